This is an optimization exercise on Yosys and OpenROAD, whose aim is small area, a short achievable clock period and few clock cycles per item, not a production implementation.
RTL that was checked went through simulation tests only; none was proved equivalent to the original.
Order is by start time. A run may have started before the one above it ended, and the first run may already hold edits.
The series may have gaps, and a smaller design here may also do less where the tests do not look.
The RTL of runs 2, 12, 13, 16 and 17 was laid out without a check of its function.

[flow/config.mk]
export PLATFORM = sky130hd
export DESIGN_NAME = shot_unit
export DESIGN_NICKNAME = shot_unit
export VERILOG_FILES = /design/flow/design.v
export SDC_FILE = /design/flow/constraint.sdc
export NUM_CORES = 4
export LEC_CHECK = 0
export CAP_MARGIN = 20
export CORE_MARGIN = 2
export CORE_UTILIZATION = 40
export SLEW_MARGIN = 20
[flow/constraint.sdc]
create_clock -name core_clock -period 300.0 [get_ports {clk}]
set_input_delay 60.0000 -clock core_clock [delete_from_list [all_inputs] [get_ports {clk}]]
set_output_delay 60.0000 -clock core_clock [all_outputs]
set_load 0.01 [all_outputs]
[flow/design.v]
module shot_unit (
  input  wire        clk,
  input  wire        rst,           
  input  wire        in_valid,
  output wire        in_ready,
  input  wire [7:0]  p00,           
  input  wire [7:0]  p10,           
  input  wire [7:0]  p01,           
  input  wire [7:0]  p11,           
  input  wire [5:0]  fx,            
  input  wire [5:0]  fy,
  input  wire [15:0] f_pix,         
  input  wire [7:0]  nominal,       
  input  wire [16:0] s_x,           
  input  wire [5:0]  l_x,           
  input  wire [4:0]  rank,          
  input  wire [3:0]  rho_in,        
  input  wire [15:0] gain,          
  input  wire [3:0]  state,         
  input  wire        blank,         
  output reg         out_valid,
  output reg  [7:0]  code,
  output reg  [3:0]  rho_out,
  output reg         rho_we,
  output reg  [31:0] loss,
  output reg         sat,
  output reg         missed,
  output reg         stuck_over
);
  assign in_ready = 1'b1;
  reg        v_q;
  reg [7:0]  p00_q, p10_q, p01_q, p11_q;
  reg [5:0]  fx_q, fy_q;
  reg [15:0] f_q;
  reg [7:0]  n_q;
  reg [16:0] s_q;
  reg [5:0]  l_q;
  reg [4:0]  j_q;
  reg [3:0]  rho_q;
  reg [15:0] g_q;
  reg [3:0]  st_q;
  reg        bl_q;
  always @(posedge clk) begin
    if (rst) begin
      v_q <= 1'b0;
    end else begin
      v_q <= in_valid;
    end
    if (in_valid) begin
      p00_q <= p00; p10_q <= p10; p01_q <= p01; p11_q <= p11;
      fx_q  <= fx;  fy_q  <= fy;
      f_q   <= f_pix;
      n_q   <= nominal;
      s_q   <= s_x;
      l_q   <= l_x;
      j_q   <= rank;
      rho_q <= rho_in;
      g_q   <= gain;
      st_q  <= state;
      bl_q  <= blank;
    end
  end
  wire [6:0]  wx1 = {1'b0, fx_q};
  wire [6:0]  wx0 = 7'd64 - wx1;
  wire [6:0]  wy1 = {1'b0, fy_q};
  wire [6:0]  wy0 = 7'd64 - wy1;
  wire [19:0] p_i = p00_q * wx0 * wy0
                  + p10_q * wx1 * wy0
                  + p01_q * wx0 * wy1
                  + p11_q * wx1 * wy1;
  wire [43:0] prod  = p_i * f_q * n_q;
  wire [44:0] t_num = {1'b0, prod} + 45'd4177920;
  wire [44:0] t_w   = t_num / 45'd8355840;
  wire [21:0] t     = t_w[21:0];
  wire signed [24:0] d = $signed({3'b000, t}) - $signed({8'b0, s_q})
                       + $signed({19'b0, l_q}) - 25'sd1
                       - $signed({20'b0, j_q});
  wire               d_neg = d[24];
  wire        [24:0] d_abs = d_neg ? (-d + {19'b0, l_q} - 25'd1) : d;
  wire        [24:0] sh_q  = d_abs / {19'b0, l_q};
  wire signed [24:0] share = d_neg ? -$signed(sh_q) : $signed(sh_q);
  wire signed [25:0] want = $signed({share[24], share})
                         + $signed({{22{rho_q[3]}}, rho_q});
  wire signed [38:0] c_num = ($signed(want) <<< 12) + $signed({23'b0, g_q});
  wire               c_neg = c_num[38];
  wire        [38:0] c_den = {22'b0, g_q, 1'b0};
  wire        [38:0] c_abs = c_neg ? (-c_num + c_den - 39'd1) : c_num;
  wire        [38:0] cq    = c_abs / c_den;
  wire        [7:0]  c     = c_neg               ? 8'd0   :
                             (cq > 39'd255)      ? 8'd255 : cq[7:0];
  wire        [23:0] cg    = c * g_q;
  wire        [12:0] acc   = (cg + 24'd1024) >> 11;
  wire signed [26:0] r_full = want - $signed({14'b0, acc});
  wire signed [3:0]  rho_n  = (r_full < -27'sd8) ? -4'sd8 :
                              (r_full >  27'sd7) ?  4'sd7 : r_full[3:0];
  wire signed [26:0] lost   = r_full - {{23{rho_n[3]}}, rho_n};
  wire in_window = (g_q >= 16'h0400) && (g_q <= 16'h7800);
  wire live      = (st_q == 4'd0) && in_window;
  wire shoot     = live && !bl_q;
  always @(posedge clk) begin
    if (rst) begin
      out_valid  <= 1'b0;
    end else begin
      out_valid  <= v_q;
    end
    code       <= shoot ? c : 8'd0;
    rho_out    <= shoot ? rho_n : 4'd0;
    rho_we     <= shoot;
    loss       <= shoot ? {{5{lost[26]}}, lost} : 32'd0;
    sat        <= shoot && (lost != 27'sd0);
    missed     <= live && bl_q;
    stuck_over <= shoot && (t < {5'b0, s_q});
  end
endmodule
[flow/run.sh]
#!/bin/bash
# synth_recipe.tcl (not shown) runs the flow's synth.tcl, then flattens the netlist and writes it again
# the make line also repeats each setting of config.mk as NAME=value (left out here)
make -C /OpenROAD-flow-scripts/flow DESIGN_CONFIG=/design/flow/config.mk WORK_HOME=/design/flow/orfs CLKGATE_MAP_FILE= SYNTH_SCRIPT=/design/flow/synth_recipe.tcl finish
==> impl_results.md, run 1 <==
* Tmin final at 270.83 ns
* Crit path launch: fx_q[0]$_DFFE_PP_
* Setup tns final at 0 ns
* Cell mode on critical path: o21a_1
* Placed instance count at 16,284
* RSZ-0062 raised after global routing: no
* Number of primary I/O pins at 174
* Overflow after GRT at 0
* Slew Viols, Final at 0
* Critical path type: register to register
* Longest Clk Path Bufs at 3
* Die Span X at 504 um
* Post-DR vias/cell at 5.74
* CP Data Required Time at 300.50 ns
* Setup Fix Bufs, Post-CTS at 0
* Status: finished clean
* Core area at 0.249 mm2
* Clock sink count at 166
* Ys Warns at 1
* # DRC at 0
* Main synth FF type: edfxtp_1
* Hold buffer count at CTS at 0
* Hold path cells at 1
* Nets@finish at 15,290
* DIE HEIGHT at 504 um
* Die footprint at 0.254 mm2
* Post-synth EDFFs at 121
* Wirelength per Cell at 19.4 um
* Sequential element share of the synthesized area at 0.0453
* Layout fillers at 25,775
* Commonest non-fill, non-tap cell in the layout: inv_1
* Fin crit share at 0.903
* Num CTS Buffers at 25
* Clock skew at 0.0322 ns
* Gr usage total at 0.245
* Share of layout cells above drive strength 1 at 0.0470
* Worst path arrival time at 271.33 ns
* Reg2Reg Depth at 1,166
* Synthesized flop and latch total at 166
* Hold Path Class: register to register
* Max incr delay on CP at 0.86 ns
* Mean Syn Cell Area at 7.68 um2
* Final WL at 317,000 um
* Met2 Use GR at 0.406
* Resize count post-CTS at 0
* Cell count after synthesis at 13,023
* First-pass GRT wire length at 506,000 um
* Num rows at 183
* H-Tree Depth at 4
* Initial DRT Pass Iterations at 6
* Max cap viols at 0
* FMAX at 3.69 MHz
* Reg2reg start: fx_q[0]$_DFFE_PP_
* Largest net degree at the start of global routing at 55
* Crit-path max FO at 48
* Global Route met1 Usage at 0.335
* Area growth syn-to-layout at 6.27%
* Flop2flop setup slack at 29.17 ns
* CP endpoint: sat$_DFF_P_
* Final setup violation count at 0
* Worst-path clk slew at 0.09 ns
* Critical path's top delay family: compound AO/OA/AOI/OAI gates
* Vias at 93,703
* Hold endpoint: out_valid$_SDFF_PP0_
* WP depth at 835
* Vias in the first global route at 89,937
* Slew headroom at 0.148
* Met3 Use GR at 0.0291
* Initial antenna violation count at 10
* Hold Vio Cnt, Final at 0
* Critical path buffers and inverters at 48
* Post-synth ARST share at 0
* R2R Path End: sat$_DFF_P_
* Mapped Area at 0.100 mm2
* Gr busiest metal: met2
* Slew of the pin with the lowest slew margin at 1.27 ns
* Slowest CP cell: nor4_1
* CTS tree: done
* Gpl congestion at 0.979
* Hold_sp: v_q$_SDFF_PP0_
* # port buffers at 172
* Crit end category: register
* Most frequent cells in the layout: inv_1 (1,462), nand2_1 (1,317), ha_1 (1,206)
* Initial drt markers at 7,200
* Non-Filler Instances at 16,321
* Setup crit start kind: register
* Dpl hpwl at 262,000 um
* Antenna Nets Post-Route at 0
* Clock root buffer: clkbuf_16
* Synth unique cells at 140
* Clk Latency, worst-skew pair at 0.61 ns
* Initial core utilization at 0.402
## flip-flops by register name, summed over array words and instances (netlist names), 8 cells and up
signal / count
s_q: 17
g_q: 16
f_q: 16
code: 8
loss: 27
p00_q: 8
p10_q: 8
n_q: 8
p01_q: 8
p11_q: 8
## layout make-up
class,instances,area (um2),area share
diodes,4,10.0,0.0000942
clock buffers,28,647,0.00609
clock inverters,5,51.3,0.000483
inverters,1480,5560,0.0523
multi-input cells,10979,88400,0.832
flip-flops and latches,166,4530,0.0427
well taps,3330,4170,0.0392
repair buffers,329,2900,0.0273
## routing by layer
| layer | share of wire | up-vias |
|---|---|---|
| met3 | 0.055 | 420 |
| met4 | 0.028 | 10 |
| met2 | 0.46 | 2618 |
| met5 | 0.00020 | - |
| met1 | 0.45 | 45217 |
| li1 | - | 45438 |
## cell usage after synthesis (all sizes together) (36+ instances only)
master  count  area, um2
nand2    1318       4950
nand4     161       1040
nor2b     112        701
ha       1206      15100
or2       132        826
o31a       42        368
nor4       96        689
mux2i      77        783
nor3      620       3170
o21ai     455       2290
or4        37        293
mux2      128       1450
and3      124        777
nand2b    145        907
edfxtp    121       3630
xnor2     481       4220
a211o      36        315
nand3     230       1170
and4       40        350
and2      634       3970
a21o      211       1590
o22ai      44        288
a211oi     90        743
a21oi     658       3330
inv      1480       5560
o211ai     81        613
dfxtp      45        901
a21boi     40        308
clkbuf    328       1230
fa        979      19600
o21a      469       3520
or3        94        588
buf        71        380
o31ai     281       2130
o21bai    117        878
nor2      963       3630
a31oi     113        707
xor2      223       1950
## stage by stage
| step | worst slack, ns | util | hold slack (ns) | cell area, um2 |
|---|---|---|---|---|
| after detailed placement | 32.53 | 0.425 | 0.432 | 106000 |
| after global routing | 5.60 | 0.427 | 0.488 | 106000 |
| after floorplan | 54.45 | - | 0.414 | 100000 |
| final | 29.17 | 0.427 | 0.446 | 106000 |
| after global placement | 37.81 | 0.425 | 0.420 | 106000 |
| after CTS | 31.75 | 0.427 | 0.452 | 106000 |
## cells by family after synthesis
group,Yosys count,share of synthesized area
AND/OR/NAND/NOR,4843,0.242
XOR/XNOR,704,0.0617
other,2,0.0000751
flip-flops,166,0.0453
adder cells (fa/ha/maj),2194,0.348
buffers and inverters,1879,0.0717
multiplexers,205,0.0223
AO/OA/AOI/OAI,3030,0.209
Testbench counts, summed over its fixed seeds: cycles 24,016, items 24,000.
Power of run 1 is not shown: the default activity estimate is doubtful for this run.
## Run 2: large edit since run 1, in outline
flow/design.v: 114 -> 4612 lines; modules unchanged: 0
  shot_unit: edited, 114 -> 4612 lines, shown in part
==> module shot_unit, changes in run 2, first 59 of 4700 lines <==
@@ -1,34 +1,33 @@
 module shot_unit (
   input  wire        clk,
-  input  wire        rst,           
+  input  wire        rst,
   input  wire        in_valid,
   output wire        in_ready,
-  input  wire [7:0]  p00,           
-  input  wire [7:0]  p10,           
-  input  wire [7:0]  p01,           
-  input  wire [7:0]  p11,           
-  input  wire [5:0]  fx,            
+  input  wire [7:0]  p00,
+  input  wire [7:0]  p10,
+  input  wire [7:0]  p01,
+  input  wire [7:0]  p11,
+  input  wire [5:0]  fx,
   input  wire [5:0]  fy,
-  input  wire [15:0] f_pix,         
-  input  wire [7:0]  nominal,       
-  input  wire [16:0] s_x,           
-  input  wire [5:0]  l_x,           
-  input  wire [4:0]  rank,          
-  input  wire [3:0]  rho_in,        
-  input  wire [15:0] gain,          
-  input  wire [3:0]  state,         
-  input  wire        blank,         
-  output reg         out_valid,
-  output reg  [7:0]  code,
-  output reg  [3:0]  rho_out,
-  output reg         rho_we,
-  output reg  [31:0] loss,
-  output reg         sat,
-  output reg         missed,
-  output reg         stuck_over
+  input  wire [15:0] f_pix,
+  input  wire [7:0]  nominal,
+  input  wire [16:0] s_x,
+  input  wire [5:0]  l_x,
+  input  wire [4:0]  rank,
+  input  wire [3:0]  rho_in,
+  input  wire [15:0] gain,
+  input  wire [3:0]  state,
+  input  wire        blank,
+  output wire        out_valid,
+  output wire [7:0]  code,
+  output wire [3:0]  rho_out,
+  output wire        rho_we,
+  output wire [31:0] loss,
+  output wire        sat,
+  output wire        missed,
+  output wire        stuck_over
 );
   assign in_ready = 1'b1;
-  reg        v_q;
   reg [7:0]  p00_q, p10_q, p01_q, p11_q;
   reg [5:0]  fx_q, fy_q;
   reg [15:0] f_q;
@@ -40,75 +39,4574 @@
==> run 2 against run 1 <==
Wire length fell by 71%. First-iteration DRC count fell by 88%. Cell count fell by 64%. Still clean on timing, DRC and antenna. Critical path type is now register to primary output. Die area fell by 54%. Synthesized cell count fell by 67%. Synthesized area fell by 54%. Highest routed layer is now met4.
==> impl_results.md, run 2 <==
* Vias in the first global route at 30,832 (-66%)
* Die footprint at 0.117 mm2 (-54%)
* Post-synth EDFFs at 0 (-100%)
* H-Tree Depth at 2 (-2)
* Slew of the pin with the lowest slew margin at 1.08 ns (-0.184 ns)
* Area growth syn-to-layout at 11.2%
* Non-Filler Instances at 5,931 (-64%)
* Crit end category: primary output
* Ys Warns at 1 (unchanged)
* Area contributors post-synth: fa_1 (45%), dfxtp_1 (19%), inv_1 (7.8%), ha_1 (5.3%), and2_1 (4.2%)
* Mapped Area at 0.0458 mm2 (-54%)
* Worst path arrival time at 1.69 ns (-269.64 ns)
* Clock sink count at 433 (+160%)
* WP depth at 1 (-99.9%)
* Flop2flop setup slack at 257.25 ns (+228.08 ns)
* Wirelength per Cell at 15.7 um (-19%)
* R2R Path End: c2_R[2]$_DFF_P_
* Clock root buffer: clkbuf_16
* Main synth FF type: dfxtp_1
* Vias at 27,710 (-70%)
* Slew Viols, Final at 0 (unchanged)
* Hold Path Class: register to register
* First-pass GRT wire length at 160,000 um (-68%)
* Fin crit share at 0.206 (-0.697)
* Commonest non-fill, non-tap cell in the layout: fa_1
* ANT cells at 0 (-4)
* Final worst slack at 238.31 ns (+209.14 ns)
* Num rows at 124 (-32%)
* # port buffers at 172 (unchanged)
* Reg2reg start: c1_y[4]$_DFF_P_
* Post-layout util at 0.447 (+0.0197)
* Hold Vio Cnt, Final at 0 (unchanged)
* Max incr delay on CP at 0.59 ns (-0.27 ns)
* CP endpoint: loss[27]
* Resize count post-CTS at 0 (unchanged)
* Hold buffer count at CTS at 0 (unchanged)
* Critical path's top delay family: buffers and inverters
* DIE HEIGHT at 342 um (-32%)
* Share of layout cells above drive strength 1 at 0.0788 (+0.0318)
* CP Data Required Time at 240.00 ns (-60.50 ns)
* RSZ-0062 raised after global routing: no
* Number of flip-flops in the largest register at 40 (+48%)
* Synthesized flop and latch total at 433 (+160%)
* Final WL at 92,900 um (-71%)
* Most frequent cells in the layout: fa_1 (1,020), inv_1 (956), dfxtp_1 (433)
* Hold path cells at 0 (-1)
* Core area at 0.114 mm2 (-54%)
* Setup Fix Bufs, Post-CTS at 0 (unchanged)
* Layout fillers at 10,827 (-58%)
* Max cap viols at 0 (unchanged)
* Final setup violation count at 0 (unchanged)
* Mean Syn Cell Area at 10.7 um2 (+40%)
* Gpl congestion at 0.824 (-16%)
* Gr usage total at 0.169 (-0.0756)
* Tmin final at 61.69 ns (-209.14 ns)
* Clock skew at 0.0346 ns (+0.00233 ns)
* Synth area leader: fa_1
* Most frequent cells after synthesis: fa_1 (1,021), inv_1 (956), dfxtp_1 (433)
* Crit path launch: o[35]$_DFF_P_
* Placed instance count at 5,838 (-64%)
* Critical path type: register to primary output
* Number of primary I/O pins at 174 (unchanged)
* Place WS at 238.95 ns (+206.42 ns)
* Initial antenna violation count at 1 (-9)
* Cell count after synthesis at 4,264 (-67%)
* CTS tree: done
* Most instantiated library cell after synthesis: fa_1
* Overflow after GRT at 0 (unchanged)
* Initial drt markers at 853 (-88%)
* Synth top area share at 0.446 (+0.250)
* Critical path buffers and inverters at 1 (-98%)
* Post-synth ARST share at 0 (unchanged)
* Crit-path cells: clkdlybuf4s50_1
* Slew headroom at 0.277 (+0.129)
* Post-DR vias/cell at 4.67 (-19%)
* Longest Clk Path Bufs at 3 (unchanged)
* Largest Register: o
* # DRC at 0 (unchanged)
* Antenna Nets Post-Route at 0 (unchanged)
* Sequential element share of the synthesized area at 0.189 (+0.144)
* Largest net degree at the start of global routing at 39 (-29%)
* Clk Latency, worst-skew pair at 0.65 ns (+0.04 ns)
* Synth unique cells at 84 (-40%)
* Reg2Reg Depth at 146 (-87%)
* FMAX at 16.2 MHz (+340%)
* Die Span X at 342 um (-32%)
* Setup crit start kind: register
* Slowest CP cell: clkdlybuf4s50_1
* Initial DRT Pass Iterations at 7 (+1)
* Initial core utilization at 0.402 (about the same)
* Num CTS Buffers at 51 (+100%)
* Dpl hpwl at 76,200 um (-71%)
* Nets@finish at 5,718 (-63%)
* Setup tns final at 0 ns (unchanged)
* Top flop regs: o x40, c1_y x29
* Status: finished clean
* Worst-path clk slew at 0.06 ns (-0.03 ns)
* Crit-path max FO at 9 (-81%)
-- run 2: cell types whose count changed in the layout (fill, tap and decap cells not counted), sizes merged, moves of 393 or more --
cell | previous run | this run
o21ai | 455 | 62
o21a | 469 | 9
xnor2 | 481 | 4
nand2 | 1318 | 353
a21oi | 658 | 45
nor2 | 963 | 64
nor3 | 620 | 9
inv | 1477 | 971
ha | 1206 | 194
-- run 2: metrics by stage --
| step | hold slack, ns | area [um2] |
|---|---|---|
| after floorplan | 0.310 | 45800 |
| after global placement | 0.311 | 49100 |
| after detailed placement | 0.312 | 49100 |
| after CTS | 0.322 | 50900 |
| after global routing | 0.323 | 50900 |
| final | 0.322 | 50900 |
-- run 2: area by class of cell --
| cell class | instances | area [um2] | share of cell area |
|---|---|---|---|
| multi-input cells | 2711 | 32900 | 0.646 |
| flip-flops and latches | 433 | 8670 | 0.170 |
| inverters | 964 | 3620 | 0.0712 |
| repair buffers | 218 | 2070 | 0.0406 |
| well taps | 1512 | 1890 | 0.0371 |
| clock buffers | 58 | 1330 | 0.0262 |
| clock inverters | 35 | 457 | 0.00897 |
-- run 2: routing by layer --
metal | track usage | up-vias | share of wire
met2 | 0.287 | 430 | 0.49
met5 | 0 | - | 0
met3 | 0.0203 | 124 | 0.036
li1 | - | 12921 | -
met1 | 0.227 | 14235 | 0.45
met4 | 0.0485 | 0 | 0.024
-- run 2: worst min-delay path by stage --
| stage | startpoint | to | slack [ns] |
|---|---|---|---|
| 3_5_place_dp | c1_G[5]$_DFF_P_ | c2_G[5]$_DFF_P_ | 0.31 |
| 5_1_grt | c2_G[1]$_DFF_P_ | c3_G[1]$_DFF_P_ | 0.32 |
| 2_1_floorplan | rho_q[0]$_DFF_P_ | c1_rho[0]$_DFF_P_ | 0.31 |
| 4_1_cts | c3_f[1]$_DFF_P_ | c4_f[1]$_DFF_P_ | 0.32 |
| 6_report | c3_f[1]$_DFF_P_ | c4_f[1]$_DFF_P_ | 0.32 |
| 3_3_place_gp | c2_G[4]$_DFF_P_ | c3_G[4]$_DFF_P_ | 0.31 |
-- run 2: cells by family after synthesis --
| kind of cell | synth area share |
|---|---|
| other | 0.0000819 |
| AO/OA/AOI/OAI | 0.0269 |
| buffers and inverters | 0.0928 |
| adder cells (fa/ha/maj) | 0.508 |
| AND/OR/NAND/NOR | 0.107 |
| flip-flops | 0.189 |
| multiplexers | 0.0737 |
| XOR/XNOR | 0.00249 |
Power of run 2 is not shown: default switching activity piles up to over one toggle a cycle in this logic, so the estimate is an artifact.
## Run 3: large edit since run 2, in outline
flow/design.v: 4612 -> 4727 lines; modules unchanged: 0
  shot_unit: edited, 4612 -> 4727 lines, shown in part
==> module shot_unit, changes in run 3, first 60 of 7360 lines <==
@@ -39,7 +39,7 @@
   reg [15:0] g_q;
   reg [3:0]  st_q;
   reg        bl_q;
-  reg [5:0] v_q;
+  reg [3:0] v_q;
   always @(posedge clk) begin
     p00_q <= p00; p10_q <= p10; p01_q <= p01; p11_q <= p11;
     fx_q  <= fx;  fy_q  <= fy;
@@ -54,10 +54,10 @@
     bl_q  <= blank;
   end
   always @(posedge clk) begin
-    if (rst) v_q <= 6'd0;
-    else     v_q <= {v_q[4:0], in_valid};
+    if (rst) v_q <= 4'd0;
+    else     v_q <= {v_q[2:0], in_valid};
   end
-  assign out_valid = v_q[5];
+  assign out_valid = v_q[3];
   wire live1   = (st_q == 4'd0) && (g_q >= 16'h0400) && (g_q <= 16'h7800);
   wire shoot1  = live1 && !bl_q;
   wire missed1 = live1 && bl_q;
@@ -953,3416 +953,3659 @@
   wire n889 = (n845 & n846) | (n845 & n887) | (n846 & n887);
   wire n890 = n667 ^ n847 ^ n889;
   wire n891 = (n667 & n847) | (n667 & n889) | (n847 & n889);
-  wire n892 = n502 & n540;
-  wire n893 = n502 & n848;
-  wire n894 = n502 & n850;
-  wire n895 = n502 & n852;
-  wire n896 = n502 & n854;
-  wire n897 = n502 & n856;
-  wire n898 = n502 & n858;
-  wire n899 = n502 & n860;
-  wire n900 = n502 & n862;
-  wire n901 = n502 & n864;
-  wire n902 = n502 & n866;
-  wire n903 = n502 & n868;
-  wire n904 = n502 & n870;
-  wire n905 = n502 & n872;
-  wire n906 = n502 & n874;
-  wire n907 = n502 & n876;
-  wire n908 = n502 & n878;
-  wire n909 = n502 & n880;
-  wire n910 = n502 & n882;
-  wire n911 = n502 & n884;
-  wire n912 = n502 & n886;
-  wire n913 = n502 & n888;
-  wire n914 = n502 & n890;
-  wire n915 = n502 & n891;
-  wire n916 = n504 & n540;
-  wire n917 = n504 & n848;
-  wire n918 = n504 & n850;
-  wire n919 = n504 & n852;
-  wire n920 = n504 & n854;
-  wire n921 = n504 & n856;
-  wire n922 = n504 & n858;
-  wire n923 = n504 & n860;
-  wire n924 = n504 & n862;
==> run 3 against run 2 <==
Still clean. Global-route usage up 2.0 points. Register-to-register slack got worse by 9.9 ns. Synthesized cell count shrank 8.9%. Clock skew grew 0.0025 ns. Critical path type unchanged. Critical endpoint is now loss[29].
==> impl_results.md, run 3 <==
* Number of flip-flops in the largest register at 40 (unchanged)
* Layout fillers at 9,461 (-13%)
* Initial drt markers at 1,356 (+59%)
* Gr usage total at 0.189 (+0.0196)
* Worst-path clk slew at 0.06 ns (about the same)
* Slew of the pin with the lowest slew margin at 1.14 ns (+0.0589 ns)
* Ys Warns at 1 (unchanged)
* Num CTS Buffers at 35 (-31%)
* Vias at 26,552 (-4.2%)
* Synth area leader: fa_1
* Antenna Nets Post-Route at 0 (unchanged)
* # port buffers at 172 (unchanged)
* Critical path type: register to primary output
* Max incr delay on CP at 0.59 ns (about the same)
* Non-Filler Instances at 5,286 (-11%)
* RSZ-0062 raised after global routing: no
* Tmin final at 61.62 ns (-0.0650 ns)
* Reg2reg start: fx_q[1]$_DFF_P_
* FMAX at 16.2 MHz (+0.11%)
* CP Data Required Time at 240.00 ns (about the same)
* Hold Path Class: register to register
* Area growth syn-to-layout at 10.6%
* Wirelength per Cell at 17.6 um (+12%)
* Most frequent cells after synthesis: fa_1 (830), inv_1 (805), dfxtp_1 (263)
* Crit-path cells: clkdlybuf4s50_1
* Setup Fix Bufs, Post-CTS at 0 (unchanged)
* Largest net degree at the start of global routing at 45 (+15%)
* Worst path arrival time at 1.62 ns (-0.07 ns)
* Largest Register: o
* Placed instance count at 5,223 (-11%)
* Resize count post-CTS at 0 (unchanged)
* Crit-path max FO at 9 (unchanged)
* Mapped Area at 0.0402 mm2 (-12%)
* Initial core utilization at 0.403 (+0.000651)
* Synth top area share at 0.413 (-0.0332)
* Max cap viols at 0 (unchanged)
* Clock skew at 0.0371 ns (+0.00251 ns)
* Hold buffer count at CTS at 0 (unchanged)
* Top flop regs: o x40, c2_w x24, s_q x17
* Number of primary I/O pins at 174 (unchanged)
* DIE HEIGHT at 321 um (-6.2%)
* Slew headroom at 0.238 (-0.0395)
* Clock sink count at 263 (-39%)
* Setup tns final at 0 ns (unchanged)
* Clock root buffer: clkbuf_16
* First-pass GRT wire length at 155,000 um (-3.1%)
* Area of the multi-input gates at 0.0311 mm2 (-5.5%)
* Crit path launch: o[35]$_DFF_P_
* Hold Vio Cnt, Final at 0 (unchanged)
* Status: finished clean
* Longest Clk Path Bufs at 3 (unchanged)
* Initial DRT Pass Iterations at 5 (-2)
* Most frequent cells in the layout: fa_1 (829), inv_1 (805), dfxtp_1 (263)
* Die footprint at 0.103 mm2 (-12%)
* Main synth FF type: dfxtp_1
* Most instantiated library cell after synthesis: fa_1
* Num rows at 116 (-6.5%)
* CTS tree: done
* Fin crit share at 0.205 (-0.000217)
* Dpl hpwl at 74,400 um (-2.3%)
* Core area at 0.0999 mm2 (-12%)
* Setup crit start kind: register
* # DRC at 0 (unchanged)
* Register area at 0.00527 mm2 (-39%)
* Slowest CP cell: clkdlybuf4s50_1
* Nets@finish at 5,152 (-9.9%)
* Overflow after GRT at 0 (unchanged)
* Sequential element share of the synthesized area at 0.131 (-0.0584)
* Final setup violation count at 0 (unchanged)
* Final WL at 93,000 um (+0.12%)
* Critical path's top delay family: buffers and inverters
* Post-DR vias/cell at 5.02 (+7.5%)
* Die Span X at 321 um (-6.2%)
* Synthesized flop and latch total at 263 (-39%)
* Share of layout cells above drive strength 1 at 0.0905 (+0.0118)
* Final worst slack at 238.38 ns (+0.0650 ns)
* H-Tree Depth at 2 (unchanged)
* Place WS at 238.97 ns (+0.0200 ns)
* Area contributors post-synth: fa_1 (41%), dfxtp_1 (13%), inv_1 (7.5%), ha_1 (7.3%), mux2_2 (5.2%)
* Post-synth EDFFs at 0 (unchanged)
* Gpl congestion at 0.830 (+0.74%)
* ANT cells at 0 (unchanged)
* Post-synth ARST share at 0 (unchanged)
* Cell count after synthesis at 3,886 (-8.9%)
* Slew Viols, Final at 0 (unchanged)
* Mean Syn Cell Area at 10.3 um2 (-3.6%)
* Hold_sp: c1_f[0]$_DFF_P_
* Critical path buffers and inverters at 1 (unchanged)
* Vias in the first global route at 28,547 (-7.4%)
* Clk Latency, worst-skew pair at 0.59 ns (-0.06 ns)
* Crit end category: primary output
* Synth unique cells at 81 (-3.6%)
* Commonest non-fill, non-tap cell in the layout: fa_1
* Initial antenna violation count at 2 (+1)
==> run 3: kinds of logic (layout without fill, tap and decap cells) <==
family,after synthesis,in the layout,share of synthesized area
AOI/OAI and AO/OA,454,454,0.0764
xor gates and xnor gates,236,236,0.0514
adders and majority gates,1109,1109,0.497
buffers and inverters,1018,1120,0.0967
DFF,263,263,0.131
muxes,321,321,0.0865
other,1,1,0.0000932
and+or+nand+nor,484,484,0.0605
==> run 3: through the flow <==
stage,utilization,instance area (um2),hold slack (ns)
2_1_floorplan,-,40200,0.310
3_3_place_gp,0.433,43300,0.310
3_5_place_dp,0.433,43300,0.312
4_1_cts,0.445,44500,0.324
5_1_grt,0.446,44500,0.330
6_report,0.446,44500,0.324
==> run 3: worst paths after layout <==
path | end | slack [ns] | cells after the start
max | loss[29] | 238.38 | 1
min | c2_f[0]$_DFF_P_ | 0.32 | 0
max reg2reg | c1_R[2]$_DFF_P_ | 247.32 | 158
min reg2reg | c2_f[0]$_DFF_P_ | 0.32 | 0
==> run 3: layout make-up <==
type / count / area share
clock buffers: 39 / 0.0210
clock inverters: 24 / 0.00593
inverters: 813 / 0.0686
multi-input cells: 2605 / 0.699
flip-flops and latches: 263 / 0.118
well taps: 1298 / 0.0365
repair buffers: 244 / 0.0509
==> run 3: routing by layer <==
layer,vias up,track usage,part of all wire
met5,-,0,0.00023
met4,4,0.0516,0.026
met3,113,0.0312,0.054
met2,593,0.316,0.48
met1,13504,0.252,0.44
li1,12338,-,-
Testbench counts for the RTL of run 3, summed over its fixed seeds: cycles 24,032, items 24,000.
Power of run 3 is left out for the same reason.
==> run 4, diff against run 3 <==
--- a/flow/config.mk
+++ b/flow/config.mk
@@ -5,6 +5,7 @@
 export SDC_FILE = /design/flow/constraint.sdc
 export NUM_CORES = 4
 export LEC_CHECK = 0
+export ABC_AREA = 1
 export CAP_MARGIN = 20
 export CORE_MARGIN = 2
 export CORE_UTILIZATION = 40
==> run 4 against run 3 <==
Die area shrank 0.60%. Critical path depth is the same. First-iteration DRC count grew 25%. Utilization grew 0.26 points. Register-to-register slack gained 0.39 ns. Cell count grew 11%. Synthesized area shrank 0.61%. Sequential share of layout area grew 0.069 points. Synthesized cell count grew 15%. Via count grew 9.3%. Flip-flop and latch count is the same. Final area shrank 0.58%.
==> impl_results.md, run 4 <==
* Critical path's top delay family: buffers and inverters
* Critical path type: register to primary output
* RSZ-0062 raised after global routing: no
* Hold endpoint: c2_G[13]$_DFF_P_
* Top flop regs: o x40, c2_w x24, s_q x17
* Share of layout cells above drive strength 1 at 0.0521 (-0.0384)
* Initial core utilization at 0.405 (+0.00221)
* Reg2reg start: n_q[0]$_DFF_P_
* Longest Clk Path Bufs at 3 (unchanged)
* Nets@finish at 5,753 (+12%)
* Initial antenna violation count at 0 (-2)
* Dpl hpwl at 78,900 um (+6.1%)
* CTS tree: done
* Register area at 0.00527 mm2 (unchanged)
* Reg2Reg Depth at 171 (+8.2%)
* Worst path arrival time at 1.63 ns (about the same)
* Slew headroom at 0.324 (+0.0861)
* Most instantiated library cell after synthesis: inv_1
* R2R Path End: c1_R[3]$_DFF_P_
* Number of primary I/O pins at 174 (unchanged)
* Fin crit share at 0.205 (about the same)
* Number of flip-flops in the largest register at 40 (unchanged)
* Post-DR vias/cell at 4.94 (-1.7%)
* Hold Vio Cnt, Final at 0 (unchanged)
* Core area at 0.0987 mm2 (-1.2%)
* Setup tns final at 0 ns (unchanged)
* Mapped Area at 0.0400 mm2 (-0.61%)
* Overflow after GRT at 0 (unchanged)
* Hold path cells at 0 (unchanged)
* # port buffers at 172 (unchanged)
* Synthesized flop and latch total at 263 (unchanged)
* Most frequent cells after synthesis: inv_1 (1,015), fa_1 (830), nand2_1 (803)
* Final setup violation count at 0 (unchanged)
* Gr usage total at 0.201 (+0.0125)
* Area of the multi-input gates at 0.0300 mm2 (-3.6%)
* FMAX at 16.2 MHz (about the same)
* Crit-path cells: clkdlybuf4s50_1
* Commonest non-fill, non-tap cell in the layout: inv_1
* Synth unique cells at 58 (-28%)
* Post-synth EDFFs at 0 (unchanged)
* # DRC at 0 (unchanged)
* Gpl congestion at 0.852 (+2.7%)
* Cell count after synthesis at 4,487 (+15%)
* Post-synth ARST share at 0 (unchanged)
* Status: finished clean
* Final WL at 98,700 um (+6.1%)
* Clock sink count at 263 (unchanged)
* Initial drt markers at 1,700 (+25%)
* Worst-path clk slew at 0.07 ns (about the same)
* Max cap viols at 0 (unchanged)
* CP Data Required Time at 240.00 ns (about the same)
* Clk Latency, worst-skew pair at 0.62 ns (+0.03 ns)
* Die Span X at 320 um (-0.30%)
* Die footprint at 0.102 mm2 (-0.60%)
* Setup Fix Bufs, Post-CTS at 0 (unchanged)
* Clock skew at 0.0446 ns (+0.00746 ns)
* Area growth syn-to-layout at 10.6% (about the same)
* Largest Register: o
* H-Tree Depth at 2 (unchanged)
* Setup crit start kind: register
* Resize count post-CTS at 0 (unchanged)
* WP depth at 1 (unchanged)
* Critical path buffers and inverters at 1 (unchanged)
* Slew Viols, Final at 0 (unchanged)
* Crit end category: primary output
* Hold Path Class: register to register
* Sequential element share of the synthesized area at 0.132 (+0.000799)
* Synth top area share at 0.416 (+0.00252)
* Hold_sp: c1_G[13]$_DFF_P_
* Area contributors post-synth: fa_1 (42%), dfxtp_1 (13%), inv_1 (9.5%), nand2_1 (7.5%), ha_1 (7.4%)
* Slew of the pin with the lowest slew margin at 1.01 ns (-0.128 ns)
* Flop2flop setup slack at 247.71 ns (+0.39 ns)
* Synth area leader: fa_1
* ANT cells at 0 (unchanged)
* Hold buffer count at CTS at 0 (unchanged)
* Max incr delay on CP at 0.59 ns (about the same)
* Layout fillers at 9,636 (+1.8%)
* Num rows at 115 (-0.86%)
* Clock root buffer: clkbuf_16
* DIE HEIGHT at 320 um (-0.30%)
* First-pass GRT wire length at 164,000 um (+5.9%)
* Mean Syn Cell Area at 8.91 um2 (-14%)
* Wirelength per Cell at 16.8 um (-4.6%)
* Ys Warns at 1 (unchanged)
* Main synth FF type: dfxtp_1
* Vias in the first global route at 30,947 (+8.4%)
* Antenna Nets Post-Route at 0 (unchanged)
* Num CTS Buffers at 35 (unchanged)
* Vias at 29,025 (+9.3%)
* Crit-path max FO at 9 (unchanged)
* Initial DRT Pass Iterations at 5 (unchanged)
* Tmin final at 61.63 ns (+0.00500 ns)
* Largest net degree at the start of global routing at 33 (-27%)
* Slowest CP cell: clkdlybuf4s50_1
* Most frequent cells in the layout: inv_1 (1,015), fa_1 (830), nand2_1 (803)
[run 4: cell families (layout without fill, tap and decap cells)]
group	Yosys count	count (layout)	share of synthesized area
compound gates	586	586	0.0843
xor+xnor	262	262	0.0574
fa+ha+maj	1068	1068	0.490
buf+inv	1246	1348	0.118
flops	263	263	0.132
mux	29	29	0.00754
other cells	1	1	0.0000938
simple gates	1032	1032	0.110
[run 4: stage by stage]
| stage | setup WS [ns] | area [um2] | instances | util | hold slack (ns) |
|---|---|---|---|---|---|
| 2_1_floorplan | 239.36 | 40000 | 4487 | - | 0.310 |
| 3_3_place_gp | 239.01 | 43000 | 5813 | 0.436 | 0.311 |
| 3_5_place_dp | 238.97 | 43000 | 5813 | 0.436 | 0.312 |
| 4_1_cts | 238.31 | 44200 | 5876 | 0.448 | 0.313 |
| 5_1_grt | 238.26 | 44200 | 5876 | 0.448 | 0.319 |
| 6_report | 238.37 | 44200 | 5876 | 0.448 | 0.316 |
[run 4: worst max path at each step]
stage / start / to / slack [ns]
2_1_floorplan: o[35]$_DFF_P_ / loss[24] / 239.36
6_report: o[35]$_DFF_P_ / loss[28] / 238.37
5_1_grt: o[35]$_DFF_P_ / loss[28] / 238.26
3_5_place_dp: o[35]$_DFF_P_ / loss[30] / 238.97
4_1_cts: o[35]$_DFF_P_ / loss[30] / 238.31
3_3_place_gp: o[35]$_DFF_P_ / loss[24] / 239.01
[run 4: final cells by class]
cell class	instances	share of cell area
Multi-Input combinational cell	2978	0.678
Tap cell	1287	0.0364
Inverter	1039	0.0882
Clock buffer	44	0.0222
Sequential cell	263	0.119
Clock inverter	19	0.00489
Timing Repair Buffer	246	0.0515
[run 4: routing by layer]
| metal | up-vias | track usage | routed length, um |
|---|---|---|---|
| met5 | - | 0 | 0 |
| met4 | 0 | 0.0602 | 3120 |
| met3 | 162 | 0.0289 | 5510 |
| met2 | 788 | 0.344 | 47900 |
| met1 | 14376 | 0.264 | 42200 |
| li1 | 13699 | - | - |
Power of run 4 is left out for the same reason.
--- run 5: outline of the changes from run 4 ---
flow/design.v: 4727 -> 4616 lines; modules unchanged: 0
  shot_unit: edited, 4727 -> 4616 lines, shown in part
==> module shot_unit as of run 5, first 67 of 4616 lines <==
module shot_unit (
  input  wire        clk,
  input  wire        rst,
  input  wire        in_valid,
  output wire        in_ready,
  input  wire [7:0]  p00,
  input  wire [7:0]  p10,
  input  wire [7:0]  p01,
  input  wire [7:0]  p11,
  input  wire [5:0]  fx,
  input  wire [5:0]  fy,
  input  wire [15:0] f_pix,
  input  wire [7:0]  nominal,
  input  wire [16:0] s_x,
  input  wire [5:0]  l_x,
  input  wire [4:0]  rank,
  input  wire [3:0]  rho_in,
  input  wire [15:0] gain,
  input  wire [3:0]  state,
  input  wire        blank,
  output wire        out_valid,
  output wire [7:0]  code,
  output wire [3:0]  rho_out,
  output wire        rho_we,
  output wire [31:0] loss,
  output wire        sat,
  output wire        missed,
  output wire        stuck_over
);
  assign in_ready = 1'b1;
  reg [7:0]  p00_q, p10_q, p01_q, p11_q;
  reg [5:0]  fx_q, fy_q;
  reg [15:0] f_q;
  reg [7:0]  n_q;
  reg [16:0] s_q;
  reg [5:0]  l_q;
  reg [4:0]  j_q;
  reg [3:0]  rho_q;
  reg [15:0] g_q;
  reg [3:0]  st_q;
  reg        bl_q;
  reg [3:0] v_q;
  always @(posedge clk) begin
    p00_q <= p00; p10_q <= p10; p01_q <= p01; p11_q <= p11;
    fx_q  <= fx;  fy_q  <= fy;
    f_q   <= f_pix;
    n_q   <= nominal;
    s_q   <= s_x;
    l_q   <= l_x;
    j_q   <= rank;
    rho_q <= rho_in;
    g_q   <= gain;
    st_q  <= state;
    bl_q  <= blank;
  end
  always @(posedge clk) begin
    if (rst) v_q <= 4'd0;
    else     v_q <= {v_q[2:0], in_valid};
  end
  assign out_valid = v_q[3];
  wire live1   = (st_q == 4'd0) && (g_q >= 16'h0400) && (g_q <= 16'h7800);
  wire shoot1  = live1 && !bl_q;
  wire missed1 = live1 && bl_q;
  wire n0 = fx_q[0] ? p10_q[0] : p00_q[0];
  wire n1 = fx_q[0] ? p10_q[1] : p00_q[1];
  wire n2 = fx_q[0] ? p10_q[2] : p00_q[2];
  wire n3 = fx_q[0] ? p10_q[3] : p00_q[3];
==> run 5 against run 4 <==
Still clean on timing, DRC and antenna. Critical path depth unchanged. First-iteration DRC count increased by 2.9%. Utilization decreased by 0.33 points. Sequential share of layout area increased by 0.13 points. Global-route usage decreased by 0.50 points. Synthesized cell count decreased by 0.13%. Register-to-register slack got worse by 1.1 ns. Cell count decreased by 0.37%. Count of clock-buffer cells in the layout decreased by 3. Worst setup slack improved by 0.0020 ns. Wire length decreased by 3.2%. Worst hold slack improved by 0.0065 ns. Critical path type unchanged.
==> impl_results.md, run 5 <==
* Final setup violation count at 0 (unchanged)
* Resize count post-CTS at 0 (unchanged)
* Critical path's top delay family: buffers and inverters
* Status: finished clean
* Main synth FF type: dfxtp_1
* Synth area leader: fa_1
* Sequential element share of the synthesized area at 0.132 (+0.000659)
* Commonest non-fill, non-tap cell in the layout: inv_1
* Area after DPL at 0.0427 mm2 (-0.67%)
* Slew headroom at 0.274 (-0.0500)
* Die footprint at 0.102 mm2 (-0.49%)
* Worst path arrival time at 1.62 ns (about the same)
* Critical path buffers and inverters at 1 (unchanged)
* Setup tns final at 0 ns (unchanged)
* Antenna Nets Post-Route at 0 (unchanged)
* FMAX at 16.2 MHz (about the same)
* Share of layout cells above drive strength 1 at 0.0482 (-0.00391)
* Num CTS Buffers at 31 (-11%)
* Clk Latency, worst-skew pair at 0.63 ns (about the same)
* DIE HEIGHT at 319 um (-0.25%)
* Critical path type: register to primary output
* Area contributors post-synth: fa_1 (42%), dfxtp_1 (13%), inv_1 (9.9%), nand2_1 (7.4%), ha_1 (7.0%)
* Max cap viols at 0 (unchanged)
* Dpl hpwl at 77,000 um (-2.3%)
* Crit end category: primary output
* Vias in the first global route at 30,617 (-1.1%)
* Place WS at 238.97 ns (+0.00100 ns)
* Initial core utilization at 0.404 (-0.000837)
* Overflow after GRT at 0 (unchanged)
* Post-synth EDFFs at 0 (unchanged)
* Final worst slack at 238.38 ns (+0.00200 ns)
* Gr usage total at 0.196 (-0.00502)
* Post-DR vias/cell at 4.87 (-1.4%)
* Vias at 28,507 (-1.8%)
* Synth top area share at 0.417 (+0.00158)
* Largest net degree at the start of global routing at 33 (unchanged)
* # port buffers at 172 (unchanged)
* Mean Syn Cell Area at 8.88 um2 (-0.36%)
* Cell area after layout at 0.0438 mm2 (-1.0%)
* Nets@finish at 5,719 (-0.59%)
* CTS tree: done
* Crit-path max FO at 9 (unchanged)
* Hold buffer count at CTS at 0 (unchanged)
* Initial DRT Pass Iterations at 5 (unchanged)
* Num rows at 115 (unchanged)
* RSZ-0062 raised after global routing: no
* Area growth syn-to-layout at 10.1%
* Initial antenna violation count at 1 (+1)
* Most frequent cells after synthesis: inv_1 (1,053), fa_1 (829), nand2_1 (788)
* Setup crit start kind: register
* Most frequent cells in the layout: inv_1 (1,053), fa_1 (829), nand2_1 (788)
* Largest Register: o
* Wirelength per Cell at 16.3 um (-2.9%)
* Tmin final at 61.63 ns (-0.00200 ns)
* Hold Vio Cnt, Final at 0 (unchanged)
* Clock sink count at 263 (unchanged)
* Gpl congestion at 0.867 (+1.7%)
* Number of primary I/O pins at 174 (unchanged)
* Synth unique cells at 61 (+5.2%)
* H-Tree Depth at 1 (-1)
* Fin crit share at 0.205 (about the same)
* ANT cells at 0 (unchanged)
* Clock root buffer: clkbuf_16
* CP Data Required Time at 240.00 ns (about the same)
* Mapped Area at 0.0398 mm2 (-0.50%)
* Most instantiated library cell after synthesis: inv_1
* Number of flip-flops in the largest register at 40 (unchanged)
* First-pass GRT wire length at 161,000 um (-1.8%)
* Max incr delay on CP at 0.58 ns (about the same)
* Clock skew at 0.0327 ns (-0.0118 ns)
* Synthesized flop and latch total at 263 (unchanged)
* Hold Path Class: register to register
* # DRC at 0 (unchanged)
* Ys Warns at 1 (unchanged)
* Final WL at 95,500 um (-3.2%)
* Setup Fix Bufs, Post-CTS at 0 (unchanged)
* Post-synth ARST share at 0 (unchanged)
* Cell count after synthesis at 4,481 (-0.13%)
* Die Span X at 319 um (-0.25%)
* Layout fillers at 9,798 (+1.7%)
* Crit-path cells: clkdlybuf4s50_1
* Longest Clk Path Bufs at 3 (unchanged)
* Top flop regs: o x40, c2_w x24, s_q x17
* Slew Viols, Final at 0 (unchanged)
* Slew of the pin with the lowest slew margin at 1.09 ns (+0.0735 ns)
* Core area at 0.0984 mm2 (-0.29%)
* Slowest CP cell: clkdlybuf4s50_1
* Initial drt markers at 1,750 (+2.9%)
* Worst-path clk slew at 0.06 ns (about the same)
-- run 5: cell count changes in the layout (fill, tap and decap cells not counted), sizes merged, moves of 4 or more --
cell,change
o221ai,-7
nand3,-8
o21ai,+7
ha,-14
o211ai,-4
mux2i,-7
nor3,+5
nor2,+19
a31oi,-7
inv,+34
buf,-8
a21oi,-19
or2,-8
nand2,-16
-- run 5: layer usage --
layer | GRT usage | share of wire
met1 | 0.255 | 0.43
met2 | 0.347 | 0.50
met3 | 0.0235 | 0.048
met4 | 0.0459 | 0.024
met5 | 0 | 0
-- run 5: layout make-up --
class | count | area [um2] | share of cell area
multi-input cells | 2932 | 29600 | 0.676
clock inverters | 15 | 168 | 0.00383
inverters | 1078 | 4050 | 0.0925
well taps | 1287 | 1610 | 0.0368
clock buffers | 41 | 863 | 0.0197
flip-flops and latches | 263 | 5270 | 0.120
repair buffers | 238 | 2220 | 0.0506
-- run 5: final timing paths --
| check | end | slack, ns | cells after the start | startpoint |
|---|---|---|---|---|
| max | loss[29] | 238.38 | 1 | o[35]$_DFF_P_ |
| min | c2_G[5]$_DFF_P_ | 0.32 | 0 | c1_G[5]$_DFF_P_ |
| max reg2reg | c1_R[0]$_DFF_P_ | 246.60 | 176 | fx_q[1]$_DFF_P_ |
| min reg2reg | c2_G[5]$_DFF_P_ | 0.32 | 0 | c1_G[5]$_DFF_P_ |
-- run 5: logic make-up after synthesis --
| logic type | Yosys count | share of synthesized area |
|---|---|---|
| adders and majority gates | 1053 | 0.488 |
| and+or+nand+nor | 1028 | 0.111 |
| buffers and inverters | 1286 | 0.123 |
| AOI/OAI and AO/OA | 562 | 0.0813 |
| xor gates and xnor gates | 263 | 0.0579 |
| muxes | 25 | 0.00667 |
| DFF | 263 | 0.132 |
| other | 1 | 0.0000943 |
-- run 5: stage by stage --
| stage | std cells | util | hold slack, ns |
|---|---|---|---|
| 6_report | 5854 | 0.445 | 0.323 |
| 5_1_grt | 5854 | 0.445 | 0.331 |
| 4_1_cts | 5854 | 0.445 | 0.326 |
| 3_5_place_dp | 5798 | 0.434 | 0.312 |
| 3_3_place_gp | 5798 | 0.434 | 0.311 |
| 2_1_floorplan | 4481 | - | 0.310 |
Testbench counts for the RTL of run 5, summed over its fixed seeds: cycles 24,032, items 24,000.
Power of run 5 is left out for the same reason.
==> run 6, diff against run 5 <==
==> flow/flow/run.sh (new file) <==
#!/bin/bash
# Layout flow: the standard synthesis, then popt.py (picks the polarity of
# each full-adder cell and swaps cells for their complements so that fewer
# inverters are needed; every register is kept as synthesized), then the standard flow's
# standard layout with sky130_fd_sc_hd__buf_1 as the port buffer.
# Each tool's output goes to a log file of its own in the work folder.
set -euo pipefail
cd "$(dirname "$0")/.."
W=$(pwd)
R=$W/orfs/results/${FLOW_PLATFORM:-sky130hd}/shot_unit/base
bash standard.sh synth > synth.log 2>&1
cp "$R/1_2_yosys.v" "$R/1_2_yosys_std.v"
python3 flow/popt.py "$R/1_2_yosys_std.v" "$R/1_2_yosys.v" > popt.log 2>&1
BUFFER_PORTS_ARGS="-buffer_cell sky130_fd_sc_hd__buf_1" bash standard.sh finish > layout.log 2>&1
==> flow/flow/popt.py (new file) <==
#!/usr/bin/env python3
"""Inverter-aware polarity assignment for full-adder cells in a flat sky130hd netlist.

A full adder is self-dual: FA(~a, ~b, ~c) = (~sum, ~cout). Yosys's extract_fa
picks each adder's polarity from whatever the earlier generic mapping left, and
adds inverters where the polarities of neighbouring adders disagree. This pass
chooses, for every fa cell, whether to implement it as is or with all of its
pins inverted, so that as few inverters as possible are needed, and rebuilds the
inverters accordingly. Every other cell (flip-flops included) is kept as it is.

usage: popt.py IN.v OUT.v
"""
import re
import sys
import random

OUT_PINS = {"X", "Y", "Q", "Q_N", "SUM", "COUT", "HI", "LO"}
INV_RE = re.compile(r"^sky130_fd_sc_hd__(clk)?inv_\d+$")
FA_RE = re.compile(r"^sky130_fd_sc_hd__fa_\d+$")


import os
LIB = os.environ.get("FLOW_HOME", "/OpenROAD-flow-scripts/flow") + "/platforms/sky130hd/lib/sky130_fd_sc_hd__tt_025C_1v80.lib"
SKIP = re.compile(r"lpflow|probe|clk|dly|conb|dfx|dfr|dfs|dfb|dl|edf|sdf|sed|einv|ebuf|tap|fill|decap|diode|macro|fa_|ha_|fah|maj3")


def liberty(path):
    """cell -> (area, [input pins], output pin, truth table int) for single-output
    combinational cells."""
    txt = open(path).read()
    cells = {}
    for m in re.finditer(r"\n\s*cell\s*\(\s*\"?(sky130_fd_sc_hd__\w+)\"?\s*\)\s*\{", txt):
        name = m.group(1)
        start = m.end()
        depth = 1
        i = start
        while depth:
            c = txt[i]
            if c == "{":
                depth += 1
            elif c == "}":
                depth -= 1
            i += 1
        body = txt[start:i]
        am = re.search(r"\barea\s*:\s*([\d.]+)", body)
        area = float(am.group(1)) if am else 0.0
        ins, outs = [], []
        for pm in re.finditer(r"\bpin\s*\(\s*\"?(\w+)\"?\s*\)\s*\{", body):
            pname = pm.group(1)
            # direction and function inside this pin group (first occurrences)
            seg = body[pm.end():pm.end() + 4000]
            dm = re.search(r"direction\s*:\s*\"?(\w+)", seg)
            fm = re.search(r'function\s*:\s*"([^"]*)"', seg[:seg.find("timing") if "timing" in seg else 4000])
            if dm and dm.group(1) == "input":
                ins.append(pname)
            elif dm and dm.group(1) == "output":
                outs.append((pname, fm.group(1) if fm else None))
        cells[name] = (area, ins, outs)
    return cells


def truth(func, ins):
    tt = 0
    terms = [t.strip().strip("()") for t in func.split("|")]
    for v in range(1 << len(ins)):
        env = {p: (v >> k) & 1 for k, p in enumerate(ins)}
        val = 0
        for t in terms:
            ok = 1
            for lit in t.split("&"):
                lit = lit.strip()
                if lit.startswith("!"):
                    if env[lit[1:]]:
                        ok = 0
                elif not env[lit]:
                    ok = 0
            if ok:
                val = 1
                break
        tt |= val << v
    return tt


def complements():
    cells = liberty(LIB)
    info = {}
    for name, (area, ins, outs) in cells.items():
        short = name[len("sky130_fd_sc_hd__"):]
        if len(outs) != 1 or outs[0][1] is None or not ins:
            continue
        if SKIP.search(short) and not short.startswith(("inv", "buf")):
            continue
        if short.startswith(("clkinv", "clkbuf", "lpflow")):
            continue
        f = outs[0][1]
        if "+" in f or "VPWR" in f:
            continue
        ins_s = tuple(sorted(ins))
        try:
            tt = truth(f, list(ins_s))
        except Exception:
            continue
        info[name] = (area, ins_s, outs[0][0], tt)
    comp = {}
    bykey = {}
    for name, (area, ins, op, tt) in info.items():
        bykey.setdefault((ins, tt), []).append(name)
    for name, (area, ins, op, tt) in info.items():
        full = (1 << (1 << len(ins))) - 1
        cands = bykey.get((ins, tt ^ full), [])
        if not cands:
            continue
        drive = name.rsplit("_", 1)[1]
        same = [c for c in cands if c.rsplit("_", 1)[1] == drive]
        pick = same[0] if same else min(cands, key=lambda c: info[c][0])
        comp[name] = (pick, op, info[pick][2], info[pick][0] - area)
    return comp, {n: v[0] for n, v in info.items()}


def parse(path):
    txt = open(path).read()
    m = re.search(r"\bmodule\b", txt)
    body_start = m.start()
    # split header (module line, declarations) from cell instances
    cell_re = re.compile(r"^\s*(sky130_fd_sc_hd__\w+)\s+(\S+)\s*\((.*?)\);\s*$", re.S | re.M)
    cells = []
    first = None
    last = None
    for cm in cell_re.finditer(txt):
        if first is None:
            first = cm.start()
        last = cm.end()
        typ, name, body = cm.group(1), cm.group(2), cm.group(3)
        pins = []
        for pm in re.finditer(r"\.(\w+)\(\s*(.*?)\s*\)\s*(,|$)", body, re.S):
            pins.append((pm.group(1), pm.group(2).strip()))
        cells.append([typ, name, pins])
    header = txt[:first]
    trailer = txt[last:]
    if "assign" in header or "assign" in trailer:
        raise SystemExit("netlist has assign statements; not handled")
    return header, cells, trailer


def main():
    inp, outp = sys.argv[1], sys.argv[2]
    header, cells, trailer = parse(inp)
    comp, area = complements()
    A_INV = area["sky130_fd_sc_hd__inv_1"]

    inv_in = {}        # inverter output net -> input net
    for ci, (typ, name, pins) in enumerate(cells):
        if INV_RE.match(typ):
            d = dict(pins)
            inv_in[d["Y"]] = d["A"]

    def base(n):
        par = 0
        seen = 0
        while n in inv_in:
            n = inv_in[n]
            par ^= 1
            seen += 1
            if seen > 100:
                raise SystemExit("inverter loop")
        return n, par

    out_ports = set()
    for m in re.finditer(r"^\s*output\s+(\[(\d+):(\d+)\]\s*)?([\w\\\[\]$.]+)\s*;", header, re.M):
        nm = m.group(4)
        if m.group(1):
            hi, lo = int(m.group(2)), int(m.group(3))
            for i in range(min(hi, lo), max(hi, lo) + 1):
                out_ports.add("%s[%d]" % (nm, i))
        else:
            out_ports.add(nm)
    for n in out_ports:
        if n in inv_in:
            raise SystemExit("output port driven by an inverter; not handled")

    # loads on non-inverter cell inputs: (cell, pin index, base, required polarity)
    loads = []
    for ci, (typ, name, pins) in enumerate(cells):
        if INV_RE.match(typ):
            continue
        for pi, (p, n) in enumerate(pins):
            if p in OUT_PINS or not n:
                continue
            b, par = base(n)
            loads.append([ci, pi, b, par])

    cnt = {}
    prod = {}
    for (ci, pi, b, par) in loads:
        cnt.setdefault(b, [0, 0])[par] += 1
    for ci, (typ, name, pins) in enumerate(cells):
        if INV_RE.match(typ):
            continue
        for p, n in pins:
            if p in OUT_PINS and n:
                cnt.setdefault(n, [0, 0])
    for b in cnt:
        prod[b] = 0

    # flippable cells: kind 'fa' (inputs and outputs) or 'out' (complement type)
    var = {}
    for ci, (typ, name, pins) in enumerate(cells):
        if FA_RE.match(typ):
            var[ci] = "fa"
        elif typ in comp and not INV_RE.match(typ):
            outs = [n for p, n in pins if p in OUT_PINS and n]
            if len(outs) == 1 and outs[0] not in out_ports:
                var[ci] = "out"
    flip = {ci: 0 for ci in var}
    cin = {ci: [] for ci in var}
    for li, (ci, pi, b, par) in enumerate(loads):
        if var.get(ci) == "fa":
            cin[ci].append(li)
    cout = {ci: [n for p, n in cells[ci][2] if p in OUT_PINS and n] for ci in var}

    def need(b):
        return 1 if cnt[b][1 - prod[b]] > 0 else 0

    def cell_area(ci):
        if var[ci] == "out" and flip[ci]:
            return comp[cells[ci][0]][3]
        return 0.0

    def do_flip(ci):
        flip[ci] ^= 1
        for li in cin[ci]:
            b = loads[li][2]
            r = loads[li][3]
            cnt[b][r] -= 1
            cnt[b][1 - r] += 1
            loads[li][3] = 1 - r
        for b in cout[ci]:
            prod[b] ^= 1

    def local_cost(ci):
        affected = set(loads[li][2] for li in cin[ci]) | set(cout[ci])
        return sum(need(b) for b in affected) * A_INV + cell_area(ci)

    def total():
        return sum(need(b) for b in cnt) * A_INV + sum(cell_area(ci) for ci in var)

    c0 = total()
    # initial assignment: make FA-to-FA connections agree, by a parity union-find
    drv_fa = {}
    for ci in var:
        if var[ci] == "fa":
            for b in cout[ci]:
                drv_fa[b] = ci
    parent = {ci: ci for ci in var if var[ci] == "fa"}
    par = {ci: 0 for ci in parent}

    def find(x):
        p = 0
        while parent[x] != x:
            p ^= par[x]
            x = parent[x]
        return x, p

    for (ci, pi, b, r) in loads:
        if var.get(ci) != "fa" or b not in drv_fa:
            continue
        u = drv_fa[b]
        # want flip[u] ^ flip[ci] == r  (then the load sees the produced polarity)
        ru, pu = find(u)
        rc, pc = find(ci)
        if ru != rc:
            parent[rc] = ru
            par[rc] = pu ^ pc ^ r
    for ci in parent:
        root, p = find(ci)
        if p != flip[ci]:
            do_flip(ci)
    c_uf = total()
    rng = random.Random(1)
    order = list(var)
    for it in range(60):
        rng.shuffle(order)
        improved = 0
        for ci in order:
            before = local_cost(ci)
            do_flip(ci)
            after = local_cost(ci)
            if after < before - 1e-9:
                improved += 1
            elif after > before + 1e-9 or rng.random() < 0.7:
                do_flip(ci)
        if improved == 0 and it > 8:
            break
    c1 = total()

    # rebuild
    newnets = []
    pol_net = {}
    k = [0]

    def netname(b, pol):
        key = (b, pol)
        if key not in pol_net:
            if pol == 0:
                pol_net[key] = b
            else:
                nm = "popt_w%d" % k[0]
                k[0] += 1
                newnets.append(nm)
                pol_net[key] = nm
        return pol_net[key]

    out_cells = {}
    order_out = []
    nflip = {"fa": 0, "out": 0}
    for ci, (typ, name, pins) in enumerate(cells):
        if INV_RE.match(typ):
            continue
        t = typ
        newpins = []
        if var.get(ci) == "out" and flip[ci]:
            t, op_old, op_new, _ = comp[typ]
            nflip["out"] += 1
        elif var.get(ci) == "fa" and flip[ci]:
            nflip["fa"] += 1
        for p, n in pins:
            if not n:
                newpins.append([p, n])
            elif p in OUT_PINS:
                pn = p
                if var.get(ci) == "out" and flip[ci]:
                    pn = comp[typ][2]
                newpins.append([pn, netname(n, prod.get(n, 0))])
            else:
                newpins.append([p, None])
        out_cells[ci] = [t, name, newpins]
        order_out.append(ci)
    for (ci, pi, b, r) in loads:
        out_cells[ci][2][pi][1] = netname(b, r)
    invs = []
    bases = set(cnt)
    for b in sorted(bases):
        p = prod.get(b, 0)
        if cnt[b][1 - p] > 0:
            invs.append((netname(b, p), netname(b, 1 - p)))

    def q(n):
        return (n + " ") if n.startswith("\\") else n
    hdr = header
    decl = "".join("  wire %s;\n" % n for n in newnets)
    pos = hdr.rfind(";")
    pos = hdr.find("\n", pos) + 1
    hdr = hdr[:pos] + decl + hdr[pos:]
    lines = [hdr]
    for ci in order_out:
        t, name, pins = out_cells[ci]
        body = ",\n".join("    .%s(%s)" % (p, q(n) if n else "") for p, n in pins)
        lines.append("  %s %s (\n%s\n  );\n" % (t, name, body))
    for i, (a, y) in enumerate(invs):
        lines.append("  sky130_fd_sc_hd__inv_1 popt_inv%d (\n    .A(%s),\n    .Y(%s)\n  );\n" % (i, q(a), q(y)))
    lines.append(trailer)
    open(outp, "w").write("".join(lines))
    n_inv_before = sum(1 for c in cells if INV_RE.match(c[0]))
    print("popt: after union-find %.1f" % c_uf)
    print("popt: %d fa, %d complementable; flipped %d fa, %d cells; inverters %d -> %d; cost %.1f -> %.1f um2"
          % (sum(1 for v in var.values() if v == "fa"), sum(1 for v in var.values() if v == "out"),
             nflip["fa"], nflip["out"], n_inv_before, len(invs), c0, c1))


if __name__ == "__main__":
    main()
==> flow/standard.sh (new file) <==
#!/bin/bash
# synth_recipe.tcl (not shown) runs the flow's synth.tcl, then flattens the netlist and writes it again
# the make line also repeats each setting of config.mk as NAME=value (left out here)
make -C /OpenROAD-flow-scripts/flow DESIGN_CONFIG=/design/flow/config.mk WORK_HOME=/design/flow/orfs CLKGATE_MAP_FILE= SYNTH_SCRIPT=/design/flow/synth_recipe.tcl "${@:-finish}"
removed: flow/run.sh
==> run 6 against run 5 <==
Critical path type unchanged. First-iteration DRC count fell by 14%. Worst hold slack better by 0.0013 ns. Flip-flop and latch count stayed put. Still clean. Synthesized cell count is 13% lower. Via count down 6.4%.
==> impl_results.md, run 6 <==
* Crit end category: primary output
* Layout fillers at 9,337 (-4.7%)
* Longest Clk Path Bufs at 3 (unchanged)
* Hold path cells at 0 (unchanged)
* CTS tree: done
* Hold buffer count at CTS at 0 (unchanged)
* Max incr delay on CP at 0.45 ns (-0.13 ns)
* Resize count post-CTS at 0 (unchanged)
* Cell count after synthesis at 3,910 (-13%)
* Dpl hpwl at 74,700 um (-3.1%)
* Share of layout cells above drive strength 1 at 0.0525 (+0.00429)
* Clock root buffer: clkbuf_16
* Vias at 26,686 (-6.4%)
* Setup Fix Bufs, Post-CTS at 0 (unchanged)
* Vias in the first global route at 28,712 (-6.2%)
* Commonest non-fill, non-tap cell in the layout: fa_1
* RSZ-0062 raised after global routing: no
* Most frequent cells in the layout: fa_1 (829), nand2_1 (678), inv_1 (511)
* Slew headroom at 0.283 (+0.00901)
* Slew of the pin with the lowest slew margin at 1.07 ns (-0.0133 ns)
* Overflow after GRT at 0 (unchanged)
* Ys Warns at 1 (unchanged)
* CP Data Required Time at 240.00 ns (about the same)
* First-pass GRT wire length at 157,000 um (-3.0%)
* Largest net degree at the start of global routing at 33 (unchanged)
* DIE HEIGHT at 313 um (-2.1%)
* Clock sink count at 263 (unchanged)
* Reg2Reg Depth at 171 (-2.8%)
* Hold Path Class: register to register
* Nets@finish at 5,157 (-9.8%)
* Die Span X at 313 um (-2.1%)
* Worst path arrival time at 1.24 ns (-0.38 ns)
* Met2 Use GR at 0.348 (+0.000522)
* Die footprint at 0.0977 mm2 (-4.2%)
* Slew Viols, Final at 0 (unchanged)
* Worst-path clk slew at 0.06 ns (about the same)
* FMAX at 16.3 MHz (+0.63%)
* Antenna Nets Post-Route at 0 (unchanged)
* Hold Vio Cnt, Final at 0 (unchanged)
* Gr busiest metal: met2
* Gpl congestion at 0.852 (-1.7%)
* WP depth at 1 (unchanged)
* Initial core utilization at 0.402 (-0.00204)
* Number of flip-flops in the largest register at 40 (unchanged)
* Largest Register: o
* Critical path type: register to primary output
* Minimum hold slack at 0.324 ns (+0.00132 ns)
* Gr usage total at 0.200 (+0.00404)
* Setup tns final at 0 ns (unchanged)
* Post-DR vias/cell at 5.07 (+4.0%)
* Number of primary I/O pins at 174 (unchanged)
* Initial drt markers at 1,506 (-14%)
* Mean Syn Cell Area at 9.74 um2 (+9.7%)
* Crit-path cells: buf_1
* Tmin final at 61.24 ns (-0.387 ns)
* Final setup violation count at 0 (unchanged)
* Slowest CP cell: dfxtp_1
* Crit-path max FO at 9 (unchanged)
* Initial antenna violation count at 1 (unchanged)
* Global Route met1 Usage at 0.260 (+0.00459)
* Setup crit start kind: register
* # port buffers at 172 (unchanged)
* Critical path's top delay family: flip-flops
* # DRC at 0 (unchanged)
* Clk Latency, worst-skew pair at 0.63 ns (about the same)
* Met3 Use GR at 0.0275 (+0.00398)
* Num CTS Buffers at 30 (-3.2%)
* ANT cells at 0 (unchanged)
* Status: finished clean
* Top flop regs: o x40, c2_w x24, s_q x17
* Mapped Area at 0.0381 mm2 (-4.2%)
* Num rows at 113 (-1.7%)
* Clock skew at 0.0220 ns (-0.0107 ns)
* H-Tree Depth at 1 (unchanged)
* Core area at 0.0947 mm2 (-3.8%)
* Critical path buffers and inverters at 1 (unchanged)
* Wirelength per Cell at 17.9 um (+9.6%)
* Max cap viols at 0 (unchanged)
* Fin crit share at 0.204 (-0.00129)
* Area growth syn-to-layout at 7.61%
* Initial DRT Pass Iterations at 7 (+2)
* Final WL at 94,200 um (-1.4%)
-- run 6: worst paths after layout --
check	startpoint	end	slack, ns
max	o[35]$_DFF_P_	loss[30]	238.76
min reg2reg	c1_G[10]$_DFF_P_	c2_G[10]$_DFF_P_	0.32
max reg2reg	n_q[1]$_DFF_P_	c1_R[0]$_DFF_P_	246.23
min	c1_G[10]$_DFF_P_	c2_G[10]$_DFF_P_	0.32
-- run 6: area by class of cell --
cell class                      count  area (um2)  area share
Clock buffer                       37         787      0.0192
Clock inverter                     16         190     0.00464
Inverter                          516        1940      0.0474
Multi-Input combinational cell   2932       30100       0.734
Sequential cell                   263        5270       0.128
Tap cell                         1265        1580      0.0386
Timing Repair Buffer              239        1150      0.0280
-- run 6: metal layers --
layer | vias to the layer above | share of wire
met3 | 172 | 0.052
met4 | 0 | 0.032
li1 | 12435 | -
met2 | 776 | 0.50
met1 | 13303 | 0.42
met5 | - | 0
-- run 6: through the flow --
stage	instance area (um2)	cells	setup slack (ns)	utilization
CTS	41000	5268	238.70	0.433
global placement	40000	5215	239.38	0.422
floorplan	38100	3910	239.36	-
detailed placement	40000	5215	239.38	0.422
finish	41000	5268	238.76	0.433
global route	41000	5268	238.65	0.433
Power of run 6 is left out for the same reason.
==> run 7, diff against run 6 <==
--- a/flow/config.mk
+++ b/flow/config.mk
@@ -8,5 +8,6 @@
 export ABC_AREA = 1
 export CAP_MARGIN = 20
 export CORE_MARGIN = 2
-export CORE_UTILIZATION = 40
+export CORE_UTILIZATION = 60
+export CTS_BUF_LIST = sky130_fd_sc_hd__clkbuf_8
 export SLEW_MARGIN = 20
==> run 7 against run 6 <==
Worst hold slack got worse by 0.0076 ns. Register-to-register slack got worse by 1.1 ns. Largest cell class unchanged. Via count rose by 2.9%. Flip-flop and latch count did not move. Critical path type unchanged. Worst setup slack got worse by 0.036 ns. Final area fell by 1.4%. Non-clock buffer count fell by 8. Critical endpoint is now loss[27]. Sequential share of layout area rose by 0.18 points. Still clean on timing, DRC and antenna. Highest routed layer unchanged. Clock skew rose by 0.021 ns.
==> impl_results.md, run 7 <==
* Die Span X at 256 um (-18%)
* First-pass GRT wire length at 157,000 um (+0.26%)
* Hold Vio Cnt, Final at 0 (unchanged)
* DIE HEIGHT at 256 um (-18%)
* Setup crit start kind: register
* Largest net degree at the start of global routing at 33 (unchanged)
* Crit-path max FO at 9 (unchanged)
* Mean Syn Cell Area at 9.74 um2 (unchanged)
* Slew headroom at 0.256 (-0.0272)
* Non-Filler Instances at 4,870 (-7.6%)
* CTS tree: done
* Place WS at 239.38 ns (+0.00900 ns)
* Slew Viols, Final at 0 (unchanged)
* H-Tree Depth at 2 (+1)
* Vias in the first global route at 30,022 (+4.6%)
* FMAX at 16.3 MHz (about the same)
* Hold buffer count at CTS at 0 (unchanged)
* Mapped Area at 0.0381 mm2 (unchanged)
* Die footprint at 0.0655 mm2 (-33%)
* Clock sink count at 263 (unchanged)
* Critical path type: register to primary output
* Area growth syn-to-layout at 6.12%
* Initial DRT Pass Iterations at 7 (unchanged)
* Number of primary I/O pins at 174 (unchanged)
* Crit end category: primary output
* Largest Register: o
* Core area at 0.0630 mm2 (-34%)
* Vias at 27,460 (+2.9%)
* Max cap viols at 0 (unchanged)
* Overflow after GRT at 0 (unchanged)
* Final worst slack at 238.73 ns (-0.0360 ns)
* Wirelength per Cell at 19.3 um (+8.2%)
* Top flop regs: o x40, c2_w x24, s_q x17
* Crit-path cells: buf_1
* Longest Clk Path Bufs at 3 (unchanged)
* Clock skew at 0.0434 ns (+0.0214 ns)
* Ys Warns at 1 (unchanged)
* Most frequent cells in the layout: fa_1 (829), nand2_1 (678), inv_1 (517)
* # port buffers at 172 (unchanged)
* Setup Fix Bufs, Post-CTS at 0 (unchanged)
* Num rows at 92 (-19%)
* Commonest non-fill, non-tap cell in the layout: fa_1
* Slowest CP cell: dfxtp_1
* CP Data Required Time at 240.00 ns (about the same)
* Worst path arrival time at 1.27 ns (+0.03 ns)
* Nets@finish at 5,165 (+0.16%)
* Antenna Nets Post-Route at 0 (unchanged)
* Gr usage total at 0.301 (+0.101)
* Cell count after synthesis at 3,910 (unchanged)
* Initial antenna violation count at 1 (unchanged)
* Dpl hpwl at 75,200 um (+0.71%)
* # DRC at 0 (unchanged)
* Cell area after layout at 0.0404 mm2 (-1.4%)
* Gpl congestion at 0.933 (+9.6%)
* Num CTS Buffers at 46 (+53%)
* Clk Latency, worst-skew pair at 0.65 ns (+0.02 ns)
* Slew of the pin with the lowest slew margin at 1.12 ns (+0.0408 ns)
* Worst-path clk slew at 0.06 ns (about the same)
* Number of flip-flops in the largest register at 40 (unchanged)
* Tmin final at 61.27 ns (+0.0360 ns)
* Placed instance count at 4,788 (-8.2%)
* Setup tns final at 0 ns (unchanged)
* Final WL at 94,200 um (about the same)
* Status: finished clean
* Final setup violation count at 0 (unchanged)
* Hold Path Class: register to register
* Max incr delay on CP at 0.43 ns (-0.02 ns)
* Fin crit share at 0.204 (about the same)
* Clock root buffer: clkbuf_8
* RSZ-0062 raised after global routing: no
* Critical path buffers and inverters at 1 (unchanged)
* Post-DR vias/cell at 5.64 (+11%)
* Resize count post-CTS at 0 (unchanged)
* Critical path's top delay family: flip-flops
* Initial core utilization at 0.605 (+0.203)
* Share of layout cells above drive strength 1 at 0.0569 (+0.00448)
* Area after DPL at 0.0394 mm2 (-1.5%)
* Initial drt markers at 1,773 (+18%)
-- run 7: area by class of cell --
cell class / count / area [um2]
multi-input combinational: 2932 / 30100
fill: 5332 / 22500
sequential: 263 / 5270
inverter: 516 / 1940
timing repair buffer: 231 / 1090
tap: 846 / 1060
clock buffer: 52 / 716
clock inverter: 28 / 275
antenna: 2 / 5.00
-- run 7: layer usage --
layer,global-route usage,wire length [um],share of wire,up-vias
met5,0,0,0,-
met2,0.514,47400,0.50,917
li1,-,-,-,12451
met1,0.389,37300,0.40,13875
met4,0.107,3350,0.036,0
met3,0.0481,6150,0.065,217
-- run 7: path summary, 6_finish.rpt --
path,startpoint,end,slack (ns),cells after the start
hold / removal,c1_f[2]$_DFF_P_,c2_f[2]$_DFF_P_,0.32,0
setup / recovery,o[35]$_DFF_P_,loss[27],238.73,1
hold reg to reg,c1_f[2]$_DFF_P_,c2_f[2]$_DFF_P_,0.32,0
setup reg to reg,c2_G[1]$_DFF_P_,o[11]$_DFF_P_,245.11,166
-- run 7: stage by stage --
stage	hold slack, ns	util
after global routing	0.335	0.642
after global placement	0.312	0.626
after floorplan	0.310	-
after detailed placement	0.312	0.626
final	0.316	0.642
after CTS	0.325	0.642
Power of run 7 is left out for the same reason.
==> run 8, diff against run 7 <==
==> flow/flow/run.sh (replaced) <==
#!/bin/bash
# Layout flow: the standard synthesis, then popt2.py (picks the polarity of
# each full adder, xor, mux and half adder, and swaps cells for complements, so that fewer
# inverters are needed; every register is kept as synthesized), then the standard flow's
# standard layout with sky130_fd_sc_hd__buf_1 as the port buffer.
# Each tool's output goes to a log file of its own in the work folder.
set -euo pipefail
cd "$(dirname "$0")/.."
W=$(pwd)
R=$W/orfs/results/${FLOW_PLATFORM:-sky130hd}/shot_unit/base
bash standard.sh synth > synth.log 2>&1
cp "$R/1_2_yosys.v" "$R/1_2_yosys_std.v"
python3 flow/popt2.py "$R/1_2_yosys_std.v" "$R/1_2_yosys.v" > popt.log 2>&1
BUFFER_PORTS_ARGS="-buffer_cell sky130_fd_sc_hd__buf_1" bash standard.sh finish > layout.log 2>&1
==> flow/flow/popt2.py (new file) <==
#!/usr/bin/env python3
"""Polarity assignment for a flat sky130hd netlist, to need fewer inverters.

Every signal can be made available in either polarity; an inverter is needed
for a signal only when some input pin wants the polarity its driver does not
make. This pass chooses, cell by cell, among equivalent ways to implement the
cell that differ in the polarities they read and make:
  - fa, maj3: self-dual, so all inputs and outputs may be inverted together;
  - xor2/xnor2/xor3/xnor3: take either polarity of any input, make either
    polarity (swapping xor and xnor);
  - ha: kept, or split into an xor/xnor for the sum and a 2-input gate
    (and2, nand2, nor2, or2, nor2b, nand2b) for the carry;
  - mux2/mux2i: both data inputs and the output may be inverted together;
  - any single-output cell with a complement of the same pins
    (and2/nand2, a21oi/a21o, ...): either type.
Flip-flops and every other cell are kept as they are. Inverters are then
rebuilt: at most one per signal.

usage: popt2.py IN.v OUT.v
"""
import os
import random
import re
import sys

OUT_PINS = {"X", "Y", "Q", "Q_N", "SUM", "COUT", "HI", "LO"}
P = "sky130_fd_sc_hd__"
INV_RE = re.compile(r"^sky130_fd_sc_hd__(clk)?inv_\d+$")
LIB = os.environ.get("FLOW_HOME", "/OpenROAD-flow-scripts/flow") + \
    "/platforms/sky130hd/lib/sky130_fd_sc_hd__tt_025C_1v80.lib"
SKIP = re.compile(r"lpflow|probe|clk|dly|conb|dfx|dfr|dfs|dfb|dl|edf|sdf|sed|einv|ebuf|tap|"
                  r"fill|decap|diode|macro|fa_|ha_|fah|maj3|mux2|xor|xnor")


def liberty(path):
    txt = open(path).read()
    cells = {}
    for m in re.finditer(r"\n\s*cell\s*\(\s*\"?(sky130_fd_sc_hd__\w+)\"?\s*\)\s*\{", txt):
        name = m.group(1)
        start = m.end()
        depth = 1
        i = start
        while depth:
            c = txt[i]
            if c == "{":
                depth += 1
            elif c == "}":
                depth -= 1
            i += 1
        body = txt[start:i]
        am = re.search(r"\barea\s*:\s*([\d.]+)", body)
        area = float(am.group(1)) if am else 0.0
        ins, outs = [], []
        for pm in re.finditer(r"\bpin\s*\(\s*\"?(\w+)\"?\s*\)\s*\{", body):
            pname = pm.group(1)
            seg = body[pm.end():pm.end() + 4000]
            dm = re.search(r"direction\s*:\s*\"?(\w+)", seg)
            cut = seg.find("timing")
            fm = re.search(r'function\s*:\s*"([^"]*)"', seg[:cut if cut >= 0 else 4000])
            if dm and dm.group(1) == "input":
                ins.append(pname)
            elif dm and dm.group(1) == "output":
                outs.append((pname, fm.group(1) if fm else None))
        cells[name] = (area, ins, outs)
    return cells


def truth(func, ins):
    tt = 0
    terms = [t.strip().strip("()") for t in func.split("|")]
    for v in range(1 << len(ins)):
        env = {p: (v >> k) & 1 for k, p in enumerate(ins)}
        val = 0
        for t in terms:
            ok = 1
            for lit in t.split("&"):
                lit = lit.strip()
                if lit.startswith("!"):
                    if env[lit[1:]]:
                        ok = 0
                elif not env[lit]:
                    ok = 0
            if ok:
                val = 1
                break
        tt |= val << v
    return tt


def complements(cells):
    info = {}
    for name, (area, ins, outs) in cells.items():
        short = name[len(P):]
        if len(outs) != 1 or outs[0][1] is None or not ins:
            continue
        if SKIP.search(short) or short.startswith(("inv", "buf")):
            continue
        f = outs[0][1]
        if "+" in f or "VPWR" in f:
            continue
        ins_s = tuple(sorted(ins))
        try:
            tt = truth(f, list(ins_s))
        except Exception:
            continue
        info[name] = (area, ins_s, outs[0][0], tt)
    bykey = {}
    for name, (area, ins, op, tt) in info.items():
        bykey.setdefault((ins, tt), []).append(name)
    comp = {}
    for name, (area, ins, op, tt) in info.items():
        full = (1 << (1 << len(ins))) - 1
        cands = bykey.get((ins, tt ^ full), [])
        if not cands:
            continue
        drive = name.rsplit("_", 1)[1]
        same = [c for c in cands if c.rsplit("_", 1)[1] == drive]
        pick = same[0] if same else min(cands, key=lambda c: info[c][0])
        comp[name] = (pick, info[pick][2], info[pick][0])
    return comp


def parse(path):
    txt = open(path).read()
    cell_re = re.compile(r"^\s*(sky130_fd_sc_hd__\w+)\s+(\S+)\s*\((.*?)\);\s*$", re.S | re.M)
    cells = []
    first = last = None
    for cm in cell_re.finditer(txt):
        if first is None:
            first = cm.start()
        last = cm.end()
        typ, name, body = cm.group(1), cm.group(2), cm.group(3)
        pins = []
        for pm in re.finditer(r"\.(\w+)\(\s*(.*?)\s*\)\s*(,|$)", body, re.S):
            pins.append((pm.group(1), pm.group(2).strip()))
        cells.append([typ, name, pins])
    header = txt[:first]
    trailer = txt[last:]
    if "assign" in header or "assign" in trailer:
        raise SystemExit("netlist has assign statements; not handled")
    return header, cells, trailer


CARRY = {  # (pa, pb, pc) -> (type, pin for a, pin for b, out pin)
    (0, 0, 0): ("and2_1", "A", "B", "X"),
    (0, 0, 1): ("nand2_1", "A", "B", "Y"),
    (1, 1, 0): ("nor2_1", "A", "B", "Y"),
    (1, 1, 1): ("or2_1", "A", "B", "X"),
    (1, 0, 0): ("nor2b_1", "A", "B_N", "Y"),
    (1, 0, 1): ("nand2b_1", "A_N", "B", "Y"),
    (0, 1, 0): ("nor2b_1", "B_N", "A", "Y"),
    (0, 1, 1): ("nand2b_1", "B", "A_N", "Y"),
}


def main():
    inp, outp = sys.argv[1], sys.argv[2]
    header, cells, trailer = parse(inp)
    lib = liberty(LIB)
    area = {n: v[0] for n, v in lib.items()}
    comp = complements(lib)
    A_INV = area[P + "inv_1"]

    inv_in = {}
    for ci, (typ, name, pins) in enumerate(cells):
        if INV_RE.match(typ):
            d = dict(pins)
            inv_in[d["Y"]] = d["A"]

    def base(n):
        par = 0
        for _ in range(1000):
            if n not in inv_in:
                return n, par
            n = inv_in[n]
            par ^= 1
        raise SystemExit("inverter loop")

    out_ports = set()
    for m in re.finditer(r"^\s*output\s+(\[(\d+):(\d+)\]\s*)?([\w\\\[\]$.]+)\s*;", header, re.M):
        nm = m.group(4)
        if m.group(1):
            hi, lo = int(m.group(2)), int(m.group(3))
            for i in range(min(hi, lo), max(hi, lo) + 1):
                out_ports.add("%s[%d]" % (nm, i))
        else:
            out_ports.add(nm)
    for n in out_ports:
        if n in inv_in:
            raise SystemExit("output port driven by an inverter; not handled")

    # loads and outputs per cell
    loads = []          # [ci, pin index, base, orig parity]
    cin = {}
    cout = {}
    for ci, (typ, name, pins) in enumerate(cells):
        if INV_RE.match(typ):
            continue
        cin[ci] = []
        cout[ci] = []
        for pi, (p, n) in enumerate(pins):
            if not n:
                continue
            if p in OUT_PINS:
                cout[ci].append((pi, n))
            else:
                b, par = base(n)
                cin[ci].append(len(loads))
                loads.append([ci, pi, b, par])

    # options per cell: list of (area, reqmode per input load (0/1/'F'), prod per output, tag)
    opts = {}
    for ci, (typ, name, pins) in enumerate(cells):
        if ci not in cin:
            continue
        short = typ[len(P):]
        nin = len(cin[ci])
        nout = len(cout[ci])
        a0 = area.get(typ, 0.0)
        touches_port = any(n in out_ports for _, n in cout[ci])
        o = [(a0, (0,) * nin, (0,) * nout, ("keep",))]
        if touches_port:
            pass
        elif re.match(r"fa_\d+$", short) or re.match(r"maj3_\d+$", short):
            o.append((a0, (1,) * nin, (1,) * nout, ("keep",)))
        elif re.match(r"x(n)?or[23]_\d+$", short) and nout == 1:
            o = [(a0, ("F",) * nin, (0,), ("xor",)), (a0, ("F",) * nin, (1,), ("xor",))]
        elif re.match(r"ha_\d+$", short):
            pn = [p for p, _ in pins]
            # input order in cin follows pin order; outputs: COUT, SUM in pin order
            outs = [p for pi, n in cout[ci] for p in [pins[pi][0]]]
            for (pa, pb, pc), (ct, _, _, _) in CARRY.items():
                for ps in (0, 1):
                    ar = area[P + "xor2_1"] + area[P + ct]
                    req = []
                    for li in cin[ci]:
                        pin = pins[loads[li][1]][0]
                        req.append(pa if pin == "A" else pb)
                    prod = tuple(pc if p == "COUT" else ps for p in outs)
                    o.append((ar, tuple(req), prod, ("ha", pa, pb, pc, ps)))
        elif re.match(r"mux2i?_\d+$", short):
            reqd = tuple(1 if pins[loads[li][1]][0] in ("A0", "A1") else 0 for li in cin[ci])
            o.append((a0, reqd, (1,), ("keep",)))
            if typ in comp:
                ct, cop, ca = comp[typ]
                o.append((ca, (0,) * nin, (1,), ("comp",)))
                o.append((ca, reqd, (0,), ("comp",)))
        elif typ in comp and nout == 1:
            ct, cop, ca = comp[typ]
            o.append((ca, (0,) * nin, (1,), ("comp",)))
        opts[ci] = o

    cur = {ci: 0 for ci in opts}
    cnt = {}
    prod = {}

    def req_of(li, mode):
        return "F" if mode == "F" else loads[li][3] ^ mode

    for ci in opts:
        for k, li in enumerate(cin[ci]):
            r = req_of(li, opts[ci][0][1][k])
            b = loads[li][2]
            cnt.setdefault(b, [0, 0])
            if r != "F":
                cnt[b][r] += 1
        for pi, n in cout[ci]:
            cnt.setdefault(n, [0, 0])
    for b in cnt:
        prod[b] = 0

    def need(b):
        return 1 if cnt[b][1 - prod[b]] > 0 else 0

    def apply(ci, new):
        old = cur[ci]
        if old == new:
            return
        oo, no = opts[ci][old], opts[ci][new]
        for k, li in enumerate(cin[ci]):
            b = loads[li][2]
            r0 = req_of(li, oo[1][k])
            r1 = req_of(li, no[1][k])
            if r0 != "F":
                cnt[b][r0] -= 1
            if r1 != "F":
                cnt[b][r1] += 1
        for k, (pi, n) in enumerate(cout[ci]):
            prod[n] = no[2][k]
        cur[ci] = new

    def affected(ci):
        s = set(loads[li][2] for li in cin[ci])
        s.update(n for _, n in cout[ci])
        return s

    aff = {ci: affected(ci) for ci in opts}

    def local(ci):
        return sum(need(b) for b in aff[ci]) * A_INV + opts[ci][cur[ci]][0]

    def total():
        return sum(need(b) for b in cnt) * A_INV + sum(opts[ci][cur[ci]][0] for ci in opts)

    c0 = total()
    rng = random.Random(1)
    multi = [ci for ci in opts if len(opts[ci]) > 1]
    best_total = c0
    best = dict(cur)
    # self-dual cells (option 1 = everything inverted): make the connections
    # between them agree first, by a union-find with parities
    sd = [ci for ci in opts if len(opts[ci]) == 2 and opts[ci][1][1] == (1,) * len(cin[ci])
          and opts[ci][1][2] == (1,) * len(cout[ci])]
    sdset = set(sd)
    drv_sd = {}
    for ci in sd:
        for _, n in cout[ci]:
            drv_sd[n] = ci
    parent = {ci: ci for ci in sd}
    par = {ci: 0 for ci in sd}

    def find(x):
        p = 0
        while parent[x] != x:
            p ^= par[x]
            x = parent[x]
        return x, p

    def uf_init():
        for ci in sd:
            parent[ci] = ci
            par[ci] = 0
        order = list(range(len(loads)))
        rng.shuffle(order)
        for li in order:
            ci, pi, b, r = loads[li]
            if ci not in sdset or b not in drv_sd:
                continue
            u = drv_sd[b]
            ru, pu = find(u)
            rc, pc = find(ci)
            if ru != rc:
                parent[rc] = ru
                par[rc] = pu ^ pc ^ r
        for ci in sd:
            root, p = find(ci)
            apply(ci, p)

    for rnd in range(6):
        if rnd % 2 == 0:
            uf_init()
        for it in range(40):
            rng.shuffle(multi)
            improved = 0
            for ci in multi:
                start = cur[ci]
                base_cost = local(ci)
                choice, cost = start, base_cost
                ties = []
                for k in range(len(opts[ci])):
                    if k == start:
                        continue
                    apply(ci, k)
                    c = local(ci)
                    if c < cost - 1e-9:
                        choice, cost = k, c
                        ties = []
                    elif abs(c - cost) < 1e-9:
                        ties.append(k)
                    apply(ci, start)
                if choice != start:
                    apply(ci, choice)
                    improved += 1
                elif ties and rng.random() < 0.5:
                    apply(ci, rng.choice(ties))
            if improved == 0 and it > 6:
                break
        t = total()
        if t < best_total - 1e-9:
            best_total = t
            best = dict(cur)
        # perturb: random moves, then descend again
        for ci in rng.sample(multi, max(1, len(multi) // 20)):
            apply(ci, rng.randrange(len(opts[ci])))
    for ci in opts:
        apply(ci, best[ci])
    c1 = total()

    # ---- rebuild
    newnets = []
    pol_net = {}
    counter = [0]

    def netname(b, pol):
        key = (b, pol)
        if key not in pol_net:
            if pol == 0:
                pol_net[key] = b
            else:
                nm = "popt_w%d" % counter[0]
                counter[0] += 1
                newnets.append(nm)
                pol_net[key] = nm
        return pol_net[key]

    def q(n):
        return (n + " ") if n.startswith("\\") else n

    def sub(name, suffix):
        if name.startswith("\\"):
            return name.rstrip() + suffix
        return name + suffix

    out_cells = []
    for ci, (typ, name, pins) in enumerate(cells):
        if INV_RE.match(typ):
            continue
        if ci not in opts:
            out_cells.append((typ, name, [(p, n) for p, n in pins]))
            continue
        ar, reqm, prods, tag = opts[ci][cur[ci]]
        loadreq = {}
        for k, li in enumerate(cin[ci]):
            loadreq[loads[li][1]] = req_of(li, reqm[k])
        outprod = {pi: prods[k] for k, (pi, n) in enumerate(cout[ci])}
        if tag[0] in ("keep", "comp"):
            t = typ
            if tag[0] == "comp":
                t = comp[typ][0]
            newpins = []
            for pi, (p, n) in enumerate(pins):
                if not n:
                    newpins.append((p, n))
                elif p in OUT_PINS:
                    pn = comp[typ][1] if tag[0] == "comp" else p
                    newpins.append((pn, netname(n, outprod[pi])))
                else:
                    b = [loads[li][2] for li in cin[ci] if loads[li][1] == pi][0]
                    newpins.append((p, netname(b, loadreq[pi])))
            out_cells.append((t, name, newpins))
        elif tag[0] == "xor":
            k = 1 if re.match(r"xnor", typ[len(P):]) else 0
            newpins = []
            for li in cin[ci]:
                b = loads[li][2]
                k ^= prod[b] ^ loads[li][3]
                newpins.append((pins[loads[li][1]][0], netname(b, prod[b])))
            (opi, on), = cout[ci]
            k ^= outprod[opi]
            n3 = len(cin[ci]) == 3
            if n3:
                t = P + ("xnor3_1" if k else "xor3_1")
                op = "X"
            else:
                t = P + ("xnor2_1" if k else "xor2_1")
                op = "Y" if k else "X"
            newpins.append((op, netname(on, outprod[opi])))
            out_cells.append((t, name, newpins))
        elif tag[0] == "ha":
            _, pa, pb, pc, ps = tag
            ins = {}
            for li in cin[ci]:
                ins[pins[loads[li][1]][0]] = li
            la, lb = ins["A"], ins["B"]
            outs = {pins[pi][0]: (pi, n) for pi, n in cout[ci]}
            # sum: xor of whatever polarity is made
            k = 0
            sp = []
            for pin, li in (("A", la), ("B", lb)):
                b = loads[li][2]
                k ^= prod[b] ^ loads[li][3]
                sp.append((pin, netname(b, prod[b])))
            if "SUM" in outs:
                spi, sn = outs["SUM"]
                k ^= outprod[spi]
                t = P + ("xnor2_1" if k else "xor2_1")
                sp.append(("Y" if k else "X", netname(sn, outprod[spi])))
                out_cells.append((t, sub(name, "_s"), sp))
            if "COUT" in outs:
                cpi, cn = outs["COUT"]
                ct, pina, pinb, pout = CARRY[(pa, pb, pc)]
                cp = [(pina, netname(loads[la][2], loadreq[loads[la][1]])),
                      (pinb, netname(loads[lb][2], loadreq[loads[lb][1]])),
                      (pout, netname(cn, outprod[cpi]))]
                out_cells.append((P + ct, sub(name, "_c"), cp))
    invs = []
    for b in sorted(cnt):
        p = prod.get(b, 0)
        if cnt[b][1 - p] > 0:
            invs.append((netname(b, p), netname(b, 1 - p)))
    hdr = header
    decl = "".join("  wire %s;\n" % n for n in newnets)
    pos = hdr.rfind(";")
    pos = hdr.find("\n", pos) + 1
    hdr = hdr[:pos] + decl + hdr[pos:]
    lines = [hdr]
    for t, name, pins in out_cells:
        body = ",\n".join("    .%s(%s)" % (p, q(n) if n else "") for p, n in pins)
        lines.append("  %s %s (\n%s\n  );\n" % (t, name if not name.startswith("\\") else name.rstrip() + " ", body))
    for i, (a, y) in enumerate(invs):
        lines.append("  %sinv_1 popt_inv%d (\n    .A(%s),\n    .Y(%s)\n  );\n" % (P, i, q(a), q(y)))
    lines.append(trailer)
    open(outp, "w").write("".join(lines))
    n_inv_before = sum(1 for c in cells if INV_RE.match(c[0]))
    kinds = {}
    for ci in opts:
        tg = opts[ci][cur[ci]][3][0]
        if cur[ci]:
            kinds[tg] = kinds.get(tg, 0) + 1
    print("popt2: %d cells with choices; changed %s; inverters %d -> %d; cost %.1f -> %.1f um2"
          % (len(multi), kinds, n_inv_before, len(invs), c0, c1))


if __name__ == "__main__":
    main()
--- a/flow/config.mk
+++ b/flow/config.mk
@@ -8,6 +8,8 @@
 export ABC_AREA = 1
 export CAP_MARGIN = 20
 export CORE_MARGIN = 2
-export CORE_UTILIZATION = 60
+export CORE_UTILIZATION = 40
 export CTS_BUF_LIST = sky130_fd_sc_hd__clkbuf_8
+export CTS_CLUSTER_DIAMETER = 60
+export CTS_CLUSTER_SIZE = 20
 export SLEW_MARGIN = 20
removed: flow/flow/popt.py
==> run 8 against run 7 <==
Still clean. Synthesized area is 1.8% lower. Sequential share of layout area is 0.13 points higher. Flip-flop and latch count stayed put. Worst setup slack worse by 0.054 ns. Clock skew is 0.013 ns lower. Worst hold slack better by 0.0035 ns. Non-clock buffer count is 11 higher. Synthesized cell count is 2.4% lower. Critical endpoint is now loss[26].
==> impl_results.md, run 8 <==
* Hold_sp: c1_f[0]$_DFF_P_
* Setup crit start kind: register
* Vias at 26,256 (-4.4%)
* Reg2reg start: n_q[2]$_DFF_P_
* Critical path's top delay family: flip-flops
* Hold buffer count at CTS at 0 (unchanged)
* Mean Syn Cell Area at 9.80 um2 (+0.60%)
* Max cap viols at 0 (unchanged)
* Worst path arrival time at 1.33 ns (+0.06 ns)
* Wirelength per Cell at 17.7 um (-8.2%)
* Slew of the pin with the lowest slew margin at 1.10 ns (-0.0157 ns)
* Dpl hpwl at 72,800 um (-3.2%)
* First-pass GRT wire length at 152,000 um (-3.4%)
* Clock sink count at 263 (unchanged)
* Number of flip-flops in the largest register at 40 (unchanged)
* H-Tree Depth at 1 (-1)
* Longest Clk Path Bufs at 3 (unchanged)
* Gr busiest metal: met2
* Most frequent cells in the layout: fa_1 (829), nand2_1 (690), inv_1 (316)
* Mapped Area at 0.0374 mm2 (-1.8%)
* Slew headroom at 0.266 (+0.0105)
* Gr usage total at 0.199 (-0.102)
* Flop2flop setup slack at 245.44 ns (+0.33 ns)
* Post-DR vias/cell at 5.09 (-9.8%)
* Commonest non-fill, non-tap cell in the layout: fa_1
* Status: finished clean
* Register area at 0.00527 mm2 (unchanged)
* Initial drt markers at 1,605 (-9.5%)
* Hold Path Class: register to register
* Area of the multi-input gates at 0.0301 mm2 (+0.12%)
* Layout fillers at 9,174 (+72%)
* Global Route met1 Usage at 0.261 (-0.128)
* Initial DRT Pass Iterations at 7 (unchanged)
* Hold Vio Cnt, Final at 0 (unchanged)
* Slew Viols, Final at 0 (unchanged)
* Reg2Reg Depth at 159 (-4.2%)
* # DRC at 0 (unchanged)
* Gpl congestion at 0.841 (-9.9%)
* Vias in the first global route at 27,561 (-8.2%)
* Critical path type: register to primary output
* RSZ-0062 raised after global routing: no
* Resize count post-CTS at 0 (unchanged)
* Slowest CP cell: dfxtp_1
* Crit end category: primary output
* Ys Warns at 1 (unchanged)
* Largest net degree at the start of global routing at 33 (unchanged)
* Cell count after synthesis at 3,817 (-2.4%)
* Clock skew at 0.0299 ns (-0.0135 ns)
* FMAX at 16.3 MHz (about the same)
* Hold endpoint: c2_f[0]$_DFF_P_
* R2R Path End: c1_R[0]$_DFF_P_
* Setup Fix Bufs, Post-CTS at 0 (unchanged)
* Initial core utilization at 0.402 (-0.203)
* Final setup violation count at 0 (unchanged)
* Hold path cells at 0 (unchanged)
* Met2 Use GR at 0.345 (-0.169)
* Clock root buffer: clkbuf_8
* Max incr delay on CP at 0.45 ns (+0.02 ns)
* Nets@finish at 4,940 (-4.4%)
* Overflow after GRT at 0 (unchanged)
* Fin crit share at 0.204 (about the same)
* Critical path buffers and inverters at 1 (unchanged)
* Setup tns final at 0 ns (unchanged)
* Clk Latency, worst-skew pair at 0.72 ns (+0.07 ns)
* Area growth syn-to-layout at 6.97%
* Top flop regs: o x40, c2_w x24, s_q x17
* DIE HEIGHT at 310 um (+21%)
* Num rows at 112 (+22%)
* # port buffers at 172 (unchanged)
* Met3 Use GR at 0.0283 (-0.0198)
* Final worst slack at 238.67 ns (-0.0540 ns)
* Place WS at 239.39 ns (+0.00800 ns)
* Crit-path cells: buf_1
* Antenna Nets Post-Route at 0 (unchanged)
* Crit-path max FO at 9 (unchanged)
* Num CTS Buffers at 28 (-39%)
* Die Span X at 310 um (+21%)
* CP Data Required Time at 240.00 ns (about the same)
* Final WL at 91,600 um (-2.8%)
* Minimum hold slack at 0.320 ns (+0.00348 ns)
* CTS tree: done
* Core area at 0.0930 mm2 (+48%)
* Largest Register: o
* Initial antenna violation count at 2 (+1)
* Worst-path clk slew at 0.11 ns (+0.05 ns)
* Number of primary I/O pins at 174 (unchanged)
* Die footprint at 0.0960 mm2 (+47%)
* Tmin final at 61.33 ns (+0.0540 ns)
* Share of layout cells above drive strength 1 at 0.0543 (-0.00259)
[run 8: layout make-up]
type	instances	area share
antenna	5	0.000313
clock buffer	28	0.00963
clock inverter	22	0.00797
inverter	316	0.0296
multi-input combinational	3030	0.752
sequential	263	0.132
tap	1254	0.0392
timing repair buffer	242	0.0293
[run 8: layer usage]
| layer | vias up | routed length, um |
|---|---|---|
| li1 | 12230 | - |
| met1 | 13170 | 39000 |
| met2 | 699 | 45400 |
| met3 | 155 | 4820 |
| met4 | 2 | 2340 |
| met5 | - | 7 |
[run 8: metrics by stage]
| step | utilization | cells | area [um2] |
|---|---|---|---|
| floorplan | - | 3817 | 37400 |
| global placement | 0.422 | 5105 | 39300 |
| detailed placement | 0.422 | 5105 | 39300 |
| CTS | 0.430 | 5155 | 40000 |
| global route | 0.430 | 5160 | 40000 |
| finish | 0.430 | 5160 | 40000 |
[run 8: how the worst max path moves through the flow]
stage / startpoint / to / slack, ns / cells after the start
global route: o[35]$_DFF_P_ / loss[27] / 238.48 / 1
floorplan: o[35]$_DFF_P_ / loss[24] / 239.36 / 1
CTS: o[35]$_DFF_P_ / loss[26] / 238.56 / 1
detailed placement: o[35]$_DFF_P_ / loss[26] / 239.39 / 1
finish: o[35]$_DFF_P_ / loss[26] / 238.67 / 1
global placement: o[35]$_DFF_P_ / loss[29] / 239.39 / 1
[run 8: worst register-to-register path: cells and delay by family (launching register included)]
kind / cells / cell delay, ns
xor+xnor: 3 / 0.65
compound gates: 20 / 4.02
flops: 1 / 0.69
fa+ha+maj: 113 / 45.19
buf+inv: 9 / 1.63
simple gates: 14 / 2.28
Power of run 8 is left out for the same reason.
==> run 9, diff against run 8 <==
--- a/flow/design.v
+++ b/flow/design.v
@@ -28,6 +28,7 @@
   output wire        stuck_over
 );
   assign in_ready = 1'b1;
+  wire live_in = (state == 4'd0) && (gain >= 16'h0400) && (gain <= 16'h7800);
   reg [7:0]  p00_q, p10_q, p01_q, p11_q;
   reg [5:0]  fx_q, fy_q;
   reg [15:0] f_q;
@@ -36,9 +37,8 @@
   reg [5:0]  l_q;
   reg [4:0]  j_q;
   reg [3:0]  rho_q;
-  reg [15:0] g_q;
-  reg [3:0]  st_q;
-  reg        bl_q;
+  reg [14:0] g_q;
+  reg        shoot_q, missed_q;
   reg [3:0] v_q;
   always @(posedge clk) begin
     p00_q <= p00; p10_q <= p10; p01_q <= p01; p11_q <= p11;
@@ -49,18 +49,15 @@
     l_q   <= l_x;
     j_q   <= rank;
     rho_q <= rho_in;
-    g_q   <= gain;
-    st_q  <= state;
-    bl_q  <= blank;
+    g_q   <= gain[14:0];
+    shoot_q  <= live_in && !blank;
+    missed_q <= live_in && blank;
   end
   always @(posedge clk) begin
     if (rst) v_q <= 4'd0;
     else     v_q <= {v_q[2:0], in_valid};
   end
   assign out_valid = v_q[3];
-  wire live1   = (st_q == 4'd0) && (g_q >= 16'h0400) && (g_q <= 16'h7800);
-  wire shoot1  = live1 && !bl_q;
-  wire missed1 = live1 && bl_q;
   wire n0 = fx_q[0] ? p10_q[0] : p00_q[0];
   wire n1 = fx_q[0] ? p10_q[1] : p00_q[1];
   wire n2 = fx_q[0] ? p10_q[2] : p00_q[2];
@@ -2939,7 +2936,7 @@
   wire n2875 = n2874 | n2869;
   wire n2876 = n2875 | n2871;
   wire n2877 = ~n2876;
-  wire n2878 = n2877 & shoot1;
+  wire n2878 = n2877 & shoot_q;
   wire n2879 = n2829 ^ n2648;
   wire n2880 = n2829 & n2648;
   wire n2881 = n2831 ^ n2650 ^ n2880;
@@ -4520,8 +4517,8 @@
     c1_G[12] <= g_q[12];
     c1_G[13] <= g_q[13];
     c1_G[14] <= g_q[14];
-    c1_f[0] <= shoot1;
-    c1_f[1] <= missed1;
+    c1_f[0] <= shoot_q;
+    c1_f[1] <= missed_q;
     c1_f[2] <= n2878;
     c2_w[0] <= n3370;
     c2_w[1] <= n3372;
--- a/flow/config.mk
+++ b/flow/config.mk
@@ -6,10 +6,10 @@
 export NUM_CORES = 4
 export LEC_CHECK = 0
 export ABC_AREA = 1
-export CAP_MARGIN = 20
+export CAP_MARGIN = 0
 export CORE_MARGIN = 2
 export CORE_UTILIZATION = 40
 export CTS_BUF_LIST = sky130_fd_sc_hd__clkbuf_8
 export CTS_CLUSTER_DIAMETER = 60
 export CTS_CLUSTER_SIZE = 20
-export SLEW_MARGIN = 20
+export SLEW_MARGIN = 0
==> run 9 against run 8 <==
Still clean. Global-route usage about the same. Non-clock buffer count up 5. Critical path depth did not move. Clock skew is 0.018 ns higher. Count of clock-buffer cells in the layout up 2. Sequential share of layout area hardly changed. Worst setup slack worse by 0.014 ns. Cell count decreased by 1.3%. Final area fell by 1.3%. First-iteration DRC count decreased by 1.0%. Critical path type unchanged. Critical endpoint is now loss[28]. Largest cell class unchanged. Highest routed layer is now met4.
==> impl_results.md, run 9 <==
* Hold_sp: rho_q[2]$_DFF_P_
* Slew of the pin with the lowest slew margin at 1.15 ns (+0.0542 ns)
* Minimum hold slack at 0.330 ns (+0.0107 ns)
* Met3 WL at 5150 um (+7.0%)
* Post-DR vias/cell at 5.15 (+1.2%)
* RSZ-0062 raised after global routing: no
* Num rows at 111 (-0.89%)
* CP Data Required Time at 240.00 ns (about the same)
* Clock skew at 0.0475 ns (+0.0176 ns)
* # DRC at 0 (unchanged)
* Max incr delay on CP at 0.45 ns (about the same)
* Cell area after layout at 0.0395 mm2 (-1.3%)
* First-pass GRT wire length at 151,000 um (-0.71%)
* Initial drt markers at 1,589 (-1.0%)
* Slew Viols, Final at 0 (unchanged)
* Status: finished clean
* Final WL at 90,400 um (-1.3%)
* Clock root buffer: clkbuf_8
* Initial DRT Pass Iterations at 6 (-1)
* Overflow after GRT at 0 (unchanged)
* Largest Register: o
* Commonest non-fill, non-tap cell in the layout: fa_1
* Vias at 26,232 (-0.091%)
* Crit-path cells: buf_1
* FMAX at 16.3 MHz (about the same)
* Crit-path max FO at 9 (unchanged)
* Placed instance count at 5,040 (-1.3%)
* Clk Latency, worst-skew pair at 0.70 ns (-0.02 ns)
* Hold Vio Cnt, Final at 0 (unchanged)
* Final setup violation count at 0 (unchanged)
* Initial core utilization at 0.403 (+0.000954)
* Worst-path clk slew at 0.11 ns (about the same)
* Mapped Area at 0.0368 mm2 (-1.6%)
* Worst path arrival time at 1.34 ns (about the same)
* Setup tns final at 0 ns (unchanged)
* Nets@finish at 4,929 (-0.22%)
* Num CTS Buffers at 28 (unchanged)
* DIE HEIGHT at 307 um (-0.77%)
* Critical path's top delay family: flip-flops
* H-Tree Depth at 1 (unchanged)
* Area growth syn-to-layout at 7.25%
* Hold Path Class: register to register
* M1 WL at 37,700 um (-3.5%)
* Ys Warns at 1 (unchanged)
* Crit path launch: o[35]$_DFF_P_
* # port buffers at 172 (unchanged)
* Share of layout cells above drive strength 1 at 0.0520 (-0.00235)
* Top Layer Used: met4
* Critical path buffers and inverters at 1 (unchanged)
* Core area at 0.0914 mm2 (-1.8%)
* Crit end category: primary output
* Non-Filler Instances at 5,093 (-1.3%)
* Number of primary I/O pins at 174 (unchanged)
* Wirelength per Cell at 17.7 um (about the same)
* Top flop regs: o x40, c2_w x24, s_q x17
* Cell count after synthesis at 3,810 (-0.18%)
* Initial antenna violation count at 1 (-1)
* Number of flip-flops in the largest register at 40 (unchanged)
* Antenna Nets Post-Route at 0 (unchanged)
* Slew headroom at 0.230 (-0.0364)
* Most frequent cells in the layout: fa_1 (829), nand2_1 (806), inv_1 (292)
* Setup crit start kind: register
* Dpl hpwl at 72,100 um (-1.0%)
* Slowest CP cell: dfxtp_1
* Area after DPL at 0.0388 mm2 (-1.4%)
* Die Span X at 307 um (-0.77%)
* Critical path type: register to primary output
* Fin crit share at 0.204 (about the same)
* Reg2reg start: fx_q[1]$_DFF_P_
* Largest net degree at the start of global routing at 33 (unchanged)
* Gpl congestion at 0.867 (+3.0%)
* Vias in the first global route at 27,822 (+0.95%)
* Tmin final at 61.34 ns (+0.0140 ns)
* Resize count post-CTS at 0 (unchanged)
* Mean Syn Cell Area at 9.67 um2 (-1.4%)
* Longest Clk Path Bufs at 3 (unchanged)
* Max cap viols at 0 (unchanged)
* Met2 routed WL at 45,000 um (-0.97%)
* Clock sink count at 259 (-1.5%)
* Die footprint at 0.0945 mm2 (-1.5%)
* Gr usage total at 0.199 (about the same)
* CTS tree: done
* Setup Fix Bufs, Post-CTS at 0 (unchanged)
* Hold buffer count at CTS at 0 (unchanged)
[run 9: metrics by stage]
stage                     utilization  worst slack (ns)
after global routing            0.432            238.51
after CTS                       0.432            238.56
after floorplan                     -            239.24
final                           0.432            238.66
after detailed placement        0.424            238.80
after global placement          0.424            238.83
[run 9: metal layers]
metal  GRT usage  up-vias
li1            -    12228
met1       0.259    13155
met2       0.345      706
met3      0.0287      143
met4      0.0568        0
met5           0        -
[run 9: path summary, 6_finish.rpt]
kind,endpoint,slack (ns),depth (start not counted)
hold / removal,c1_rho[2]$_DFF_P_,0.33,0
setup reg to reg,c1_R[1]$_DFF_P_,245.22,152
hold reg to reg,c1_rho[2]$_DFF_P_,0.33,0
setup / recovery,loss[28],238.66,1
[run 9: layout make-up]
type | instances | area [um2]
fill | 9005 | 51900
multi-input combinational | 3056 | 29800
sequential | 259 | 5180
tap | 1186 | 1480
timing repair buffer | 247 | 1210
inverter | 292 | 1100
clock buffer | 30 | 413
clock inverter | 20 | 320
antenna | 3 | 7.51
Testbench counts for the RTL of run 9, summed over its fixed seeds: cycles 24,032, items 24,000.
Power of run 9 is left out for the same reason.
==> run 10, diff against run 9 <==
--- a/flow/config.mk
+++ b/flow/config.mk
@@ -6,10 +6,10 @@
 export NUM_CORES = 4
 export LEC_CHECK = 0
 export ABC_AREA = 1
-export CAP_MARGIN = 0
+export CAP_MARGIN = 20
 export CORE_MARGIN = 2
 export CORE_UTILIZATION = 40
 export CTS_BUF_LIST = sky130_fd_sc_hd__clkbuf_8
 export CTS_CLUSTER_DIAMETER = 60
 export CTS_CLUSTER_SIZE = 20
-export SLEW_MARGIN = 0
+export SLEW_MARGIN = 20
==> run 10 against run 9 <==
Worst hold slack did not move. Final area is essentially flat. First-iteration DRC count stayed put.
==> impl_results.md, run 10 <==
* Initial drt markers at 1,589 (unchanged)
* Wirelength per Cell at 17.7 um (about the same)
* Setup Fix Bufs, Post-CTS at 0 (unchanged)
* Crit path launch: o[35]$_DFF_P_
* Hold_sp: rho_q[2]$_DFF_P_
* Top flop regs: o x40, c2_w x24, s_q x17
* Final setup violation count at 0 (unchanged)
* Critical path type: register to primary output
* Num rows at 111 (unchanged)
* Commonest non-fill, non-tap cell in the layout: fa_1
* # DRC at 0 (unchanged)
* Number of primary I/O pins at 174 (unchanged)
* Clock root buffer: clkbuf_8
* Largest net degree at the start of global routing at 33 (unchanged)
* Critical path buffers and inverters at 1 (unchanged)
* Most frequent cells in the layout: fa_1 (829), nand2_1 (806), inv_1 (292)
* Setup crit start kind: register
* Vias in the first global route at 27,822 (unchanged)
* Slew of the pin with the lowest slew margin at 1.01 ns (-0.142 ns)
* Num CTS Buffers at 28 (unchanged)
* Mapped Area at 0.0368 mm2 (unchanged)
* R2R Path End: c1_R[1]$_DFF_P_
* Slowest CP cell: dfxtp_1
* Setup tns final at 0 ns (unchanged)
* CP Data Required Time at 240.00 ns (about the same)
* Clock skew at 0.0475 ns (+0.00000260 ns)
* Longest Clk Path Bufs at 3 (unchanged)
* Post-DR vias/cell at 5.15 (about the same)
* Initial DRT Pass Iterations at 5 (-1)
* Nets@finish at 4,929 (unchanged)
* Resize count post-CTS at 0 (unchanged)
* FMAX at 16.3 MHz (unchanged)
* Area growth syn-to-layout at 7.26% (about the same)
* Critical path's top delay family: flip-flops
* CTS tree: done
* H-Tree Depth at 1 (unchanged)
* Max incr delay on CP at 0.45 ns (about the same)
* Cell count after synthesis at 3,810 (unchanged)
* Fin crit share at 0.204 (unchanged)
* Initial core utilization at 0.403 (unchanged)
* Crit-path cells: buf_1
* Antenna Nets Post-Route at 0 (unchanged)
* Clk Latency, worst-skew pair at 0.70 ns (about the same)
* Mean Syn Cell Area at 9.67 um2 (unchanged)
* Tmin final at 61.34 ns (unchanged)
* Gpl congestion at 0.867 (unchanged)
* Hold buffer count at CTS at 0 (unchanged)
* Reg2Reg Depth at 153 (+0.66%)
* Slew Viols, Final at 0 (unchanged)
* Reg2reg start: n_q[2]$_DFF_P_
* Die footprint at 0.0945 mm2 (unchanged)
* Crit-path max FO at 9 (unchanged)
* Initial antenna violation count at 1 (unchanged)
* Largest Register: o
* Gr usage total at 0.199 (unchanged)
* RSZ-0062 raised after global routing: no
* Hold path cells at 0 (unchanged)
* First-pass GRT wire length at 151,000 um (unchanged)
* Hold endpoint: c1_rho[2]$_DFF_P_
* Final WL at 90,300 um (about the same)
* Hold Path Class: register to register
* Worst path arrival time at 1.34 ns (about the same)
* Dpl hpwl at 72,100 um (unchanged)
* Number of flip-flops in the largest register at 40 (unchanged)
* Max cap viols at 0 (unchanged)
* Vias at 26,224 (-0.030%)
* Crit end category: primary output
* Flop2flop setup slack at 245.33 ns (+0.11 ns)
* Slew headroom at 0.324 (+0.0946)
* # port buffers at 172 (unchanged)
* Status: finished clean
* Die Span X at 307 um (unchanged)
* Ys Warns at 1 (unchanged)
* Hold Vio Cnt, Final at 0 (unchanged)
* DIE HEIGHT at 307 um (unchanged)
* Clock sink count at 259 (unchanged)
* Core area at 0.0914 mm2 (unchanged)
* Worst-path clk slew at 0.11 ns (about the same)
* Overflow after GRT at 0 (unchanged)
* Share of layout cells above drive strength 1 at 0.0525 (+0.000512)
## run 10: per-layer routing
| layer | part of all wire | vias up | wire length, um | GRT usage |
|---|---|---|---|---|
| li1 | - | 12227 | - | - |
| met1 | 0.42 | 13154 | 37600 | 0.259 |
| met2 | 0.50 | 702 | 45000 | 0.345 |
| met3 | 0.057 | 141 | 5140 | 0.0287 |
| met4 | 0.029 | 0 | 2580 | 0.0568 |
| met5 | 0 | - | 0 | 0 |
## run 10: how the worst max path moves through the flow
stage	slack [ns]	end	cells past startpoint
after floorplan	239.24	missed_q$_DFF_P_	5
after global placement	238.83	missed_q$_DFF_P_	6
after detailed placement	238.80	shoot_q$_DFF_P_	6
after CTS	238.56	loss[28]	1
after global routing	238.51	loss[29]	1
final	238.66	loss[28]	1
## run 10: area by class of cell
class / instances / area [um2]
Fill cell: 9005 / 51900
Multi-Input combinational cell: 3056 / 29800
Sequential cell: 259 / 5190
Tap cell: 1186 / 1480
Timing Repair Buffer: 247 / 1210
Inverter: 292 / 1100
Clock buffer: 30 / 413
Clock inverter: 20 / 320
Antenna cell: 3 / 7.51
## run 10: through the flow
| step | std cells | cell area, um2 | hold WS [ns] | utilization | setup WS (ns) |
|---|---|---|---|---|---|
| floorplan | 3810 | 36800 | 0.310 | - | 239.24 |
| global placement | 5040 | 38800 | 0.312 | 0.424 | 238.83 |
| detailed placement | 5040 | 38800 | 0.312 | 0.424 | 238.80 |
| CTS | 5090 | 39500 | 0.336 | 0.432 | 238.56 |
| global route | 5093 | 39500 | 0.343 | 0.432 | 238.51 |
| finish | 5093 | 39500 | 0.330 | 0.432 | 238.66 |
## run 10: worst reg2reg max path, delay by kind of cell, from the launching register on
kind                       cells  cell delay, ns
xor gates and xnor gates       3            0.67
DFF                            1            0.75
AOI/OAI and AO/OA             18            4.72
and+or+nand+nor               10            1.54
adders and majority gates    114           44.91
buffers and inverters          8            1.94
Power of run 10 is left out for the same reason.
==> run 11, diff against run 10 <==
==> flow/flow/run.sh (replaced) <==
#!/bin/bash
# Layout flow: the standard synthesis, then popt3.py (picks the polarity of
# each full adder, xor, mux and half adder, and swaps cells for complements, so that fewer
# inverters are needed; every register is kept as synthesized), then the standard flow's
# standard layout with sky130_fd_sc_hd__buf_1 as the port buffer.
# Each tool's output goes to a log file of its own in the work folder.
set -euo pipefail
cd "$(dirname "$0")/.."
W=$(pwd)
R=$W/orfs/results/${FLOW_PLATFORM:-sky130hd}/shot_unit/base
bash standard.sh synth > synth.log 2>&1
cp "$R/1_2_yosys.v" "$R/1_2_yosys_std.v"
python3 flow/popt3.py "$R/1_2_yosys_std.v" "$R/1_2_yosys.v" > popt.log 2>&1
BUFFER_PORTS_ARGS="-buffer_cell sky130_fd_sc_hd__buf_1" bash standard.sh finish > layout.log 2>&1
==> flow/flow/popt3.py (new file) <==
#!/usr/bin/env python3
"""Polarity assignment for a flat sky130hd netlist, to need fewer inverters.

Every signal can be made available in either polarity; an inverter is needed
for a signal only when some input pin wants the polarity its driver does not
make. This pass chooses, cell by cell, among equivalent ways to implement the
cell that differ in the polarities they read and make:
  - fa, maj3: self-dual, so all inputs and outputs may be inverted together;
  - xor2/xnor2/xor3/xnor3: take either polarity of any input, make either
    polarity (swapping xor and xnor);
  - ha: kept, or split into an xor/xnor for the sum and a 2-input gate
    (and2, nand2, nor2, or2, nor2b, nand2b) for the carry;
  - mux2/mux2i: both data inputs and the output may be inverted together;
  - any single-output cell of up to four inputs: any library cell that computes
    the same function with some of its inputs and/or its output inverted
    (and2 -> nand2, nor2 with inverted inputs, a21oi -> a21o, ...).
The choice is made by a greedy descent from a few starting points (one that
makes the connections between self-dual cells agree), then simulated annealing.
Flip-flops and every other cell are kept as they are. Inverters are then
rebuilt: at most one per signal.

usage: popt3.py IN.v OUT.v
"""
import os
import random
import re
import sys

OUT_PINS = {"X", "Y", "Q", "Q_N", "SUM", "COUT", "HI", "LO"}
P = "sky130_fd_sc_hd__"
INV_RE = re.compile(r"^sky130_fd_sc_hd__(clk)?inv_\d+$")
LIB = os.environ.get("FLOW_HOME", "/OpenROAD-flow-scripts/flow") + \
    "/platforms/sky130hd/lib/sky130_fd_sc_hd__tt_025C_1v80.lib"
SKIP = re.compile(r"lpflow|probe|clk|dly|conb|dfx|dfr|dfs|dfb|dl|edf|sdf|sed|einv|ebuf|tap|"
                  r"fill|decap|diode|macro|fa_|ha_|fah|maj3|mux2|xor|xnor")


def liberty(path):
    txt = open(path).read()
    cells = {}
    for m in re.finditer(r"\n\s*cell\s*\(\s*\"?(sky130_fd_sc_hd__\w+)\"?\s*\)\s*\{", txt):
        name = m.group(1)
        start = m.end()
        depth = 1
        i = start
        while depth:
            c = txt[i]
            if c == "{":
                depth += 1
            elif c == "}":
                depth -= 1
            i += 1
        body = txt[start:i]
        am = re.search(r"\barea\s*:\s*([\d.]+)", body)
        area = float(am.group(1)) if am else 0.0
        ins, outs = [], []
        for pm in re.finditer(r"\bpin\s*\(\s*\"?(\w+)\"?\s*\)\s*\{", body):
            pname = pm.group(1)
            seg = body[pm.end():pm.end() + 4000]
            dm = re.search(r"direction\s*:\s*\"?(\w+)", seg)
            cut = seg.find("timing")
            fm = re.search(r'function\s*:\s*"([^"]*)"', seg[:cut if cut >= 0 else 4000])
            if dm and dm.group(1) == "input":
                ins.append(pname)
            elif dm and dm.group(1) == "output":
                outs.append((pname, fm.group(1) if fm else None))
        cells[name] = (area, ins, outs)
    return cells


def truth(func, ins):
    tt = 0
    terms = [t.strip().strip("()") for t in func.split("|")]
    for v in range(1 << len(ins)):
        env = {p: (v >> k) & 1 for k, p in enumerate(ins)}
        val = 0
        for t in terms:
            ok = 1
            for lit in t.split("&"):
                lit = lit.strip()
                if lit.startswith("!"):
                    if env[lit[1:]]:
                        ok = 0
                elif not env[lit]:
                    ok = 0
            if ok:
                val = 1
                break
        tt |= val << v
    return tt


def complements(cells):
    info = {}
    for name, (area, ins, outs) in cells.items():
        short = name[len(P):]
        if len(outs) != 1 or outs[0][1] is None or not ins:
            continue
        if SKIP.search(short) or short.startswith(("inv", "buf")):
            continue
        f = outs[0][1]
        if "+" in f or "VPWR" in f:
            continue
        ins_s = tuple(sorted(ins))
        try:
            tt = truth(f, list(ins_s))
        except Exception:
            continue
        info[name] = (area, ins_s, outs[0][0], tt)
    bykey = {}
    for name, (area, ins, op, tt) in info.items():
        bykey.setdefault((ins, tt), []).append(name)
    comp = {}
    for name, (area, ins, op, tt) in info.items():
        full = (1 << (1 << len(ins))) - 1
        cands = bykey.get((ins, tt ^ full), [])
        if not cands:
            continue
        drive = name.rsplit("_", 1)[1]
        same = [c for c in cands if c.rsplit("_", 1)[1] == drive]
        pick = same[0] if same else min(cands, key=lambda c: info[c][0])
        comp[name] = (pick, info[pick][2], info[pick][0])
    return comp


def parse(path):
    txt = open(path).read()
    cell_re = re.compile(r"^\s*(sky130_fd_sc_hd__\w+)\s+(\S+)\s*\((.*?)\);\s*$", re.S | re.M)
    cells = []
    first = last = None
    for cm in cell_re.finditer(txt):
        if first is None:
            first = cm.start()
        last = cm.end()
        typ, name, body = cm.group(1), cm.group(2), cm.group(3)
        pins = []
        for pm in re.finditer(r"\.(\w+)\(\s*(.*?)\s*\)\s*(,|$)", body, re.S):
            pins.append((pm.group(1), pm.group(2).strip()))
        cells.append([typ, name, pins])
    header = txt[:first]
    trailer = txt[last:]
    if "assign" in header or "assign" in trailer:
        raise SystemExit("netlist has assign statements; not handled")
    return header, cells, trailer


def npn_table(cells):
    """(k inputs, truth table over positions 0..k-1) -> list of (area, cell, pins by
    position, out pin) for single-output combinational cells with 1..4 inputs."""
    import itertools
    tab = {}
    for name, (area, ins, outs) in cells.items():
        short = name[len(P):]
        if len(outs) != 1 or outs[0][1] is None or not (1 <= len(ins) <= 4):
            continue
        if SKIP.search(short) or short.startswith(("inv", "buf")):
            continue
        f = outs[0][1]
        if "+" in f or "VPWR" in f:
            continue
        try:
            tt0 = truth(f, list(ins))
        except Exception:
            continue
        k = len(ins)
        for perm in itertools.permutations(range(k)):
            # cell pin ins[j] reads position perm[j]
            tt = 0
            for v in range(1 << k):
                u = 0
                for j in range(k):
                    if (v >> perm[j]) & 1:
                        u |= 1 << j
                if (tt0 >> u) & 1:
                    tt |= 1 << v
            bypos = [None] * k
            for j in range(k):
                bypos[perm[j]] = ins[j]
            tab.setdefault((k, tt), []).append((area, name, tuple(bypos), outs[0][0]))
    for key in tab:
        tab[key].sort()
    return tab


CARRY = {  # (pa, pb, pc) -> (type, pin for a, pin for b, out pin)
    (0, 0, 0): ("and2_1", "A", "B", "X"),
    (0, 0, 1): ("nand2_1", "A", "B", "Y"),
    (1, 1, 0): ("nor2_1", "A", "B", "Y"),
    (1, 1, 1): ("or2_1", "A", "B", "X"),
    (1, 0, 0): ("nor2b_1", "A", "B_N", "Y"),
    (1, 0, 1): ("nand2b_1", "A_N", "B", "Y"),
    (0, 1, 0): ("nor2b_1", "B_N", "A", "Y"),
    (0, 1, 1): ("nand2b_1", "B", "A_N", "Y"),
}


def main():
    inp, outp = sys.argv[1], sys.argv[2]
    header, cells, trailer = parse(inp)
    lib = liberty(LIB)
    area = {n: v[0] for n, v in lib.items()}
    comp = complements(lib)
    npn = npn_table(lib)
    A_INV = area[P + "inv_1"]

    inv_in = {}
    for ci, (typ, name, pins) in enumerate(cells):
        if INV_RE.match(typ):
            d = dict(pins)
            inv_in[d["Y"]] = d["A"]

    def base(n):
        par = 0
        for _ in range(1000):
            if n not in inv_in:
                return n, par
            n = inv_in[n]
            par ^= 1
        raise SystemExit("inverter loop")

    out_ports = set()
    for m in re.finditer(r"^\s*output\s+(\[(\d+):(\d+)\]\s*)?([\w\\\[\]$.]+)\s*;", header, re.M):
        nm = m.group(4)
        if m.group(1):
            hi, lo = int(m.group(2)), int(m.group(3))
            for i in range(min(hi, lo), max(hi, lo) + 1):
                out_ports.add("%s[%d]" % (nm, i))
        else:
            out_ports.add(nm)
    for n in out_ports:
        if n in inv_in:
            raise SystemExit("output port driven by an inverter; not handled")

    # loads and outputs per cell
    loads = []          # [ci, pin index, base, orig parity]
    cin = {}
    cout = {}
    for ci, (typ, name, pins) in enumerate(cells):
        if INV_RE.match(typ):
            continue
        cin[ci] = []
        cout[ci] = []
        for pi, (p, n) in enumerate(pins):
            if not n:
                continue
            if p in OUT_PINS:
                cout[ci].append((pi, n))
            else:
                b, par = base(n)
                cin[ci].append(len(loads))
                loads.append([ci, pi, b, par])

    # options per cell: list of (area, reqmode per input load (0/1/'F'), prod per output, tag)
    opts = {}
    for ci, (typ, name, pins) in enumerate(cells):
        if ci not in cin:
            continue
        short = typ[len(P):]
        nin = len(cin[ci])
        nout = len(cout[ci])
        a0 = area.get(typ, 0.0)
        touches_port = any(n in out_ports for _, n in cout[ci])
        o = [(a0, (0,) * nin, (0,) * nout, ("keep",))]
        if touches_port:
            pass
        elif re.match(r"fa_\d+$", short) or re.match(r"maj3_\d+$", short):
            o.append((a0, (1,) * nin, (1,) * nout, ("keep",)))
        elif re.match(r"x(n)?or[23]_\d+$", short) and nout == 1:
            o = [(a0, ("F",) * nin, (0,), ("xor",)), (a0, ("F",) * nin, (1,), ("xor",))]
        elif re.match(r"ha_\d+$", short):
            pn = [p for p, _ in pins]
            # input order in cin follows pin order; outputs: COUT, SUM in pin order
            outs = [p for pi, n in cout[ci] for p in [pins[pi][0]]]
            for (pa, pb, pc), (ct, _, _, _) in CARRY.items():
                for ps in (0, 1):
                    ar = area[P + "xor2_1"] + area[P + ct]
                    req = []
                    for li in cin[ci]:
                        pin = pins[loads[li][1]][0]
                        req.append(pa if pin == "A" else pb)
                    prod = tuple(pc if p == "COUT" else ps for p in outs)
                    o.append((ar, tuple(req), prod, ("ha", pa, pb, pc, ps)))
        elif re.match(r"mux2i?_\d+$", short):
            reqd = tuple(1 if pins[loads[li][1]][0] in ("A0", "A1") else 0 for li in cin[ci])
            o.append((a0, reqd, (1,), ("keep",)))
            if typ in comp:
                ct, cop, ca = comp[typ]
                o.append((ca, (0,) * nin, (1,), ("comp",)))
                o.append((ca, reqd, (0,), ("comp",)))
        elif nout == 1 and typ in lib and 1 <= nin <= 4 and not SKIP.search(short) \
                and not short.startswith(("inv", "buf")):
            ins_pins = [pins[loads[li][1]][0] for li in cin[ci]]
            f = lib[typ][2][0][1]
            if f and "+" not in f and "VPWR" not in f and set(ins_pins) == set(lib[typ][1]):
                tt0 = truth(f, ins_pins)   # position k = load cin[ci][k]
                seen = {}
                for m in range(1 << nin):
                    for oneg in (0, 1):
                        if m == 0 and oneg == 0:
                            continue
                        tt = 0
                        for v in range(1 << nin):
                            if ((tt0 >> (v ^ m)) & 1) ^ oneg:
                                tt |= 1 << v
                        cands = npn.get((nin, tt))
                        if not cands:
                            continue
                        ar, ct, bypos, op = cands[0]
                        req = tuple((m >> k) & 1 for k in range(nin))
                        o.append((ar, req, (oneg,), ("npn", ct, bypos, op)))
        opts[ci] = o

    cur = {ci: 0 for ci in opts}
    cnt = {}
    prod = {}

    def req_of(li, mode):
        return "F" if mode == "F" else loads[li][3] ^ mode

    for ci in opts:
        for k, li in enumerate(cin[ci]):
            r = req_of(li, opts[ci][0][1][k])
            b = loads[li][2]
            cnt.setdefault(b, [0, 0])
            if r != "F":
                cnt[b][r] += 1
        for pi, n in cout[ci]:
            cnt.setdefault(n, [0, 0])
    for b in cnt:
        prod[b] = 0

    def need(b):
        return 1 if cnt[b][1 - prod[b]] > 0 else 0

    def apply(ci, new):
        old = cur[ci]
        if old == new:
            return
        oo, no = opts[ci][old], opts[ci][new]
        for k, li in enumerate(cin[ci]):
            b = loads[li][2]
            r0 = req_of(li, oo[1][k])
            r1 = req_of(li, no[1][k])
            if r0 != "F":
                cnt[b][r0] -= 1
            if r1 != "F":
                cnt[b][r1] += 1
        for k, (pi, n) in enumerate(cout[ci]):
            prod[n] = no[2][k]
        cur[ci] = new

    def affected(ci):
        s = set(loads[li][2] for li in cin[ci])
        s.update(n for _, n in cout[ci])
        return s

    aff = {ci: affected(ci) for ci in opts}

    def local(ci):
        return sum(need(b) for b in aff[ci]) * A_INV + opts[ci][cur[ci]][0]

    def total():
        return sum(need(b) for b in cnt) * A_INV + sum(opts[ci][cur[ci]][0] for ci in opts)

    c0 = total()
    rng = random.Random(1)
    multi = [ci for ci in opts if len(opts[ci]) > 1]
    best_total = c0
    best = dict(cur)
    # self-dual cells (option 1 = everything inverted): make the connections
    # between them agree first, by a union-find with parities
    sd = [ci for ci in opts if len(opts[ci]) == 2 and opts[ci][1][1] == (1,) * len(cin[ci])
          and opts[ci][1][2] == (1,) * len(cout[ci])]
    sdset = set(sd)
    drv_sd = {}
    for ci in sd:
        for _, n in cout[ci]:
            drv_sd[n] = ci
    parent = {ci: ci for ci in sd}
    par = {ci: 0 for ci in sd}

    def find(x):
        p = 0
        while parent[x] != x:
            p ^= par[x]
            x = parent[x]
        return x, p

    def uf_init():
        for ci in sd:
            parent[ci] = ci
            par[ci] = 0
        order = list(range(len(loads)))
        rng.shuffle(order)
        for li in order:
            ci, pi, b, r = loads[li]
            if ci not in sdset or b not in drv_sd:
                continue
            u = drv_sd[b]
            ru, pu = find(u)
            rc, pc = find(ci)
            if ru != rc:
                parent[rc] = ru
                par[rc] = pu ^ pc ^ r
        for ci in sd:
            root, p = find(ci)
            apply(ci, p)

    for rnd in range(6):
        if rnd % 2 == 0:
            uf_init()
        for it in range(40):
            rng.shuffle(multi)
            improved = 0
            for ci in multi:
                start = cur[ci]
                base_cost = local(ci)
                choice, cost = start, base_cost
                ties = []
                for k in range(len(opts[ci])):
                    if k == start:
                        continue
                    apply(ci, k)
                    c = local(ci)
                    if c < cost - 1e-9:
                        choice, cost = k, c
                        ties = []
                    elif abs(c - cost) < 1e-9:
                        ties.append(k)
                    apply(ci, start)
                if choice != start:
                    apply(ci, choice)
                    improved += 1
                elif ties and rng.random() < 0.5:
                    apply(ci, rng.choice(ties))
            if improved == 0 and it > 6:
                break
        t = total()
        if t < best_total - 1e-9:
            best_total = t
            best = dict(cur)
        # perturb: random moves, then descend again
        for ci in rng.sample(multi, max(1, len(multi) // 20)):
            apply(ci, rng.randrange(len(opts[ci])))
    for ci in opts:
        apply(ci, best[ci])
    # simulated annealing from the best point
    import math
    cur_total = total()
    moves = int(os.environ.get("POPT_MOVES", "300000"))
    T0, T1 = 3.0, 0.05
    for step in range(moves):
        T = T0 * (T1 / T0) ** (step / max(1, moves - 1))
        ci = multi[rng.randrange(len(multi))]
        start = cur[ci]
        k = rng.randrange(len(opts[ci]) - 1)
        if k >= start:
            k += 1
        before = local(ci)
        apply(ci, k)
        after = local(ci)
        d = after - before
        if d <= 0 or rng.random() < math.exp(-d / T):
            cur_total += d
            if cur_total < best_total - 1e-9:
                best_total = cur_total
                best = dict(cur) if step % 1 == 0 else best
        else:
            apply(ci, start)
    for ci in opts:
        apply(ci, best[ci])
    # final greedy descent
    for it in range(20):
        improved = 0
        for ci in multi:
            start = cur[ci]
            cost = local(ci)
            choice = start
            for k in range(len(opts[ci])):
                if k == start:
                    continue
                apply(ci, k)
                c = local(ci)
                if c < cost - 1e-9:
                    choice, cost = k, c
                apply(ci, start)
            if choice != start:
                apply(ci, choice)
                improved += 1
        if not improved:
            break
    c1 = total()

    # ---- rebuild
    newnets = []
    pol_net = {}
    counter = [0]

    def netname(b, pol):
        key = (b, pol)
        if key not in pol_net:
            if pol == 0:
                pol_net[key] = b
            else:
                nm = "popt_w%d" % counter[0]
                counter[0] += 1
                newnets.append(nm)
                pol_net[key] = nm
        return pol_net[key]

    def q(n):
        return (n + " ") if n.startswith("\\") else n

    def sub(name, suffix):
        if name.startswith("\\"):
            return name.rstrip() + suffix
        return name + suffix

    out_cells = []
    for ci, (typ, name, pins) in enumerate(cells):
        if INV_RE.match(typ):
            continue
        if ci not in opts:
            out_cells.append((typ, name, [(p, n) for p, n in pins]))
            continue
        ar, reqm, prods, tag = opts[ci][cur[ci]]
        loadreq = {}
        for k, li in enumerate(cin[ci]):
            loadreq[loads[li][1]] = req_of(li, reqm[k])
        outprod = {pi: prods[k] for k, (pi, n) in enumerate(cout[ci])}
        if tag[0] in ("keep", "comp"):
            t = typ
            if tag[0] == "comp":
                t = comp[typ][0]
            newpins = []
            for pi, (p, n) in enumerate(pins):
                if not n:
                    newpins.append((p, n))
                elif p in OUT_PINS:
                    pn = comp[typ][1] if tag[0] == "comp" else p
                    newpins.append((pn, netname(n, outprod[pi])))
                else:
                    b = [loads[li][2] for li in cin[ci] if loads[li][1] == pi][0]
                    newpins.append((p, netname(b, loadreq[pi])))
            out_cells.append((t, name, newpins))
        elif tag[0] == "npn":
            _, ct, bypos, op = tag
            newpins = []
            for k, li in enumerate(cin[ci]):
                b = loads[li][2]
                newpins.append((bypos[k], netname(b, loadreq[loads[li][1]])))
            (opi, on), = cout[ci]
            newpins.append((op, netname(on, outprod[opi])))
            out_cells.append((ct, name, newpins))
        elif tag[0] == "xor":
            k = 1 if re.match(r"xnor", typ[len(P):]) else 0
            newpins = []
            for li in cin[ci]:
                b = loads[li][2]
                k ^= prod[b] ^ loads[li][3]
                newpins.append((pins[loads[li][1]][0], netname(b, prod[b])))
            (opi, on), = cout[ci]
            k ^= outprod[opi]
            n3 = len(cin[ci]) == 3
            if n3:
                t = P + ("xnor3_1" if k else "xor3_1")
                op = "X"
            else:
                t = P + ("xnor2_1" if k else "xor2_1")
                op = "Y" if k else "X"
            newpins.append((op, netname(on, outprod[opi])))
            out_cells.append((t, name, newpins))
        elif tag[0] == "ha":
            _, pa, pb, pc, ps = tag
            ins = {}
            for li in cin[ci]:
                ins[pins[loads[li][1]][0]] = li
            la, lb = ins["A"], ins["B"]
            outs = {pins[pi][0]: (pi, n) for pi, n in cout[ci]}
            # sum: xor of whatever polarity is made
            k = 0
            sp = []
            for pin, li in (("A", la), ("B", lb)):
                b = loads[li][2]
                k ^= prod[b] ^ loads[li][3]
                sp.append((pin, netname(b, prod[b])))
            if "SUM" in outs:
                spi, sn = outs["SUM"]
                k ^= outprod[spi]
                t = P + ("xnor2_1" if k else "xor2_1")
                sp.append(("Y" if k else "X", netname(sn, outprod[spi])))
                out_cells.append((t, sub(name, "_s"), sp))
            if "COUT" in outs:
                cpi, cn = outs["COUT"]
                ct, pina, pinb, pout = CARRY[(pa, pb, pc)]
                cp = [(pina, netname(loads[la][2], loadreq[loads[la][1]])),
                      (pinb, netname(loads[lb][2], loadreq[loads[lb][1]])),
                      (pout, netname(cn, outprod[cpi]))]
                out_cells.append((P + ct, sub(name, "_c"), cp))
    invs = []
    for b in sorted(cnt):
        p = prod.get(b, 0)
        if cnt[b][1 - p] > 0:
            invs.append((netname(b, p), netname(b, 1 - p)))
    hdr = header
    decl = "".join("  wire %s;\n" % n for n in newnets)
    pos = hdr.rfind(";")
    pos = hdr.find("\n", pos) + 1
    hdr = hdr[:pos] + decl + hdr[pos:]
    lines = [hdr]
    for t, name, pins in out_cells:
        body = ",\n".join("    .%s(%s)" % (p, q(n) if n else "") for p, n in pins)
        lines.append("  %s %s (\n%s\n  );\n" % (t, name if not name.startswith("\\") else name.rstrip() + " ", body))
    for i, (a, y) in enumerate(invs):
        lines.append("  %sinv_1 popt_inv%d (\n    .A(%s),\n    .Y(%s)\n  );\n" % (P, i, q(a), q(y)))
    lines.append(trailer)
    open(outp, "w").write("".join(lines))
    n_inv_before = sum(1 for c in cells if INV_RE.match(c[0]))
    kinds = {}
    for ci in opts:
        tg = opts[ci][cur[ci]][3][0]
        if cur[ci]:
            kinds[tg] = kinds.get(tg, 0) + 1
    print("popt3: %d cells with choices; changed %s; inverters %d -> %d; cost %.1f -> %.1f um2"
          % (len(multi), kinds, n_inv_before, len(invs), c0, c1))


if __name__ == "__main__":
    main()
removed: flow/flow/popt2.py
==> run 11 against run 10 <==
Flip-flop and latch count stayed put. Die area is 0.19% lower. Non-clock buffer count is 6 higher. Via count is 0.26% lower. Highest routed layer is now met5.
==> impl_results.md, run 11 <==
* Register area at 0.00519 mm2 (about the same)
* RSZ-0062 raised after global routing: no
* # port buffers at 172 (unchanged)
* Wirelength per Cell at 18.1 um (+1.8%)
* Critical path's top delay family: flip-flops
* Slowest CP cell: dfxtp_1
* Resize count post-CTS at 0 (unchanged)
* Gr usage total at 0.200 (+0.000946)
* Critical path type: register to primary output
* CTS tree: done
* Mapped Area at 0.0368 mm2 (-0.19%)
* Clock root buffer: clkbuf_8
* Post-DR vias/cell at 5.17 (+0.49%)
* Hold buffer count at CTS at 0 (unchanged)
* Fin crit share at 0.204 (about the same)
* Area growth syn-to-layout at 7.18% (about the same)
* Crit-path cells: buf_1
* Dpl hpwl at 72,300 um (+0.24%)
* Mean Syn Cell Area at 9.75 um2 (+0.87%)
* Number of flip-flops in the largest register at 40 (unchanged)
* Longest Clk Path Bufs at 3 (unchanged)
* Most frequent cells in the layout: fa_1 (829), nand2_1 (778), dfxtp_1 (258)
* Clk Latency, worst-skew pair at 0.67 ns (-0.03 ns)
* Tmin final at 61.31 ns (-0.0310 ns)
* Slew Viols, Final at 0 (unchanged)
* Max cap viols at 0 (unchanged)
* Setup tns final at 0 ns (unchanged)
* Clock skew at 0.0272 ns (-0.0204 ns)
* Die Span X at 307 um (about the same)
* Vias in the first global route at 27,856 (+0.12%)
* Die footprint at 0.0943 mm2 (-0.19%)
* Gpl congestion at 0.856 (-1.3%)
* Nets@finish at 4,897 (-0.65%)
* FMAX at 16.3 MHz (about the same)
* Number of primary I/O pins at 174 (unchanged)
* Initial DRT Pass Iterations at 5 (unchanged)
* Cell count after synthesis at 3,770 (-1.0%)
* Clock sink count at 259 (unchanged)
* Worst path arrival time at 1.31 ns (-0.03 ns)
* Largest Register: o
* Largest net degree at the start of global routing at 33 (unchanged)
* Initial core utilization at 0.402 (-0.000767)
* Num rows at 111 (unchanged)
* CP Data Required Time at 240.00 ns (about the same)
* Layout fillers at 8,947 (-0.64%)
* Commonest non-fill, non-tap cell in the layout: fa_1
* Status: finished clean
* H-Tree Depth at 1 (unchanged)
* Slew of the pin with the lowest slew margin at 1.04 ns (+0.0232 ns)
* Crit-path max FO at 9 (unchanged)
* Num CTS Buffers at 26 (-7.1%)
* Max incr delay on CP at 0.47 ns (+0.02 ns)
* Overflow after GRT at 0 (unchanged)
* Setup crit start kind: register
* Top flop regs: o x40, c2_w x24, s_q x17
* Core area at 0.0914 mm2 (unchanged)
* Place WS at 238.79 ns (-0.00900 ns)
* Antenna Nets Post-Route at 0 (unchanged)
* Vias at 26,157 (-0.26%)
* Final worst slack at 238.69 ns (+0.0310 ns)
* # DRC at 0 (unchanged)
* Area of the multi-input gates at 0.0298 mm2 (+0.19%)
* First-pass GRT wire length at 151,000 um (+0.11%)
* Final WL at 91,300 um (+1.0%)
* Initial antenna violation count at 2 (+1)
* Slew headroom at 0.309 (-0.0155)
* Final setup violation count at 0 (unchanged)
* Worst-path clk slew at 0.10 ns (about the same)
* Share of layout cells above drive strength 1 at 0.0414 (-0.0111)
* Initial drt markers at 1,614 (+1.6%)
* Ys Warns at 1 (unchanged)
* Crit end category: primary output
* Hold Vio Cnt, Final at 0 (unchanged)
* Hold Path Class: register to register
* Critical path buffers and inverters at 1 (unchanged)
* Setup Fix Bufs, Post-CTS at 0 (unchanged)
* DIE HEIGHT at 307 um (about the same)
-- run 11: final timing paths --
| kind | slack, ns | end | start | cells past startpoint |
|---|---|---|---|---|
| max | 238.69 | loss[25] | o[35]$_DFF_P_ | 1 |
| min | 0.33 | c2_G[10]$_DFF_P_ | c1_G[10]$_DFF_P_ | 0 |
| max reg2reg | 244.56 | c1_R[2]$_DFF_P_ | fx_q[1]$_DFF_P_ | 150 |
| min reg2reg | 0.33 | c2_G[10]$_DFF_P_ | c1_G[10]$_DFF_P_ | 0 |
-- run 11: layout make-up --
class,instances,area share
well taps,1186,0.0377
inverters,254,0.0242
diodes,1,0.0000635
flip-flops and latches,259,0.132
repair buffers,253,0.0318
clock buffers,28,0.00978
multi-input cells,3054,0.757
clock inverters,20,0.00734
-- run 11: metal layers --
layer  share of wire  global-route usage  wire [um]
met5         0.00026                   0         24
met4           0.026              0.0566       2380
met1            0.42               0.258      38200
met3           0.049              0.0236       4460
met2            0.51               0.353      46200
-- run 11: per-stage QoR --
step	cell area, um2	hold WS (ns)	instances	utilization
finish	39400	0.333	5055	0.431
detailed placement	38700	0.312	5006	0.424
global placement	38700	0.313	5006	0.424
CTS	39400	0.336	5054	0.431
global route	39400	0.337	5055	0.431
floorplan	36800	0.310	3770	-
-- run 11: worst reg2reg max path: cells and delay by family, from the launching register on --
family                   cells  cell delay (ns)
adder cells (fa/ha/maj)    116            46.00
AO/OA/AOI/OAI               19             5.34
flip-flops                   1             1.01
XOR/XNOR                     4             0.78
buffers and inverters        3             0.71
AND/OR/NAND/NOR              8             1.45
Power of run 11 is left out for the same reason.
## Run 12: large edit since run 11, in outline
flow/design.v: 4613 -> 4585 lines; modules unchanged: 0
  shot_unit: edited, 4613 -> 4585 lines, shown in part
==> module shot_unit, changes in run 12, first 35 of 2190 lines <==
@@ -3429,1040 +3429,1016 @@
   wire n3361 = c1_q[1] ^ c1_rho[3];
   wire n3362 = ~n3361;
   wire n3363 = c1_q[1] | c1_rho[3];
-  wire n3364 = c1_q[0] ^ c1_rho[3];
-  wire n3365 = ~n3364;
-  wire n3366 = c1_q[0] | c1_rho[3];
-  wire n3367 = c1_rho[3] ^ n3366;
-  wire n3368 = ~n3367;
-  wire n3369 = c1_rho[3] | n3366;
-  wire n3370 = n3343 ^ c1_rho[0];
-  wire n3371 = n3343 & c1_rho[0];
-  wire n3372 = n3325 ^ c1_rho[1] ^ n3371;
-  wire n3373 = (n3325 & c1_rho[1]) | (n3325 & n3371) | (c1_rho[1] & n3371);
-  wire n3374 = n3307 ^ c1_rho[2] ^ n3373;
-  wire n3375 = (n3307 & c1_rho[2]) | (n3307 & n3373) | (c1_rho[2] & n3373);
-  wire n3376 = n3289 ^ c1_rho[3] ^ n3375;
-  wire n3377 = (n3289 & c1_rho[3]) | (n3289 & n3375) | (c1_rho[3] & n3375);
-  wire n3378 = n3271 ^ c1_rho[3] ^ n3377;
-  wire n3379 = (n3271 & c1_rho[3]) | (n3271 & n3377) | (c1_rho[3] & n3377);
-  wire n3380 = n3253 ^ c1_rho[3] ^ n3379;
-  wire n3381 = (n3253 & c1_rho[3]) | (n3253 & n3379) | (c1_rho[3] & n3379);
-  wire n3382 = n3235 ^ c1_rho[3] ^ n3381;
-  wire n3383 = (n3235 & c1_rho[3]) | (n3235 & n3381) | (c1_rho[3] & n3381);
-  wire n3384 = n3217 ^ c1_rho[3] ^ n3383;
-  wire n3385 = (n3217 & c1_rho[3]) | (n3217 & n3383) | (c1_rho[3] & n3383);
-  wire n3386 = n3199 ^ c1_rho[3] ^ n3385;
-  wire n3387 = (n3199 & c1_rho[3]) | (n3199 & n3385) | (c1_rho[3] & n3385);
-  wire n3388 = n3181 ^ c1_rho[3] ^ n3387;
-  wire n3389 = (n3181 & c1_rho[3]) | (n3181 & n3387) | (c1_rho[3] & n3387);
-  wire n3390 = n3163 ^ c1_rho[3] ^ n3389;
-  wire n3391 = (n3163 & c1_rho[3]) | (n3163 & n3389) | (c1_rho[3] & n3389);
-  wire n3392 = n3145 ^ c1_rho[3] ^ n3391;
-  wire n3393 = (n3145 & c1_rho[3]) | (n3145 & n3391) | (c1_rho[3] & n3391);
-  wire n3394 = n3127 ^ c1_rho[3] ^ n3393;
==> run 12 against run 11 <==
Still clean on timing, DRC and antenna. Critical path type unchanged. Fmax is 0.19% lower. Critical endpoint is now loss[21]. Flip-flop and latch count is 5 lower. Clock skew is 0.024 ns higher.
==> impl_results.md, run 12 <==
* Worst path arrival time at 1.43 ns (+0.12 ns)
* Crit-path max FO at 11 (+2)
* Final WL at 95,100 um (+4.2%)
* Resize count post-CTS at 0 (unchanged)
* Worst-path clk slew at 0.11 ns (about the same)
* Num CTS Buffers at 29 (+12%)
* Longest Clk Path Bufs at 3 (unchanged)
* Status: finished clean
* Slew of the pin with the lowest slew margin at 0.985 ns (-0.0502 ns)
* Die footprint at 0.0942 mm2 (-0.13%)
* # DRC at 0 (unchanged)
* Vias in the first global route at 28,121 (+0.95%)
* Max incr delay on CP at 0.49 ns (+0.02 ns)
* Area growth syn-to-layout at 7.07%
* DIE HEIGHT at 307 um (about the same)
* Setup Fix Bufs, Post-CTS at 0 (unchanged)
* Initial DRT Pass Iterations at 6 (+1)
* Core area at 0.0912 mm2 (-0.15%)
* Dpl hpwl at 76,200 um (+5.4%)
* First-pass GRT wire length at 156,000 um (+3.4%)
* Final setup violation count at 0 (unchanged)
* Mapped Area at 0.0367 mm2 (-0.13%)
* Register area at 0.00508 mm2 (-2.0%)
* Clock sink count at 254 (-1.9%)
* RSZ-0062 raised after global routing: no
* Number of flip-flops in the largest register at 38 (-5.0%)
* Crit end category: primary output
* FMAX at 16.3 MHz (-0.19%)
* Slowest CP cell: dfxtp_1
* Ys Warns at 1 (unchanged)
* Initial core utilization at 0.402 (about the same)
* Largest Register: o
* Clock root buffer: clkbuf_8
* Hold Vio Cnt, Final at 0 (unchanged)
* Hold Path Class: register to register
* Critical path's top delay family: flip-flops
* Die Span X at 307 um (about the same)
* Cell count after synthesis at 3,805 (+0.93%)
* Setup crit start kind: register
* Wirelength per Cell at 18.7 um (+3.7%)
* Mean Syn Cell Area at 9.65 um2 (-1.1%)
* Initial antenna violation count at 2 (unchanged)
* Max cap viols at 0 (unchanged)
* Clk Latency, worst-skew pair at 0.74 ns (+0.07 ns)
* Critical path buffers and inverters at 1 (unchanged)
* Vias at 26,510 (+1.3%)
* CTS tree: done
* CP Data Required Time at 240.00 ns (about the same)
* Layout fillers at 8,859 (-0.98%)
* Largest net degree at the start of global routing at 27 (-18%)
* Area of the multi-input gates at 0.0297 mm2 (-0.44%)
* Critical path type: register to primary output
* Crit-path cells: buf_1
* Placed instance count at 5,024 (+0.36%)
* Most frequent cells in the layout: fa_1 (825), nand2_1 (493), nor2_1 (386)
* Clock skew at 0.0509 ns (+0.0238 ns)
* Share of layout cells above drive strength 1 at 0.0337 (-0.00770)
* Setup tns final at 0 ns (unchanged)
* Non-Filler Instances at 5,079 (+0.47%)
* Num rows at 111 (unchanged)
* Post-DR vias/cell at 5.22 (+0.87%)
* Commonest non-fill, non-tap cell in the layout: fa_1
* Hold buffer count at CTS at 0 (unchanged)
* # port buffers at 172 (unchanged)
* Slew headroom at 0.342 (+0.0337)
* Initial drt markers at 1,822 (+13%)
* Tmin final at 61.43 ns (+0.115 ns)
* H-Tree Depth at 1 (unchanged)
* Antenna Nets Post-Route at 0 (unchanged)
* Slew Viols, Final at 0 (unchanged)
* Fin crit share at 0.205 (+0.000383)
* Overflow after GRT at 0 (unchanged)
* Gpl congestion at 0.888 (+3.8%)
* Number of primary I/O pins at 174 (unchanged)
* Gr usage total at 0.207 (+0.00721)
* Nets@finish at 4,903 (+0.12%)
* Top flop regs: o x38, c2_w x22, s_q x17
[run 12: final timing paths]
kind                   startpoint               to  slack [ns]  cells after the start
setup / recovery    o[33]$_DFF_P_         loss[21]      238.57                      1
hold / removal    c1_f[0]$_DFF_P_  c2_f[0]$_DFF_P_        0.32                      0
setup reg to reg  fx_q[1]$_DFF_P_  c1_R[3]$_DFF_P_      244.84                    155
hold reg to reg   c1_f[0]$_DFF_P_  c2_f[0]$_DFF_P_        0.32                      0
[run 12: per-layer routing]
metal  track usage  wire length [um]
met1         0.283             41200
met3        0.0272              6090
met2         0.347             45400
met5             0                 0
met4        0.0562              2430
[run 12: cell type report]
| cell class | count | area share |
|---|---|---|
| Sequential cell | 254 | 0.129 |
| Timing Repair Buffer | 239 | 0.0292 |
| Tap cell | 1186 | 0.0378 |
| Clock inverter | 24 | 0.00946 |
| Clock buffer | 29 | 0.0102 |
| Antenna cell | 2 | 0.000127 |
| Inverter | 293 | 0.0280 |
| Multi-Input combinational cell | 3052 | 0.756 |
[run 12: through the flow]
step / area, um2 / setup WS, ns / util / hold WS (ns)
4_1_cts: 39300 / 238.49 / 0.431 / 0.327
3_3_place_gp: 38500 / 238.22 / 0.422 / 0.311
5_1_grt: 39300 / 238.43 / 0.431 / 0.336
6_report: 39300 / 238.57 / 0.431 / 0.320
2_1_floorplan: 36700 / 239.22 / - / 0.310
3_5_place_dp: 38500 / 238.20 / 0.422 / 0.312
Power of run 12 is left out for the same reason.
==> run 13, diff against run 12 <==
--- a/flow/config.mk
+++ b/flow/config.mk
@@ -5,7 +5,7 @@
 export SDC_FILE = /design/flow/constraint.sdc
 export NUM_CORES = 4
 export LEC_CHECK = 0
-export ABC_AREA = 1
+export ABC_AREA = 0
 export CAP_MARGIN = 20
 export CORE_MARGIN = 2
 export CORE_UTILIZATION = 40
==> run 13 against run 12 <==
Still clean. Final area rose by 2.0%. Wire length rose by 3.2%. Count of clock-buffer cells in the layout fell by 2. Non-clock buffer count fell by 1. Cell count fell by 4.4%. Synthesized area rose by 2.3%. First-iteration DRC count fell by 2.6%. Global-route usage rose by 0.42 points. Die area rose by 2.3%. Critical endpoint is now loss[24].
==> impl_results.md, run 13 <==
* Setup tns final at 0 ns (unchanged)
* Clock skew at 0.0713 ns (+0.0203 ns)
* Nets@finish at 4,598 (-6.2%)
* Overflow after GRT at 0 (unchanged)
* Final setup violation count at 0 (unchanged)
* Ys Warns at 1 (unchanged)
* Resize count post-CTS at 0 (unchanged)
* Dpl hpwl at 79,300 um (+4.1%)
* Clock sink count at 254 (unchanged)
* Initial DRT Pass Iterations at 6 (unchanged)
* Gpl congestion at 0.970 (+9.2%)
* Die Span X at 310 um (+1.1%)
* Max cap viols at 0 (unchanged)
* Num CTS Buffers at 25 (-14%)
* Vias in the first global route at 27,585 (-1.9%)
* Place WS at 238.45 ns (+0.258 ns)
* Longest Clk Path Bufs at 3 (unchanged)
* Mapped Area at 0.0376 mm2 (+2.3%)
* Worst path arrival time at 1.33 ns (-0.10 ns)
* Worst-path clk slew at 0.10 ns (about the same)
* Reg2Reg Depth at 154 (-0.65%)
* R2R Path End: c1_R[1]$_DFF_P_
* Number of flip-flops in the largest register at 38 (unchanged)
* Flop2flop setup slack at 246.21 ns (+1.37 ns)
* Crit-path cells: buf_1
* Num rows at 112 (+0.90%)
* Critical path type: register to primary output
* Slew Viols, Final at 0 (unchanged)
* Critical path buffers and inverters at 1 (unchanged)
* Setup Fix Bufs, Post-CTS at 0 (unchanged)
* Commonest non-fill, non-tap cell in the layout: fa_1
* Gr usage total at 0.211 (+0.00421)
* Hold Path Class: register to register
* Slew of the pin with the lowest slew margin at 1.22 ns (+0.239 ns)
* Setup crit start kind: register
* Slew headroom at 0.181 (-0.162)
* Tmin final at 61.33 ns (-0.0970 ns)
* Final worst slack at 238.67 ns (+0.0970 ns)
* RSZ-0062 raised after global routing: no
* Critical path's top delay family: flip-flops
* Antenna Nets Post-Route at 0 (unchanged)
* Slowest CP cell: dfxtp_1
* Crit end category: primary output
* Minimum hold slack at 0.309 ns (-0.0112 ns)
* Post-layout util at 0.430 (-0.000535)
* First-pass GRT wire length at 158,000 um (+1.3%)
* # DRC at 0 (unchanged)
* Mean Syn Cell Area at 10.7 um2 (+10%)
* CP Data Required Time at 240.00 ns (about the same)
* Max incr delay on CP at 0.48 ns (about the same)
* Clk Latency, worst-skew pair at 0.71 ns (-0.03 ns)
* Final WL at 98,100 um (+3.2%)
* Layout fillers at 9,000 (+1.6%)
* Hold Vio Cnt, Final at 0 (unchanged)
* DIE HEIGHT at 310 um (+1.1%)
* Post-DR vias/cell at 5.28 (+1.1%)
* Fin crit share at 0.204 (-0.000323)
* # port buffers at 172 (unchanged)
* WP depth at 1 (unchanged)
* Vias at 25,639 (-3.3%)
* Status: finished clean
* Crit-path max FO at 11 (unchanged)
* Die footprint at 0.0963 mm2 (+2.3%)
* Number of primary I/O pins at 174 (unchanged)
* Reg2reg start: fx_q[1]$_DFF_P_
* Area growth syn-to-layout at 6.75%
* Cell count after synthesis at 3,524 (-7.4%)
* Wirelength per Cell at 20.2 um (+7.9%)
* Clock root buffer: clkbuf_8
* Largest Register: o
* Largest net degree at the start of global routing at 43 (+59%)
* Most frequent cells in the layout: fa_1 (824), inv_1 (315), nand2_1 (281)
* Initial drt markers at 1,775 (-2.6%)
* CP endpoint: loss[24]
* FMAX at 16.3 MHz (+0.16%)
* Share of layout cells above drive strength 1 at 0.0797 (+0.0460)
* Top flop regs: o x38, c2_w x22, s_q x17
* Hold buffer count at CTS at 0 (unchanged)
* H-Tree Depth at 1 (unchanged)
* Core area at 0.0932 mm2 (+2.1%)
* Crit path launch: o[33]$_DFF_P_
* Initial antenna violation count at 0 (-2)
* Initial core utilization at 0.403 (+0.000675)
* ANT cells at 0 (-2)
* CTS tree: done
run 13: cell types whose count changed in the layout (fill, tap and decap cells not counted), moves of 22 or more:
| cell | delta |
|---|---|
| a21oi_1 | -32 |
| a22oi_1 | +27 |
| nand2_1 | -212 |
| mux2_2 | +157 |
| nor2_1 | -228 |
| maj3_1 | +24 |
| ha_1 | -22 |
| nand3_1 | -23 |
| mux2i_1 | +125 |
| o21ai_0 | -43 |
| o22ai_1 | -63 |
run 13: layout make-up:
class | count | area [um2] | area share
Timing Repair Buffer | 238 | 1140 | 0.0285
Clock buffer | 27 | 372 | 0.00927
Inverter | 315 | 1180 | 0.0295
Clock inverter | 17 | 226 | 0.00565
Tap cell | 1254 | 1570 | 0.0391
Multi-Input combinational cell | 2752 | 30500 | 0.761
Sequential cell | 254 | 5080 | 0.127
run 13: through the flow:
step	cells	instance area, um2
2_1_floorplan	3524	37600
3_3_place_gp	4813	39500
3_5_place_dp	4813	39500
4_1_cts	4857	40100
5_1_grt	4857	40100
6_report	4857	40100
run 13: metal layers:
metal	track usage	wire length, um	share of wire	vias to the layer above
li1	-	-	-	11557
met1	0.291	42400	0.43	12997
met2	0.346	45600	0.46	904
met3	0.0348	7050	0.072	181
met4	0.0579	3080	0.031	0
met5	0	0	0	-
run 13: worst min-delay path by stage:
stage / cells after the start / to / from / slack (ns)
floorplan: 0 / c1_G[0]$_DFF_P_ / g_q[0]$_DFF_P_ / 0.31
global placement: 0 / c2_G[2]$_DFF_P_ / c1_G[2]$_DFF_P_ / 0.31
detailed placement: 0 / c1_rho[0]$_DFF_P_ / rho_q[0]$_DFF_P_ / 0.31
global route: 0 / c2_G[13]$_DFF_P_ / c1_G[13]$_DFF_P_ / 0.30
finish: 0 / c2_G[13]$_DFF_P_ / c1_G[13]$_DFF_P_ / 0.31
CTS: 0 / c2_G[13]$_DFF_P_ / c1_G[13]$_DFF_P_ / 0.28
run 13: worst register-to-register path: cells and delay by family, from the launching register on:
kind | cells | cell delay [ns]
DFF | 1 | 0.96
buffers and inverters | 7 | 1.34
and+or+nand+nor | 14 | 1.85
muxes | 4 | 1.13
adders and majority gates | 113 | 44.39
AOI/OAI and AO/OA | 12 | 3.06
xor gates and xnor gates | 4 | 0.93
Power of run 13 is left out for the same reason.
==> run 14: too many edits to list; what changed since run 13 <==
flow/design.v: 4585 -> 4573 lines; modules unchanged: 0
  shot_unit: edited, 4585 -> 4573 lines, shown in part
==> module shot_unit as of run 14, first 64 of 4573 lines <==
module shot_unit (
  input  wire        clk,
  input  wire        rst,
  input  wire        in_valid,
  output wire        in_ready,
  input  wire [7:0]  p00,
  input  wire [7:0]  p10,
  input  wire [7:0]  p01,
  input  wire [7:0]  p11,
  input  wire [5:0]  fx,
  input  wire [5:0]  fy,
  input  wire [15:0] f_pix,
  input  wire [7:0]  nominal,
  input  wire [16:0] s_x,
  input  wire [5:0]  l_x,
  input  wire [4:0]  rank,
  input  wire [3:0]  rho_in,
  input  wire [15:0] gain,
  input  wire [3:0]  state,
  input  wire        blank,
  output wire        out_valid,
  output wire [7:0]  code,
  output wire [3:0]  rho_out,
  output wire        rho_we,
  output wire [31:0] loss,
  output wire        sat,
  output wire        missed,
  output wire        stuck_over
);
  assign in_ready = 1'b1;
  wire live_in = (state == 4'd0) && (gain >= 16'h0400) && (gain <= 16'h7800);
  reg [7:0]  p00_q, p10_q, p01_q, p11_q;
  reg [5:0]  fx_q, fy_q;
  reg [15:0] f_q;
  reg [7:0]  n_q;
  reg [16:0] s_q;
  reg [5:0]  l_q;
  reg [4:0]  j_q;
  reg [3:0]  rho_q;
  reg [14:0] g_q;
  reg        shoot_q, missed_q;
  reg [3:0] v_q;
  always @(posedge clk) begin
    p00_q <= p00; p10_q <= p10; p01_q <= p01; p11_q <= p11;
    fx_q  <= fx;  fy_q  <= fy;
    f_q   <= f_pix;
    n_q   <= nominal;
    s_q   <= s_x;
    l_q   <= l_x;
    j_q   <= rank;
    rho_q <= rho_in;
    g_q   <= gain[14:0];
    shoot_q  <= live_in && !blank;
    missed_q <= live_in && blank;
  end
  always @(posedge clk) begin
    if (rst) v_q <= 4'd0;
    else     v_q <= {v_q[2:0], in_valid};
  end
  assign out_valid = v_q[3];
  wire n0 = fx_q[0] ? p10_q[0] : p00_q[0];
  wire n1 = fx_q[0] ? p10_q[1] : p00_q[1];
  wire n2 = fx_q[0] ? p10_q[2] : p00_q[2];
  wire n3 = fx_q[0] ? p10_q[3] : p00_q[3];
--- a/flow/config.mk
+++ b/flow/config.mk
@@ -5,7 +5,7 @@
 export SDC_FILE = /design/flow/constraint.sdc
 export NUM_CORES = 4
 export LEC_CHECK = 0
-export ABC_AREA = 0
+export ABC_AREA = 1
 export CAP_MARGIN = 20
 export CORE_MARGIN = 2
 export CORE_UTILIZATION = 40
==> run 14 against run 13 <==
First-iteration DRC count decreased by 0.56%. Clock skew shrank 0.047 ns. Utilization grew 0.23 points. Final area is 2.7% lower. Critical path type unchanged. Largest cell class unchanged. Worst setup slack better by 0.0040 ns. Wire length fell by 8.1%. Cell count increased by 3.2%. Synthesized area decreased by 3.0%. Still clean. Highest routed layer unchanged.
==> impl_results.md, run 14 <==
* Status: finished clean
* Initial antenna violation count at 1 (+1)
* # DRC at 0 (unchanged)
* Dpl hpwl at 71,700 um (-9.6%)
* Hold Path Class: register to register
* R2R Path End: c1_R[4]$_DFF_P_
* Final WL at 90,200 um (-8.1%)
* Slowest CP cell: dfxtp_1
* Crit-path max FO at 11 (unchanged)
* CP Data Required Time at 240.00 ns (about the same)
* Hold Vio Cnt, Final at 0 (unchanged)
* RSZ-0062 raised after global routing: no
* Layout fillers at 8,757 (-2.7%)
* Commonest non-fill, non-tap cell in the layout: fa_1
* Slew Viols, Final at 0 (unchanged)
* Die Span X at 306 um (-1.5%)
* Hold_sp: g_q[6]$_DFF_P_
* Non-Filler Instances at 5,011 (+3.2%)
* Max incr delay on CP at 0.49 ns (about the same)
* Initial core utilization at 0.404 (+0.000961)
* Vias in the first global route at 27,435 (-0.54%)
* Critical path type: register to primary output
* Placed instance count at 4,964 (+3.1%)
* Number of flip-flops in the largest register at 38 (unchanged)
* Share of layout cells above drive strength 1 at 0.0404 (-0.0392)
* First-pass GRT wire length at 150,000 um (-5.0%)
* Area growth syn-to-layout at 7.07%
* Ys Warns at 1 (unchanged)
* Worst path arrival time at 1.32 ns (about the same)
* Worst-path clk slew at 0.11 ns (about the same)
* FMAX at 16.3 MHz (about the same)
* Post-layout util at 0.432 (+0.00229)
* Clock skew at 0.0239 ns (-0.0474 ns)
* Die footprint at 0.0935 mm2 (-3.0%)
* Largest net degree at the start of global routing at 33 (-23%)
* Slew headroom at 0.303 (+0.122)
* Setup Fix Bufs, Post-CTS at 0 (unchanged)
* Top flop regs: o x38, c2_w x22, s_q x17
* Setup tns final at 0 ns (unchanged)
* Critical path buffers and inverters at 1 (unchanged)
* Minimum hold slack at 0.321 ns (+0.0123 ns)
* DIE HEIGHT at 306 um (-1.5%)
* Antenna Nets Post-Route at 0 (unchanged)
* Initial DRT Pass Iterations at 5 (-1)
* Mapped Area at 0.0364 mm2 (-3.0%)
* Cell count after synthesis at 3,744 (+6.2%)
* Critical path's top delay family: flip-flops
* Longest Clk Path Bufs at 3 (unchanged)
* Number of primary I/O pins at 174 (unchanged)
* Initial drt markers at 1,765 (-0.56%)
* Reg2Reg Depth at 155 (+0.65%)
* Clock sink count at 254 (unchanged)
* Wirelength per Cell at 18.0 um (-11%)
* Overflow after GRT at 0 (unchanged)
* H-Tree Depth at 1 (unchanged)
* Num CTS Buffers at 27 (+8.0%)
* Hold endpoint: c1_G[6]$_DFF_P_
* Core area at 0.0901 mm2 (-3.3%)
* Most frequent cells in the layout: fa_1 (826), nand2_1 (766), dfxtp_1 (252)
* Final setup violation count at 0 (unchanged)
* Crit-path cells: buf_1
* Crit end category: primary output
* # port buffers at 172 (unchanged)
* Fin crit share at 0.204 (about the same)
* Largest Register: o
* Flop2flop setup slack at 245.40 ns (-0.81 ns)
* Post-DR vias/cell at 5.16 (-2.3%)
* Reg2reg start: n_q[2]$_DFF_P_
* Resize count post-CTS at 0 (unchanged)
* Max cap viols at 0 (unchanged)
* Slew of the pin with the lowest slew margin at 1.05 ns (-0.179 ns)
* Mean Syn Cell Area at 9.73 um2 (-8.7%)
* Hold buffer count at CTS at 0 (unchanged)
* Vias at 25,841 (+0.79%)
* Num rows at 110 (-1.8%)
* Gr usage total at 0.200 (-0.0114)
* Gpl congestion at 0.849 (-12%)
* Nets@finish at 4,826 (+5.0%)
* Hold path cells at 0 (unchanged)
* Setup crit start kind: register
* Clock root buffer: clkbuf_8
* CTS tree: done
* Tmin final at 61.32 ns (-0.00400 ns)
* Clk Latency, worst-skew pair at 0.64 ns (-0.07 ns)
## run 14: changes by cell type in the layout (fill, tap and decap cells not counted), sizes merged, moves of 47 or more
cell   change
o21ai    +129
o21a      +53
o22ai     +47
nand3     +50
nor2      -82
mux2i    -126
inv       -82
mux2     -161
nand2    +495
## run 14: routing by layer
| metal | up-vias | track usage | share of wire |
|---|---|---|---|
| met5 | - | 0 | 0 |
| met4 | 0 | 0.0559 | 0.028 |
| met3 | 143 | 0.0290 | 0.057 |
| met2 | 736 | 0.339 | 0.49 |
| met1 | 12865 | 0.267 | 0.43 |
| li1 | 12097 | - | - |
## run 14: worst max path at each step
stage                     cells after the start          endpoint           from
after floorplan                               5  missed_q$_DFF_P_        gain[0]
after global placement                        7  missed_q$_DFF_P_        gain[4]
after detailed placement                      7   shoot_q$_DFF_P_        gain[0]
after CTS                                     1          loss[25]  o[33]$_DFF_P_
after global routing                          1          loss[23]  o[33]$_DFF_P_
final                                         1          loss[25]  o[33]$_DFF_P_
## run 14: area by class of cell
type	instances	area [um2]	area share
Multi-Input combinational cell	3047	29600	0.760
Sequential cell	254	5090	0.130
Tap cell	1176	1470	0.0377
Timing Repair Buffer	255	1270	0.0325
Inverter	232	871	0.0223
Clock buffer	28	385	0.00988
Clock inverter	18	251	0.00645
Antenna cell	1	2.50	0.0000642
## run 14: through the flow
stage | instance area, um2 | setup slack (ns)
6_report | 39000 | 238.68
5_1_grt | 39000 | 238.54
4_1_cts | 39000 | 238.59
3_5_place_dp | 38300 | 238.64
3_3_place_gp | 38300 | 238.63
2_1_floorplan | 36400 | 239.22
Testbench counts for the RTL of run 14, summed over its fixed seeds: cycles 24,032, items 24,000.
Power of run 14 is left out for the same reason.
==> run 15, diff against run 14 <==
==> flow/flow/run.sh (replaced) <==
#!/bin/bash
# Layout flow: the standard synthesis, then popt3.py (picks the polarity of
# each full adder, xor, mux and half adder, and swaps cells for complements, so that fewer
# inverters are needed; every register is kept as synthesized), then the standard flow's
# standard layout with sky130_fd_sc_hd__buf_1 as the port buffer and a clock
# tree without dummy loads.
# Each tool's output goes to a log file of its own in the work folder.
set -euo pipefail
cd "$(dirname "$0")/.."
W=$(pwd)
R=$W/orfs/results/${FLOW_PLATFORM:-sky130hd}/shot_unit/base
bash standard.sh synth > synth.log 2>&1
cp "$R/1_2_yosys.v" "$R/1_2_yosys_std.v"
python3 flow/popt3.py "$R/1_2_yosys_std.v" "$R/1_2_yosys.v" > popt.log 2>&1
# clock tree: clkbuf_8 clusters of up to 20 sinks within 60 um, no dummy loads
export CTS_ARGS="-sink_clustering_enable -repair_clock_nets -sink_clustering_size 20 -sink_clustering_max_diameter 60 -buf_list sky130_fd_sc_hd__clkbuf_8 -dont_use_dummy_load"
BUFFER_PORTS_ARGS="-buffer_cell sky130_fd_sc_hd__buf_1" bash standard.sh finish > layout.log 2>&1
==> run 15 against run 14 <==
Final area is 0.68% lower. Worst setup slack better by 0.010 ns. Worst hold slack worse by 0.039 ns. Sequential share of layout area is 0.089 points higher. Clock skew is 0.045 ns higher. Critical path type unchanged.
==> impl_results.md, run 15 <==
* Status: finished clean
* Area growth syn-to-layout at 6.34%
* Hold buffer count at CTS at 0 (unchanged)
* Ys Warns at 1 (unchanged)
* Mean Syn Cell Area at 9.73 um2 (unchanged)
* Final setup violation count at 0 (unchanged)
* Most frequent cells in the layout: fa_1 (826), nand2_1 (766), dfxtp_1 (252)
* Non-Filler Instances at 4,992 (-0.38%)
* DIE HEIGHT at 306 um (unchanged)
* Mapped Area at 0.0364 mm2 (unchanged)
* Critical path's top delay family: flip-flops
* Num CTS Buffers at 27 (unchanged)
* Slew of the pin with the lowest slew margin at 1.03 ns (-0.0127 ns)
* Critical path type: register to primary output
* Crit-path max FO at 11 (unchanged)
* Setup crit start kind: register
* Clk Latency, worst-skew pair at 0.64 ns (about the same)
* Met2 Use GR at 0.339 (about the same)
* Clock skew at 0.0694 ns (+0.0455 ns)
* Cell count after synthesis at 3,744 (unchanged)
* Hold Vio Cnt, Final at 0 (unchanged)
* Fin crit share at 0.204 (about the same)
* # port buffers at 172 (unchanged)
* H-Tree Depth at 1 (unchanged)
* Die footprint at 0.0935 mm2 (unchanged)
* Gr usage total at 0.200 (-0.000275)
* Die Span X at 306 um (unchanged)
* # DRC at 0 (unchanged)
* FMAX at 16.3 MHz (about the same)
* Hold Path Class: register to register
* Overflow after GRT at 0 (unchanged)
* Number of flip-flops in the largest register at 38 (unchanged)
* Worst path arrival time at 1.31 ns (about the same)
* Initial antenna violation count at 2 (+1)
* Gpl congestion at 0.849 (unchanged)
* Antenna Nets Post-Route at 0 (unchanged)
* Commonest non-fill, non-tap cell in the layout: fa_1
* RSZ-0062 raised after global routing: no
* Placed instance count at 4,964 (unchanged)
* Num rows at 110 (unchanged)
* Final WL at 90,000 um (-0.14%)
* Wirelength per Cell at 18.0 um (+0.24%)
* Setup tns final at 0 ns (unchanged)
* Dpl hpwl at 71,700 um (unchanged)
* Top flop regs: o x38, c2_w x22, s_q x17
* Share of layout cells above drive strength 1 at 0.0359 (-0.00452)
* Core area at 0.0901 mm2 (unchanged)
* Setup Fix Bufs, Post-CTS at 0 (unchanged)
* CTS tree: done
* Worst-path clk slew at 0.11 ns (about the same)
* Initial DRT Pass Iterations at 5 (unchanged)
* Slowest CP cell: dfxtp_1
* First-pass GRT wire length at 150,000 um (-0.11%)
* Vias in the first global route at 27,455 (+0.073%)
* Met3 Use GR at 0.0288 (-0.000277)
* Initial core utilization at 0.404 (unchanged)
* Number of primary I/O pins at 174 (unchanged)
* Largest net degree at the start of global routing at 33 (unchanged)
* Critical path buffers and inverters at 1 (unchanged)
* Slew headroom at 0.311 (+0.00844)
* Nets@finish at 4,826 (unchanged)
* Gr busiest metal: met2
* Max cap viols at 0 (unchanged)
* Crit end category: primary output
* Global Route met1 Usage at 0.266 (-0.000783)
* Vias at 25,807 (-0.13%)
* Initial drt markers at 1,743 (-1.2%)
* Post-layout util at 0.430 (-0.00294)
* Clock root buffer: clkbuf_8
* Clock sink count at 254 (unchanged)
* Crit-path cells: buf_1
* Minimum hold slack at 0.282 ns (-0.0389 ns)
* Resize count post-CTS at 0 (unchanged)
* Post-DR vias/cell at 5.17 (+0.25%)
* Max incr delay on CP at 0.49 ns (about the same)
* CP Data Required Time at 240.00 ns (about the same)
* Largest Register: o
* Slew Viols, Final at 0 (unchanged)
* Longest Clk Path Bufs at 3 (unchanged)
* Tmin final at 61.32 ns (-0.0100 ns)
run 15: changes by cell type in the layout (fill, tap and decap cells not counted), sizes merged:
| cell | delta |
|---|---|
| clkinv | -5 |
| clkbuf | -1 |
| bufinv | -1 |
| inv | -12 |
run 15: metal layers:
metal  share of wire  routed length (um)  vias up
li1                -                   -    12078
met1            0.43               38500    12869
met2            0.49               44100      729
met3           0.056                5010      131
met4           0.027                2390        0
met5               0                   0        -
run 15: worst register-to-register path, delay by kind of cell, from the launching register on:
| kind | cells | cell delay, ns |
|---|---|---|
| AO/OA/AOI/OAI | 17 | 4.14 |
| XOR/XNOR | 4 | 0.82 |
| adder cells (fa/ha/maj) | 101 | 42.05 |
| buffers and inverters | 6 | 1.90 |
| flip-flops | 1 | 0.75 |
| AND/OR/NAND/NOR | 27 | 4.77 |
run 15: worst paths after layout:
path / slack, ns / depth (start not counted) / from / end
min: 0.28 / 0 / g_q[6]$_DFF_P_ / c1_G[6]$_DFF_P_
min reg2reg: 0.28 / 0 / g_q[6]$_DFF_P_ / c1_G[6]$_DFF_P_
max reg2reg: 245.46 / 155 / n_q[2]$_DFF_P_ / c1_R[3]$_DFF_P_
max: 238.69 / 1 / o[33]$_DFF_P_ / loss[25]
run 15: metrics by stage:
step | worst slack (ns) | instance area [um2]
2_1_floorplan | 239.22 | 36400
3_3_place_gp | 238.63 | 38300
3_5_place_dp | 238.64 | 38300
4_1_cts | 238.60 | 38700
5_1_grt | 238.55 | 38700
6_report | 238.69 | 38700
run 15: final cells by class:
cell class | count | area (um2)
well taps | 1176 | 1470
inverters | 232 | 871
diodes | 1 | 2.50
clock buffers | 27 | 372
repair buffers | 255 | 1270
fillers | 8787 | 51400
multi-input cells | 3047 | 29600
flip-flops and latches | 254 | 5090
Power of run 15 is left out for the same reason.
## Run 16: large edit since run 15, in outline
flow/design.v: 4573 -> 4605 lines; modules unchanged: 0
  shot_unit: edited, 4573 -> 4605 lines, shown in part
==> module shot_unit, changes in run 16, first 39 of 2212 lines <==
@@ -3402,1030 +3402,1062 @@
   wire n3334 = n3331 ? n3324 : n3315;
   wire n3335 = n3331 ? n3326 : n3316;
   wire n3336 = n3331 ? n3328 : n3317;
-  wire n3337 = c1_q[5] ^ c1_rho[3];
-  wire n3338 = ~n3337;
-  wire n3339 = c1_q[5] | c1_rho[3];
-  wire n3340 = c1_q[4] ^ c1_rho[3];
-  wire n3341 = ~n3340;
-  wire n3342 = c1_q[4] | c1_rho[3];
-  wire n3343 = c1_q[3] ^ c1_rho[3];
-  wire n3344 = ~n3343;
-  wire n3345 = c1_q[3] | c1_rho[3];
-  wire n3346 = c1_q[2] ^ c1_rho[3];
-  wire n3347 = ~n3346;
-  wire n3348 = c1_q[2] | c1_rho[3];
-  wire n3349 = c1_q[1] ^ c1_rho[3];
-  wire n3350 = ~n3349;
-  wire n3351 = c1_q[1] | c1_rho[3];
-  wire n3352 = n3331 ^ c1_rho[0];
-  wire n3353 = n3331 & c1_rho[0];
-  wire n3354 = n3313 ^ c1_rho[1] ^ n3353;
-  wire n3355 = (n3313 & c1_rho[1]) | (n3313 & n3353) | (c1_rho[1] & n3353);
-  wire n3356 = n3295 ^ c1_rho[2] ^ n3355;
-  wire n3357 = (n3295 & c1_rho[2]) | (n3295 & n3355) | (c1_rho[2] & n3355);
-  wire n3358 = n3277 ^ c1_rho[3] ^ n3357;
-  wire n3359 = (n3277 & c1_rho[3]) | (n3277 & n3357) | (c1_rho[3] & n3357);
-  wire n3360 = n3259 ^ c1_rho[3] ^ n3359;
-  wire n3361 = (n3259 & c1_rho[3]) | (n3259 & n3359) | (c1_rho[3] & n3359);
-  wire n3362 = n3241 ^ c1_rho[3] ^ n3361;
-  wire n3363 = (n3241 & c1_rho[3]) | (n3241 & n3361) | (c1_rho[3] & n3361);
-  wire n3364 = n3223 ^ c1_rho[3] ^ n3363;
-  wire n3365 = (n3223 & c1_rho[3]) | (n3223 & n3363) | (c1_rho[3] & n3363);
-  wire n3366 = n3205 ^ c1_rho[3] ^ n3365;
-  wire n3367 = (n3205 & c1_rho[3]) | (n3205 & n3365) | (c1_rho[3] & n3365);
-  wire n3368 = n3187 ^ c1_rho[3] ^ n3367;
-  wire n3369 = (n3187 & c1_rho[3]) | (n3187 & n3367) | (c1_rho[3] & n3367);
-  wire n3370 = n3169 ^ c1_rho[3] ^ n3369;
-  wire n3371 = (n3169 & c1_rho[3]) | (n3169 & n3369) | (c1_rho[3] & n3369);
==> run 16 against run 15 <==
Register-to-register slack better by 0.24 ns. Via count up 2.2%. Global-route usage up 0.70 points. Synthesized area up 0.59%. Sequential share of layout area down 0.058 points. Still clean. Flip-flop and latch count unchanged. Critical path depth unchanged. Highest routed layer is now met5. Largest cell class unchanged.
==> impl_results.md, run 16 <==
* Status: finished clean
* Num CTS Buffers at 28 (+3.7%)
* RSZ-0062 raised after global routing: no
* Longest Clk Path Bufs at 3 (unchanged)
* Clock root buffer: clkbuf_8
* Nets@finish at 4,871 (+0.93%)
* Area of the multi-input gates at 0.0297 mm2 (+0.28%)
* CP Data Required Time at 240.00 ns (about the same)
* Number of primary I/O pins at 174 (unchanged)
* DIE HEIGHT at 307 um (+0.29%)
* Post-DR vias/cell at 5.20 (+0.68%)
* Fin crit share at 0.205 (+0.000307)
* Met3 WL at 5510 um (+9.9%)
* Area after DPL at 0.0385 mm2 (+0.36%)
* Largest Register: o
* FMAX at 16.3 MHz (-0.15%)
* Clk Latency, worst-skew pair at 0.73 ns (+0.09 ns)
* Initial core utilization at 0.405 (+0.00114)
* Layout fillers at 8,746 (-0.47%)
* Hold_sp: c1_G[2]$_DFF_P_
* Clock sink count at 254 (unchanged)
* Crit end category: primary output
* Critical path's top delay family: flip-flops
* Crit-path cells: buf_1
* Wirelength per Cell at 18.8 um (+4.0%)
* Met2 routed WL at 44,800 um (+1.6%)
* Ys Warns at 1 (unchanged)
* Most frequent cells in the layout: fa_1 (810), nand2_1 (582), nor2_1 (311)
* Final setup violation count at 0 (unchanged)
* Worst-path clk slew at 0.11 ns (about the same)
* First-pass GRT wire length at 154,000 um (+2.7%)
* Worst path arrival time at 1.41 ns (+0.10 ns)
* Commonest non-fill, non-tap cell in the layout: fa_1
* Final WL at 95,100 um (+5.6%)
* Share of layout cells above drive strength 1 at 0.0293 (-0.00660)
* M1 WL at 42,100 um (+9.2%)
* CTS tree: done
* Max cap viols at 0 (unchanged)
* Hold Path Class: register to register
* Gpl congestion at 0.876 (+3.1%)
* Setup crit start kind: register
* Setup Fix Bufs, Post-CTS at 0 (unchanged)
* H-Tree Depth at 1 (unchanged)
* Slew Viols, Final at 0 (unchanged)
* Hold buffer count at CTS at 0 (unchanged)
* Critical path buffers and inverters at 1 (unchanged)
* Flop2flop setup slack at 245.70 ns (+0.24 ns)
* Reg2reg start: fx_q[1]$_DFF_P_
* Crit-path max FO at 11 (unchanged)
* Resize count post-CTS at 0 (unchanged)
* Num rows at 110 (unchanged)
* Number of flip-flops in the largest register at 38 (unchanged)
* Setup tns final at 0 ns (unchanged)
* Slew of the pin with the lowest slew margin at 1.09 ns (+0.0565 ns)
* Mean Syn Cell Area at 9.57 um2 (-1.6%)
* Cell area after layout at 0.0389 mm2 (+0.39%)
* Initial antenna violation count at 2 (unchanged)
* Die footprint at 0.0940 mm2 (+0.58%)
* Largest net degree at the start of global routing at 31 (-6.1%)
* Max incr delay on CP at 0.51 ns (+0.02 ns)
* Vias at 26,377 (+2.2%)
* Overflow after GRT at 0 (unchanged)
* # DRC at 0 (unchanged)
* Dpl hpwl at 75,900 um (+5.9%)
* # port buffers at 172 (unchanged)
* Initial DRT Pass Iterations at 7 (+2)
* Hold Vio Cnt, Final at 0 (unchanged)
* Mapped Area at 0.0366 mm2 (+0.59%)
* Cell count after synthesis at 3,829 (+2.3%)
* Crit path launch: o[33]$_DFF_P_
* Gr usage total at 0.207 (+0.00700)
* Vias in the first global route at 27,701 (+0.90%)
* Core area at 0.0904 mm2 (+0.31%)
* Critical path type: register to primary output
* Slew headroom at 0.273 (-0.0385)
* Top flop regs: o x38, c2_w x22, s_q x17
* Clock skew at 0.126 ns (+0.0570 ns)
* Tmin final at 61.41 ns (+0.0920 ns)
* Die Span X at 307 um (+0.29%)
* Register area at 0.00508 mm2 (about the same)
* Area growth syn-to-layout at 6.14%
* Initial drt markers at 2,069 (+19%)
* Slowest CP cell: dfxtp_1
* Top Layer Used: met5
* Antenna Nets Post-Route at 0 (unchanged)
run 16: changes by cell type in the layout (fill, tap and decap cells not counted), sizes merged, moves of 16 or more:
cell	before	now
nor2	76	311
nand2	776	584
o21ai	194	112
a21oi	38	102
inv	232	275
nand3	70	29
o21a	72	34
xor2	183	214
or2	34	58
a21boi	7	23
and2	23	39
fa	826	810
run 16: worst paths after layout:
check                     to  depth (start not counted)
min          c2_G[2]$_DFF_P_                          0
max reg2reg  c1_R[0]$_DFF_P_                        156
max                 loss[24]                          1
min reg2reg  c2_G[2]$_DFF_P_                          0
run 16: cell type report:
class | instances | share of cell area
antenna | 2 | 0.000129
clock buffer | 28 | 0.00991
inverter | 275 | 0.0266
multi-input combinational | 3092 | 0.765
sequential | 254 | 0.131
tap | 1176 | 0.0378
timing repair buffer | 241 | 0.0299
run 16: routing by layer:
metal | vias to the layer above | GRT usage
met5 | - | 0
met4 | 2 | 0.0556
met3 | 151 | 0.0261
met2 | 839 | 0.341
met1 | 13173 | 0.288
li1 | 12212 | -
run 16: metrics by stage:
stage,cells,setup WS [ns],util,hold slack (ns)
global route,5068,238.44,0.430,0.308
finish,5068,238.59,0.430,0.302
detailed placement,5038,238.63,0.426,0.312
global placement,5038,238.63,0.426,0.310
CTS,5066,238.47,0.430,0.304
floorplan,3829,238.87,-,0.310
Power of run 16 is left out for the same reason.
==> run 17, diff against run 16 <==
--- a/flow/flow/run.sh
+++ b/flow/flow/run.sh
@@ -12,6 +12,6 @@
 bash standard.sh synth > synth.log 2>&1
 cp "$R/1_2_yosys.v" "$R/1_2_yosys_std.v"
 python3 flow/popt3.py "$R/1_2_yosys_std.v" "$R/1_2_yosys.v" > popt.log 2>&1
-# clock tree: clkbuf_8 clusters of up to 20 sinks within 60 um, no dummy loads
-export CTS_ARGS="-sink_clustering_enable -repair_clock_nets -sink_clustering_size 20 -sink_clustering_max_diameter 60 -buf_list sky130_fd_sc_hd__clkbuf_8 -dont_use_dummy_load"
+# clock tree: clkbuf_16 clusters of up to 30 sinks within 80 um, no dummy loads
+export CTS_ARGS="-sink_clustering_enable -repair_clock_nets -sink_clustering_size 30 -sink_clustering_max_diameter 80 -buf_list sky130_fd_sc_hd__clkbuf_16 -dont_use_dummy_load"
 BUFFER_PORTS_ARGS="-buffer_cell sky130_fd_sc_hd__buf_1" bash standard.sh finish > layout.log 2>&1
==> run 17 against run 16 <==
Cell count down 0.16%. Die area did not move. Wire length rose by 0.22%. Count of clock-buffer cells in the layout down 6. Sequential share of layout area shrank 0.054 points. Synthesized area is the same. Worst setup slack improved by 0.14 ns. Fmax rose by 0.22%. First-iteration DRC count down 6.5%. Critical path type unchanged.
==> impl_results.md, run 17 <==
* Gr usage total at 0.207 (about the same)
* Status: finished clean
* Num rows at 110 (unchanged)
* Most frequent cells in the layout: fa_1 (810), nand2_1 (582), nor2_1 (311)
* Num CTS Buffers at 22 (-21%)
* Hold_sp: c1_G[2]$_DFF_P_
* Initial antenna violation count at 1 (-1)
* Antenna Nets Post-Route at 0 (unchanged)
* Share of layout cells above drive strength 1 at 0.0278 (-0.00150)
* FMAX at 16.3 MHz (+0.22%)
* Mapped Area at 0.0366 mm2 (unchanged)
* Dpl hpwl at 75,900 um (unchanged)
* Clk Latency, worst-skew pair at 0.60 ns (-0.13 ns)
* Wirelength per Cell at 18.8 um (+0.38%)
* Critical path's top delay family: flip-flops
* Gpl congestion at 0.876 (unchanged)
* Initial drt markers at 1,935 (-6.5%)
* Area growth syn-to-layout at 6.57%
* Layout fillers at 8,744 (-0.023%)
* Resize count post-CTS at 0 (unchanged)
* ANT cells at 0 (-2)
* Worst-path clk slew at 0.10 ns (about the same)
* Reg2Reg Depth at 156 (unchanged)
* Hold Path Class: register to register
* Crit-path max FO at 11 (unchanged)
* Post-DR vias/cell at 5.24 (+0.62%)
* Largest Register: o
* Crit end category: primary output
* Mean Syn Cell Area at 9.57 um2 (unchanged)
* Initial DRT Pass Iterations at 5 (-2)
* Slew Viols, Final at 0 (unchanged)
* Clock root buffer: clkbuf_16
* Top flop regs: o x38, c2_w x22, s_q x17
* RSZ-0062 raised after global routing: no
* Hold endpoint: c2_G[2]$_DFF_P_
* Setup tns final at 0 ns (unchanged)
* Vias at 26,498 (+0.46%)
* Fin crit share at 0.204 (-0.000460)
* Flop2flop setup slack at 245.76 ns (+0.06 ns)
* Largest net degree at the start of global routing at 31 (unchanged)
* Commonest non-fill, non-tap cell in the layout: fa_1
* H-Tree Depth at 1 (unchanged)
* Number of flip-flops in the largest register at 38 (unchanged)
* Max cap viols at 0 (unchanged)
* Critical path buffers and inverters at 1 (unchanged)
* Ys Warns at 1 (unchanged)
* Final setup violation count at 0 (unchanged)
* Clock sink count at 254 (unchanged)
* R2R Path End: c1_R[0]$_DFF_P_
* Slowest CP cell: dfxtp_1
* Setup Fix Bufs, Post-CTS at 0 (unchanged)
* Hold Vio Cnt, Final at 0 (unchanged)
* Nets@finish at 4,865 (-0.12%)
* # DRC at 0 (unchanged)
* Slew headroom at 0.278 (+0.00537)
* Critical path type: register to primary output
* Slew of the pin with the lowest slew margin at 1.08 ns (-0.00804 ns)
* Tmin final at 61.27 ns (-0.138 ns)
* First-pass GRT wire length at 154,000 um (about the same)
* Longest Clk Path Bufs at 3 (unchanged)
* DIE HEIGHT at 307 um (unchanged)
* Hold buffer count at CTS at 0 (unchanged)
* # port buffers at 172 (unchanged)
* Final WL at 95,300 um (+0.22%)
* Max incr delay on CP at 0.50 ns (about the same)
* Die Span X at 307 um (unchanged)
* Die footprint at 0.0940 mm2 (unchanged)
* Hold path cells at 0 (unchanged)
* CTS tree: done
* Crit-path cells: buf_1
* CP Data Required Time at 240.00 ns (about the same)
* Worst path arrival time at 1.27 ns (-0.14 ns)
* Vias in the first global route at 27,661 (-0.14%)
* Core area at 0.0904 mm2 (unchanged)
* Reg2reg start: fx_q[1]$_DFF_P_
* Setup crit start kind: register
* Clock skew at 0.0821 ns (-0.0443 ns)
* Cell count after synthesis at 3,829 (unchanged)
* Initial core utilization at 0.405 (unchanged)
* Overflow after GRT at 0 (unchanged)
* Number of primary I/O pins at 174 (unchanged)
## run 17: worst max path at each step
| stage | slack, ns | start | depth (start not counted) | end |
|---|---|---|---|---|
| finish | 238.73 | o[33]$_DFF_P_ | 1 | loss[24] |
| global route | 238.59 | o[33]$_DFF_P_ | 1 | loss[27] |
| CTS | 238.65 | o[33]$_DFF_P_ | 1 | loss[24] |
| detailed placement | 238.63 | gain[0] | 6 | missed_q$_DFF_P_ |
| global placement | 238.63 | gain[0] | 6 | missed_q$_DFF_P_ |
| floorplan | 238.87 | gain[0] | 5 | missed_q$_DFF_P_ |
## run 17: metal layers
metal  GRT usage  part of all wire  wire length, um  vias to the layer above
met5           0           0.00012               11                        -
met4      0.0536             0.028             2650                        2
met3      0.0261             0.058             5500                      158
met2       0.342              0.47            45000                      875
met1       0.288              0.44            42100                    13256
li1            -                 -                -                    12207
## run 17: metrics by stage
step	area [um2]	utilization	instances	hold WS (ns)	setup slack (ns)
after global placement	38500	0.426	5038	0.310	238.63
after CTS	39000	0.432	5060	0.282	238.65
final	39000	0.432	5060	0.284	238.73
after detailed placement	38500	0.426	5038	0.312	238.63
after global routing	39000	0.432	5060	0.286	238.59
after floorplan	36600	-	3829	0.310	238.87
## run 17: layout make-up
type                    instances  area, um2  area share
inverters                     275       1030      0.0264
flip-flops and latches        254       5080       0.130
clock buffers                  22        551      0.0141
multi-input cells            3092      29700       0.762
repair buffers                241       1160      0.0298
well taps                    1176       1470      0.0377
Power of run 17 is left out for the same reason.
==> run 18, diff against run 17 <==
==> flow/design.v: back to that of run 14 <==
==> flow/flow/run.sh (replaced) <==
#!/bin/bash
# Layout flow: the standard synthesis, then popt3.py (chooses, cell by cell,
# among equivalent implementations that read and make inverted or true signals,
# so that fewer inverters are needed; every register is kept as synthesized),
# then the standard layout with sky130_fd_sc_hd__buf_1 as the port buffer
# and a clock tree of clkbuf cells without dummy loads.
# Each tool's output goes to a log file of its own in the work folder.
set -euo pipefail
cd "$(dirname "$0")/.."
W=$(pwd)
R=$W/orfs/results/${FLOW_PLATFORM:-sky130hd}/shot_unit/base
bash standard.sh synth > synth.log 2>&1
cp "$R/1_2_yosys.v" "$R/1_2_yosys_std.v"
for sd in 1 2 3 4; do
  POPT_SEED=$sd POPT_MOVES=1500000 python3 flow/popt3.py "$R/1_2_yosys_std.v" "$W/popt_$sd.v" > "popt_$sd.log" 2>&1 &
done
wait
best=$(for sd in 1 2 3 4; do echo "$(sed -n 's/.*-> \([0-9.]*\) um2.*/\1/p' popt_$sd.log) $sd"; done | sort -n | head -1 | cut -d' ' -f2)
echo "picked seed $best" > popt.log
cat popt_*.log >> popt.log
cp "$W/popt_$best.v" "$R/1_2_yosys.v"
# clock tree: buffer cell, sink cluster size and diameter (um) from flow/cts.txt; no dummy loads
read -r CBUF CSIZE CDIAM < flow/cts.txt
export CTS_ARGS="-sink_clustering_enable -repair_clock_nets -sink_clustering_size $CSIZE -sink_clustering_max_diameter $CDIAM -buf_list $CBUF -dont_use_dummy_load"
BUFFER_PORTS_ARGS="-buffer_cell sky130_fd_sc_hd__buf_1" bash standard.sh finish > layout.log 2>&1
==> flow/flow/cts.txt (new file) <==
sky130_fd_sc_hd__clkbuf_4 12 40
--- a/flow/flow/popt3.py
+++ b/flow/flow/popt3.py
@@ -19,7 +19,7 @@
 Flip-flops and every other cell are kept as they are. Inverters are then
 rebuilt: at most one per signal.
 
-usage: popt3.py IN.v OUT.v
+usage: popt3.py IN.v OUT.v  (env: POPT_SEED, POPT_MOVES)
 """
 import os
 import random
@@ -363,7 +363,7 @@
         return sum(need(b) for b in cnt) * A_INV + sum(opts[ci][cur[ci]][0] for ci in opts)
 
     c0 = total()
-    rng = random.Random(1)
+    rng = random.Random(int(os.environ.get("POPT_SEED", "1")))
     multi = [ci for ci in opts if len(opts[ci]) > 1]
     best_total = c0
     best = dict(cur)
--- a/flow/config.mk
+++ b/flow/config.mk
@@ -9,7 +9,4 @@
 export CAP_MARGIN = 20
 export CORE_MARGIN = 2
 export CORE_UTILIZATION = 40
-export CTS_BUF_LIST = sky130_fd_sc_hd__clkbuf_8
-export CTS_CLUSTER_DIAMETER = 60
-export CTS_CLUSTER_SIZE = 20
 export SLEW_MARGIN = 20
==> run 18 against run 17 <==
Critical path depth did not move. Synthesized cell count down 1.7%. Count of clock-buffer cells in the layout grew 23.
==> impl_results.md, run 18 <==
* Status: finished clean
* Nets@finish at 4,843 (-0.45%)
* Largest net degree at the start of global routing at 28 (-9.7%)
* Ys Warns at 1 (unchanged)
* Hold buffer count at CTS at 0 (unchanged)
* Max incr delay on CP at 0.50 ns (about the same)
* Longest Clk Path Bufs at 3 (unchanged)
* CTS tree: done
* H-Tree Depth at 2 (+1)
* Worst-path clk slew at 0.11 ns (about the same)
* Setup crit start kind: register
* Reg2reg start: fx_q[0]$_DFF_P_
* Resize count post-CTS at 0 (unchanged)
* Crit-path cells: buf_1
* Num rows at 110 (unchanged)
* Area growth syn-to-layout at 6.23%
* Crit end category: primary output
* Hold Path Class: register to register
* Setup Fix Bufs, Post-CTS at 0 (unchanged)
* Critical path buffers and inverters at 1 (unchanged)
* # port buffers at 172 (unchanged)
* Share of layout cells above drive strength 1 at 0.0346 (+0.00677)
* R2R Path End: c1_R[1]$_DFF_P_
* Dpl hpwl at 74,600 um (-1.7%)
* Slowest CP cell: dfxtp_1
* RSZ-0062 raised after global routing: no
* Final setup violation count at 0 (unchanged)
* Crit path launch: o[33]$_DFF_P_
* Clock sink count at 254 (unchanged)
* Wirelength per Cell at 18.7 um (-0.71%)
* Antenna Nets Post-Route at 0 (unchanged)
* FMAX at 16.2 MHz (-0.45%)
* WP depth at 1 (unchanged)
* Clock root buffer: clkbuf_4
* Slew of the pin with the lowest slew margin at 0.883 ns (-0.198 ns)
* Top flop regs: o x38, c2_w x22, s_q x17
* Slew Viols, Final at 0 (unchanged)
* Crit-path max FO at 11 (unchanged)
* Clk Latency, worst-skew pair at 0.88 ns (+0.28 ns)
* # DRC at 0 (unchanged)
* DIE HEIGHT at 305 um (-0.49%)
* Gr usage total at 0.211 (+0.00375)
* Most frequent cells in the layout: fa_1 (826), nand2_1 (583), nor2_1 (325)
* Die footprint at 0.0931 mm2 (-0.97%)
* Cell count after synthesis at 3,764 (-1.7%)
* Gpl congestion at 0.877 (+0.11%)
* Tmin final at 61.55 ns (+0.278 ns)
* Commonest non-fill, non-tap cell in the layout: fa_1
* Number of flip-flops in the largest register at 38 (unchanged)
* Critical path type: register to primary output
* Post-DR vias/cell at 5.23 (-0.18%)
* CP Data Required Time at 240.00 ns (about the same)
* Initial antenna violation count at 3 (+2)
* Number of primary I/O pins at 174 (unchanged)
* Critical path's top delay family: flip-flops
* Largest Register: o
* Slew headroom at 0.410 (+0.132)
* Mean Syn Cell Area at 9.64 um2 (+0.73%)
* Reg2Reg Depth at 163 (+4.5%)
* Vias in the first global route at 28,298 (+2.3%)
* Initial core utilization at 0.404 (-0.00153)
* Initial drt markers at 1,618 (-16%)
* CP endpoint: loss[23]
* Vias at 26,279 (-0.83%)
* Initial DRT Pass Iterations at 5 (unchanged)
* Max cap viols at 0 (unchanged)
* Final WL at 94,000 um (-1.4%)
* Hold Vio Cnt, Final at 0 (unchanged)
* Flop2flop setup slack at 244.50 ns (-1.26 ns)
* Core area at 0.0899 mm2 (-0.61%)
* Die Span X at 305 um (-0.49%)
* Worst path arrival time at 1.55 ns (+0.28 ns)
* Fin crit share at 0.205 (+0.000927)
* First-pass GRT wire length at 156,000 um (+1.4%)
* Clock skew at 0.124 ns (+0.0415 ns)
* Overflow after GRT at 0 (unchanged)
* Mapped Area at 0.0363 mm2 (-0.98%)
* Num CTS Buffers at 45 (+100%)
* Setup tns final at 0 ns (unchanged)
==> run 18: worst reg2reg max path: cells and delay by family, from the launching register on <==
kind                       cells  cell delay, ns
adders and majority gates     98           41.13
and+or+nand+nor               32            5.44
AOI/OAI and AO/OA             18            4.11
buffers and inverters         10            2.48
xor gates and xnor gates       5            1.33
DFF                            1            0.88
==> run 18: per-layer routing <==
| metal | part of all wire | routed length (um) | track usage | vias to the layer above |
|---|---|---|---|---|
| met2 | 0.49 | 46400 | 0.361 | 842 |
| li1 | - | - | - | 12142 |
| met3 | 0.062 | 5790 | 0.0268 | 105 |
| met5 | 0.00033 | 31 | 0 | - |
| met1 | 0.42 | 39900 | 0.282 | 13186 |
| met4 | 0.019 | 1820 | 0.0551 | 4 |
==> run 18: how the worst min path moves through the flow <==
stage / start / endpoint / slack, ns / cells after the start
after floorplan: g_q[0]$_DFF_P_ / c1_G[0]$_DFF_P_ / 0.31 / 0
after global placement: c2_f[1]$_DFF_P_ / o[36]$_DFF_P_ / 0.31 / 0
after detailed placement: c1_f[0]$_DFF_P_ / c2_f[0]$_DFF_P_ / 0.31 / 0
after CTS: c1_G[10]$_DFF_P_ / c2_G[10]$_DFF_P_ / 0.32 / 0
after global routing: c1_G[10]$_DFF_P_ / c2_G[10]$_DFF_P_ / 0.32 / 0
final: c2_f[2]$_DFF_P_ / o[37]$_DFF_P_ / 0.33 / 0
==> run 18: per-stage QoR <==
step / area (um2) / setup slack (ns) / utilization / instances / hold slack (ns)
floorplan: 36300 / 239.22 / - / 3764 / 0.310
global placement: 38200 / 238.70 / 0.425 / 4978 / 0.312
detailed placement: 38200 / 238.70 / 0.425 / 4978 / 0.312
CTS: 38500 / 238.33 / 0.429 / 5023 / 0.325
global route: 38500 / 238.32 / 0.429 / 5026 / 0.317
finish: 38500 / 238.45 / 0.429 / 5027 / 0.329
==> run 18: layout make-up <==
type,count,area (um2)
inverters,234,878
well taps,1176,1470
repair buffers,249,1220
fillers,8736,51300
flip-flops and latches,254,5080
diodes,4,10.0
multi-input cells,3065,29500
clock buffers,45,338
Testbench counts for the RTL of run 18, summed over its fixed seeds: cycles 24,032, items 24,000.
Power of run 18 is left out for the same reason.
==> run 19, diff against run 18 <==
==> flow/flow/cts.txt (replaced) <==
sky130_fd_sc_hd__clkbuf_8 20 60
==> run 19 against run 18 <==
Flip-flop and latch count is the same. First-iteration DRC count grew 2.0%. Synthesized cell count is the same.
==> impl_results.md, run 19 <==
* Ys Warns at 1 (unchanged)
* Tmin final at 61.42 ns (-0.128 ns)
* Top flop regs: o x38, c2_w x22, s_q x17
* FMAX at 16.3 MHz (+0.21%)
* Clk Latency, worst-skew pair at 0.75 ns (-0.13 ns)
* Status: finished clean
* DIE HEIGHT at 305 um (unchanged)
* Vias at 26,249 (-0.11%)
* # DRC at 0 (unchanged)
* Layout fillers at 8,714 (-0.25%)
* Number of primary I/O pins at 174 (unchanged)
* Register area at 0.00508 mm2 (unchanged)
* Num rows at 110 (unchanged)
* Share of layout cells above drive strength 1 at 0.0310 (-0.00353)
* Most frequent cells in the layout: fa_1 (826), nand2_1 (583), nor2_1 (325)
* Wirelength per Cell at 18.8 um (+0.34%)
* Resize count post-CTS at 0 (unchanged)
* Post-DR vias/cell at 5.24 (+0.20%)
* Slew headroom at 0.412 (+0.00204)
* Worst path arrival time at 1.42 ns (-0.13 ns)
* Hold Vio Cnt, Final at 0 (unchanged)
* Final WL at 94,000 um (about the same)
* Hold buffer count at CTS at 0 (unchanged)
* Flop2flop setup slack at 244.44 ns (-0.06 ns)
* Slowest CP cell: dfxtp_1
* Num CTS Buffers at 31 (-31%)
* Crit path launch: o[33]$_DFF_P_
* Dpl hpwl at 74,600 um (unchanged)
* WP depth at 1 (unchanged)
* CP Data Required Time at 240.00 ns (about the same)
* Gr usage total at 0.209 (-0.00115)
* Post-layout util at 0.430 (+0.000933)
* CP endpoint: loss[23]
* Antenna Nets Post-Route at 0 (unchanged)
* RSZ-0062 raised after global routing: no
* Setup crit start kind: register
* Core area at 0.0899 mm2 (unchanged)
* Setup tns final at 0 ns (unchanged)
* First-pass GRT wire length at 156,000 um (about the same)
* Largest net degree at the start of global routing at 28 (unchanged)
* Reg2Reg Depth at 161 (-1.2%)
* Place WS at 238.70 ns (unchanged)
* Mean Syn Cell Area at 9.64 um2 (unchanged)
* Setup Fix Bufs, Post-CTS at 0 (unchanged)
* Nets@finish at 4,829 (-0.29%)
* Worst-path clk slew at 0.11 ns (about the same)
* Max incr delay on CP at 0.50 ns (about the same)
* Clock sink count at 254 (unchanged)
* Initial antenna violation count at 3 (unchanged)
* CTS tree: done
* Mapped Area at 0.0363 mm2 (unchanged)
* Crit-path cells: buf_1
* Area growth syn-to-layout at 6.46%
* Reg2reg start: fx_q[0]$_DFF_P_
* Initial DRT Pass Iterations at 6 (+1)
* Critical path buffers and inverters at 1 (unchanged)
* Longest Clk Path Bufs at 3 (unchanged)
* Largest Register: o
* Overflow after GRT at 0 (unchanged)
* Initial core utilization at 0.404 (unchanged)
* Final worst slack at 238.58 ns (+0.128 ns)
* Critical path type: register to primary output
* Clock root buffer: clkbuf_8
* H-Tree Depth at 1 (-1)
* Hold Path Class: register to register
* Max cap viols at 0 (unchanged)
* Crit end category: primary output
* Clock skew at 0.0784 ns (-0.0452 ns)
* Slew Viols, Final at 0 (unchanged)
* Number of flip-flops in the largest register at 38 (unchanged)
* Gpl congestion at 0.877 (unchanged)
* Area of the multi-input gates at 0.0295 mm2 (unchanged)
* Cell count after synthesis at 3,764 (unchanged)
* Vias in the first global route at 28,205 (-0.33%)
* Final setup violation count at 0 (unchanged)
* Initial drt markers at 1,650 (+2.0%)
* Slew of the pin with the lowest slew margin at 0.880 ns (-0.00306 ns)
* Crit-path max FO at 11 (unchanged)
* R2R Path End: c1_R[0]$_DFF_P_
* # port buffers at 172 (unchanged)
* Die footprint at 0.0931 mm2 (unchanged)
* Critical path's top delay family: flip-flops
* Fin crit share at 0.205 (-0.000427)
* Die Span X at 305 um (unchanged)
* Commonest non-fill, non-tap cell in the layout: fa_1
[run 19: cell count changes in the layout (fill, tap and decap cells not counted), sizes merged]
cell,before,now
clkbuf,45,31
diode,4,2
[run 19: metrics by stage]
stage          hold slack (ns)  instances  instance area (um2)
2_1_floorplan            0.310       3764                36300
3_3_place_gp             0.312       4978                38200
3_5_place_dp             0.312       4978                38200
4_1_cts                  0.318       5009                38600
5_1_grt                  0.329       5011                38600
6_report                 0.318       5011                38600
[run 19: per-layer routing]
layer,share of wire,global-route usage,vias up
met4,0.022,0.0461,2
met1,0.43,0.283,13247
met2,0.49,0.361,773
li1,-,-,12113
met5,0.00014,0,-
met3,0.059,0.0248,114
[run 19: layout make-up]
| class | instances | share of cell area |
|---|---|---|
| tap | 1176 | 0.0381 |
| multi-input combinational | 3065 | 0.765 |
| sequential | 254 | 0.132 |
| timing repair buffer | 249 | 0.0317 |
| clock buffer | 31 | 0.0111 |
| inverter | 234 | 0.0227 |
| antenna | 2 | 0.000130 |
[run 19: worst min path at each step]
stage	startpoint	end	slack, ns	depth (start not counted)
floorplan	g_q[0]$_DFF_P_	c1_G[0]$_DFF_P_	0.31	0
global placement	c2_f[1]$_DFF_P_	o[36]$_DFF_P_	0.31	0
detailed placement	c1_f[0]$_DFF_P_	c2_f[0]$_DFF_P_	0.31	0
CTS	c1_G[6]$_DFF_P_	c2_G[6]$_DFF_P_	0.32	0
global route	g_q[10]$_DFF_P_	c1_G[10]$_DFF_P_	0.33	0
finish	c1_G[6]$_DFF_P_	c2_G[6]$_DFF_P_	0.32	0
Power of run 19 is left out for the same reason.
==> run 20, diff against run 19 <==
--- a/flow/flow/popt3.py
+++ b/flow/flow/popt3.py
@@ -14,6 +14,7 @@
   - any single-output cell of up to four inputs: any library cell that computes
     the same function with some of its inputs and/or its output inverted
     (and2 -> nand2, nor2 with inverted inputs, a21oi -> a21o, ...).
+A flip-flop that drives three or more output ports is given the dfxtp_4 drive.
 The choice is made by a greedy descent from a few starting points (one that
 makes the connections between self-dual cells agree), then simulated annealing.
 Flip-flops and every other cell are kept as they are. Inverters are then
@@ -597,6 +598,19 @@
                       (pinb, netname(loads[lb][2], loadreq[loads[lb][1]])),
                       (pout, netname(cn, outprod[cpi]))]
                 out_cells.append((P + ct, sub(name, "_c"), cp))
+    # a flip-flop that drives several output ports (through the buffers that
+    # synthesis put on pass-through wires) gets a stronger drive
+    bufin = {}
+    for t, name, pins in out_cells:
+        if re.match(P + r"buf_\d+$", t):
+            d = dict(pins)
+            bufin.setdefault(d["A"], []).append(d["X"])
+    for idx, (t, name, pins) in enumerate(out_cells):
+        if t == P + "dfxtp_1":
+            qn = dict(pins).get("Q")
+            nports = (qn in out_ports) + sum(1 for x in bufin.get(qn, []) if x in out_ports)
+            if nports >= 3:
+                out_cells[idx] = (P + "dfxtp_4", name, pins)
     invs = []
     for b in sorted(cnt):
         p = prod.get(b, 0)
==> run 20 against run 19 <==
Synthesized area about the same. Non-clock buffer count decreased by 1. Critical path depth unchanged. Sequential share of layout area about the same.
==> impl_results.md, run 20 <==
* CTS tree: done
* Fin crit share at 0.204 (-0.000590)
* Commonest non-fill, non-tap cell in the layout: fa_1
* Post-DR vias/cell at 5.25 (+0.25%)
* Resize count post-CTS at 0 (unchanged)
* Largest Register: o
* First-pass GRT wire length at 155,000 um (-0.74%)
* RSZ-0062 raised after global routing: no
* Status: finished clean
* Slew of the pin with the lowest slew margin at 0.952 ns (+0.0719 ns)
* Post-layout util at 0.430 (about the same)
* Vias in the first global route at 28,130 (-0.27%)
* Initial antenna violation count at 2 (-1)
* Crit-path max FO at 11 (unchanged)
* Largest net degree at the start of global routing at 27 (-3.6%)
* Initial core utilization at 0.404 (about the same)
* Worst-path clk slew at 0.08 ns (-0.03 ns)
* Minimum hold slack at 0.324 ns (+0.00615 ns)
* Worst path arrival time at 1.24 ns (-0.18 ns)
* CP Data Required Time at 240.00 ns (about the same)
* Nets@finish at 4,828 (-0.021%)
* Critical path's top delay family: flip-flops
* Hold Vio Cnt, Final at 0 (unchanged)
* Wirelength per Cell at 18.7 um (-0.19%)
* Area growth syn-to-layout at 6.44% (about the same)
* Slew headroom at 0.365 (-0.0478)
* Slew Viols, Final at 0 (unchanged)
* Number of primary I/O pins at 174 (unchanged)
* Crit path launch: o[33]$_DFF_P_
* Gr usage total at 0.208 (-0.000953)
* Clock root buffer: clkbuf_8
* # port buffers at 172 (unchanged)
* Dpl hpwl at 74,500 um (-0.20%)
* Crit-path cells: buf_1
* Setup crit start kind: register
* Max incr delay on CP at 0.40 ns (-0.10 ns)
* Most frequent cells in the layout: fa_1 (826), nand2_1 (583), nor2_1 (325)
* Initial drt markers at 1,740 (+5.5%)
* Top Layer Used: met4
* Cell count after synthesis at 3,764 (unchanged)
* Antenna Nets Post-Route at 0 (unchanged)
* Vias at 26,310 (+0.23%)
* Num CTS Buffers at 31 (unchanged)
* Slowest CP cell: dfxtp_4
* Mean Syn Cell Area at 9.64 um2 (about the same)
* Gpl congestion at 0.895 (+2.0%)
* Reg2reg start: n_q[2]$_DFF_P_
* Hold buffer count at CTS at 0 (unchanged)
* Num rows at 110 (unchanged)
* Crit end category: primary output
* # DRC at 0 (unchanged)
* Setup tns final at 0 ns (unchanged)
* Die footprint at 0.0931 mm2 (about the same)
* Final WL at 93,800 um (-0.21%)
* Overflow after GRT at 0 (unchanged)
* Setup Fix Bufs, Post-CTS at 0 (unchanged)
* Flop2flop setup slack at 244.42 ns (-0.02 ns)
* Clk Latency, worst-skew pair at 0.71 ns (-0.04 ns)
* M1 WL at 39,900 um (-0.61%)
* Met3 WL at 5760 um (+3.7%)
* Share of layout cells above drive strength 1 at 0.0311 (about the same)
* Critical path type: register to primary output
* CP endpoint: loss[27]
* Initial DRT Pass Iterations at 5 (-1)
* Ys Warns at 1 (unchanged)
* Tmin final at 61.24 ns (-0.177 ns)
* Max cap viols at 0 (unchanged)
* Top flop regs: o x38, c2_w x22, s_q x17
* R2R Path End: c1_R[3]$_DFF_P_
* Final setup violation count at 0 (unchanged)
* Hold Path Class: register to register
* Mapped Area at 0.0363 mm2 (about the same)
* WP depth at 1 (unchanged)
* Clock skew at 0.0697 ns (-0.00863 ns)
* Reg2Reg Depth at 160 (-0.62%)
* Longest Clk Path Bufs at 3 (unchanged)
* H-Tree Depth at 1 (unchanged)
* Met2 routed WL at 45,900 um (-0.77%)
* Clock sink count at 254 (unchanged)
* Critical path buffers and inverters at 1 (unchanged)
* Core area at 0.0899 mm2 (unchanged)
* Number of flip-flops in the largest register at 38 (unchanged)
* FMAX at 16.3 MHz (+0.29%)
* DIE HEIGHT at 305 um (about the same)
* Die Span X at 305 um (about the same)
-- run 20: worst min-delay path by stage --
stage	from	endpoint	slack, ns	depth (start not counted)
after CTS	c1_G[11]$_DFF_P_	c2_G[11]$_DFF_P_	0.33	0
final	c1_G[11]$_DFF_P_	c2_G[11]$_DFF_P_	0.32	0
after global placement	c2_f[1]$_DFF_P_	o[36]$_DFF_P_	0.31	0
after detailed placement	c1_G[0]$_DFF_P_	c2_G[0]$_DFF_P_	0.31	0
after floorplan	g_q[0]$_DFF_P_	c1_G[0]$_DFF_P_	0.31	0
after global routing	c1_G[11]$_DFF_P_	c2_G[11]$_DFF_P_	0.34	0
-- run 20: worst register-to-register path, delay by kind of cell (launching register included) --
kind | cells | cell delay (ns)
AO/OA/AOI/OAI | 17 | 4.21
XOR/XNOR | 3 | 0.63
adder cells (fa/ha/maj) | 98 | 41.21
AND/OR/NAND/NOR | 32 | 5.56
buffers and inverters | 10 | 3.09
flip-flops | 1 | 0.79
-- run 20: stage by stage --
stage / cells / cell area [um2] / worst slack (ns)
floorplan: 3764 / 36300 / 239.22
global placement: 4977 / 38200 / 238.71
detailed placement: 4977 / 38200 / 238.76
CTS: 5008 / 38600 / 238.66
global route: 5010 / 38600 / 238.66
finish: 5010 / 38600 / 238.76
-- run 20: final cells by class --
type | instances | area, um2
antenna | 2 | 5.00
inverter | 234 | 878
tap | 1176 | 1470
fill | 8718 | 51300
timing repair buffer | 248 | 1220
multi-input combinational | 3065 | 29500
sequential | 254 | 5090
clock buffer | 31 | 427
-- run 20: layer usage --
metal  global-route usage  vias up
li1                     -    12105
met1                0.279    13229
met2                0.357      838
met3               0.0305      138
met4               0.0493        0
met5                    0        -
Power of run 20 is left out for the same reason.

## static timing again, ports no longer ideal
Ports are ideal in the flow. The routed layouts listed here were re-timed in OpenROAD. Step 1 assumes that a clkbuf_16 drives the clock port and a buf_2 every other input. Step 2 times the ports against the registers' clock, not the clock port: input delays grow and output delays shrink by t, the midpoint of the rising clock arrivals with the driver on. Three values: ideal ports, drivers, drivers and shift; two values: the first two.
run	shift t [ns]	setup slack, ns	latest minus earliest clock arrival (ns)	slew at the worst register clock pin (ns)
run 1	0.672	29.173 / 29.173 / 29.173	0.033 / 0.033	0.10 / 0.10
run 2	0.699	238.313 / 238.246 / 238.945	0.035 / 0.036	0.07 / 0.07
run 3	0.641	238.378 / 238.313 / 238.954	0.038 / 0.038	0.06 / 0.06
run 4	0.668	238.373 / 238.304 / 238.973	0.045 / 0.045	0.07 / 0.07
run 5	0.681	238.375 / 238.306 / 238.987	0.039 / 0.038	0.07 / 0.07
run 6	0.684	238.762 / 238.690 / 239.374	0.027 / 0.026	0.07 / 0.07
run 7	0.686	238.726 / 238.667 / 239.353	0.046 / 0.045	0.06 / 0.06
run 8	0.770	238.672 / 238.604 / 239.373	0.038 / 0.039	0.11 / 0.11
run 9	0.743	238.658 / 238.591 / 238.906	0.059 / 0.058	0.11 / 0.11
run 10	0.743	238.658 / 238.591 / 238.906	0.059 / 0.058	0.11 / 0.11
run 11	0.720	238.689 / 238.627 / 238.871	0.031 / 0.031	0.11 / 0.11
run 12	0.779	238.574 / 238.514 / 238.323	0.057 / 0.056	0.11 / 0.11
run 13	0.728	238.671 / 238.614 / 238.441	0.073 / 0.072	0.11 / 0.11
run 14	0.696	238.675 / 238.614 / 238.730	0.032 / 0.032	0.11 / 0.11
run 15	0.664	238.685 / 238.624 / 238.739	0.074 / 0.074	0.11 / 0.11
run 16	0.727	238.593 / 238.530 / 238.697	0.127 / 0.127	0.11 / 0.11
run 17	0.627	238.731 / 238.664 / 238.651	0.088 / 0.087	0.10 / 0.10
run 18	0.881	238.453 / 238.393 / 238.743	0.123 / 0.124	0.11 / 0.11
run 19	0.766	238.581 / 238.520 / 238.747	0.078 / 0.079	0.11 / 0.11
run 20	0.736	238.758 / 238.696 / 238.784	0.070 / 0.070	0.10 / 0.10
After both steps every run listed still meets setup and hold. For run 12, which loses most, drivers alone change the setup slack by -0.060 ns; drivers and shift together by -0.251 ns.
